This is an optimization exercise on Yosys and OpenROAD, whose aim is small area, a short achievable clock period and few clock cycles per item, not a production implementation. RTL that was checked went through simulation tests only; none was proved equivalent to the original. Order is by start time. A run may have started before the one above it ended, and the first run may already hold edits. Not every run is shown, and edits may drop behaviour that the tests do not exercise. Only the layout flow was run in runs 5, 10 and 11; the RTL was not checked for function there.

==> config.mk <==
export PLATFORM = sky130hd
export DESIGN_NAME = fma_unit
export DESIGN_NICKNAME = fma_unit
export VERILOG_FILES = /design/flow/design.v
export SDC_FILE = /design/flow/constraint.sdc
export NUM_CORES = 4
export LEC_CHECK = 0
export CAP_MARGIN = 20
export CORE_MARGIN = 2
export CORE_UTILIZATION = 40
export PLACE_DENSITY = 0.6
export SETUP_SLACK_MARGIN = 5
export SLEW_MARGIN = 20
==> constraint.sdc <==
create_clock -name core_clock -period 32.0 [get_ports {clk}]
set_input_delay 6.4000 -clock core_clock [delete_from_list [all_inputs] [get_ports {clk}]]
set_output_delay 6.4000 -clock core_clock [all_outputs]
set_load 0.01 [all_outputs]
==> design.v <==
module fma_core (
    input  wire [31:0] a,
    input  wire [31:0] b,
    input  wire [31:0] c,
    output reg  [31:0] y
);
    localparam [31:0] QNAN = 32'h7FC00000;
    wire        sa = a[31], sb = b[31], sc = c[31];
    wire [7:0]  ea = a[30:23], eb = b[30:23], ec = c[30:23];
    wire [22:0] fa = a[22:0],  fb = b[22:0],  fc = c[22:0];
    wire a_zero = (ea == 8'd0) && (fa == 23'd0);
    wire b_zero = (eb == 8'd0) && (fb == 23'd0);
    wire c_zero = (ec == 8'd0) && (fc == 23'd0);
    wire a_inf  = (ea == 8'hFF) && (fa == 23'd0);
    wire b_inf  = (eb == 8'hFF) && (fb == 23'd0);
    wire c_inf  = (ec == 8'hFF) && (fc == 23'd0);
    wire a_nan  = (ea == 8'hFF) && (fa != 23'd0);
    wire b_nan  = (eb == 8'hFF) && (fb != 23'd0);
    wire c_nan  = (ec == 8'hFF) && (fc != 23'd0);
    wire sp = sa ^ sb;                        
    reg  [23:0] ma, mb, mc;
    reg  signed [10:0] xa, xb, xc;
    reg  [4:0]  lza, lzb, lzc;
    integer i;
    always @* begin
        lza = 5'd0;
        for (i = 0; i < 23; i = i + 1)
            if (fa[i]) lza = 5'd22 - i[4:0];
        lzb = 5'd0;
        for (i = 0; i < 23; i = i + 1)
            if (fb[i]) lzb = 5'd22 - i[4:0];
        lzc = 5'd0;
        for (i = 0; i < 23; i = i + 1)
            if (fc[i]) lzc = 5'd22 - i[4:0];
        if (ea != 8'd0) begin
            ma = {1'b1, fa};
            xa = $signed({3'b000, ea});
        end else begin
            ma = {1'b0, fa} << (lza + 5'd1);
            xa = -$signed({6'b0, lza});
        end
        if (eb != 8'd0) begin
            mb = {1'b1, fb};
            xb = $signed({3'b000, eb});
        end else begin
            mb = {1'b0, fb} << (lzb + 5'd1);
            xb = -$signed({6'b0, lzb});
        end
        if (ec != 8'd0) begin
            mc = {1'b1, fc};
            xc = $signed({3'b000, ec});
        end else begin
            mc = {1'b0, fc} << (lzc + 5'd1);
            xc = -$signed({6'b0, lzc});
        end
    end
    wire [47:0] mp = ma * mb;
    wire signed [11:0] d = $signed({xc[10], xc}) - $signed({xa[10], xa})
                         - $signed({xb[10], xb}) + 12'sd150;
    wire c_far = !c_zero && (d > 12'sd50);
    wire [11:0] rs_raw = 12'sd50 - d;
    wire [6:0]  rs = c_far ? 7'd0 :
                     (rs_raw > 12'd100) ? 7'd100 : rs_raw[6:0];
    wire [176:0] c_wide  = {1'b0, mc, 152'd0} >> rs;   
    wire         c_stick = |c_wide[99:0];
    wire [76:0]  c_field = {c_wide[176:101], c_wide[100] | c_stick};
    wire [76:0]  p_field = c_far ? 77'd1 : {27'd0, mp, 2'b00};
    wire signed [11:0] base = c_far ? ($signed({xc[10], xc}) - 12'sd202)
                                    : ($signed({xa[10], xa}) + $signed({xb[10], xb})
                                       - 12'sd302);
    wire        sub   = sp ^ sc;
    wire [77:0] sum   = {1'b0, p_field} + {1'b0, c_field};
    wire [77:0] diff  = {1'b0, p_field} - {1'b0, c_field};
    wire        neg   = sub & diff[77];
    wire [76:0] mag   = !sub ? sum[76:0] : (neg ? (~diff[76:0] + 77'd1) : diff[76:0]);
    wire        s_res = neg ? sc : sp;
    reg [6:0] lz;
    always @* begin
        lz = 7'd0;
        for (i = 0; i < 77; i = i + 1)
            if (mag[i]) lz = 7'd76 - i[6:0];
    end
    wire [76:0] norm = mag << lz;
    wire signed [11:0] er = 12'sd76 - $signed({5'd0, lz}) + base + 12'sd127;
    wire        tiny  = (er < 12'sd1);
    wire [11:0] k_raw = 12'sd1 - er;
    wire [6:0]  k     = !tiny ? 7'd0 : (k_raw > 12'd80) ? 7'd80 : k_raw[6:0];
    wire [153:0] den_wide = {norm, 77'd0} >> k;
    wire [76:0]  den   = den_wide[153:77];
    wire         den_s = |den_wide[76:0];
    wire [23:0] mant  = den[76:53];
    wire        guard = den[52];
    wire        stick = (|den[51:0]) | den_s;
    wire        inc   = guard & (stick | mant[0]);
    wire [7:0]  efld  = tiny ? 8'd0 : er[7:0];
    wire [30:0] rnd   = {efld, mant[22:0]} + {30'd0, inc};
    wire        ovf   = !tiny && (er > 12'sd254);
    wire [31:0] y_fin = (mag == 77'd0) ? 32'h00000000 :
                        ovf ? {s_res, 8'hFF, 23'd0} :
                              {s_res, rnd};
    wire p_inf  = a_inf | b_inf;
    wire p_zero = a_zero | b_zero;
    wire is_nan = a_nan | b_nan | c_nan |
                  (a_inf & b_zero) | (a_zero & b_inf) |
                  (p_inf & c_inf & (sp != sc));
    always @* begin
        if (is_nan)
            y = QNAN;
        else if (p_inf)
            y = {sp, 8'hFF, 23'd0};
        else if (c_inf)
            y = {sc, 8'hFF, 23'd0};
        else if (p_zero)
            y = c_zero ? {sp & sc, 31'd0} : c;
        else
            y = y_fin;
    end
endmodule
module fma_unit (
    input  wire        clk,
    input  wire        rst,         
    input  wire        in_valid,
    output wire        in_ready,
    input  wire [31:0] a,
    input  wire [31:0] b,
    input  wire [31:0] c,
    output reg         out_valid,
    output reg  [31:0] y
);
    reg        v_q;
    reg [31:0] a_q, b_q, c_q;
    assign in_ready = 1'b1;
    always @(posedge clk) begin
        if (rst)
            v_q <= 1'b0;
        else
            v_q <= in_valid;
        if (in_valid) begin
            a_q <= a;
            b_q <= b;
            c_q <= c;
        end
    end
    wire [31:0] y_d;
    fma_core u_core (.a(a_q), .b(b_q), .c(c_q), .y(y_d));
    always @(posedge clk) begin
        if (rst)
            out_valid <= 1'b0;
        else
            out_valid <= v_q;
        if (v_q)
            y <= y_d;
    end
endmodule
==> run.sh <==
#!/bin/bash
# synth_recipe.tcl (not shown) runs the flow's synth.tcl, then flattens the netlist and writes it again
# the make line also repeats each setting of config.mk as NAME=value (left out here)
make -C /OpenROAD-flow-scripts/flow DESIGN_CONFIG=/design/flow/config.mk WORK_HOME=/design/flow/orfs CLKGATE_MAP_FILE= SYNTH_SCRIPT=/design/flow/synth_recipe.tcl finish
==> results_dict.tcl, run 1 <==
set metrics [dict create \
    initial_core_util_pct 40.4 \
    die_w_um 402 \
    portBuffers 131 \
    maxSlewViolCount 0 \
    synth.cell_area_um2 63200 \
    start_kind "flip-flop" \
    drt-met1-wl_mm 144 \
    overflow 0 \
    cts.path.max_buffers 3 \
    area_growth_pct 11.1 \
    syn_area_per_cell_um2 7.05 \
    dieHeight_um 402 \
    path_class "reg -> reg" \
    grt_usage_pct 40.9 \
    finClkSkew_ps 24.8 \
    drt-pass1-iter-count 10 \
    post_drt_wl_per_cell_um 31.4 \
    boundaryPins 133 \
    drt-total-wl_mm 348 \
    grt_max_degree 131 \
    fin_tns_setup_ps 0 \
    synth_ff_type "edfxtp_1" \
    cts_made_buffers 25 \
    synth-edff-count 128 \
    htree_levels 4 \
    cts_tree "done" \
    clock_latency_ps 490 \
    final_cell_mix "1069 x nor2_1, 1013 x nand2_1, 820 x inv_1, 496 x fa_1, 476 x a21oi_1" \
    vias 75200 \
    hpwl_mm 278 \
    max_cap_violations 0 \
    layout_min_cycle_time_ps 25990 \
    fillers 16300 \
    crit_fanout 21 \
    num_rows 145 \
    yosys_warnings 2 \
    first_global_vias 69600 \
    cts_root_buf "clkbuf_16" \
    cts.sinks 130 \
    fin_crit_sh_pct 81.2 \
    status "finished clean" \
    cpPeakStageDelay_ps 560 \
    drtAntennaViolNets 0 \
    layout-drive-gt1-share_pct 10.1 \
    via_per_inst 6.80 \
    critical_path.endpoint_type "flip-flop" \
    ys_ff_latch 130 \
    synth.distinct_cells 129 \
    hp-class "reg -> reg" \
    fmax_mhz 38.5 \
    wl_met3_mm 39.4 \
    nets 9938 \
    final_common_cell "nor2_1" \
    finalSetupViolations 0 \
    slowest_stage "or4_1" \
    gp_congestion 1.05 \
    grt_pass1_wl_mm 496 \
    worst_pin_slew_ps 1340 \
    drcViolationCount 0 \
    clkTransAtPathRegs_ps 60 \
    core_area_um2 157000 \
    seq_area_um2 3880 \
    relSlewSlack_pct 10.1 \
    required_ps 32240 \
    synth_seq_area_share_pct 6.14 \
    drtIter0Drc 11300 \
    holdBufCountCts 0 \
    die_area_um2 161000 \
    cp_common_cell "nor3_1" \
    cp.arrival_ps 26230 \
    rsz0062_at_grt "no" \
    top_layer_used "met5" \
    finalHoldViolCount 0 \
    route.met2.wl_mm 144 \
    antenna_found_initial 15 \
    synthCells 8976 \
    multi_input_area_um2 55400 \
    synthArstFlopShare_pct 0 \
]
## metal layers
metal  vias to the layer above  track usage, %
met5                         -               0
met4                         4            18.0
met3                       996            9.19
met2                      5150            60.8
met1                     36700            56.3
li1                      32400               -
## final timing paths
check	endpoint	startpoint	cells past startpoint	slack, ps
worst max register to register	y[25]$_SDFFCE_PP1P_	a_q[1]$_DFFE_PP_	102	6010
worst min-delay path	out_valid$_SDFF_PP0_	v_q$_SDFF_PP0_	1	470
worst max-delay path	y[25]$_SDFFCE_PP1P_	a_q[1]$_DFFE_PP_	102	6010
worst min register to register	out_valid$_SDFF_PP0_	v_q$_SDFF_PP0_	1	470
## per-stage QoR
step / hold slack (ps) / instances / setup WS (ps) / instance area (um2) / util, %
after floorplan: 560 / 8979 / 5000 / 63300 / -
after global routing: 478 / 11000 / 4890 / 70200 / 44.8
final: 467 / 11100 / 6010 / 70200 / 44.9
after CTS: 468 / 11000 / 5010 / 68800 / 43.9
after detailed placement: 460 / 10900 / 2620 / 67500 / 43.1
after global placement: 450 / 10900 / 2860 / 67500 / 43.1
## synth_stat cells, types with 29 or more instances
master / n / share of area (%)
a2111oi_0: 42 / 0.58
a211o_1: 42 / 0.58
a211oi_1: 155 / 1.8
a21o_1: 81 / 0.96
a21oi_1: 496 / 3.9
a221oi_1: 49 / 0.68
a22o_1: 47 / 0.65
a22oi_1: 81 / 0.96
a311oi_1: 29 / 0.40
a31oi_1: 113 / 1.1
a32oi_1: 38 / 0.53
and2_1: 121 / 1.2
and3_1: 84 / 0.83
buf_1: 43 / 0.26
buf_2: 95 / 0.75
clkbuf_1: 403 / 2.4
edfxtp_1: 128 / 6.1
fa_1: 496 / 16
ha_1: 359 / 7.1
inv_1: 821 / 4.9
mux2_2: 46 / 0.82
mux2i_1: 227 / 3.6
nand2_1: 1027 / 6.1
nand2b_1: 63 / 0.62
nand3_1: 304 / 2.4
nand4_1: 98 / 0.97
nor2_1: 1082 / 6.4
nor2b_1: 43 / 0.43
nor3_1: 306 / 2.4
nor4_1: 113 / 1.1
o2111ai_1: 53 / 0.73
o211ai_1: 118 / 1.4
o21a_1: 60 / 0.71
o21ai_0: 394 / 3.1
o21ai_1: 46 / 0.36
o21bai_1: 51 / 0.61
o221ai_1: 49 / 0.68
o22ai_1: 92 / 0.91
o31ai_1: 66 / 0.78
or2_2: 55 / 0.54
or3_1: 86 / 0.85
or4_1: 36 / 0.43
xnor2_1: 187 / 2.6
xor2_1: 68 / 0.94
## critical path: cells and delay by family, from the launching register on
| kind | cells | cell delay (ps) |
|---|---|---|
| compound gates | 38 | 9890 |
| simple gates | 35 | 8540 |
| fa+ha+maj | 11 | 3540 |
| buf+inv | 14 | 2030 |
| mux | 2 | 810 |
| flops | 1 | 490 |
| xor+xnor | 2 | 360 |
## cell families (layout without fill, tap and decap cells)
| kind of cell | after synthesis | in the layout | share of synthesized area (%) |
|---|---|---|---|
| compound gates | 2493 | 2493 | 27.6 |
| xor+xnor | 256 | 256 | 3.57 |
| fa+ha+maj | 855 | 855 | 22.8 |
| buf+inv | 1390 | 1395 | 8.60 |
| flops | 130 | 130 | 6.14 |
| mux | 286 | 286 | 4.86 |
| other cells | 2 | 13 | 0.0119 |
| simple gates | 3564 | 3569 | 26.4 |
## sequential cells by signal, summed over array words and instances (netlist names)
register and count:
y 32, out_valid 1, v_q 1, c_q 32, b_q 32, a_q 32
## final cells by class
| class | instances | area share, % |
|---|---|---|
| multi-input combinational | 7464 | 78.9 |
| antenna | 8 | 0.0285 |
| inverter | 828 | 4.45 |
| sequential | 130 | 5.53 |
| clock buffer | 26 | 0.896 |
| timing repair buffer | 535 | 6.45 |
| clock inverter | 6 | 0.0713 |
| tap | 2058 | 3.67 |
## repair_timing
item | in CTS | in global routing
setup buffers | 20 | 60
gates cloned | 3 | 4
setup endpoints to repair | 31 | 31
pin swaps | 11 | 32
resized for setup | 83 | 213
Testbench counts, summed over its fixed seeds: cycles 24,016, items 24,000.
Power of run 1 is left out: the tool's default activity adds up to more than one toggle a clock period on the data nets, which glitch-free logic cannot reach.
==> run 2: changes to the inputs <==
==> design.v (replaced) <==
module fma_core (
    input  wire        clk,
    input  wire        rst,
    input  wire        in_valid,
    input  wire [31:0] a,
    input  wire [31:0] b,
    input  wire [31:0] c,
    output reg         out_valid,
    output reg  [31:0] y
);
    localparam [31:0] QNAN = 32'h7FC00000;
    integer i;
    reg        v0;
    reg [31:0] a0, b0, c0;
    always @(posedge clk) begin
        v0 <= rst ? 1'b0 : in_valid;
        a0 <= a;
        b0 <= b;
        c0 <= c;
    end
    wire        sa = a0[31], sb = b0[31], sc = c0[31];
    wire [7:0]  ea = a0[30:23], eb = b0[30:23], ec = c0[30:23];
    wire [22:0] fa = a0[22:0],  fb = b0[22:0],  fc = c0[22:0];
    wire ha = |ea, hb = |eb, hc = |ec;
    wire a_zero = !ha && (fa == 23'd0);
    wire b_zero = !hb && (fb == 23'd0);
    wire c_zero = !hc && (fc == 23'd0);
    wire a_max = &ea, b_max = &eb, c_max = &ec;
    wire a_inf = a_max && (fa == 23'd0);
    wire b_inf = b_max && (fb == 23'd0);
    wire c_inf = c_max && (fc == 23'd0);
    wire a_nan = a_max && (fa != 23'd0);
    wire b_nan = b_max && (fb != 23'd0);
    wire c_nan = c_max && (fc != 23'd0);
    wire sp = sa ^ sb;
    wire p_zero = a_zero | b_zero;
    wire p_inf  = a_inf | b_inf;
    wire is_nan = a_nan | b_nan | c_nan | (a_inf & b_zero) | (a_zero & b_inf) |
                  (p_inf & c_inf & (sp != sc));
    wire is_inf = p_inf | c_inf;
    wire inf_s  = p_inf ? sp : sc;
    wire        swp = !hb;
    wire [22:0] fx  = swp ? fb : fa;
    wire [7:0]  ex  = swp ? eb : ea;
    wire        hx  = swp ? hb : ha;
    wire [22:0] fy  = swp ? fa : fb;
    wire [7:0]  ey  = swp ? ea : eb;
    wire        hy  = swp ? ha : hb;
    reg [4:0] lzx;
    always @* begin
        lzx = 5'd0;
        for (i = 0; i < 23; i = i + 1)
            if (fx[i]) lzx = 5'd22 - i[4:0];
    end
    wire [23:0] mx = hx ? {1'b1, fx} : ({fx, 1'b0} << lzx);
    wire [23:0] my = {hy, fy};
    wire signed [10:0] xe = hx ? $signed({3'b000, ex}) : -$signed({6'd0, lzx});
    wire signed [10:0] ye = $signed({3'b000, ey[7:1], ey[0] | !hy});
    wire signed [10:0] ce = $signed({3'b000, ec[7:1], ec[0] | !hc});
    wire [47:0] mp = mx * my;
    wire signed [10:0] es = xe + ye;
    wire signed [10:0] d  = ce - es + 11'sd150;
    wire c_far = !c_zero && (p_zero || d > 11'sd50);
    wire signed [10:0] rs_raw = 11'sd50 - d;
    wire [6:0] rs = c_far ? 7'd0 : (rs_raw > 11'sd127) ? 7'd127 : rs_raw[6:0];
    wire signed [10:0] ebias = c_far ? ce + 11'sd1 : es - 11'sd99;
    reg        v1;
    reg [47:0] mp1;
    reg [23:0] mc1;
    reg [6:0]  rs1;
    reg        far1, pnz1, sub1, sp1, sc1, nan1, inf1, infs1;
    reg signed [10:0] eb1;
    always @(posedge clk) begin
        v1    <= rst ? 1'b0 : v0;
        mp1   <= mp;
        mc1   <= {hc, fc};
        rs1   <= rs;
        far1  <= c_far;
        pnz1  <= !p_zero;
        sub1  <= sp ^ sc;
        sp1   <= sp;
        sc1   <= sc;
        nan1  <= is_nan;
        inf1  <= is_inf;
        infs1 <= inf_s;
        eb1   <= ebias;
    end
    wire [75:0] c_al = {1'b0, mc1, 51'd0} >> rs1;
    reg  [4:0]  tzc;
    always @* begin
        tzc = 5'd24;
        for (i = 23; i >= 0; i = i - 1)
            if (mc1[i]) tzc = i[4:0];
    end
    wire        c_st = (|mc1) && (({2'b00, tzc} + 7'd51) < rs1);
    wire [75:0] c_f  = {c_al[75:1], c_al[0] | c_st};
    wire [75:0] p_f  = far1 ? {75'd0, pnz1} : {27'd0, mp1, 1'b0};
    wire [76:0] t    = sub1 ? ({1'b0, p_f} - {1'b0, c_f}) : ({1'b0, p_f} + {1'b0, c_f});
    wire        neg  = sub1 & t[76];
    wire [75:0] mag  = neg ? (~t[75:0] + 76'd1) : t[75:0];
    reg        v2;
    reg [75:0] mag2;
    reg        s2, zs2, nan2, inf2, infs2;
    reg signed [10:0] eb2;
    always @(posedge clk) begin
        v2    <= rst ? 1'b0 : v1;
        mag2  <= mag;
        s2    <= neg ? sc1 : sp1;
        zs2   <= sp1 & sc1;
        nan2  <= nan1;
        inf2  <= inf1;
        infs2 <= infs1;
        eb2   <= eb1;
    end
    reg [6:0] lz;
    always @* begin
        lz = 7'd76;
        for (i = 0; i < 76; i = i + 1)
            if (mag2[i]) lz = 7'd75 - i[6:0];
    end
    wire        mz   = (lz == 7'd76);
    wire        uflz = (eb2 < 11'sd1);       
    wire        sub_lim = (eb2 <= 11'sd76) && ($signed({4'd0, lz}) >= eb2);
    wire [6:0]  sh   = sub_lim ? (eb2[6:0] - 7'd1) : lz;
    wire [75:0] norm = mag2 << sh;
    wire [23:0] mant = norm[75:52];
    wire        grd  = norm[51];
    wire        stk  = |norm[50:0];
    wire        inc  = grd & (stk | mant[0]);
    wire signed [10:0] ef = eb2 - $signed({4'd0, sh});    
    wire        ovf  = ef > 11'sd254;
    wire [30:0] rnd  = {ef[7:0] - 8'd1, 23'd0} + {7'd0, mant} + {30'd0, inc};
    reg [31:0] yr;
    always @* begin
        if (nan2)
            yr = QNAN;
        else if (inf2)
            yr = {infs2, 8'hFF, 23'd0};
        else if (mz)
            yr = {zs2, 31'd0};
        else if (uflz)
            yr = {s2, 31'd0};
        else if (ovf)
            yr = {s2, 8'hFF, 23'd0};
        else
            yr = {s2, rnd};
    end
    always @(posedge clk) begin
        out_valid <= rst ? 1'b0 : v2;
        y         <= yr;
    end
endmodule
module fma_unit (
    input  wire        clk,
    input  wire        rst,         
    input  wire        in_valid,
    output wire        in_ready,
    input  wire [31:0] a,
    input  wire [31:0] b,
    input  wire [31:0] c,
    output wire        out_valid,
    output wire [31:0] y
);
    assign in_ready = 1'b1;
    fma_core u_core (
        .clk(clk), .rst(rst), .in_valid(in_valid),
        .a(a), .b(b), .c(c),
        .out_valid(out_valid), .y(y)
    );
endmodule
==> results_dict.tcl, run 2 <==
set metrics [dict create \
    synth_top_area_share_pct 19.5 \
    maxSlewViolCount 0 \
    initial_core_util_pct 40.4 \
    rsz0062_at_grt "no" \
    required_ps 32490 \
    grt_max_degree 72 \
    start_kind "flip-flop" \
    clock_latency_ps 600 \
    finalHoldViolCount 0 \
    finClkSkew_ps 40.9 \
    cpPeakStageDelay_ps 860 \
    antenna_found_initial 1 \
    fmax_mhz 74.4 \
    holdBufCountCts 0 \
    worst-r2r-setup-slack_ps 18550 \
    relSlewSlack_pct 20.4 \
    reg2reg_to "u_core.mp1[44]$_DFF_P_" \
    boundaryPins 133 \
    holdPathStages 0 \
    synth_common_cells "758 x nand2_1, 646 x inv_1, 551 x nor2_1, 486 x fa_1, 322 x dfxtp_1" \
    layout_min_cycle_time_ps 13450 \
    layout-drive-gt1-share_pct 6.59 \
    core_area_um2 124000 \
    r2r-start "u_core.b0[26]$_DFF_P_" \
    cts_root_buf "clkbuf_16" \
    fin_tns_setup_ps 0 \
    overflow 0 \
    synth_seq_area_share_pct 12.9 \
    timing.hold.ws_ps 327 \
    reg2regPathDepth 48 \
    htree_levels 2 \
    final_common_cell "nand2_1" \
    grt_usage_pct 29.4 \
    hpwl_mm 148 \
    post_drt_wl_per_cell_um 24.3 \
    num_rows 129 \
    yosys_warnings 1 \
    cts_tree "done" \
    cts_made_buffers 37 \
    min_to "u_core.inf2$_DFF_P_" \
    nets 7042 \
    worst_pin_slew_ps 1190 \
    area_growth_pct 8.24 \
    first_global_vias 46100 \
    drtAntennaViolNets 0 \
    yosysMostFrequentCell "nand2_1" \
    final_cell_mix "757 x nand2_1, 643 x inv_1, 546 x nor2_1, 486 x fa_1, 319 x dfxtp_1" \
    slowest_stage "o21a_1" \
    cts.path.max_buffers 3 \
    synthCells 6262 \
    drt-total-wl_mm 190 \
    cts.sinks 322 \
    die_w_um 358 \
    hp-class "reg -> reg" \
    synthArstFlopShare_pct 0 \
    largest_reg_flops 76 \
    ctsResizeCount 0 \
    post_cts_buffers 0 \
    portBuffers 131 \
    synth-edff-count 0 \
    path_class "reg -> reg" \
    crit_fanout 66 \
    finalSetupViolations 0 \
    regMostFlops "u_core.mag2" \
    via_per_inst 5.98 \
    drcViolationCount 0 \
    grt_pass1_wl_mm 289 \
    drtIter0Drc 4555 \
    synth_ff_type "dfxtp_1" \
    drt-pass1-iter-count 6 \
    fin_crit_sh_pct 42.0 \
    critical_path.endpoint_type "flip-flop" \
    dieHeight_um 358 \
    ys_ff_latch 322 \
    syn_area_per_cell_um2 7.99 \
    max_cap_violations 0 \
    vias 46900 \
    holdCritStartpoint "u_core.inf1$_DFF_P_" \
    die_area_um2 128000 \
    synth.distinct_cells 125 \
    status "finished clean" \
    top_regs "u_core.mag2: 76 flops, u_core.mp1: 48 flops" \
    cp_common_cell "fa_1" \
    cp.arrival_ps 13940 \
    synthTopCellsByArea "fa_1 19%, dfxtp_1 13%, ha_1 7.0%, mux2i_1 6.1%, nand2_1 5.7%" \
    synth_area_leader_cell "fa_1" \
    clkTransAtPathRegs_ps 60 \
    gp_congestion 0.978 \
    synth.cell_area_um2 50000 \
]
## run 2: changes by cell type after synthesis, sizes merged, moves of 175 or more
| cell | delta |
|---|---|
| nor2 | -535 |
| dfxtp | +320 |
| nand2 | -271 |
| o21ai | -246 |
| a21oi | -190 |
| inv | -175 |
## run 2: worst max-delay path by stage
stage                     startpoint                      to  slack [ps]  cells past startpoint
2_1_floorplan  u_core.b0[26]$_DFF_P_  u_core.mp1[47]$_DFF_P_       20400                     41
5_1_grt        u_core.b0[26]$_DFF_P_  u_core.mp1[44]$_DFF_P_       17550                     48
3_3_place_gp   u_core.b0[26]$_DFF_P_  u_core.mp1[47]$_DFF_P_       18880                     44
4_1_cts        u_core.b0[26]$_DFF_P_  u_core.mp1[47]$_DFF_P_       18690                     42
6_report       u_core.b0[26]$_DFF_P_  u_core.mp1[44]$_DFF_P_       18550                     48
3_5_place_dp   u_core.b0[26]$_DFF_P_  u_core.mp1[47]$_DFF_P_       18750                     41
## run 2: kinds of logic (layout without fill, tap and decap cells)
logic type      Yosys count  in the layout  synth area share (%)
simple gates           2209           2209                  20.9
compound gates         1223           1223                  16.7
buf+inv                1012            953                  7.86
fa+ha+maj               767            767                  26.5
mux                     409            409                  9.48
flops                   322            322                  12.9
xor+xnor                319            319                  5.67
other cells               1              2               0.00750
## run 2: worst max-delay path: cells and delay by family, from the launching register on
| family | cells | cell delay, ps |
|---|---|---|
| compound gates | 19 | 5000 |
| fa+ha+maj | 8 | 3860 |
| simple gates | 10 | 2070 |
| buf+inv | 8 | 1490 |
| mux | 2 | 400 |
| flops | 1 | 320 |
| xor+xnor | 1 | 130 |
## run 2: stage by stage
step | instances | setup WS (ps) | util, % | instance area (um2)
floorplan | 6262 | 20400 | - | 50000
detailed placement | 7771 | 18750 | 42.6 | 52800
finish | 7841 | 18550 | 43.7 | 54100
global route | 7840 | 17550 | 43.7 | 54100
global placement | 7771 | 18880 | 42.6 | 52800
CTS | 7837 | 18690 | 43.6 | 54100
## run 2: final cells by class
type	count	area, um2
Antenna cell	1	2.50
Clock inverter	19	253
Tap cell	1637	2050
Timing Repair Buffer	235	2110
Sequential cell	322	6450
Inverter	652	2450
Multi-Input combinational cell	4928	39800
Fill cell	12500	69800
Clock buffer	47	1000
## run 2: routing by layer
layer | share of wire [%] | GRT usage (%)
met1 | 42 | 38.9
met2 | 46 | 48.2
met3 | 7.7 | 4.75
met4 | 4.6 | 11.5
met5 | 0 | 0
Testbench counts for the RTL of run 2, summed over its fixed seeds: cycles 24,032, items 24,000.
Power of run 2 is left out for the same reason.
==> run 3: changes to the inputs <==
==> design.v (replaced) <==
module fma_core (
    input  wire        clk,
    input  wire        rst,
    input  wire        in_valid,
    input  wire [31:0] a,
    input  wire [31:0] b,
    input  wire [31:0] c,
    output reg         out_valid,
    output reg  [31:0] y
);
    localparam [31:0] QNAN = 32'h7FC00000;
    reg        v0;
    reg [31:0] a0, b0, c0;
    always @(posedge clk) begin
        v0 <= rst ? 1'b0 : in_valid;
        a0 <= a;
        b0 <= b;
        c0 <= c;
    end
    wire        sa = a0[31], sb = b0[31], sc = c0[31];
    wire [7:0]  ea = a0[30:23], eb = b0[30:23], ec = c0[30:23];
    wire [22:0] fa = a0[22:0],  fb = b0[22:0],  fc = c0[22:0];
    wire ha = |ea, hb = |eb, hc = |ec;
    wire a_fz = (fa == 23'd0), b_fz = (fb == 23'd0), c_fz = (fc == 23'd0);
    wire a_zero = !ha && a_fz;
    wire b_zero = !hb && b_fz;
    wire c_zero = !hc && c_fz;
    wire a_max = &ea, b_max = &eb, c_max = &ec;
    wire a_inf = a_max && a_fz;
    wire b_inf = b_max && b_fz;
    wire c_inf = c_max && c_fz;
    wire a_nan = a_max && !a_fz;
    wire b_nan = b_max && !b_fz;
    wire c_nan = c_max && !c_fz;
    wire sp = sa ^ sb;
    wire p_zero = a_zero | b_zero;
    wire p_inf  = a_inf | b_inf;
    wire is_nan = a_nan | b_nan | c_nan | (a_inf & b_zero) | (a_zero & b_inf) |
                  (p_inf & c_inf & (sp != sc));
    wire is_inf = p_inf | c_inf;
    wire inf_s  = p_inf ? sp : sc;
    wire [47:0] mp;
    fma_mul24 u_mul (.x({ha, fa}), .y({hb, fb}), .p(mp));
    wire [7:0] xa = {ea[7:1], ea[0] | !ha};
    wire [7:0] xb = {eb[7:1], eb[0] | !hb};
    wire [7:0] xc = {ec[7:1], ec[0] | !hc};
    wire [8:0] es = {1'b0, xa} + {1'b0, xb};
    wire signed [9:0] dd = $signed({1'b0, es}) - $signed({2'b00, xc});
    wire c_far = !c_zero && (p_zero || dd < 10'sd100);
    wire signed [9:0] rs_raw = dd - 10'sd100;
    wire [6:0] rs = c_far ? 7'd0 : (rs_raw > 10'sd127) ? 7'd127 : rs_raw[6:0];
    wire signed [9:0] ebias = c_far ? $signed({2'b00, xc}) + 10'sd1
                                    : $signed({1'b0, es}) - 10'sd99;
    reg        v1;
    reg [47:0] mp1;
    reg [23:0] mc1;
    reg [6:0]  rs1;
    reg        far1, pnz1, sub1, sp1, sc1, nan1, inf1, infs1;
    reg signed [9:0] eb1;
    always @(posedge clk) begin
        v1    <= rst ? 1'b0 : v0;
        mp1   <= mp;
        mc1   <= {hc, fc};
        rs1   <= rs;
        far1  <= c_far;
        pnz1  <= !p_zero;
        sub1  <= sp ^ sc;
        sp1   <= sp;
        sc1   <= sc;
        nan1  <= is_nan;
        inf1  <= is_inf;
        infs1 <= inf_s;
        eb1   <= ebias;
    end
    wire [77:0] c_al = {1'b0, mc1, 53'd0} >> rs1;
    reg  [4:0]  tzc;
    integer i;
    always @* begin
        tzc = 5'd0;
        for (i = 23; i >= 0; i = i - 1)
            if (mc1[i]) tzc = i[4:0];
    end
    wire        c_st = (|mc1) && ({2'b00, tzc} + 7'd53 < rs1);
    wire [77:0] c_f  = {c_al[77:1], c_al[0] | c_st};
    wire [77:0] p_f  = far1 ? {77'd0, pnz1} : {27'd0, mp1, 3'd0};
    wire [77:0] bo = sub1 ? ~c_f : c_f;
    wire [77:0] gg = p_f & bo;
    wire [77:0] pp = p_f ^ bo;
    wire [77:0] gp, pg;
    wire [77:0] gu [0:7];
    wire [77:0] pu [0:7];
    wire [77:0] gd [1:7];
    wire [77:0] pd [1:7];
    assign gu[0] = gg;
    assign pu[0] = pp;
    genvar k, j;
    generate
        for (k = 0; k < 7; k = k + 1) begin : g_up
            for (j = 0; j < 78; j = j + 1) begin : g_bit
                if (((j + 1) % (2 << k)) == 0) begin : g_op
                    assign gu[k+1][j] = gu[k][j] | (pu[k][j] & gu[k][j - (1 << k)]);
                    assign pu[k+1][j] = pu[k][j] & pu[k][j - (1 << k)];
                end else begin : g_pass
                    assign gu[k+1][j] = gu[k][j];
                    assign pu[k+1][j] = pu[k][j];
                end
            end
        end
        assign gd[7] = gu[7];
        assign pd[7] = pu[7];
        for (k = 6; k >= 1; k = k - 1) begin : g_dn
            for (j = 0; j < 78; j = j + 1) begin : g_bit
                if (((j + 1) % (2 << k)) != 0 && ((j + 1) % (1 << k)) == 0 && j >= (2 << k)) begin : g_op
                    assign gd[k][j] = gd[k+1][j] | (pd[k+1][j] & gd[k+1][j - (1 << k)]);
                    assign pd[k][j] = pd[k+1][j] & pd[k+1][j - (1 << k)];
                end else begin : g_pass
                    assign gd[k][j] = gd[k+1][j];
                    assign pd[k][j] = pd[k+1][j];
                end
            end
        end
        for (j = 0; j < 78; j = j + 1) begin : g_fin
            if ((j % 2) == 0 && j >= 2) begin : g_op
                assign gp[j] = gd[1][j] | (pd[1][j] & gd[1][j-1]);
                assign pg[j] = pd[1][j] & pd[1][j-1];
            end else begin : g_pass
                assign gp[j] = gd[1][j];
                assign pg[j] = pd[1][j];
            end
        end
    endgenerate
    wire        inc = sub1 & gp[77];
    wire        neg = sub1 & !gp[77];
    wire [77:0] cy  = {gp[76:0], 1'b0} | ({78{inc}} & {pg[76:0], 1'b1});
    wire [77:0] mag = pp ^ cy ^ {78{neg}};
    reg        v2;
    reg [77:0] mag2;
    reg        s2, zs2, nan2, inf2, infs2;
    reg signed [9:0] eb2;
    always @(posedge clk) begin
        v2    <= rst ? 1'b0 : v1;
        mag2  <= mag;
        s2    <= neg ? sc1 : sp1;
        zs2   <= sp1 & sc1;
        nan2  <= nan1;
        inf2  <= inf1;
        infs2 <= infs1;
        eb2   <= eb1;
    end
    wire [6:0] lz, tz;
    wire       mz;
    fma_lzc78 u_lzc (.x(mag2), .lz(lz), .zero(mz));
    fma_tzc78 u_tzc (.x(mag2), .tz(tz));
    wire        uflz = (eb2 < 10'sd1);       
    wire        sub_lim = (eb2 <= 10'sd78) && ($signed({3'd0, lz}) >= eb2);
    wire [6:0]  sh  = sub_lim ? (eb2[6:0] - 7'd1) : lz;
    wire [77:0] n6  = sh[6] ? {mag2[13:0], 64'd0} : mag2;
    wire [77:0] n5  = sh[5] ? {n6[45:0], 32'd0} : n6;
    wire [77:0] n4  = sh[4] ? {n5[61:0], 16'd0} : n5;
    wire [77:0] n3  = sh[3] ? {n4[69:0], 8'd0}  : n4;
    wire [77:0] n2  = sh[2] ? {n3[73:0], 4'd0}  : n3;
    wire [77:0] n1  = sh[1] ? {n2[75:0], 2'd0}  : n2;
    wire [77:0] n0  = sh[0] ? {n1[76:0], 1'd0}  : n1;
    wire [23:0] mant = n0[77:54];
    wire        grd  = n0[53];
    wire        stk  = ({1'b0, tz} + {1'b0, sh}) < 8'd53;
    wire        rinc = grd & (stk | mant[0]);
    wire signed [9:0] ef = eb2 - $signed({3'd0, sh});    
    wire        ovf  = ef > 10'sd254;
    wire [30:0] rnd  = {ef[7:0] - 8'd1, 23'd0} + {7'd0, mant} + {30'd0, rinc};
    reg [31:0] yr;
    always @* begin
        if (nan2)
            yr = QNAN;
        else if (inf2)
            yr = {infs2, 8'hFF, 23'd0};
        else if (mz)
            yr = {zs2, 31'd0};
        else if (uflz)
            yr = {s2, 31'd0};
        else if (ovf)
            yr = {s2, 8'hFF, 23'd0};
        else
            yr = {s2, rnd};
    end
    always @(posedge clk) begin
        out_valid <= rst ? 1'b0 : v2;
        y         <= yr;
    end
endmodule
module fma_prefix #(parameter N = 48, parameter L = 6) (
    input  wire [N-1:0] g,
    input  wire [N-1:0] p,
    output wire [N-1:0] gp,
    output wire [N-1:0] pg
);
    wire [N-1:0] gu [0:L];
    wire [N-1:0] pu [0:L];
    assign gu[0] = g;
    assign pu[0] = p;
    genvar k, i;
    generate
        for (k = 0; k < L; k = k + 1) begin : g_up
            for (i = 0; i < N; i = i + 1) begin : g_bit
                if (((i + 1) % (2 << k)) == 0) begin : g_op
                    assign gu[k+1][i] = gu[k][i] | (pu[k][i] & gu[k][i - (1 << k)]);
                    assign pu[k+1][i] = pu[k][i] & pu[k][i - (1 << k)];
                end else begin : g_pass
                    assign gu[k+1][i] = gu[k][i];
                    assign pu[k+1][i] = pu[k][i];
                end
            end
        end
    endgenerate
    wire [N-1:0] gd [1:L];
    wire [N-1:0] pd [1:L];
    assign gd[L] = gu[L];
    assign pd[L] = pu[L];
    generate
        for (k = L - 1; k >= 1; k = k - 1) begin : g_dn
            for (i = 0; i < N; i = i + 1) begin : g_bit
                if (((i + 1) % (2 << k)) != 0 && ((i + 1) % (1 << k)) == 0 && i >= (2 << k)) begin : g_op
                    assign gd[k][i] = gd[k+1][i] | (pd[k+1][i] & gd[k+1][i - (1 << k)]);
                    assign pd[k][i] = pd[k+1][i] & pd[k+1][i - (1 << k)];
                end else begin : g_pass
                    assign gd[k][i] = gd[k+1][i];
                    assign pd[k][i] = pd[k+1][i];
                end
            end
        end
        for (i = 0; i < N; i = i + 1) begin : g_fin
            if ((i % 2) == 0 && i >= 2) begin : g_op
                assign gp[i] = gd[1][i] | (pd[1][i] & gd[1][i-1]);
                assign pg[i] = pd[1][i] & pd[1][i-1];
            end else begin : g_pass
                assign gp[i] = gd[1][i];
                assign pg[i] = pd[1][i];
            end
        end
    endgenerate
endmodule
module fma_add #(parameter N = 48, parameter L = 6) (
    input  wire [N-1:0] a,
    input  wire [N-1:0] b,
    output wire [N-1:0] s,
    output wire         co
);
    wire [N-1:0] gp, pg;
    fma_prefix #(.N(N), .L(L)) u_pfx (.g(a & b), .p(a ^ b), .gp(gp), .pg(pg));
    assign s  = a ^ b ^ {gp[N-2:0], 1'b0};
    assign co = gp[N-1];
endmodule
module fma_lzc78 (
    input  wire [77:0] x,
    output wire [6:0]  lz,
    output wire        zero
);
    wire [127:0] w = {x, 50'd0};
    wire [63:0] v1;  wire [63:0] z1;
    wire [31:0] v2;  wire [63:0] z2;
    wire [15:0] v3;  wire [47:0] z3;
    wire [7:0]  v4;  wire [31:0] z4;
    wire [3:0]  v5;  wire [19:0] z5;
    wire [1:0]  v6;  wire [11:0] z6;
    genvar i;
    generate
        for (i = 0; i < 64; i = i + 1) begin : g_l1
            assign v1[i] = w[2*i+1] | w[2*i];
            assign z1[i] = !w[2*i+1];
        end
        for (i = 0; i < 32; i = i + 1) begin : g_l2
            assign v2[i] = v1[2*i+1] | v1[2*i];
            assign z2[2*i+1:2*i] = v1[2*i+1] ? {1'b0, z1[2*i+1]} : {1'b1, z1[2*i]};
        end
        for (i = 0; i < 16; i = i + 1) begin : g_l3
            assign v3[i] = v2[2*i+1] | v2[2*i];
            assign z3[3*i+2:3*i] = v2[2*i+1] ? {1'b0, z2[4*i+3:4*i+2]} : {1'b1, z2[4*i+1:4*i]};
        end
        for (i = 0; i < 8; i = i + 1) begin : g_l4
            assign v4[i] = v3[2*i+1] | v3[2*i];
            assign z4[4*i+3:4*i] = v3[2*i+1] ? {1'b0, z3[6*i+5:6*i+3]} : {1'b1, z3[6*i+2:6*i]};
        end
        for (i = 0; i < 4; i = i + 1) begin : g_l5
            assign v5[i] = v4[2*i+1] | v4[2*i];
            assign z5[5*i+4:5*i] = v4[2*i+1] ? {1'b0, z4[8*i+7:8*i+4]} : {1'b1, z4[8*i+3:8*i]};
        end
        for (i = 0; i < 2; i = i + 1) begin : g_l6
            assign v6[i] = v5[2*i+1] | v5[2*i];
            assign z6[6*i+5:6*i] = v5[2*i+1] ? {1'b0, z5[10*i+9:10*i+5]} : {1'b1, z5[10*i+4:10*i]};
        end
    endgenerate
    assign zero = !(v6[1] | v6[0]);
    assign lz   = zero ? 7'd78 : (v6[1] ? {1'b0, z6[11:6]} : {1'b1, z6[5:0]});
endmodule
module fma_tzc78 (
    input  wire [77:0] x,
    output wire [6:0]  tz
);
    wire [77:0] r;
    wire        zero;
    genvar i;
    generate
        for (i = 0; i < 78; i = i + 1) begin : g_rev
            assign r[i] = x[77 - i];
        end
    endgenerate
    fma_lzc78 u_lz (.x(r), .lz(tz), .zero(zero));
endmodule
module fma_mul24 (
    input  wire [23:0] x,
    input  wire [23:0] y,
    output wire [47:0] p
);
    wire [575:0] pn;
    genvar gi, gj;
    generate
        for (gi = 0; gi < 24; gi = gi + 1) begin : g_pp_i
            for (gj = 0; gj < 24; gj = gj + 1) begin : g_pp_j
                assign pn[gi * 24 + gj] = ~(x[gi] & y[gj]);
            end
        end
    endgenerate
    wire s1, k2;
    wire s3, k4;
    wire s5, k6;
    wire s7, k8;
    wire s9, k10;
    wire s11, k12;
    wire s13, k14;
    wire s15, k16;
    wire s17, k18;
    wire s19, k20;
    wire s21, k22;
    wire s23, k24;
    wire s25, k26;
    wire s27, k28;
    wire s29, k30;
    wire s31, k32;
    wire s33, k34;
    wire s35, k36;
    wire s37, k38;
    wire s39, k40;
    wire s41, k42;
    wire s43, k44;
    wire s45, k46;
    wire s47, k48;
    wire s49, k50;
    wire s51, k52;
    wire s53, k54;
    wire s55, k56;
    wire s57, k58;
    wire s59, k60;
    wire s61, k62;
    wire s63, k64;
    wire s65, k66;
    wire s67, k68;
    wire s69, k70;
    wire s71, k72;
    wire s73, k74;
    wire s75, k76;
    wire s77, k78;
    wire s79, k80;
    wire s81, k82;
    wire s83, k84;
    wire s85, k86;
    wire s87, k88;
    wire s89, k90;
    wire s91, k92;
    wire s93, k94;
    wire s95, k96;
    wire s97, k98;
    wire s99, k100;
    wire s101, k102;
    wire s103, k104;
    wire s105, k106;
    wire s107, k108;
    wire s109, k110;
    wire s111, k112;
    wire s113, k114;
    wire s115, k116;
    wire s117, k118;
    wire s119, k120;
    wire s121, k122;
    wire s123, k124;
    wire s125, k126;
    wire s127, k128;
    wire s129, k130;
    wire s131, k132;
    wire s133, k134;
    wire s135, k136;
    wire s137, k138;
    wire s139, k140;
    wire s141, k142;
    wire s143, k144;
    wire s145, k146;
    wire s147, k148;
    wire s149, k150;
    wire s151, k152;
    wire s153, k154;
    wire s155, k156;
    wire s157, k158;
    wire s159, k160;
    wire s161, k162;
    wire s163, k164;
    wire s165, k166;
    wire s167, k168;
    wire s169, k170;
    wire s171, k172;
    wire s173, k174;
    wire s175, k176;
    wire s177, k178;
    wire s179, k180;
    wire s181, k182;
    wire s183, k184;
    wire s185, k186;
    wire s187, k188;
    wire s189, k190;
    wire s191, k192;
    wire s193, k194;
    wire s195, k196;
    wire s197, k198;
    wire s199, k200;
    wire s201, k202;
    wire s203, k204;
    wire s205, k206;
    wire s207, k208;
    wire s209, k210;
    wire s211, k212;
    wire s213, k214;
    wire s215, k216;
    wire s217, k218;
    wire s219, k220;
    wire s221, k222;
    wire s223, k224;
    wire s225, k226;
    wire s227, k228;
    wire s229, k230;
    wire s231, k232;
    wire s233, k234;
    wire s235, k236;
    wire s237, k238;
    wire s239, k240;
    wire s241, k242;
    wire s243, k244;
    wire s245, k246;
    wire s247, k248;
    wire s249, k250;
    wire s251, k252;
    wire s253, k254;
    wire s255, k256;
    wire s257, k258;
    wire s259, k260;
    wire s261, k262;
    wire s263, k264;
    wire s265, k266;
    wire s267, k268;
    wire s269, k270;
    wire s271, k272;
    wire s273, k274;
    wire s275, k276;
    wire s277, k278;
    wire s279, k280;
    wire s281, k282;
    wire s283, k284;
    wire s285, k286;
    wire s287, k288;
    wire s289, k290;
    wire s291, k292;
    wire s293, k294;
    wire s295, k296;
    wire s297, k298;
    wire s299, k300;
    wire s301, k302;
    wire s303, k304;
    wire s305, k306;
    wire s307, k308;
    wire s309, k310;
    wire s311, k312;
    wire s313, k314;
    wire s315, k316;
    wire s317, k318;
    wire s319, k320;
    wire s321, k322;
    wire s323, k324;
    wire s325, k326;
    wire s327, k328;
    wire s329, k330;
    wire s331, k332;
    wire s333, k334;
    wire s335, k336;
    wire s337, k338;
    wire s339, k340;
    wire s341, k342;
    wire s343, k344;
    wire s345, k346;
    wire s347, k348;
    wire s349, k350;
    wire s351, k352;
    wire s353, k354;
    wire s355, k356;
    wire s357, k358;
    wire s359, k360;
    wire s361, k362;
    wire s363, k364;
    wire s365, k366;
    wire s367, k368;
    wire s369, k370;
    wire s371, k372;
    wire s373, k374;
    wire s375, k376;
    wire s377, k378;
    wire s379, k380;
    wire s381, k382;
    wire s383, k384;
    wire s385, k386;
    wire s387, k388;
    wire s389, k390;
    wire s391, k392;
    wire s393, k394;
    wire s395, k396;
    wire s397, k398;
    wire s399, k400;
    wire s401, k402;
    wire s403, k404;
    wire s405, k406;
    wire s407, k408;
    wire s409, k410;
    wire s411, k412;
    wire s413, k414;
    wire s415, k416;
    wire s417, k418;
    wire s419, k420;
    wire s421, k422;
    wire s423, k424;
    wire s425, k426;
    wire s427, k428;
    wire s429, k430;
    wire s431, k432;
    wire s433, k434;
    wire s435, k436;
    wire s437, k438;
    wire s439, k440;
    wire s441, k442;
    wire s443, k444;
    wire s445, k446;
    wire s447, k448;
    wire s449, k450;
    wire s451, k452;
    wire s453, k454;
    wire s455, k456;
    wire s457, k458;
    wire s459, k460;
    wire s461, k462;
    wire s463, k464;
    wire s465, k466;
    wire s467, k468;
    wire s469, k470;
    wire s471, k472;
    wire s473, k474;
    wire s475, k476;
    wire s477, k478;
    wire s479, k480;
    wire s481, k482;
    wire s483, k484;
    wire s485, k486;
    wire s487, k488;
    wire s489, k490;
    wire s491, k492;
    wire s493, k494;
    wire s495, k496;
    wire s497, k498;
    wire s499, k500;
    wire s501, k502;
    wire s503, k504;
    wire s505, k506;
    wire s507, k508;
    wire s509, k510;
    wire s511, k512;
    wire s513, k514;
    wire s515, k516;
    wire s517, k518;
    wire s519, k520;
    wire s521, k522;
    wire s523, k524;
    wire s525, k526;
    wire s527, k528;
    wire s529, k530;
    wire s531, k532;
    wire s533, k534;
    wire s535, k536;
    wire s537, k538;
    wire s539, k540;
    wire s541, k542;
    wire s543, k544;
    wire s545, k546;
    wire s547, k548;
    wire s549, k550;
    wire s551, k552;
    wire s553, k554;
    wire s555, k556;
    wire s557, k558;
    wire s559, k560;
    wire s561, k562;
    wire s563, k564;
    wire s565, k566;
    wire s567, k568;
    wire s569, k570;
    wire s571, k572;
    wire s573, k574;
    wire s575, k576;
    wire s577, k578;
    wire s579, k580;
    wire s581, k582;
    wire s583, k584;
    wire s585, k586;
    wire s587, k588;
    wire s589, k590;
    wire s591, k592;
    wire s593, k594;
    wire s595, k596;
    wire s597, k598;
    wire s599, k600;
    wire s601, k602;
    wire s603, k604;
    wire s605, k606;
    wire s607, k608;
    wire s609, k610;
    wire s611, k612;
    wire s613, k614;
    wire s615, k616;
    wire s617, k618;
    wire s619, k620;
    wire s621, k622;
    wire s623, k624;
    wire s625, k626;
    wire s627, k628;
    wire s629, k630;
    wire s631, k632;
    wire s633, k634;
    wire s635, k636;
    wire s637, k638;
    wire s639, k640;
    wire s641, k642;
    wire s643, k644;
    wire s645, k646;
    wire s647, k648;
    wire s649, k650;
    wire s651, k652;
    wire s653, k654;
    wire s655, k656;
    wire s657, k658;
    wire s659, k660;
    wire s661, k662;
    wire s663, k664;
    wire s665, k666;
    wire s667, k668;
    wire s669, k670;
    wire s671, k672;
    wire s673, k674;
    wire s675, k676;
    wire s677, k678;
    wire s679, k680;
    wire s681, k682;
    wire s683, k684;
    wire s685, k686;
    wire s687, k688;
    wire s689, k690;
    wire s691, k692;
    wire s693, k694;
    wire s695, k696;
    wire s697, k698;
    wire s699, k700;
    wire s701, k702;
    wire s703, k704;
    wire s705, k706;
    wire s707, k708;
    wire s709, k710;
    wire s711, k712;
    wire s713, k714;
    wire s715, k716;
    wire s717, k718;
    wire s719, k720;
    wire s721, k722;
    wire s723, k724;
    wire s725, k726;
    wire s727, k728;
    wire s729, k730;
    wire s731, k732;
    wire s733, k734;
    wire s735, k736;
    wire s737, k738;
    wire s739, k740;
    wire s741, k742;
    wire s743, k744;
    wire s745, k746;
    wire s747, k748;
    wire s749, k750;
    wire s751, k752;
    wire s753, k754;
    wire s755, k756;
    wire s757, k758;
    wire s759, k760;
    wire s761, k762;
    wire s763, k764;
    wire s765, k766;
    wire s767, k768;
    wire s769, k770;
    wire s771, k772;
    wire s773, k774;
    wire s775, k776;
    wire s777, k778;
    wire s779, k780;
    wire s781, k782;
    wire s783, k784;
    wire s785, k786;
    wire s787, k788;
    wire s789, k790;
    wire s791, k792;
    wire s793, k794;
    wire s795, k796;
    wire s797, k798;
    wire s799, k800;
    wire s801, k802;
    wire s803, k804;
    wire s805, k806;
    wire s807, k808;
    wire s809, k810;
    wire s811, k812;
    wire s813, k814;
    wire s815, k816;
    wire s817, k818;
    wire s819, k820;
    wire s821, k822;
    wire s823, k824;
    wire s825, k826;
    wire s827, k828;
    wire s829, k830;
    wire s831, k832;
    wire s833, k834;
    wire s835, k836;
    wire s837, k838;
    wire s839, k840;
    wire s841, k842;
    wire s843, k844;
    wire s845, k846;
    wire s847, k848;
    wire s849, k850;
    wire s851, k852;
    wire s853, k854;
    wire s855, k856;
    wire s857, k858;
    wire s859, k860;
    wire s861, k862;
    wire s863, k864;
    wire s865, k866;
    wire s867, k868;
    wire s869, k870;
    wire s871, k872;
    wire s873, k874;
    wire s875, k876;
    wire s877, k878;
    wire s879, k880;
    wire s881, k882;
    wire s883, k884;
    wire s885, k886;
    wire s887, k888;
    wire s889, k890;
    wire s891, k892;
    wire s893, k894;
    wire s895, k896;
    wire s897, k898;
    wire s899, k900;
    wire s901, k902;
    wire s903, k904;
    wire s905, k906;
    wire s907, k908;
    wire s909, k910;
    wire s911, k912;
    wire s913, k914;
    wire s915, k916;
    wire s917, k918;
    wire s919, k920;
    wire s921, k922;
    wire s923, k924;
    wire s925, k926;
    wire s927, k928;
    wire s929, k930;
    wire s931, k932;
    wire s933, k934;
    wire s935, k936;
    wire s937, k938;
    wire s939, k940;
    wire s941, k942;
    wire s943, k944;
    wire s945, k946;
    wire s947, k948;
    wire s949, k950;
    wire s951, k952;
    wire s953, k954;
    wire s955, k956;
    wire s957, k958;
    wire s959, k960;
    wire s961, k962;
    wire s963, k964;
    wire s965, k966;
    wire s967, k968;
    wire s969, k970;
    wire s971, k972;
    wire s973, k974;
    wire s975, k976;
    wire s977, k978;
    wire s979, k980;
    wire s981, k982;
    wire s983, k984;
    wire s985, k986;
    wire s987, k988;
    wire s989, k990;
    wire s991, k992;
    wire s993, k994;
    wire s995, k996;
    wire s997, k998;
    wire s999, k1000;
    wire s1001, k1002;
    wire s1003, k1004;
    wire s1005, k1006;
    wire s1007, k1008;
    wire s1009, k1010;
    wire s1011, k1012;
    assign s1 = ~(pn[19] ^ pn[42]);
    assign k2 = pn[19] | pn[42];
    fma_fa u_fa1 (.a(pn[20]), .b(pn[43]), .c(pn[66]), .s(s3), .co(k4));
    assign s5 = ~(pn[89] ^ pn[112]);
    assign k6 = pn[89] | pn[112];
    fma_fa u_fa2 (.a(pn[21]), .b(pn[44]), .c(pn[67]), .s(s7), .co(k8));
    fma_fa u_fa3 (.a(pn[90]), .b(pn[113]), .c(pn[136]), .s(s9), .co(k10));
    assign s11 = ~(pn[159] ^ pn[182]);
    assign k12 = pn[159] | pn[182];
    fma_fa u_fa4 (.a(pn[22]), .b(pn[45]), .c(pn[68]), .s(s13), .co(k14));
    fma_fa u_fa5 (.a(pn[91]), .b(pn[114]), .c(pn[137]), .s(s15), .co(k16));
    fma_fa u_fa6 (.a(pn[160]), .b(pn[183]), .c(pn[206]), .s(s17), .co(k18));
    assign s19 = ~(pn[229] ^ pn[252]);
    assign k20 = pn[229] | pn[252];
    fma_fa u_fa7 (.a(pn[23]), .b(pn[46]), .c(pn[69]), .s(s21), .co(k22));
    fma_fa u_fa8 (.a(pn[92]), .b(pn[115]), .c(pn[138]), .s(s23), .co(k24));
    fma_fa u_fa9 (.a(pn[161]), .b(pn[184]), .c(pn[207]), .s(s25), .co(k26));
    fma_fa u_fa10 (.a(pn[230]), .b(pn[253]), .c(pn[276]), .s(s27), .co(k28));
    assign s29 = ~(pn[299] ^ pn[322]);
    assign k30 = pn[299] | pn[322];
    fma_fa u_fa11 (.a(pn[47]), .b(pn[70]), .c(pn[93]), .s(s31), .co(k32));
    fma_fa u_fa12 (.a(pn[116]), .b(pn[139]), .c(pn[162]), .s(s33), .co(k34));
    fma_fa u_fa13 (.a(pn[185]), .b(pn[208]), .c(pn[231]), .s(s35), .co(k36));
    fma_fa u_fa14 (.a(pn[254]), .b(pn[277]), .c(pn[300]), .s(s37), .co(k38));
    assign s39 = ~(pn[323] ^ pn[346]);
    assign k40 = pn[323] | pn[346];
    fma_fa u_fa15 (.a(pn[71]), .b(pn[94]), .c(pn[117]), .s(s41), .co(k42));
    fma_fa u_fa16 (.a(pn[140]), .b(pn[163]), .c(pn[186]), .s(s43), .co(k44));
    fma_fa u_fa17 (.a(pn[209]), .b(pn[232]), .c(pn[255]), .s(s45), .co(k46));
    fma_fa u_fa18 (.a(pn[278]), .b(pn[301]), .c(pn[324]), .s(s47), .co(k48));
    fma_fa u_fa19 (.a(pn[95]), .b(pn[118]), .c(pn[141]), .s(s49), .co(k50));
    fma_fa u_fa20 (.a(pn[164]), .b(pn[187]), .c(pn[210]), .s(s51), .co(k52));
    fma_fa u_fa21 (.a(pn[233]), .b(pn[256]), .c(pn[279]), .s(s53), .co(k54));
    fma_fa u_fa22 (.a(pn[119]), .b(pn[142]), .c(pn[165]), .s(s55), .co(k56));
    fma_fa u_fa23 (.a(pn[188]), .b(pn[211]), .c(pn[234]), .s(s57), .co(k58));
    fma_fa u_fa24 (.a(pn[143]), .b(pn[166]), .c(pn[189]), .s(s59), .co(k60));
    assign s61 = ~(pn[13] ^ pn[36]);
    assign k62 = pn[13] | pn[36];
    fma_fa u_fa25 (.a(pn[14]), .b(pn[37]), .c(pn[60]), .s(s63), .co(k64));
    assign s65 = ~(pn[83] ^ pn[106]);
    assign k66 = pn[83] | pn[106];
    fma_fa u_fa26 (.a(pn[15]), .b(pn[38]), .c(pn[61]), .s(s67), .co(k68));
    fma_fa u_fa27 (.a(pn[84]), .b(pn[107]), .c(pn[130]), .s(s69), .co(k70));
    assign s71 = ~(pn[153] ^ pn[176]);
    assign k72 = pn[153] | pn[176];
    fma_fa u_fa28 (.a(pn[16]), .b(pn[39]), .c(pn[62]), .s(s73), .co(k74));
    fma_fa u_fa29 (.a(pn[85]), .b(pn[108]), .c(pn[131]), .s(s75), .co(k76));
    fma_fa u_fa30 (.a(pn[154]), .b(pn[177]), .c(pn[200]), .s(s77), .co(k78));
    assign s79 = ~(pn[223] ^ pn[246]);
    assign k80 = pn[223] | pn[246];
    fma_fa u_fa31 (.a(pn[17]), .b(pn[40]), .c(pn[63]), .s(s81), .co(k82));
    fma_fa u_fa32 (.a(pn[86]), .b(pn[109]), .c(pn[132]), .s(s83), .co(k84));
    fma_fa u_fa33 (.a(pn[155]), .b(pn[178]), .c(pn[201]), .s(s85), .co(k86));
    fma_fa u_fa34 (.a(pn[224]), .b(pn[247]), .c(pn[270]), .s(s87), .co(k88));
    assign s89 = ~(pn[293] ^ pn[316]);
    assign k90 = pn[293] | pn[316];
    fma_fa u_fa35 (.a(pn[18]), .b(pn[41]), .c(pn[64]), .s(s91), .co(k92));
    fma_fa u_fa36 (.a(pn[87]), .b(pn[110]), .c(pn[133]), .s(s93), .co(k94));
    fma_fa u_fa37 (.a(pn[156]), .b(pn[179]), .c(pn[202]), .s(s95), .co(k96));
    fma_fa u_fa38 (.a(pn[225]), .b(pn[248]), .c(pn[271]), .s(s97), .co(k98));
    fma_fa u_fa39 (.a(pn[294]), .b(pn[317]), .c(pn[340]), .s(s99), .co(k100));
    assign s101 = ~(pn[363] ^ pn[386]);
    assign k102 = pn[363] | pn[386];
    fma_fa u_fa40 (.a(pn[65]), .b(pn[88]), .c(pn[111]), .s(s103), .co(k104));
    fma_fa u_fa41 (.a(pn[134]), .b(pn[157]), .c(pn[180]), .s(s105), .co(k106));
    fma_fa u_fa42 (.a(pn[203]), .b(pn[226]), .c(pn[249]), .s(s107), .co(k108));
    fma_fa u_fa43 (.a(pn[272]), .b(pn[295]), .c(pn[318]), .s(s109), .co(k110));
    fma_fa u_fa44 (.a(pn[341]), .b(pn[364]), .c(pn[387]), .s(s111), .co(k112));
    fma_fa u_fa45 (.a(pn[410]), .b(pn[433]), .c(pn[456]), .s(s113), .co(k114));
    fma_fa u_fa46 (.a(pn[135]), .b(pn[158]), .c(pn[181]), .s(s115), .co(k116));
    fma_fa u_fa47 (.a(pn[204]), .b(pn[227]), .c(pn[250]), .s(s117), .co(k118));
    fma_fa u_fa48 (.a(pn[273]), .b(pn[296]), .c(pn[319]), .s(s119), .co(k120));
    fma_fa u_fa49 (.a(pn[342]), .b(pn[365]), .c(pn[388]), .s(s121), .co(k122));
    fma_fa u_fa50 (.a(pn[411]), .b(pn[434]), .c(pn[457]), .s(s123), .co(k124));
    fma_fa u_fa51 (.a(pn[480]), .b(s3), .c(s5), .s(s125), .co(k126));
    fma_fa u_fa52 (.a(pn[205]), .b(pn[228]), .c(pn[251]), .s(s127), .co(k128));
    fma_fa u_fa53 (.a(pn[274]), .b(pn[297]), .c(pn[320]), .s(s129), .co(k130));
    fma_fa u_fa54 (.a(pn[343]), .b(pn[366]), .c(pn[389]), .s(s131), .co(k132));
    fma_fa u_fa55 (.a(pn[412]), .b(pn[435]), .c(pn[458]), .s(s133), .co(k134));
    fma_fa u_fa56 (.a(pn[481]), .b(pn[504]), .c(s7), .s(s135), .co(k136));
    fma_fa u_fa57 (.a(s9), .b(s11), .c(k4), .s(s137), .co(k138));
    fma_fa u_fa58 (.a(pn[275]), .b(pn[298]), .c(pn[321]), .s(s139), .co(k140));
    fma_fa u_fa59 (.a(pn[344]), .b(pn[367]), .c(pn[390]), .s(s141), .co(k142));
    fma_fa u_fa60 (.a(pn[413]), .b(pn[436]), .c(pn[459]), .s(s143), .co(k144));
    fma_fa u_fa61 (.a(pn[482]), .b(pn[505]), .c(pn[528]), .s(s145), .co(k146));
    fma_fa u_fa62 (.a(s13), .b(s15), .c(s17), .s(s147), .co(k148));
    fma_fa u_fa63 (.a(s19), .b(k8), .c(k10), .s(s149), .co(k150));
    fma_fa u_fa64 (.a(pn[345]), .b(pn[368]), .c(pn[391]), .s(s151), .co(k152));
    fma_fa u_fa65 (.a(pn[414]), .b(pn[437]), .c(pn[460]), .s(s153), .co(k154));
    fma_fa u_fa66 (.a(pn[483]), .b(pn[506]), .c(pn[529]), .s(s155), .co(k156));
    fma_fa u_fa67 (.a(pn[552]), .b(s21), .c(s23), .s(s157), .co(k158));
    fma_fa u_fa68 (.a(s25), .b(s27), .c(s29), .s(s159), .co(k160));
    fma_fa u_fa69 (.a(k14), .b(k16), .c(k18), .s(s161), .co(k162));
    fma_fa u_fa70 (.a(pn[369]), .b(pn[392]), .c(pn[415]), .s(s163), .co(k164));
    fma_fa u_fa71 (.a(pn[438]), .b(pn[461]), .c(pn[484]), .s(s165), .co(k166));
    fma_fa u_fa72 (.a(pn[507]), .b(pn[530]), .c(pn[553]), .s(s167), .co(k168));
    fma_fa u_fa73 (.a(s31), .b(s33), .c(s35), .s(s169), .co(k170));
    fma_fa u_fa74 (.a(s37), .b(s39), .c(k22), .s(s171), .co(k172));
    fma_fa u_fa75 (.a(k24), .b(k26), .c(k28), .s(s173), .co(k174));
    fma_fa u_fa76 (.a(pn[347]), .b(pn[370]), .c(pn[393]), .s(s175), .co(k176));
    fma_fa u_fa77 (.a(pn[416]), .b(pn[439]), .c(pn[462]), .s(s177), .co(k178));
    fma_fa u_fa78 (.a(pn[485]), .b(pn[508]), .c(pn[531]), .s(s179), .co(k180));
    fma_fa u_fa79 (.a(pn[554]), .b(s41), .c(s43), .s(s181), .co(k182));
    fma_fa u_fa80 (.a(s45), .b(s47), .c(k32), .s(s183), .co(k184));
    fma_fa u_fa81 (.a(k34), .b(k36), .c(k38), .s(s185), .co(k186));
    fma_fa u_fa82 (.a(pn[302]), .b(pn[325]), .c(pn[348]), .s(s187), .co(k188));
    fma_fa u_fa83 (.a(pn[371]), .b(pn[394]), .c(pn[417]), .s(s189), .co(k190));
    fma_fa u_fa84 (.a(pn[440]), .b(pn[463]), .c(pn[486]), .s(s191), .co(k192));
    fma_fa u_fa85 (.a(pn[509]), .b(pn[532]), .c(pn[555]), .s(s193), .co(k194));
    fma_fa u_fa86 (.a(s49), .b(s51), .c(s53), .s(s195), .co(k196));
    fma_fa u_fa87 (.a(k42), .b(k44), .c(k46), .s(s197), .co(k198));
    fma_fa u_fa88 (.a(pn[257]), .b(pn[280]), .c(pn[303]), .s(s199), .co(k200));
    fma_fa u_fa89 (.a(pn[326]), .b(pn[349]), .c(pn[372]), .s(s201), .co(k202));
    fma_fa u_fa90 (.a(pn[395]), .b(pn[418]), .c(pn[441]), .s(s203), .co(k204));
    fma_fa u_fa91 (.a(pn[464]), .b(pn[487]), .c(pn[510]), .s(s205), .co(k206));
    fma_fa u_fa92 (.a(pn[533]), .b(pn[556]), .c(s55), .s(s207), .co(k208));
    fma_fa u_fa93 (.a(s57), .b(k50), .c(k52), .s(s209), .co(k210));
    fma_fa u_fa94 (.a(pn[212]), .b(pn[235]), .c(pn[258]), .s(s211), .co(k212));
    fma_fa u_fa95 (.a(pn[281]), .b(pn[304]), .c(pn[327]), .s(s213), .co(k214));
    fma_fa u_fa96 (.a(pn[350]), .b(pn[373]), .c(pn[396]), .s(s215), .co(k216));
    fma_fa u_fa97 (.a(pn[419]), .b(pn[442]), .c(pn[465]), .s(s217), .co(k218));
    fma_fa u_fa98 (.a(pn[488]), .b(pn[511]), .c(pn[534]), .s(s219), .co(k220));
    fma_fa u_fa99 (.a(pn[557]), .b(s59), .c(k56), .s(s221), .co(k222));
    fma_fa u_fa100 (.a(pn[167]), .b(pn[190]), .c(pn[213]), .s(s223), .co(k224));
    fma_fa u_fa101 (.a(pn[236]), .b(pn[259]), .c(pn[282]), .s(s225), .co(k226));
    fma_fa u_fa102 (.a(pn[305]), .b(pn[328]), .c(pn[351]), .s(s227), .co(k228));
    fma_fa u_fa103 (.a(pn[374]), .b(pn[397]), .c(pn[420]), .s(s229), .co(k230));
    fma_fa u_fa104 (.a(pn[443]), .b(pn[466]), .c(pn[489]), .s(s231), .co(k232));
    fma_fa u_fa105 (.a(pn[512]), .b(pn[535]), .c(pn[558]), .s(s233), .co(k234));
    fma_fa u_fa106 (.a(pn[191]), .b(pn[214]), .c(pn[237]), .s(s235), .co(k236));
    fma_fa u_fa107 (.a(pn[260]), .b(pn[283]), .c(pn[306]), .s(s237), .co(k238));
    fma_fa u_fa108 (.a(pn[329]), .b(pn[352]), .c(pn[375]), .s(s239), .co(k240));
    fma_fa u_fa109 (.a(pn[398]), .b(pn[421]), .c(pn[444]), .s(s241), .co(k242));
    fma_fa u_fa110 (.a(pn[467]), .b(pn[490]), .c(pn[513]), .s(s243), .co(k244));
    fma_fa u_fa111 (.a(pn[215]), .b(pn[238]), .c(pn[261]), .s(s245), .co(k246));
    fma_fa u_fa112 (.a(pn[284]), .b(pn[307]), .c(pn[330]), .s(s247), .co(k248));
    fma_fa u_fa113 (.a(pn[353]), .b(pn[376]), .c(pn[399]), .s(s249), .co(k250));
    fma_fa u_fa114 (.a(pn[422]), .b(pn[445]), .c(pn[468]), .s(s251), .co(k252));
    fma_fa u_fa115 (.a(pn[239]), .b(pn[262]), .c(pn[285]), .s(s253), .co(k254));
    fma_fa u_fa116 (.a(pn[308]), .b(pn[331]), .c(pn[354]), .s(s255), .co(k256));
    fma_fa u_fa117 (.a(pn[377]), .b(pn[400]), .c(pn[423]), .s(s257), .co(k258));
    fma_fa u_fa118 (.a(pn[263]), .b(pn[286]), .c(pn[309]), .s(s259), .co(k260));
    fma_fa u_fa119 (.a(pn[332]), .b(pn[355]), .c(pn[378]), .s(s261), .co(k262));
    fma_fa u_fa120 (.a(pn[287]), .b(pn[310]), .c(pn[333]), .s(s263), .co(k264));
    assign s265 = ~(pn[9] ^ pn[32]);
    assign k266 = pn[9] | pn[32];
    fma_fa u_fa121 (.a(pn[10]), .b(pn[33]), .c(pn[56]), .s(s267), .co(k268));
    assign s269 = ~(pn[79] ^ pn[102]);
    assign k270 = pn[79] | pn[102];
    fma_fa u_fa122 (.a(pn[11]), .b(pn[34]), .c(pn[57]), .s(s271), .co(k272));
    fma_fa u_fa123 (.a(pn[80]), .b(pn[103]), .c(pn[126]), .s(s273), .co(k274));
    assign s275 = ~(pn[149] ^ pn[172]);
    assign k276 = pn[149] | pn[172];
    fma_fa u_fa124 (.a(pn[12]), .b(pn[35]), .c(pn[58]), .s(s277), .co(k278));
    fma_fa u_fa125 (.a(pn[81]), .b(pn[104]), .c(pn[127]), .s(s279), .co(k280));
    fma_fa u_fa126 (.a(pn[150]), .b(pn[173]), .c(pn[196]), .s(s281), .co(k282));
    assign s283 = ~(pn[219] ^ pn[242]);
    assign k284 = pn[219] | pn[242];
    fma_fa u_fa127 (.a(pn[59]), .b(pn[82]), .c(pn[105]), .s(s285), .co(k286));
    fma_fa u_fa128 (.a(pn[128]), .b(pn[151]), .c(pn[174]), .s(s287), .co(k288));
    fma_fa u_fa129 (.a(pn[197]), .b(pn[220]), .c(pn[243]), .s(s289), .co(k290));
    fma_fa u_fa130 (.a(pn[266]), .b(pn[289]), .c(pn[312]), .s(s291), .co(k292));
    fma_fa u_fa131 (.a(pn[129]), .b(pn[152]), .c(pn[175]), .s(s293), .co(k294));
    fma_fa u_fa132 (.a(pn[198]), .b(pn[221]), .c(pn[244]), .s(s295), .co(k296));
    fma_fa u_fa133 (.a(pn[267]), .b(pn[290]), .c(pn[313]), .s(s297), .co(k298));
    fma_fa u_fa134 (.a(pn[336]), .b(s63), .c(s65), .s(s299), .co(k300));
    fma_fa u_fa135 (.a(pn[199]), .b(pn[222]), .c(pn[245]), .s(s301), .co(k302));
    fma_fa u_fa136 (.a(pn[268]), .b(pn[291]), .c(pn[314]), .s(s303), .co(k304));
    fma_fa u_fa137 (.a(pn[337]), .b(pn[360]), .c(s67), .s(s305), .co(k306));
    fma_fa u_fa138 (.a(s69), .b(s71), .c(k64), .s(s307), .co(k308));
    fma_fa u_fa139 (.a(pn[269]), .b(pn[292]), .c(pn[315]), .s(s309), .co(k310));
    fma_fa u_fa140 (.a(pn[338]), .b(pn[361]), .c(pn[384]), .s(s311), .co(k312));
    fma_fa u_fa141 (.a(s73), .b(s75), .c(s77), .s(s313), .co(k314));
    fma_fa u_fa142 (.a(s79), .b(k68), .c(k70), .s(s315), .co(k316));
    fma_fa u_fa143 (.a(pn[339]), .b(pn[362]), .c(pn[385]), .s(s317), .co(k318));
    fma_fa u_fa144 (.a(pn[408]), .b(s81), .c(s83), .s(s319), .co(k320));
    fma_fa u_fa145 (.a(s85), .b(s87), .c(s89), .s(s321), .co(k322));
    fma_fa u_fa146 (.a(k74), .b(k76), .c(k78), .s(s323), .co(k324));
    fma_fa u_fa147 (.a(pn[409]), .b(pn[432]), .c(s91), .s(s325), .co(k326));
    fma_fa u_fa148 (.a(s93), .b(s95), .c(s97), .s(s327), .co(k328));
    fma_fa u_fa149 (.a(s99), .b(s101), .c(k82), .s(s329), .co(k330));
    fma_fa u_fa150 (.a(k84), .b(k86), .c(k88), .s(s331), .co(k332));
    fma_fa u_fa151 (.a(s1), .b(s103), .c(s105), .s(s333), .co(k334));
    fma_fa u_fa152 (.a(s107), .b(s109), .c(s111), .s(s335), .co(k336));
    fma_fa u_fa153 (.a(s113), .b(k92), .c(k94), .s(s337), .co(k338));
    fma_fa u_fa154 (.a(k96), .b(k98), .c(k100), .s(s339), .co(k340));
    fma_fa u_fa155 (.a(k2), .b(s115), .c(s117), .s(s341), .co(k342));
    fma_fa u_fa156 (.a(s119), .b(s121), .c(s123), .s(s343), .co(k344));
    fma_fa u_fa157 (.a(s125), .b(k104), .c(k106), .s(s345), .co(k346));
    fma_fa u_fa158 (.a(k108), .b(k110), .c(k112), .s(s347), .co(k348));
    fma_fa u_fa159 (.a(k6), .b(s127), .c(s129), .s(s349), .co(k350));
    fma_fa u_fa160 (.a(s131), .b(s133), .c(s135), .s(s351), .co(k352));
    fma_fa u_fa161 (.a(s137), .b(k116), .c(k118), .s(s353), .co(k354));
    fma_fa u_fa162 (.a(k120), .b(k122), .c(k124), .s(s355), .co(k356));
    fma_fa u_fa163 (.a(k12), .b(s139), .c(s141), .s(s357), .co(k358));
    fma_fa u_fa164 (.a(s143), .b(s145), .c(s147), .s(s359), .co(k360));
    fma_fa u_fa165 (.a(s149), .b(k128), .c(k130), .s(s361), .co(k362));
    fma_fa u_fa166 (.a(k132), .b(k134), .c(k136), .s(s363), .co(k364));
    fma_fa u_fa167 (.a(k20), .b(s151), .c(s153), .s(s365), .co(k366));
    fma_fa u_fa168 (.a(s155), .b(s157), .c(s159), .s(s367), .co(k368));
    fma_fa u_fa169 (.a(s161), .b(k140), .c(k142), .s(s369), .co(k370));
    fma_fa u_fa170 (.a(k144), .b(k146), .c(k148), .s(s371), .co(k372));
    fma_fa u_fa171 (.a(k30), .b(s163), .c(s165), .s(s373), .co(k374));
    fma_fa u_fa172 (.a(s167), .b(s169), .c(s171), .s(s375), .co(k376));
    fma_fa u_fa173 (.a(s173), .b(k152), .c(k154), .s(s377), .co(k378));
    fma_fa u_fa174 (.a(k156), .b(k158), .c(k160), .s(s379), .co(k380));
    fma_fa u_fa175 (.a(k40), .b(s175), .c(s177), .s(s381), .co(k382));
    fma_fa u_fa176 (.a(s179), .b(s181), .c(s183), .s(s383), .co(k384));
    fma_fa u_fa177 (.a(s185), .b(k164), .c(k166), .s(s385), .co(k386));
    fma_fa u_fa178 (.a(k168), .b(k170), .c(k172), .s(s387), .co(k388));
    fma_fa u_fa179 (.a(k48), .b(s187), .c(s189), .s(s389), .co(k390));
    fma_fa u_fa180 (.a(s191), .b(s193), .c(s195), .s(s391), .co(k392));
    fma_fa u_fa181 (.a(s197), .b(k176), .c(k178), .s(s393), .co(k394));
    fma_fa u_fa182 (.a(k180), .b(k182), .c(k184), .s(s395), .co(k396));
    fma_fa u_fa183 (.a(k54), .b(s199), .c(s201), .s(s397), .co(k398));
    fma_fa u_fa184 (.a(s203), .b(s205), .c(s207), .s(s399), .co(k400));
    fma_fa u_fa185 (.a(s209), .b(k188), .c(k190), .s(s401), .co(k402));
    fma_fa u_fa186 (.a(k192), .b(k194), .c(k196), .s(s403), .co(k404));
    fma_fa u_fa187 (.a(k58), .b(s211), .c(s213), .s(s405), .co(k406));
    fma_fa u_fa188 (.a(s215), .b(s217), .c(s219), .s(s407), .co(k408));
    fma_fa u_fa189 (.a(s221), .b(k200), .c(k202), .s(s409), .co(k410));
    fma_fa u_fa190 (.a(k204), .b(k206), .c(k208), .s(s411), .co(k412));
    fma_fa u_fa191 (.a(k60), .b(s223), .c(s225), .s(s413), .co(k414));
    fma_fa u_fa192 (.a(s227), .b(s229), .c(s231), .s(s415), .co(k416));
    fma_fa u_fa193 (.a(s233), .b(k212), .c(k214), .s(s417), .co(k418));
    fma_fa u_fa194 (.a(k216), .b(k218), .c(k220), .s(s419), .co(k420));
    fma_fa u_fa195 (.a(pn[536]), .b(pn[559]), .c(s235), .s(s421), .co(k422));
    fma_fa u_fa196 (.a(s237), .b(s239), .c(s241), .s(s423), .co(k424));
    fma_fa u_fa197 (.a(s243), .b(k224), .c(k226), .s(s425), .co(k426));
    fma_fa u_fa198 (.a(k228), .b(k230), .c(k232), .s(s427), .co(k428));
    fma_fa u_fa199 (.a(pn[491]), .b(pn[514]), .c(pn[537]), .s(s429), .co(k430));
    fma_fa u_fa200 (.a(pn[560]), .b(s245), .c(s247), .s(s431), .co(k432));
    fma_fa u_fa201 (.a(s249), .b(s251), .c(k236), .s(s433), .co(k434));
    fma_fa u_fa202 (.a(k238), .b(k240), .c(k242), .s(s435), .co(k436));
    fma_fa u_fa203 (.a(pn[446]), .b(pn[469]), .c(pn[492]), .s(s437), .co(k438));
    fma_fa u_fa204 (.a(pn[515]), .b(pn[538]), .c(pn[561]), .s(s439), .co(k440));
    fma_fa u_fa205 (.a(s253), .b(s255), .c(s257), .s(s441), .co(k442));
    fma_fa u_fa206 (.a(k246), .b(k248), .c(k250), .s(s443), .co(k444));
    fma_fa u_fa207 (.a(pn[401]), .b(pn[424]), .c(pn[447]), .s(s445), .co(k446));
    fma_fa u_fa208 (.a(pn[470]), .b(pn[493]), .c(pn[516]), .s(s447), .co(k448));
    fma_fa u_fa209 (.a(pn[539]), .b(pn[562]), .c(s259), .s(s449), .co(k450));
    fma_fa u_fa210 (.a(s261), .b(k254), .c(k256), .s(s451), .co(k452));
    fma_fa u_fa211 (.a(pn[356]), .b(pn[379]), .c(pn[402]), .s(s453), .co(k454));
    fma_fa u_fa212 (.a(pn[425]), .b(pn[448]), .c(pn[471]), .s(s455), .co(k456));
    fma_fa u_fa213 (.a(pn[494]), .b(pn[517]), .c(pn[540]), .s(s457), .co(k458));
    fma_fa u_fa214 (.a(pn[563]), .b(s263), .c(k260), .s(s459), .co(k460));
    fma_fa u_fa215 (.a(pn[311]), .b(pn[334]), .c(pn[357]), .s(s461), .co(k462));
    fma_fa u_fa216 (.a(pn[380]), .b(pn[403]), .c(pn[426]), .s(s463), .co(k464));
    fma_fa u_fa217 (.a(pn[449]), .b(pn[472]), .c(pn[495]), .s(s465), .co(k466));
    fma_fa u_fa218 (.a(pn[518]), .b(pn[541]), .c(pn[564]), .s(s467), .co(k468));
    fma_fa u_fa219 (.a(pn[335]), .b(pn[358]), .c(pn[381]), .s(s469), .co(k470));
    fma_fa u_fa220 (.a(pn[404]), .b(pn[427]), .c(pn[450]), .s(s471), .co(k472));
    fma_fa u_fa221 (.a(pn[473]), .b(pn[496]), .c(pn[519]), .s(s473), .co(k474));
    fma_fa u_fa222 (.a(pn[359]), .b(pn[382]), .c(pn[405]), .s(s475), .co(k476));
    fma_fa u_fa223 (.a(pn[428]), .b(pn[451]), .c(pn[474]), .s(s477), .co(k478));
    fma_fa u_fa224 (.a(pn[383]), .b(pn[406]), .c(pn[429]), .s(s479), .co(k480));
    assign s481 = ~(pn[6] ^ pn[29]);
    assign k482 = pn[6] | pn[29];
    fma_fa u_fa225 (.a(pn[7]), .b(pn[30]), .c(pn[53]), .s(s483), .co(k484));
    assign s485 = ~(pn[76] ^ pn[99]);
    assign k486 = pn[76] | pn[99];
    fma_fa u_fa226 (.a(pn[8]), .b(pn[31]), .c(pn[54]), .s(s487), .co(k488));
    fma_fa u_fa227 (.a(pn[77]), .b(pn[100]), .c(pn[123]), .s(s489), .co(k490));
    assign s491 = ~(pn[146] ^ pn[169]);
    assign k492 = pn[146] | pn[169];
    fma_fa u_fa228 (.a(pn[55]), .b(pn[78]), .c(pn[101]), .s(s493), .co(k494));
    fma_fa u_fa229 (.a(pn[124]), .b(pn[147]), .c(pn[170]), .s(s495), .co(k496));
    fma_fa u_fa230 (.a(pn[193]), .b(pn[216]), .c(s265), .s(s497), .co(k498));
    fma_fa u_fa231 (.a(pn[125]), .b(pn[148]), .c(pn[171]), .s(s499), .co(k500));
    fma_fa u_fa232 (.a(pn[194]), .b(pn[217]), .c(pn[240]), .s(s501), .co(k502));
    fma_fa u_fa233 (.a(s267), .b(s269), .c(k266), .s(s503), .co(k504));
    fma_fa u_fa234 (.a(pn[195]), .b(pn[218]), .c(pn[241]), .s(s505), .co(k506));
    fma_fa u_fa235 (.a(pn[264]), .b(s271), .c(s273), .s(s507), .co(k508));
    fma_fa u_fa236 (.a(s275), .b(k268), .c(k270), .s(s509), .co(k510));
    fma_fa u_fa237 (.a(pn[265]), .b(pn[288]), .c(s277), .s(s511), .co(k512));
    fma_fa u_fa238 (.a(s279), .b(s281), .c(s283), .s(s513), .co(k514));
    fma_fa u_fa239 (.a(k272), .b(k274), .c(k276), .s(s515), .co(k516));
    fma_fa u_fa240 (.a(s61), .b(s285), .c(s287), .s(s517), .co(k518));
    fma_fa u_fa241 (.a(s289), .b(s291), .c(k278), .s(s519), .co(k520));
    fma_fa u_fa242 (.a(k280), .b(k282), .c(k284), .s(s521), .co(k522));
    fma_fa u_fa243 (.a(k62), .b(s293), .c(s295), .s(s523), .co(k524));
    fma_fa u_fa244 (.a(s297), .b(s299), .c(k286), .s(s525), .co(k526));
    fma_fa u_fa245 (.a(k288), .b(k290), .c(k292), .s(s527), .co(k528));
    fma_fa u_fa246 (.a(k66), .b(s301), .c(s303), .s(s529), .co(k530));
    fma_fa u_fa247 (.a(s305), .b(s307), .c(k294), .s(s531), .co(k532));
    fma_fa u_fa248 (.a(k296), .b(k298), .c(k300), .s(s533), .co(k534));
    fma_fa u_fa249 (.a(k72), .b(s309), .c(s311), .s(s535), .co(k536));
    fma_fa u_fa250 (.a(s313), .b(s315), .c(k302), .s(s537), .co(k538));
    fma_fa u_fa251 (.a(k304), .b(k306), .c(k308), .s(s539), .co(k540));
    fma_fa u_fa252 (.a(k80), .b(s317), .c(s319), .s(s541), .co(k542));
    fma_fa u_fa253 (.a(s321), .b(s323), .c(k310), .s(s543), .co(k544));
    fma_fa u_fa254 (.a(k312), .b(k314), .c(k316), .s(s545), .co(k546));
    fma_fa u_fa255 (.a(k90), .b(s325), .c(s327), .s(s547), .co(k548));
    fma_fa u_fa256 (.a(s329), .b(s331), .c(k318), .s(s549), .co(k550));
    fma_fa u_fa257 (.a(k320), .b(k322), .c(k324), .s(s551), .co(k552));
    fma_fa u_fa258 (.a(k102), .b(s333), .c(s335), .s(s553), .co(k554));
    fma_fa u_fa259 (.a(s337), .b(s339), .c(k326), .s(s555), .co(k556));
    fma_fa u_fa260 (.a(k328), .b(k330), .c(k332), .s(s557), .co(k558));
    fma_fa u_fa261 (.a(k114), .b(s341), .c(s343), .s(s559), .co(k560));
    fma_fa u_fa262 (.a(s345), .b(s347), .c(k334), .s(s561), .co(k562));
    fma_fa u_fa263 (.a(k336), .b(k338), .c(k340), .s(s563), .co(k564));
    fma_fa u_fa264 (.a(k126), .b(s349), .c(s351), .s(s565), .co(k566));
    fma_fa u_fa265 (.a(s353), .b(s355), .c(k342), .s(s567), .co(k568));
    fma_fa u_fa266 (.a(k344), .b(k346), .c(k348), .s(s569), .co(k570));
    fma_fa u_fa267 (.a(k138), .b(s357), .c(s359), .s(s571), .co(k572));
    fma_fa u_fa268 (.a(s361), .b(s363), .c(k350), .s(s573), .co(k574));
    fma_fa u_fa269 (.a(k352), .b(k354), .c(k356), .s(s575), .co(k576));
    fma_fa u_fa270 (.a(k150), .b(s365), .c(s367), .s(s577), .co(k578));
    fma_fa u_fa271 (.a(s369), .b(s371), .c(k358), .s(s579), .co(k580));
    fma_fa u_fa272 (.a(k360), .b(k362), .c(k364), .s(s581), .co(k582));
    fma_fa u_fa273 (.a(k162), .b(s373), .c(s375), .s(s583), .co(k584));
    fma_fa u_fa274 (.a(s377), .b(s379), .c(k366), .s(s585), .co(k586));
    fma_fa u_fa275 (.a(k368), .b(k370), .c(k372), .s(s587), .co(k588));
    fma_fa u_fa276 (.a(k174), .b(s381), .c(s383), .s(s589), .co(k590));
    fma_fa u_fa277 (.a(s385), .b(s387), .c(k374), .s(s591), .co(k592));
    fma_fa u_fa278 (.a(k376), .b(k378), .c(k380), .s(s593), .co(k594));
    fma_fa u_fa279 (.a(k186), .b(s389), .c(s391), .s(s595), .co(k596));
    fma_fa u_fa280 (.a(s393), .b(s395), .c(k382), .s(s597), .co(k598));
    fma_fa u_fa281 (.a(k384), .b(k386), .c(k388), .s(s599), .co(k600));
    fma_fa u_fa282 (.a(k198), .b(s397), .c(s399), .s(s601), .co(k602));
    fma_fa u_fa283 (.a(s401), .b(s403), .c(k390), .s(s603), .co(k604));
    fma_fa u_fa284 (.a(k392), .b(k394), .c(k396), .s(s605), .co(k606));
    fma_fa u_fa285 (.a(k210), .b(s405), .c(s407), .s(s607), .co(k608));
    fma_fa u_fa286 (.a(s409), .b(s411), .c(k398), .s(s609), .co(k610));
    fma_fa u_fa287 (.a(k400), .b(k402), .c(k404), .s(s611), .co(k612));
    fma_fa u_fa288 (.a(k222), .b(s413), .c(s415), .s(s613), .co(k614));
    fma_fa u_fa289 (.a(s417), .b(s419), .c(k406), .s(s615), .co(k616));
    fma_fa u_fa290 (.a(k408), .b(k410), .c(k412), .s(s617), .co(k618));
    fma_fa u_fa291 (.a(k234), .b(s421), .c(s423), .s(s619), .co(k620));
    fma_fa u_fa292 (.a(s425), .b(s427), .c(k414), .s(s621), .co(k622));
    fma_fa u_fa293 (.a(k416), .b(k418), .c(k420), .s(s623), .co(k624));
    fma_fa u_fa294 (.a(k244), .b(s429), .c(s431), .s(s625), .co(k626));
    fma_fa u_fa295 (.a(s433), .b(s435), .c(k422), .s(s627), .co(k628));
    fma_fa u_fa296 (.a(k424), .b(k426), .c(k428), .s(s629), .co(k630));
    fma_fa u_fa297 (.a(k252), .b(s437), .c(s439), .s(s631), .co(k632));
    fma_fa u_fa298 (.a(s441), .b(s443), .c(k430), .s(s633), .co(k634));
    fma_fa u_fa299 (.a(k432), .b(k434), .c(k436), .s(s635), .co(k636));
    fma_fa u_fa300 (.a(k258), .b(s445), .c(s447), .s(s637), .co(k638));
    fma_fa u_fa301 (.a(s449), .b(s451), .c(k438), .s(s639), .co(k640));
    fma_fa u_fa302 (.a(k440), .b(k442), .c(k444), .s(s641), .co(k642));
    fma_fa u_fa303 (.a(k262), .b(s453), .c(s455), .s(s643), .co(k644));
    fma_fa u_fa304 (.a(s457), .b(s459), .c(k446), .s(s645), .co(k646));
    fma_fa u_fa305 (.a(k448), .b(k450), .c(k452), .s(s647), .co(k648));
    fma_fa u_fa306 (.a(k264), .b(s461), .c(s463), .s(s649), .co(k650));
    fma_fa u_fa307 (.a(s465), .b(s467), .c(k454), .s(s651), .co(k652));
    fma_fa u_fa308 (.a(k456), .b(k458), .c(k460), .s(s653), .co(k654));
    fma_fa u_fa309 (.a(pn[542]), .b(pn[565]), .c(s469), .s(s655), .co(k656));
    fma_fa u_fa310 (.a(s471), .b(s473), .c(k462), .s(s657), .co(k658));
    fma_fa u_fa311 (.a(k464), .b(k466), .c(k468), .s(s659), .co(k660));
    fma_fa u_fa312 (.a(pn[497]), .b(pn[520]), .c(pn[543]), .s(s661), .co(k662));
    fma_fa u_fa313 (.a(pn[566]), .b(s475), .c(s477), .s(s663), .co(k664));
    fma_fa u_fa314 (.a(k470), .b(k472), .c(k474), .s(s665), .co(k666));
    fma_fa u_fa315 (.a(pn[452]), .b(pn[475]), .c(pn[498]), .s(s667), .co(k668));
    fma_fa u_fa316 (.a(pn[521]), .b(pn[544]), .c(pn[567]), .s(s669), .co(k670));
    fma_fa u_fa317 (.a(s479), .b(k476), .c(k478), .s(s671), .co(k672));
    fma_fa u_fa318 (.a(pn[407]), .b(pn[430]), .c(pn[453]), .s(s673), .co(k674));
    fma_fa u_fa319 (.a(pn[476]), .b(pn[499]), .c(pn[522]), .s(s675), .co(k676));
    fma_fa u_fa320 (.a(pn[545]), .b(pn[568]), .c(k480), .s(s677), .co(k678));
    fma_fa u_fa321 (.a(pn[431]), .b(pn[454]), .c(pn[477]), .s(s679), .co(k680));
    fma_fa u_fa322 (.a(pn[500]), .b(pn[523]), .c(pn[546]), .s(s681), .co(k682));
    fma_fa u_fa323 (.a(pn[455]), .b(pn[478]), .c(pn[501]), .s(s683), .co(k684));
    assign s685 = ~(pn[4] ^ pn[27]);
    assign k686 = pn[4] | pn[27];
    fma_fa u_fa324 (.a(pn[5]), .b(pn[28]), .c(pn[51]), .s(s687), .co(k688));
    assign s689 = ~(pn[74] ^ pn[97]);
    assign k690 = pn[74] | pn[97];
    fma_fa u_fa325 (.a(pn[52]), .b(pn[75]), .c(pn[98]), .s(s691), .co(k692));
    fma_fa u_fa326 (.a(pn[121]), .b(pn[144]), .c(s481), .s(s693), .co(k694));
    fma_fa u_fa327 (.a(pn[122]), .b(pn[145]), .c(pn[168]), .s(s695), .co(k696));
    fma_fa u_fa328 (.a(s483), .b(s485), .c(k482), .s(s697), .co(k698));
    fma_fa u_fa329 (.a(pn[192]), .b(s487), .c(s489), .s(s699), .co(k700));
    fma_fa u_fa330 (.a(s491), .b(k484), .c(k486), .s(s701), .co(k702));
    fma_fa u_fa331 (.a(s493), .b(s495), .c(s497), .s(s703), .co(k704));
    fma_fa u_fa332 (.a(k488), .b(k490), .c(k492), .s(s705), .co(k706));
    fma_fa u_fa333 (.a(s499), .b(s501), .c(s503), .s(s707), .co(k708));
    fma_fa u_fa334 (.a(k494), .b(k496), .c(k498), .s(s709), .co(k710));
    fma_fa u_fa335 (.a(s505), .b(s507), .c(s509), .s(s711), .co(k712));
    fma_fa u_fa336 (.a(k500), .b(k502), .c(k504), .s(s713), .co(k714));
    fma_fa u_fa337 (.a(s511), .b(s513), .c(s515), .s(s715), .co(k716));
    fma_fa u_fa338 (.a(k506), .b(k508), .c(k510), .s(s717), .co(k718));
    fma_fa u_fa339 (.a(s517), .b(s519), .c(s521), .s(s719), .co(k720));
    fma_fa u_fa340 (.a(k512), .b(k514), .c(k516), .s(s721), .co(k722));
    fma_fa u_fa341 (.a(s523), .b(s525), .c(s527), .s(s723), .co(k724));
    fma_fa u_fa342 (.a(k518), .b(k520), .c(k522), .s(s725), .co(k726));
    fma_fa u_fa343 (.a(s529), .b(s531), .c(s533), .s(s727), .co(k728));
    fma_fa u_fa344 (.a(k524), .b(k526), .c(k528), .s(s729), .co(k730));
    fma_fa u_fa345 (.a(s535), .b(s537), .c(s539), .s(s731), .co(k732));
    fma_fa u_fa346 (.a(k530), .b(k532), .c(k534), .s(s733), .co(k734));
    fma_fa u_fa347 (.a(s541), .b(s543), .c(s545), .s(s735), .co(k736));
    fma_fa u_fa348 (.a(k536), .b(k538), .c(k540), .s(s737), .co(k738));
    fma_fa u_fa349 (.a(s547), .b(s549), .c(s551), .s(s739), .co(k740));
    fma_fa u_fa350 (.a(k542), .b(k544), .c(k546), .s(s741), .co(k742));
    fma_fa u_fa351 (.a(s553), .b(s555), .c(s557), .s(s743), .co(k744));
    fma_fa u_fa352 (.a(k548), .b(k550), .c(k552), .s(s745), .co(k746));
    fma_fa u_fa353 (.a(s559), .b(s561), .c(s563), .s(s747), .co(k748));
    fma_fa u_fa354 (.a(k554), .b(k556), .c(k558), .s(s749), .co(k750));
    fma_fa u_fa355 (.a(s565), .b(s567), .c(s569), .s(s751), .co(k752));
    fma_fa u_fa356 (.a(k560), .b(k562), .c(k564), .s(s753), .co(k754));
    fma_fa u_fa357 (.a(s571), .b(s573), .c(s575), .s(s755), .co(k756));
    fma_fa u_fa358 (.a(k566), .b(k568), .c(k570), .s(s757), .co(k758));
    fma_fa u_fa359 (.a(s577), .b(s579), .c(s581), .s(s759), .co(k760));
    fma_fa u_fa360 (.a(k572), .b(k574), .c(k576), .s(s761), .co(k762));
    fma_fa u_fa361 (.a(s583), .b(s585), .c(s587), .s(s763), .co(k764));
    fma_fa u_fa362 (.a(k578), .b(k580), .c(k582), .s(s765), .co(k766));
    fma_fa u_fa363 (.a(s589), .b(s591), .c(s593), .s(s767), .co(k768));
    fma_fa u_fa364 (.a(k584), .b(k586), .c(k588), .s(s769), .co(k770));
    fma_fa u_fa365 (.a(s595), .b(s597), .c(s599), .s(s771), .co(k772));
    fma_fa u_fa366 (.a(k590), .b(k592), .c(k594), .s(s773), .co(k774));
    fma_fa u_fa367 (.a(s601), .b(s603), .c(s605), .s(s775), .co(k776));
    fma_fa u_fa368 (.a(k596), .b(k598), .c(k600), .s(s777), .co(k778));
    fma_fa u_fa369 (.a(s607), .b(s609), .c(s611), .s(s779), .co(k780));
    fma_fa u_fa370 (.a(k602), .b(k604), .c(k606), .s(s781), .co(k782));
    fma_fa u_fa371 (.a(s613), .b(s615), .c(s617), .s(s783), .co(k784));
    fma_fa u_fa372 (.a(k608), .b(k610), .c(k612), .s(s785), .co(k786));
    fma_fa u_fa373 (.a(s619), .b(s621), .c(s623), .s(s787), .co(k788));
    fma_fa u_fa374 (.a(k614), .b(k616), .c(k618), .s(s789), .co(k790));
    fma_fa u_fa375 (.a(s625), .b(s627), .c(s629), .s(s791), .co(k792));
    fma_fa u_fa376 (.a(k620), .b(k622), .c(k624), .s(s793), .co(k794));
    fma_fa u_fa377 (.a(s631), .b(s633), .c(s635), .s(s795), .co(k796));
    fma_fa u_fa378 (.a(k626), .b(k628), .c(k630), .s(s797), .co(k798));
    fma_fa u_fa379 (.a(s637), .b(s639), .c(s641), .s(s799), .co(k800));
    fma_fa u_fa380 (.a(k632), .b(k634), .c(k636), .s(s801), .co(k802));
    fma_fa u_fa381 (.a(s643), .b(s645), .c(s647), .s(s803), .co(k804));
    fma_fa u_fa382 (.a(k638), .b(k640), .c(k642), .s(s805), .co(k806));
    fma_fa u_fa383 (.a(s649), .b(s651), .c(s653), .s(s807), .co(k808));
    fma_fa u_fa384 (.a(k644), .b(k646), .c(k648), .s(s809), .co(k810));
    fma_fa u_fa385 (.a(s655), .b(s657), .c(s659), .s(s811), .co(k812));
    fma_fa u_fa386 (.a(k650), .b(k652), .c(k654), .s(s813), .co(k814));
    fma_fa u_fa387 (.a(s661), .b(s663), .c(s665), .s(s815), .co(k816));
    fma_fa u_fa388 (.a(k656), .b(k658), .c(k660), .s(s817), .co(k818));
    fma_fa u_fa389 (.a(s667), .b(s669), .c(s671), .s(s819), .co(k820));
    fma_fa u_fa390 (.a(k662), .b(k664), .c(k666), .s(s821), .co(k822));
    fma_fa u_fa391 (.a(s673), .b(s675), .c(s677), .s(s823), .co(k824));
    fma_fa u_fa392 (.a(k668), .b(k670), .c(k672), .s(s825), .co(k826));
    fma_fa u_fa393 (.a(pn[569]), .b(s679), .c(s681), .s(s827), .co(k828));
    fma_fa u_fa394 (.a(k674), .b(k676), .c(k678), .s(s829), .co(k830));
    fma_fa u_fa395 (.a(pn[524]), .b(pn[547]), .c(pn[570]), .s(s831), .co(k832));
    fma_fa u_fa396 (.a(s683), .b(k680), .c(k682), .s(s833), .co(k834));
    fma_fa u_fa397 (.a(pn[479]), .b(pn[502]), .c(pn[525]), .s(s835), .co(k836));
    fma_fa u_fa398 (.a(pn[548]), .b(pn[571]), .c(k684), .s(s837), .co(k838));
    fma_fa u_fa399 (.a(pn[503]), .b(pn[526]), .c(pn[549]), .s(s839), .co(k840));
    assign s841 = ~(pn[3] ^ pn[26]);
    assign k842 = pn[3] | pn[26];
    fma_fa u_fa400 (.a(pn[50]), .b(pn[73]), .c(pn[96]), .s(s843), .co(k844));
    fma_fa u_fa401 (.a(pn[120]), .b(s687), .c(s689), .s(s845), .co(k846));
    fma_fa u_fa402 (.a(s691), .b(s693), .c(k688), .s(s847), .co(k848));
    fma_fa u_fa403 (.a(s695), .b(s697), .c(k692), .s(s849), .co(k850));
    fma_fa u_fa404 (.a(s699), .b(s701), .c(k696), .s(s851), .co(k852));
    fma_fa u_fa405 (.a(s703), .b(s705), .c(k700), .s(s853), .co(k854));
    fma_fa u_fa406 (.a(s707), .b(s709), .c(k704), .s(s855), .co(k856));
    fma_fa u_fa407 (.a(s711), .b(s713), .c(k708), .s(s857), .co(k858));
    fma_fa u_fa408 (.a(s715), .b(s717), .c(k712), .s(s859), .co(k860));
    fma_fa u_fa409 (.a(s719), .b(s721), .c(k716), .s(s861), .co(k862));
    fma_fa u_fa410 (.a(s723), .b(s725), .c(k720), .s(s863), .co(k864));
    fma_fa u_fa411 (.a(s727), .b(s729), .c(k724), .s(s865), .co(k866));
    fma_fa u_fa412 (.a(s731), .b(s733), .c(k728), .s(s867), .co(k868));
    fma_fa u_fa413 (.a(s735), .b(s737), .c(k732), .s(s869), .co(k870));
    fma_fa u_fa414 (.a(s739), .b(s741), .c(k736), .s(s871), .co(k872));
    fma_fa u_fa415 (.a(s743), .b(s745), .c(k740), .s(s873), .co(k874));
    fma_fa u_fa416 (.a(s747), .b(s749), .c(k744), .s(s875), .co(k876));
    fma_fa u_fa417 (.a(s751), .b(s753), .c(k748), .s(s877), .co(k878));
    fma_fa u_fa418 (.a(s755), .b(s757), .c(k752), .s(s879), .co(k880));
    fma_fa u_fa419 (.a(s759), .b(s761), .c(k756), .s(s881), .co(k882));
    fma_fa u_fa420 (.a(s763), .b(s765), .c(k760), .s(s883), .co(k884));
    fma_fa u_fa421 (.a(s767), .b(s769), .c(k764), .s(s885), .co(k886));
    fma_fa u_fa422 (.a(s771), .b(s773), .c(k768), .s(s887), .co(k888));
    fma_fa u_fa423 (.a(s775), .b(s777), .c(k772), .s(s889), .co(k890));
    fma_fa u_fa424 (.a(s779), .b(s781), .c(k776), .s(s891), .co(k892));
    fma_fa u_fa425 (.a(s783), .b(s785), .c(k780), .s(s893), .co(k894));
    fma_fa u_fa426 (.a(s787), .b(s789), .c(k784), .s(s895), .co(k896));
    fma_fa u_fa427 (.a(s791), .b(s793), .c(k788), .s(s897), .co(k898));
    fma_fa u_fa428 (.a(s795), .b(s797), .c(k792), .s(s899), .co(k900));
    fma_fa u_fa429 (.a(s799), .b(s801), .c(k796), .s(s901), .co(k902));
    fma_fa u_fa430 (.a(s803), .b(s805), .c(k800), .s(s903), .co(k904));
    fma_fa u_fa431 (.a(s807), .b(s809), .c(k804), .s(s905), .co(k906));
    fma_fa u_fa432 (.a(s811), .b(s813), .c(k808), .s(s907), .co(k908));
    fma_fa u_fa433 (.a(s815), .b(s817), .c(k812), .s(s909), .co(k910));
    fma_fa u_fa434 (.a(s819), .b(s821), .c(k816), .s(s911), .co(k912));
    fma_fa u_fa435 (.a(s823), .b(s825), .c(k820), .s(s913), .co(k914));
    fma_fa u_fa436 (.a(s827), .b(s829), .c(k824), .s(s915), .co(k916));
    fma_fa u_fa437 (.a(s831), .b(s833), .c(k828), .s(s917), .co(k918));
    fma_fa u_fa438 (.a(s835), .b(s837), .c(k832), .s(s919), .co(k920));
    fma_fa u_fa439 (.a(pn[572]), .b(s839), .c(k836), .s(s921), .co(k922));
    fma_fa u_fa440 (.a(pn[527]), .b(pn[550]), .c(pn[573]), .s(s923), .co(k924));
    assign s925 = ~(pn[2] ^ pn[25]);
    assign k926 = pn[2] | pn[25];
    fma_fa u_fa441 (.a(pn[49]), .b(pn[72]), .c(s841), .s(s927), .co(k928));
    fma_fa u_fa442 (.a(s685), .b(s843), .c(k842), .s(s929), .co(k930));
    fma_fa u_fa443 (.a(k686), .b(s845), .c(k844), .s(s931), .co(k932));
    fma_fa u_fa444 (.a(k690), .b(s847), .c(k846), .s(s933), .co(k934));
    fma_fa u_fa445 (.a(k694), .b(s849), .c(k848), .s(s935), .co(k936));
    fma_fa u_fa446 (.a(k698), .b(s851), .c(k850), .s(s937), .co(k938));
    fma_fa u_fa447 (.a(k702), .b(s853), .c(k852), .s(s939), .co(k940));
    fma_fa u_fa448 (.a(k706), .b(s855), .c(k854), .s(s941), .co(k942));
    fma_fa u_fa449 (.a(k710), .b(s857), .c(k856), .s(s943), .co(k944));
    fma_fa u_fa450 (.a(k714), .b(s859), .c(k858), .s(s945), .co(k946));
    fma_fa u_fa451 (.a(k718), .b(s861), .c(k860), .s(s947), .co(k948));
    fma_fa u_fa452 (.a(k722), .b(s863), .c(k862), .s(s949), .co(k950));
    fma_fa u_fa453 (.a(k726), .b(s865), .c(k864), .s(s951), .co(k952));
    fma_fa u_fa454 (.a(k730), .b(s867), .c(k866), .s(s953), .co(k954));
    fma_fa u_fa455 (.a(k734), .b(s869), .c(k868), .s(s955), .co(k956));
    fma_fa u_fa456 (.a(k738), .b(s871), .c(k870), .s(s957), .co(k958));
    fma_fa u_fa457 (.a(k742), .b(s873), .c(k872), .s(s959), .co(k960));
    fma_fa u_fa458 (.a(k746), .b(s875), .c(k874), .s(s961), .co(k962));
    fma_fa u_fa459 (.a(k750), .b(s877), .c(k876), .s(s963), .co(k964));
    fma_fa u_fa460 (.a(k754), .b(s879), .c(k878), .s(s965), .co(k966));
    fma_fa u_fa461 (.a(k758), .b(s881), .c(k880), .s(s967), .co(k968));
    fma_fa u_fa462 (.a(k762), .b(s883), .c(k882), .s(s969), .co(k970));
    fma_fa u_fa463 (.a(k766), .b(s885), .c(k884), .s(s971), .co(k972));
    fma_fa u_fa464 (.a(k770), .b(s887), .c(k886), .s(s973), .co(k974));
    fma_fa u_fa465 (.a(k774), .b(s889), .c(k888), .s(s975), .co(k976));
    fma_fa u_fa466 (.a(k778), .b(s891), .c(k890), .s(s977), .co(k978));
    fma_fa u_fa467 (.a(k782), .b(s893), .c(k892), .s(s979), .co(k980));
    fma_fa u_fa468 (.a(k786), .b(s895), .c(k894), .s(s981), .co(k982));
    fma_fa u_fa469 (.a(k790), .b(s897), .c(k896), .s(s983), .co(k984));
    fma_fa u_fa470 (.a(k794), .b(s899), .c(k898), .s(s985), .co(k986));
    fma_fa u_fa471 (.a(k798), .b(s901), .c(k900), .s(s987), .co(k988));
    fma_fa u_fa472 (.a(k802), .b(s903), .c(k902), .s(s989), .co(k990));
    fma_fa u_fa473 (.a(k806), .b(s905), .c(k904), .s(s991), .co(k992));
    fma_fa u_fa474 (.a(k810), .b(s907), .c(k906), .s(s993), .co(k994));
    fma_fa u_fa475 (.a(k814), .b(s909), .c(k908), .s(s995), .co(k996));
    fma_fa u_fa476 (.a(k818), .b(s911), .c(k910), .s(s997), .co(k998));
    fma_fa u_fa477 (.a(k822), .b(s913), .c(k912), .s(s999), .co(k1000));
    fma_fa u_fa478 (.a(k826), .b(s915), .c(k914), .s(s1001), .co(k1002));
    fma_fa u_fa479 (.a(k830), .b(s917), .c(k916), .s(s1003), .co(k1004));
    fma_fa u_fa480 (.a(k834), .b(s919), .c(k918), .s(s1005), .co(k1006));
    fma_fa u_fa481 (.a(k838), .b(s921), .c(k920), .s(s1007), .co(k1008));
    fma_fa u_fa482 (.a(k840), .b(s923), .c(k922), .s(s1009), .co(k1010));
    fma_fa u_fa483 (.a(pn[551]), .b(pn[574]), .c(k924), .s(s1011), .co(k1012));
    wire [47:0] ra_n = {1'b1, pn[575], s1011, s1009, s1007, s1005, s1003, s1001, s999, s997, s995, s993, s991, s989, s987, s985, s983, s981, s979, s977, s975, s973, s971, s969, s967, s965, s963, s961, s959, s957, s955, s953, s951, s949, s947, s945, s943, s941, s939, s937, s935, s933, s931, s929, s927, pn[48], pn[1], pn[0]};
    wire [47:0] rb_n = {1'b1, k1012, k1010, k1008, k1006, k1004, k1002, k1000, k998, k996, k994, k992, k990, k988, k986, k984, k982, k980, k978, k976, k974, k972, k970, k968, k966, k964, k962, k960, k958, k956, k954, k952, k950, k948, k946, k944, k942, k940, k938, k936, k934, k932, k930, k928, k926, s925, pn[24], 1'b1};
    wire co;
    fma_add #(.N(48)) u_cpa (.a(~ra_n), .b(~rb_n), .s(p), .co(co));
endmodule
module fma_fa (
    input  wire a,
    input  wire b,
    input  wire c,
    output wire s,
    output wire co
);
    assign s  = a ^ b ^ c;
    assign co = (a & b) | (a & c) | (b & c);
endmodule
module fma_unit (
    input  wire        clk,
    input  wire        rst,         
    input  wire        in_valid,
    output wire        in_ready,
    input  wire [31:0] a,
    input  wire [31:0] b,
    input  wire [31:0] c,
    output wire        out_valid,
    output wire [31:0] y
);
    assign in_ready = 1'b1;
    fma_core u_core (
        .clk(clk), .rst(rst), .in_valid(in_valid),
        .a(a), .b(b), .c(c),
        .out_valid(out_valid), .y(y)
    );
endmodule
--- a/config.mk
+++ b/config.mk
@@ -7,7 +7,9 @@
 export LEC_CHECK = 0
 export CAP_MARGIN = 20
 export CORE_MARGIN = 2
-export CORE_UTILIZATION = 40
-export PLACE_DENSITY = 0.6
+export CORE_UTILIZATION = 60
+export PLACE_DENSITY = 0.7
 export SETUP_SLACK_MARGIN = 5
 export SLEW_MARGIN = 20
+export SYNTH_HIERARCHICAL = 1
+export SYNTH_MINIMUM_KEEP_SIZE = 0
==> results_dict.tcl, run 3 <==
set metrics [dict create \
    status "finished clean" \
    fin_tns_setup_ps 0 \
    maxSlewViolCount 0 \
    die_area_um2 66100 \
    largest_reg_flops 78 \
    worst-r2r-setup-slack_ps 23520 \
    worst_pin_slew_ps 1180 \
    diodes 0 \
    cts_tree "done" \
    relSlewSlack_pct 21.3 \
    area_growth_pct 7.88 \
    syn_area_per_cell_um2 8.88 \
    initial_core_util_pct 60.8 \
    drtIter0Drc 3392 \
    drtAntennaViolNets 0 \
    timing.hold.ws_ps 325 \
    required_ps 32430 \
    synthCells 4328 \
    hp-class "reg -> reg" \
    post_drt_wl_per_cell_um 25.5 \
    post_cts_buffers 0 \
    grt_pass1_wl_mm 202 \
    grt_max_degree 54 \
    ctsResizeCount 0 \
    clkTransAtPathRegs_ps 60 \
    hpwl_mm 99.0 \
    utilization_pct 65.6 \
    yosys_warnings 8 \
    finalSetupViolations 0 \
    finalHoldViolCount 0 \
    overflow 0 \
    fillers 5319 \
    nets 5114 \
    antenna_found_initial 4 \
    cts_made_buffers 40 \
    path_class "reg -> reg" \
    drt-pass1-iter-count 8 \
    layout_min_cycle_time_ps 8480 \
    crit_fanout 40 \
    htree_levels 2 \
    boundaryPins 133 \
    via_per_inst 6.48 \
    drt-total-wl_mm 133 \
    max_cap_violations 0 \
    first_global_vias 34100 \
    gp_congestion 1.13 \
    fmax_mhz 118 \
    regMostFlops "u_core.mag2" \
    synth.cell_area_um2 38400 \
    layout-drive-gt1-share_pct 7.66 \
    grt_usage_pct 39.9 \
    drcViolationCount 0 \
    core_area_um2 63200 \
    critical_path.endpoint_type "flip-flop" \
    final_cell_mix "714 x nand2_1, 488 x fa_1, 318 x dfxtp_1, 252 x inv_1, 236 x a21oi_1" \
    vias 33900 \
    die_w_um 257 \
    dieHeight_um 257 \
    portBuffers 131 \
    multi_input_area_um2 29600 \
    num_rows 92 \
    top_regs "u_core.mag2: 78 flops, u_core.mp1: 48 flops" \
    finClkSkew_ps 20.1 \
    final_common_cell "nand2_1" \
    start_kind "flip-flop" \
    cts.sinks 322 \
    holdBufCountCts 0 \
    cp.arrival_ps 8910 \
    clock_latency_ps 580 \
    fin_crit_sh_pct 26.5 \
    rsz0062_at_grt "no" \
    cts.path.max_buffers 3 \
    seq_area_um2 6450 \
    cts_root_buf "clkbuf_16" \
]
[run 3: critical path, cell delays in order (launching register included)]
cell       delay, ps
dfxtp_1          450
nor4_1           710
nand4_2          270
nor3_4           480
mux2i_1          550
ha_1             330
a2111oi_1        390
nor3_2           120
and2_1           210
o21a_1           380
nand2_2          140
buf_4            460
inv_2            250
buf_4            330
and4_1           230
nor4_1           720
nor2_1           110
nor3_1           380
a22o_1           230
nor2_1            60
ha_1             200
inv_1            110
a211oi_2          70
nand3_2          310
nor3_1           170
a2111oi_0        470
a311oi_1         100
[run 3: final cells by class]
type	count	area share, %
clock inverters	24	0.751
flip-flops and latches	322	15.6
well taps	846	2.55
inverters	265	2.40
multi-input cells	3507	71.4
clock buffers	49	2.59
repair buffers	217	4.72
[run 3: path summary, 6_finish.rpt]
kind                                   to  depth (start not counted)               startpoint
setup / recovery  u_core.y[28]$_SDFF_PP1_                         26  u_core.mag2[36]$_DFF_P_
hold / removal       u_core.infs2$_DFF_P_                          0     u_core.infs1$_DFF_P_
setup reg to reg  u_core.y[28]$_SDFF_PP1_                         26  u_core.mag2[36]$_DFF_P_
hold reg to reg      u_core.infs2$_DFF_P_                          0     u_core.infs1$_DFF_P_
[run 3: per-stage QoR]
| stage | worst slack (ps) | instances | instance area (um2) |
|---|---|---|---|
| 6_report | 23520 | 5230 | 41500 |
| 5_1_grt | 23080 | 5230 | 41500 |
| 4_1_cts | 23680 | 5230 | 41500 |
| 2_1_floorplan | 24920 | 4330 | 38500 |
| 3_3_place_gp | 23890 | 5157 | 40100 |
| 3_5_place_dp | 23700 | 5157 | 40100 |
[run 3: metal layers]
metal	track usage [%]	vias up	part of all wire (%)
li1	-	14900	-
met1	47.9	16500	37
met2	65.8	1986	47
met3	8.09	528	8.8
met4	25.0	2	7.5
met5	0	-	0.0098
Testbench counts for the RTL of run 3, summed over its fixed seeds: cycles 24,032, items 24,000.
Power of run 3 is left out for the same reason.
==> run 4: changes to the inputs <==
==> flow/run.sh (new file) <==
#!/bin/bash
set -euo pipefail
MARGIN=24.5
grep -q 'SETUP_SLACK_MARGIN=5' standard.sh
sed -e "s/SETUP_SLACK_MARGIN=5/SETUP_SLACK_MARGIN=${MARGIN}/" standard.sh > standard_margin.sh
grep -q "SETUP_SLACK_MARGIN=${MARGIN}" standard_margin.sh
bash standard_margin.sh > make.log 2>&1
==> standard.sh (new file) <==
#!/bin/bash
# synth_recipe.tcl (not shown) runs the flow's synth.tcl, then flattens the netlist and writes it again
# the make line also repeats each setting of config.mk as NAME=value (left out here)
make -C /OpenROAD-flow-scripts/flow DESIGN_CONFIG=/design/flow/config.mk WORK_HOME=/design/flow/orfs CLKGATE_MAP_FILE= SYNTH_SCRIPT=/design/flow/synth_recipe.tcl "${@:-finish}"
removed: run.sh
==> results_dict.tcl, run 4 <==
set metrics [dict create \
    overflow 0 \
    layout_min_cycle_time_ps 7430 \
    relSlewSlack_pct 16.9 \
    rsz0062_at_grt "no" \
    dieHeight_um 257 \
    cts_made_buffers 40 \
    drtAntennaViolNets 0 \
    clkTransAtPathRegs_ps 60 \
    num_rows 92 \
    boundaryPins 133 \
    largest_reg_flops 78 \
    yosys_warnings 8 \
    fin_crit_sh_pct 23.2 \
    fin_area_um2 41800 \
    synthCells 4328 \
    drt-total-wl_mm 134 \
    fin_tns_setup_ps 0 \
    synth.cell_area_um2 38400 \
    first_global_vias 34100 \
    cp_top_family "flip-flops" \
    maxSlewViolCount 0 \
    grt_max_degree 54 \
    drtIter0Drc 3404 \
    finalHoldViolCount 0 \
    cp.arrival_ps 1030 \
    finalSetupViolations 0 \
    vias 34100 \
    cts.path.max_buffers 3 \
    finClkSkew_ps 19.9 \
    hp-class "reg -> reg" \
    die_w_um 257 \
    drt-pass1-iter-count 6 \
    fmax_mhz 135 \
    grt_usage_pct 39.9 \
    placed_cell_area_um2 40100 \
    path_buf_inv 1 \
    nets 5126 \
    regMostFlops "u_core.mag2" \
    drcViolationCount 0 \
    status "finished clean" \
    worst_pin_slew_ps 1240 \
    cpPeakStageDelay_ps 330 \
    final_cell_mix "713 x nand2_1, 488 x fa_1, 311 x dfxtp_1, 252 x inv_1, 233 x a21oi_1" \
    area_growth_pct 8.69 \
    top_regs "u_core.mag2: 78 flops, u_core.mp1: 48 flops" \
    critical_path.endpoint_type "primary output" \
    layout-drive-gt1-share_pct 9.55 \
    required_ps 25600 \
    htree_levels 2 \
    clock_latency_ps 580 \
    start_kind "flip-flop" \
    portBuffers 131 \
    crit_fanout 1 \
    die_area_um2 66100 \
    crit_chain "buf_2" \
    cts.sinks 322 \
    slowest_stage "dfxtp_1" \
    core_area_um2 63200 \
    grt_pass1_wl_mm 202 \
    final_common_cell "nand2_1" \
    hpwl_mm 99.0 \
    cts_tree "done" \
    gp_congestion 1.13 \
    via_per_inst 6.50 \
    antenna_found_initial 9 \
    syn_area_per_cell_um2 8.88 \
    initial_core_util_pct 60.8 \
    utilization_pct 66.1 \
    max_cap_violations 0 \
    post_drt_wl_per_cell_um 25.5 \
    path_class "reg -> out" \
    cts_root_buf "clkbuf_16" \
]
run 4: layer usage:
metal	vias to the layer above	wire, um	GRT usage, %
met4	4	9760	24.2
li1	15000	-	-
met3	510	12200	8.46
met1	16600	48800	47.6
met5	-	30	0
met2	2067	63000	66.3
run 4: area by class of cell:
class                   count  area (um2)
clock buffers              49        1070
diodes                      6        15.0
well taps                 846        1060
repair buffers            229        1940
multi-input cells        3507       29900
clock inverters            24         312
flip-flops and latches    322        6460
fillers                  5291       21400
inverters                 265        1010
run 4: worst paths after layout:
check / from / to / slack (ps) / cells after the start
setup / recovery: u_core.y[29]$_SDFF_PP1_ / y[29] / 24570 / 1
setup reg to reg: u_core.a0[9]$_DFF_P_ / u_core.mp1[39]$_DFF_P_ / 24590 / 17
hold / removal: u_core.nan1$_DFF_P_ / u_core.nan2$_DFF_P_ / 320 / 0
hold reg to reg: u_core.nan1$_DFF_P_ / u_core.nan2$_DFF_P_ / 320 / 0
run 4: per-stage QoR:
step / hold WS, ps / setup slack [ps] / cells
floorplan: 310 / 24920 / 4330
global placement: 310 / 23890 / 5157
detailed placement: 312 / 23700 / 5157
CTS: 321 / 24500 / 5234
global route: 335 / 24410 / 5243
finish: 324 / 24570 / 5248
run 4: repair_timing:
item	in CTS	in global routing
hold buffers	0	0
resized for setup	152	62
gates cloned	0	0
endpoints found under the setup margin	76	76
pin swaps	3	3
setup buffers	4	8
Power of run 4 is left out for the same reason.
==> run 5: changes to the inputs <==
--- a/design.v
+++ b/design.v
@@ -51,20 +51,30 @@
     wire [6:0] rs = c_far ? 7'd0 : (rs_raw > 10'sd127) ? 7'd127 : rs_raw[6:0];
     wire signed [9:0] ebias = c_far ? $signed({2'b00, xc}) + 10'sd1
                                     : $signed({1'b0, es}) - 10'sd99;
+    reg  [4:0]  tzc;
+    integer i;
+    always @* begin
+        tzc = 5'd0;
+        for (i = 23; i >= 0; i = i - 1)
+            if ((i == 23) ? hc : fc[i]) tzc = i[4:0];
+    end
+    wire c_st = !c_zero && ({2'b00, tzc} + 7'd53 < rs);
+    wire sub  = sp ^ sc;
     reg        v1;
     reg [47:0] mp1;
     reg [23:0] mc1;
     reg [6:0]  rs1;
-    reg        far1, pnz1, sub1, sp1, sc1, nan1, inf1, infs1;
+    reg        cst1, far1, pnz1, sub1, sp1, sc1, nan1, inf1, infs1;
     reg signed [9:0] eb1;
     always @(posedge clk) begin
         v1    <= rst ? 1'b0 : v0;
         mp1   <= mp;
         mc1   <= {hc, fc};
+        cst1  <= c_st;
         rs1   <= rs;
         far1  <= c_far;
         pnz1  <= !p_zero;
-        sub1  <= sp ^ sc;
+        sub1  <= sub;
         sp1   <= sp;
         sc1   <= sc;
         nan1  <= is_nan;
@@ -73,15 +83,7 @@
         eb1   <= ebias;
     end
     wire [77:0] c_al = {1'b0, mc1, 53'd0} >> rs1;
-    reg  [4:0]  tzc;
-    integer i;
-    always @* begin
-        tzc = 5'd0;
-        for (i = 23; i >= 0; i = i - 1)
-            if (mc1[i]) tzc = i[4:0];
-    end
-    wire        c_st = (|mc1) && ({2'b00, tzc} + 7'd53 < rs1);
-    wire [77:0] c_f  = {c_al[77:1], c_al[0] | c_st};
+    wire [77:0] c_f  = {c_al[77:1], c_al[0] | cst1};
     wire [77:0] p_f  = far1 ? {77'd0, pnz1} : {27'd0, mp1, 3'd0};
     wire [77:0] bo = sub1 ? ~c_f : c_f;
     wire [77:0] gg = p_f & bo;
@@ -147,13 +149,21 @@
         infs2 <= infs1;
         eb2   <= eb1;
     end
-    wire [6:0] lz, tz;
-    wire       mz;
-    fma_lzc78 u_lzc (.x(mag2), .lz(lz), .zero(mz));
+    wire         mkv = (eb2[9:7] == 3'd0);    
+    wire [127:0] mkw = {127'd0, mkv} << eb2[6:0];
+    wire [77:0]  mk;
+    genvar q;
+    generate
+        for (q = 0; q < 78; q = q + 1) begin : g_mk
+            assign mk[q] = mkw[78 - q];
+        end
+    endgenerate
+    wire [6:0] sh, tz;
+    wire       mkz;
+    fma_lzc78 u_lzc (.x(mag2 | mk), .lz(sh), .zero(mkz));
     fma_tzc78 u_tzc (.x(mag2), .tz(tz));
+    wire        mz   = !(|mag2);
     wire        uflz = (eb2 < 10'sd1);       
-    wire        sub_lim = (eb2 <= 10'sd78) && ($signed({3'd0, lz}) >= eb2);
-    wire [6:0]  sh  = sub_lim ? (eb2[6:0] - 7'd1) : lz;
     wire [77:0] n6  = sh[6] ? {mag2[13:0], 64'd0} : mag2;
     wire [77:0] n5  = sh[5] ? {n6[45:0], 32'd0} : n6;
     wire [77:0] n4  = sh[4] ? {n5[61:0], 16'd0} : n5;
@@ -165,9 +175,16 @@
     wire        grd  = n0[53];
     wire        stk  = ({1'b0, tz} + {1'b0, sh}) < 8'd53;
     wire        rinc = grd & (stk | mant[0]);
-    wire signed [9:0] ef = eb2 - $signed({3'd0, sh});    
-    wire        ovf  = ef > 10'sd254;
-    wire [30:0] rnd  = {ef[7:0] - 8'd1, 23'd0} + {7'd0, mant} + {30'd0, rinc};
+    wire signed [9:0] en = eb2 - $signed({3'd0, sh});
+    wire        ovf  = en > 10'sd254;
+    wire [22:0] fr1  = mant[22:0] + 23'd1;
+    wire [22:0] frac = rinc ? fr1 : mant[22:0];
+    wire        cout = rinc & (&mant[22:0]);
+    wire [7:0]  ebp  = eb2[7:0] + 8'd1;
+    wire [7:0]  em1  = eb2[7:0] + {1'b1, ~sh};
+    wire [7:0]  ep1  = ebp - {1'b0, sh};
+    wire [7:0]  ex   = (mant[23] & cout) ? ep1 : (mant[23] ^ cout) ? en[7:0] : em1;
+    wire [30:0] rnd  = {ex, frac};
     reg [31:0] yr;
     always @* begin
         if (nan2)
==> results_dict.tcl, run 5 <==
set metrics [dict create \
    layout-drive-gt1-share_pct 10.5 \
    hp-class "reg -> reg" \
    min_to "u_core.eb2[7]$_DFF_P_" \
    num_rows 93 \
    post_drt_wl_per_cell_um 24.9 \
    first_global_vias 34500 \
    start_kind "flip-flop" \
    gp_congestion 1.03 \
    drtAntennaViolNets 0 \
    dieHeight_um 259 \
    pre_cts_ws_ps 23750 \
    finalSetupViolations 0 \
    boundaryPins 133 \
    utilization_pct 66.2 \
    finalHoldViolCount 0 \
    final_common_cell "nand2_1" \
    reg2regPathDepth 35 \
    largest_reg_flops 78 \
    cp_top_family "flip-flops" \
    cp.arrival_ps 1050 \
    fin_tns_setup_ps 0 \
    crit_chain "buf_2" \
    slowest_stage "dfxtp_1" \
    grt_usage_pct 39.0 \
    die_area_um2 67000 \
    status "finished clean" \
    htree_levels 2 \
    fmax_mhz 134 \
    r2r-start "u_core.eb2[8]$_DFF_P_" \
    clkTransAtPathRegs_ps 60 \
    final_cell_mix "710 x nand2_1, 494 x fa_1, 316 x dfxtp_1, 296 x nor2_1, 254 x inv_1" \
    synth.cell_area_um2 38900 \
    clock_latency_ps 590 \
    rsz0062_at_grt "yes" \
    drt-total-wl_mm 132 \
    die_w_um 259 \
    core_area_um2 64300 \
    timing.hold.ws_ps 326 \
    area_growth_pct 9.31 \
    fin_crit_sh_pct 23.3 \
    path_buf_inv 1 \
    portBuffers 131 \
    fillers 5391 \
    cpPeakStageDelay_ps 330 \
    path_class "reg -> out" \
    relSlewSlack_pct 32.7 \
    via_per_inst 6.50 \
    holdCritStartpoint "u_core.eb1[7]$_DFF_P_" \
    finClkSkew_ps 22.1 \
    drcViolationCount 0 \
    top_regs "u_core.mag2: 78 flops, u_core.mp1: 48 flops" \
    crit_fanout 1 \
    fin_ws_ps 24550 \
    initial_core_util_pct 60.5 \
    holdBufCountCts 0 \
    grt_pass1_wl_mm 200 \
    worst-r2r-setup-slack_ps 24790 \
    overflow 0 \
    cts_tree "done" \
    grt_max_degree 65 \
    syn_area_per_cell_um2 8.99 \
    regMostFlops "u_core.mag2" \
    critical_path.endpoint_type "primary output" \
    cts_made_buffers 39 \
    drtIter0Drc 3745 \
    vias 34300 \
    max_cap_violations 0 \
    worst_pin_slew_ps 1000 \
    cts.sinks 323 \
    cts.path.max_buffers 3 \
    synthCells 4334 \
    antenna_found_initial 4 \
    layout_min_cycle_time_ps 7450 \
    maxSlewViolCount 0 \
    reg2reg_to "u_core.y[30]$_SDFF_PP1_" \
    drt-pass1-iter-count 8 \
    required_ps 25600 \
    hpwl_mm 94.1 \
    holdPathStages 0 \
    nets 5164 \
    cts_root_buf "clkbuf_16" \
    yosys_warnings 8 \
]
run 5: layer usage:
layer | GRT usage [%] | share of wire (%) | vias to the layer above
li1 | - | - | 14900
met1 | 52.1 | 39 | 16700
met2 | 61.2 | 45 | 2207
met3 | 9.20 | 12 | 454
met4 | 15.8 | 4.6 | 6
met5 | 0.285 | 0.054 | -
run 5: per-stage QoR:
| stage | cells | cell area, um2 |
|---|---|---|
| after floorplan | 4336 | 39000 |
| after global placement | 5183 | 40700 |
| after detailed placement | 5183 | 40700 |
| after CTS | 5258 | 42000 |
| after global routing | 5283 | 42600 |
| final | 5285 | 42600 |
run 5: worst max path at each step:
stage | start | endpoint | cells past startpoint
CTS | u_core.eb2[1]$_DFF_P_ | u_core.y[30]$_SDFF_PP1_ | 35
finish | u_core.y[14]$_SDFF_PP0_ | y[14] | 1
floorplan | u_core.eb2[9]$_DFF_P_ | u_core.y[30]$_SDFF_PP1_ | 36
detailed placement | u_core.eb2[7]$_DFF_P_ | u_core.y[30]$_SDFF_PP1_ | 34
global route | u_core.eb2[8]$_DFF_P_ | u_core.y[30]$_SDFF_PP1_ | 35
global placement | u_core.eb2[7]$_DFF_P_ | u_core.y[30]$_SDFF_PP1_ | 34
run 5: layout make-up:
type	count	area (um2)	area share, %
multi-input combinational	3527	30500	71.8
timing repair buffer	239	2090	4.91
clock inverter	26	330	0.776
antenna	2	5.00	0.0118
inverter	265	1010	2.37
timing repair inverter	3	15.0	0.0353
sequential	323	6480	15.2
clock buffer	45	1030	2.42
tap	855	1070	2.51
run 5: what timing repair did:
action	in CTS	in global routing
pin swaps	1	12
gates cloned	2	4
setup endpoints to repair	40	69
setup buffers	2	21
resized for setup	160	63
Power of run 5 is not shown: the default activity estimate is doubtful for this run.
==> run 6: changes to the inputs <==
--- a/design.v
+++ b/design.v
@@ -158,10 +158,9 @@
             assign mk[q] = mkw[78 - q];
         end
     endgenerate
-    wire [6:0] sh, tz;
+    wire [6:0] sh;
     wire       mkz;
     fma_lzc78 u_lzc (.x(mag2 | mk), .lz(sh), .zero(mkz));
-    fma_tzc78 u_tzc (.x(mag2), .tz(tz));
     wire        mz   = !(|mag2);
     wire        uflz = (eb2 < 10'sd1);       
     wire [77:0] n6  = sh[6] ? {mag2[13:0], 64'd0} : mag2;
@@ -173,7 +172,8 @@
     wire [77:0] n0  = sh[0] ? {n1[76:0], 1'd0}  : n1;
     wire [23:0] mant = n0[77:54];
     wire        grd  = n0[53];
-    wire        stk  = ({1'b0, tz} + {1'b0, sh}) < 8'd53;
+    wire [52:0] stm  = {53{1'b1}} >> sh;
+    wire        stk  = |(mag2[52:0] & stm);
     wire        rinc = grd & (stk | mant[0]);
     wire signed [9:0] en = eb2 - $signed({3'd0, sh});
     wire        ovf  = en > 10'sd254;
@@ -309,20 +309,6 @@
     assign zero = !(v6[1] | v6[0]);
     assign lz   = zero ? 7'd78 : (v6[1] ? {1'b0, z6[11:6]} : {1'b1, z6[5:0]});
 endmodule
-module fma_tzc78 (
-    input  wire [77:0] x,
-    output wire [6:0]  tz
-);
-    wire [77:0] r;
-    wire        zero;
-    genvar i;
-    generate
-        for (i = 0; i < 78; i = i + 1) begin : g_rev
-            assign r[i] = x[77 - i];
-        end
-    endgenerate
-    fma_lzc78 u_lz (.x(r), .lz(tz), .zero(zero));
-endmodule
 module fma_mul24 (
     input  wire [23:0] x,
     input  wire [23:0] y,
==> flow/run.sh (replaced) <==
#!/bin/bash
set -euo pipefail
MARGIN=24.7
grep -q 'SETUP_SLACK_MARGIN=5' standard.sh
sed -e "s/SETUP_SLACK_MARGIN=5/SETUP_SLACK_MARGIN=${MARGIN}/" standard.sh > standard_margin.sh
grep -q "SETUP_SLACK_MARGIN=${MARGIN}" standard_margin.sh
bash standard_margin.sh > make.log 2>&1
--- a/config.mk
+++ b/config.mk
@@ -8,6 +8,8 @@
 export CAP_MARGIN = 20
 export CORE_MARGIN = 2
 export CORE_UTILIZATION = 60
+export CTS_CLUSTER_DIAMETER = 150
+export CTS_CLUSTER_SIZE = 30
 export PLACE_DENSITY = 0.7
 export SETUP_SLACK_MARGIN = 5
 export SLEW_MARGIN = 20
==> results_dict.tcl, run 6 <==
set metrics [dict create \
    status "finished clean" \
    cp.arrival_ps 1040 \
    boundaryPins 133 \
    finClkSkew_ps 31.1 \
    initial_core_util_pct 60.5 \
    path_class "reg -> out" \
    drt-total-wl_mm 124 \
    num_rows 92 \
    holdPathStages 0 \
    synth.cell_area_um2 38100 \
    htree_levels 1 \
    antenna_found_initial 8 \
    cts.sinks 323 \
    cts_tree "done" \
    use_met3_pct 8.67 \
    cts.path.max_buffers 3 \
    use_met1_pct 49.8 \
    holdCritStartpoint "u_core.eb1[7]$_DFF_P_" \
    regMostFlops "u_core.mag2" \
    path_buf_inv 1 \
    yosys_warnings 8 \
    via_per_inst 6.40 \
    synthCells 4211 \
    top_regs "u_core.mag2: 78 flops, u_core.mp1: 48 flops" \
    syn_area_per_cell_um2 9.04 \
    cts_made_buffers 16 \
    fin_ws_ps 24560 \
    worst_pin_slew_ps 1020 \
    nets 4993 \
    hpwl_mm 91.1 \
    start_kind "flip-flop" \
    portBuffers 131 \
    first_global_vias 33200 \
    drt-pass1-iter-count 6 \
    layout_min_cycle_time_ps 7440 \
    die_area_um2 65500 \
    clkTransAtPathRegs_ps 120 \
    max_cap_violations 0 \
    drtAntennaViolNets 0 \
    dieHeight_um 256 \
    fin_crit_sh_pct 23.2 \
    cts_root_buf "clkbuf_16" \
    finalSetupViolations 0 \
    post_drt_wl_per_cell_um 24.3 \
    worst-r2r-setup-slack_ps 24940 \
    layout-drive-gt1-share_pct 9.50 \
    drtIter0Drc 3537 \
    grt_use_met2_pct 59.6 \
    finalHoldViolCount 0 \
    final_cell_mix "728 x nand2_1, 493 x fa_1, 297 x dfxtp_1, 267 x nor2_1, 231 x inv_1" \
    crit_fanout 1 \
    relSlewSlack_pct 31.2 \
    area_growth_pct 7.28 \
    fmax_mhz 134 \
    clock_latency_ps 580 \
    holdBufCountCts 0 \
    fin_tns_setup_ps 0 \
    pre_cts_ws_ps 23290 \
    maxSlewViolCount 0 \
    cpPeakStageDelay_ps 350 \
    cp_top_family "flip-flops" \
    fillers 5431 \
    grt_pass1_wl_mm 192 \
    grt-busiest-layer "met2" \
    reg2reg_to "u_core.y[30]$_SDFF_PP1_" \
    gp_congestion 1.00 \
    reg2regPathDepth 37 \
    largest_reg_flops 78 \
    slowest_stage "dfxtp_2" \
    critical_path.endpoint_type "primary output" \
    grt_usage_pct 37.6 \
    crit_chain "buf_6" \
    drcViolationCount 0 \
    min_to "u_core.eb2[7]$_DFF_P_" \
    overflow 0 \
    hp-class "reg -> reg" \
    grt_max_degree 65 \
    final_common_cell "nand2_1" \
    die_w_um 256 \
    required_ps 25600 \
    rsz0062_at_grt "yes" \
    core_area_um2 63000 \
    vias 32600 \
    r2r-start "u_core.eb2[7]$_DFF_P_" \
]
run 6: worst max path at each step:
stage	start	to	cells after the start
CTS	u_core.y[19]$_SDFF_PP0_	y[19]	1
detailed placement	u_core.eb2[1]$_DFF_P_	u_core.y[30]$_SDFF_PP1_	34
floorplan	u_core.eb2[7]$_DFF_P_	u_core.y[30]$_SDFF_PP1_	35
global placement	u_core.eb2[1]$_DFF_P_	u_core.y[30]$_SDFF_PP1_	35
finish	u_core.y[19]$_SDFF_PP0_	y[19]	1
global route	u_core.y[19]$_SDFF_PP0_	y[19]	1
run 6: through the flow:
stage,std cells,hold WS (ps),area (um2),utilization (%)
final,5089,336,40900,64.9
after global routing,5087,351,40900,64.9
after CTS,5068,337,40300,64.0
after detailed placement,5037,316,39700,63.1
after global placement,5037,314,39700,63.1
after floorplan,4213,310,38100,-
run 6: final cells by class:
class                   instances  area, um2  area share (%)
flip-flops and latches        323       6510            15.9
diodes                          2       5.00          0.0122
multi-input cells            3421      29700            72.8
well taps                     846       1060            2.59
inverters                     242        925            2.26
repair buffers                230       2110            5.16
clock inverters                 5       78.8           0.193
repair inverters                1       5.00          0.0122
clock buffers                  19        433            1.06
run 6: timing repair:
action / 4_1_cts / 5_1_grt
resized for setup: 180 / 79
setup endpoints to repair: 57 / 79
hold endpoints to repair: 0 / 0
pin swaps: 5 / 11
cloned: 2 / 2
setup buffers: 5 / 17
run 6: metal layers:
metal  share of wire (%)  up-vias  wire length (um)
met5               0.022        -                27
met4                 4.6        4              5690
met3                  11      425             13500
met2                  45     1887             55700
met1                  39    15900             48900
li1                    -    14400                 -
Testbench counts for the RTL of run 6, summed over its fixed seeds: cycles 24,032, items 24,000.
Power of run 6 is not shown: default switching activity piles up to over one toggle a cycle in this logic, so the estimate is an artifact.
==> run 7: changes to the inputs <==
==> flow/run.sh (replaced) <==
#!/bin/bash
set -euo pipefail
MARGIN=24.5
grep -q 'SETUP_SLACK_MARGIN=5' standard.sh
grep -q 'CLKGATE_MAP_FILE= ' standard.sh
sed -e "s/SETUP_SLACK_MARGIN=5/SETUP_SLACK_MARGIN=${MARGIN}/" \
    -e "s/CLKGATE_MAP_FILE= /CLKGATE_MAP_FILE= 'BUFFER_PORTS_ARGS=-buffer_cell sky130_fd_sc_hd__buf_1' /" \
    standard.sh > standard_custom.sh
grep -q "SETUP_SLACK_MARGIN=${MARGIN}" standard_custom.sh
grep -q "BUFFER_PORTS_ARGS" standard_custom.sh
bash standard_custom.sh > make.log 2>&1
--- a/config.mk
+++ b/config.mk
@@ -7,10 +7,8 @@
 export LEC_CHECK = 0
 export CAP_MARGIN = 20
 export CORE_MARGIN = 2
-export CORE_UTILIZATION = 60
-export CTS_CLUSTER_DIAMETER = 150
-export CTS_CLUSTER_SIZE = 30
-export PLACE_DENSITY = 0.7
+export CORE_UTILIZATION = 70
+export PLACE_DENSITY = 0.78
 export SETUP_SLACK_MARGIN = 5
 export SLEW_MARGIN = 20
 export SYNTH_HIERARCHICAL = 1
==> results_dict.tcl, run 7 <==
set metrics [dict create \
    relSlewSlack_pct 35.9 \
    drt-pass1-iter-count 10 \
    status "finished clean" \
    cp_top_family "flip-flops" \
    cts.sinks 323 \
    drt-total-wl_mm 129 \
    path_class "reg -> out" \
    maxSlewViolCount 0 \
    synthCells 4211 \
    cts.path.max_buffers 3 \
    drtAntennaViolNets 0 \
    finalSetupViolations 0 \
    via_per_inst 6.86 \
    clkTransAtPathRegs_ps 60 \
    largest_reg_flops 78 \
    clock_latency_ps 620 \
    cts_root_buf "clkbuf_16" \
    fmax_mhz 134 \
    final_common_cell "nand2_1" \
    htree_levels 2 \
    num_rows 85 \
    layout_min_cycle_time_ps 7490 \
    drcViolationCount 0 \
    critical_path.endpoint_type "primary output" \
    hp-class "reg -> reg" \
    slowest_stage "dfxtp_1" \
    worst_pin_slew_ps 960 \
    seq_area_um2 6490 \
    fin_ws_ps 24510 \
    nets 5016 \
    start_kind "flip-flop" \
    holdBufCountCts 0 \
    utilization_pct 75.8 \
    layout-drive-gt1-share_pct 9.56 \
    pre_cts_ws_ps 22900 \
    regMostFlops "u_core.mag2" \
    fin_crit_sh_pct 23.4 \
    crit_chain "buf_1" \
    fin_tns_setup_ps 0 \
    post_drt_wl_per_cell_um 25.9 \
    cts_tree "done" \
    area_growth_pct 7.11 \
    placedCellCount 4888 \
    drtIter0Drc 4733 \
    portBuffers 131 \
    finalHoldViolCount 0 \
    finClkSkew_ps 53.4 \
    core_area_um2 53800 \
    yosys_warnings 8 \
    die_w_um 237 \
    initial_core_util_pct 70.8 \
    rsz0062_at_grt "yes" \
    vias 34200 \
    gp_congestion 1.03 \
    diodes 0 \
    grt_usage_pct 45.4 \
    overflow 0 \
    fillers 3737 \
    grt_pass1_wl_mm 196 \
    hpwl_mm 91.0 \
    crit_fanout 1 \
    dieHeight_um 237 \
    final_cell_mix "728 x nand2_1, 493 x fa_1, 311 x dfxtp_1, 265 x nor2_1, 233 x inv_1" \
    cpPeakStageDelay_ps 330 \
    die_area_um2 56300 \
    path_buf_inv 1 \
    max_cap_violations 0 \
    cts_made_buffers 39 \
    required_ps 25600 \
    antenna_found_initial 4 \
    first_global_vias 34700 \
    multi_input_area_um2 29700 \
    grt_max_degree 60 \
    syn_area_per_cell_um2 9.04 \
    top_regs "u_core.mag2: 78 flops, u_core.mp1: 48 flops" \
    synth.cell_area_um2 38100 \
    boundaryPins 133 \
    stdcell_count 4984 \
    cp.arrival_ps 1090 \
]
-- run 7: timing repair --
action / in CTS / in global routing
endpoints found under the setup margin: 16 / 33
resized for setup: 43 / 54
setup buffers: 7 / 13
gates cloned: 4 / 1
pin swaps: 3 / 6
-- run 7: final cells by class --
type | count | area share, %
timing repair buffer | 230 | 3.48
clock inverter | 24 | 0.782
timing repair inverter | 1 | 0.0123
clock buffer | 47 | 2.54
inverter | 242 | 2.24
multi-input combinational | 3421 | 72.9
tap | 696 | 2.13
sequential | 323 | 15.9
-- run 7: path summary, 6_finish.rpt --
| path | from | endpoint | slack, ps | cells past startpoint |
|---|---|---|---|---|
| hold / removal | u_core.inf1$_DFF_P_ | u_core.inf2$_DFF_P_ | 330 | 0 |
| setup reg to reg | u_core.b0[18]$_DFF_P_ | u_core.mp1[42]$_DFF_P_ | 24670 | 19 |
| hold reg to reg | u_core.inf1$_DFF_P_ | u_core.inf2$_DFF_P_ | 330 | 0 |
| setup / recovery | u_core.y[6]$_SDFF_PP0_ | y[6] | 24510 | 1 |
-- run 7: per-layer routing --
layer  routed length [um]  track usage, %
met1                46600            58.2
met4                 8640            25.2
met3                16900            12.6
met5                   29           0.260
met2                56900            70.0
-- run 7: per-stage QoR --
stage,instance area (um2),hold WS [ps]
after floorplan,38100,310
after global routing,40800,331
after global placement,38700,310
final,40800,328
after detailed placement,38700,313
after CTS,40400,328
Power of run 7 is left out for the same reason.
==> run 8: changes to the inputs <==
--- a/flow/run.sh
+++ b/flow/run.sh
@@ -1,6 +1,6 @@
 #!/bin/bash
 set -euo pipefail
-MARGIN=24.5
+MARGIN=24.65
 grep -q 'SETUP_SLACK_MARGIN=5' standard.sh
 grep -q 'CLKGATE_MAP_FILE= ' standard.sh
 sed -e "s/SETUP_SLACK_MARGIN=5/SETUP_SLACK_MARGIN=${MARGIN}/" \
--- a/config.mk
+++ b/config.mk
@@ -8,6 +8,8 @@
 export CAP_MARGIN = 20
 export CORE_MARGIN = 2
 export CORE_UTILIZATION = 70
+export CTS_CLUSTER_DIAMETER = 150
+export CTS_CLUSTER_SIZE = 30
 export PLACE_DENSITY = 0.78
 export SETUP_SLACK_MARGIN = 5
 export SLEW_MARGIN = 20
==> results_dict.tcl, run 8 <==
set metrics [dict create \
    status "finished clean" \
    boundaryPins 133 \
    top_regs "u_core.mag2: 78 flops, u_core.mp1: 48 flops" \
    reg2regPathDepth 21 \
    grt_max_degree 60 \
    drt-pass1-iter-count 10 \
    post_drt_wl_per_cell_um 25.7 \
    path_class "reg -> out" \
    num_rows 85 \
    relSlewSlack_pct 36.1 \
    cts.sinks 323 \
    initial_core_util_pct 70.8 \
    critical_path.endpoint_type "primary output" \
    gp_congestion 1.03 \
    cp.depth 1 \
    cts_made_buffers 16 \
    max_cap_violations 0 \
    overflow 0 \
    finalHoldViolCount 0 \
    regMostFlops "u_core.mag2" \
    fin_tns_setup_ps 0 \
    cp_top_family "flip-flops" \
    yosys_warnings 8 \
    hpwl_mm 91.0 \
    slowest_stage "dfxtp_2" \
    required_ps 25600 \
    multi_input_area_um2 29800 \
    finClkSkew_ps 62.1 \
    first_global_vias 34300 \
    fin_crit_sh_pct 23.3 \
    worst-r2r-setup-slack_ps 24830 \
    crit_fanout 1 \
    final_common_cell "nand2_1" \
    cp.arrival_ps 1050 \
    hp-class "reg -> reg" \
    nets 5019 \
    syn_area_per_cell_um2 9.04 \
    largest_reg_flops 78 \
    holdBufCountCts 0 \
    maxSlewViolCount 0 \
    grt_usage_pct 44.8 \
    drtIter0Drc 4421 \
    layout_min_cycle_time_ps 7450 \
    drcViolationCount 0 \
    synth.cell_area_um2 38100 \
    htree_levels 1 \
    seq_area_um2 6510 \
    portBuffers 131 \
    cts_tree "done" \
    grt_pass1_wl_mm 193 \
    cts_root_buf "clkbuf_16" \
    clock_latency_ps 600 \
    antenna_found_initial 7 \
    cts.path.max_buffers 3 \
    finalSetupViolations 0 \
    path_buf_inv 1 \
    final_cell_mix "727 x nand2_1, 493 x fa_1, 291 x dfxtp_1, 266 x nor2_1, 232 x inv_1" \
    fillers 3812 \
    drtAntennaViolNets 0 \
    dieHeight_um 237 \
    die_w_um 237 \
    fmax_mhz 134 \
    layout-drive-gt1-share_pct 10.5 \
    via_per_inst 6.87 \
    stdcell_count 4962 \
    drt-total-wl_mm 128 \
    min_to "u_core.inf2$_DFF_P_" \
    rsz0062_at_grt "yes" \
    cpPeakStageDelay_ps 340 \
    crit_chain "buf_6" \
    holdCritStartpoint "u_core.inf1$_DFF_P_" \
    clkTransAtPathRegs_ps 110 \
    die_area_um2 56300 \
    r2r-start "u_core.b0[28]$_DFF_P_" \
    placedCellCount 4888 \
    synthCells 4211 \
    reg2reg_to "u_core.mp1[42]$_DFF_P_" \
    vias 34100 \
    area_growth_pct 6.05 \
    start_kind "flip-flop" \
    holdPathStages 0 \
    core_area_um2 53800 \
    worst_pin_slew_ps 957 \
]
==> run 8: worst max-delay path by stage <==
| stage | startpoint | to |
|---|---|---|
| CTS | u_core.y[31]$_SDFF_PP0_ | y[31] |
| finish | u_core.y[31]$_SDFF_PP0_ | y[31] |
| global route | u_core.eb2[7]$_DFF_P_ | u_core.y[30]$_SDFF_PP1_ |
| detailed placement | u_core.eb2[1]$_DFF_P_ | u_core.y[30]$_SDFF_PP1_ |
| global placement | u_core.eb2[1]$_DFF_P_ | u_core.y[30]$_SDFF_PP1_ |
| floorplan | u_core.eb2[7]$_DFF_P_ | u_core.y[30]$_SDFF_PP1_ |
==> run 8: area by class of cell <==
| class | count | area share, % |
|---|---|---|
| inverters | 242 | 2.27 |
| well taps | 696 | 2.16 |
| multi-input cells | 3423 | 73.7 |
| repair inverters | 1 | 0.0124 |
| diodes | 1 | 0.00620 |
| repair buffers | 254 | 4.40 |
| clock inverters | 6 | 0.307 |
| clock buffers | 16 | 0.991 |
| flip-flops and latches | 323 | 16.1 |
==> run 8: per-stage QoR <==
stage | cell area, um2 | utilization, % | hold WS (ps) | worst slack (ps)
after detailed placement | 38700 | 71.9 | 313 | 22900
after global placement | 38700 | 71.9 | 310 | 23030
after CTS | 39800 | 73.9 | 340 | 24550
after floorplan | 38100 | - | 310 | 25030
final | 40400 | 75.1 | 340 | 24550
after global routing | 40400 | 75.1 | 344 | 24490
==> run 8: metal layers <==
layer | global-route usage (%) | wire (um) | up-vias
li1 | - | - | 14400
met1 | 56.9 | 46000 | 16300
met2 | 69.3 | 56100 | 2632
met3 | 13.9 | 17200 | 709
met4 | 22.9 | 8210 | 8
met5 | 0.866 | 55 | -
==> run 8: repair_timing <==
| action | CTS | global route |
|---|---|---|
| endpoints found under the setup margin | 67 | 69 |
| pin swaps | 4 | 13 |
| setup buffers | 11 | 32 |
| cloned | 4 | 4 |
| resized for setup | 105 | 77 |
Power of run 8 is left out for the same reason.
==> run 9: changes to the inputs <==
--- a/config.mk
+++ b/config.mk
@@ -8,8 +8,8 @@
 export CAP_MARGIN = 20
 export CORE_MARGIN = 2
 export CORE_UTILIZATION = 70
-export CTS_CLUSTER_DIAMETER = 150
-export CTS_CLUSTER_SIZE = 30
+export CTS_CLUSTER_DIAMETER = 120
+export CTS_CLUSTER_SIZE = 25
 export PLACE_DENSITY = 0.78
 export SETUP_SLACK_MARGIN = 5
 export SLEW_MARGIN = 20
==> results_dict.tcl, run 9 <==
set metrics [dict create \
    grt_pass1_wl_mm 193 \
    dieHeight_um 237 \
    grt_max_degree 60 \
    grt_usage_pct 44.6 \
    placedCellCount 4888 \
    crit_chain "buf_6" \
    start_kind "flip-flop" \
    slowest_stage "dfxtp_2" \
    reg2regPathDepth 21 \
    portBuffers 131 \
    gp_congestion 1.03 \
    largest_reg_flops 78 \
    syn_area_per_cell_um2 9.04 \
    final_common_cell "nand2_1" \
    crit_fanout 1 \
    cts_tree "done" \
    drcViolationCount 0 \
    area_growth_pct 5.98 \
    cpPeakStageDelay_ps 340 \
    cp.depth 1 \
    post_drt_wl_per_cell_um 25.7 \
    nets 5016 \
    path_class "reg -> out" \
    r2r-start "u_core.b0[24]$_DFF_P_" \
    maxSlewViolCount 0 \
    synth.cell_area_um2 38100 \
    first_global_vias 34400 \
    clock_latency_ps 580 \
    synthCells 4211 \
    core_area_um2 53800 \
    finalSetupViolations 0 \
    initial_core_util_pct 70.8 \
    regMostFlops "u_core.mag2" \
    stdcell_count 4961 \
    num_rows 85 \
    fin_ws_ps 24580 \
    crit_path_start "u_core.y[3]$_SDFF_PP0_" \
    path_buf_inv 1 \
    cp.arrival_ps 1020 \
    cts.path.max_buffers 3 \
    hp-class "reg -> reg" \
    endpoint "y[3]" \
    htree_levels 1 \
    top_regs "u_core.mag2: 78 flops, u_core.mp1: 48 flops" \
    cts_root_buf "clkbuf_16" \
    drt-pass1-iter-count 9 \
    critical_path.endpoint_type "primary output" \
    finClkSkew_ps 30.2 \
    finalHoldViolCount 0 \
    max_cap_violations 0 \
    cp_top_family "flip-flops" \
    die_w_um 237 \
    relSlewSlack_pct 37.3 \
    layout-drive-gt1-share_pct 10.3 \
    overflow 0 \
    fmax_mhz 135 \
    cts.sinks 323 \
    yosys_warnings 8 \
    drtAntennaViolNets 0 \
    clkTransAtPathRegs_ps 100 \
    worst_pin_slew_ps 940 \
    utilization_pct 75.0 \
    holdBufCountCts 0 \
    fin_crit_sh_pct 23.2 \
    fin_tns_setup_ps 0 \
    pre_cts_ws_ps 22900 \
    cts_made_buffers 18 \
    vias 34000 \
    worst-r2r-setup-slack_ps 24800 \
    die_area_um2 56300 \
    required_ps 25600 \
    layout_min_cycle_time_ps 7420 \
    hpwl_mm 91.0 \
    final_cell_mix "727 x nand2_1, 493 x fa_1, 292 x dfxtp_1, 266 x nor2_1, 233 x inv_1" \
    fillers 3823 \
    antenna_found_initial 7 \
    drt-total-wl_mm 128 \
    rsz0062_at_grt "yes" \
    via_per_inst 6.85 \
    reg2reg_to "u_core.mp1[42]$_DFF_P_" \
    boundaryPins 133 \
    drtIter0Drc 4420 \
    status "finished clean" \
]
-- run 9: cell types whose count changed in the layout (fill, tap and decap cells not counted), moves of 2 or more --
cell / previous run / this run
a21oi_1: 174 / 172
a21oi_2: 7 / 9
buf_4: 104 / 101
buf_6: 24 / 21
nor3_1: 54 / 56
nor3_2: 9 / 7
nor4_2: 10 / 7
nor4_4: 8 / 10
-- run 9: how the worst min path moves through the flow --
stage	startpoint	endpoint	slack, ps	cells after the start
floorplan	u_core.eb1[0]$_DFF_P_	u_core.eb2[0]$_DFF_P_	310	0
global placement	u_core.inf1$_DFF_P_	u_core.inf2$_DFF_P_	310	0
detailed placement	u_core.inf1$_DFF_P_	u_core.inf2$_DFF_P_	310	0
CTS	u_core.inf1$_DFF_P_	u_core.inf2$_DFF_P_	340	0
global route	u_core.inf1$_DFF_P_	u_core.inf2$_DFF_P_	340	0
finish	u_core.inf1$_DFF_P_	u_core.inf2$_DFF_P_	340	0
-- run 9: layout make-up --
cell class | count | area (um2) | share of cell area [%]
Multi-Input combinational cell | 3423 | 29800 | 73.8
Sequential cell | 323 | 6510 | 16.1
Timing Repair Buffer | 249 | 1720 | 4.26
Inverter | 242 | 915 | 2.27
Tap cell | 696 | 871 | 2.16
Clock buffer | 19 | 454 | 1.13
Clock inverter | 6 | 81.3 | 0.202
Timing Repair inverter | 1 | 5.00 | 0.0124
Antenna cell | 2 | 5.00 | 0.0124
-- run 9: repair_timing --
action | 4_1_cts | 5_1_grt
endpoints found under the hold margin | 0 | 0
resized for setup | 102 | 79
cloned | 4 | 3
pin swaps | 4 | 18
setup buffers | 12 | 27
endpoints found under the setup margin | 63 | 72
-- run 9: layer usage --
layer,track usage [%],part of all wire (%)
met5,0,0.033
met3,12.0,13
met2,69.3,44
met4,23.2,6.2
met1,57.7,37
-- run 9: stage by stage --
stage | hold WS (ps) | area (um2)
3_5_place_dp | 313 | 38700
4_1_cts | 336 | 39800
2_1_floorplan | 310 | 38100
5_1_grt | 341 | 40400
3_3_place_gp | 310 | 38700
6_report | 337 | 40400
Power of run 9 is left out for the same reason.
==> run 10: changes to the inputs <==
--- a/design.v
+++ b/design.v
@@ -160,7 +160,41 @@
     endgenerate
     wire [6:0] sh;
     wire       mkz;
-    fma_lzc78 u_lzc (.x(mag2 | mk), .lz(sh), .zero(mkz));
+    wire [127:0] lw = {mag2 | mk, 50'd0};
+    wire [63:0] lv1;  wire [63:0] lz1;
+    wire [31:0] lv2;  wire [63:0] lz2;
+    wire [15:0] lv3;  wire [47:0] lz3;
+    wire [7:0]  lv4;  wire [31:0] lz4;
+    wire [3:0]  lv5;  wire [19:0] lz5;
+    wire [1:0]  lv6;  wire [11:0] lz6;
+    generate
+        for (q = 0; q < 64; q = q + 1) begin : g_l1
+            assign lv1[q] = lw[2*q+1] | lw[2*q];
+            assign lz1[q] = !lw[2*q+1];
+        end
+        for (q = 0; q < 32; q = q + 1) begin : g_l2
+            assign lv2[q] = lv1[2*q+1] | lv1[2*q];
+            assign lz2[2*q+1:2*q] = lv1[2*q+1] ? {1'b0, lz1[2*q+1]} : {1'b1, lz1[2*q]};
+        end
+        for (q = 0; q < 16; q = q + 1) begin : g_l3
+            assign lv3[q] = lv2[2*q+1] | lv2[2*q];
+            assign lz3[3*q+2:3*q] = lv2[2*q+1] ? {1'b0, lz2[4*q+3:4*q+2]} : {1'b1, lz2[4*q+1:4*q]};
+        end
+        for (q = 0; q < 8; q = q + 1) begin : g_l4
+            assign lv4[q] = lv3[2*q+1] | lv3[2*q];
+            assign lz4[4*q+3:4*q] = lv3[2*q+1] ? {1'b0, lz3[6*q+5:6*q+3]} : {1'b1, lz3[6*q+2:6*q]};
+        end
+        for (q = 0; q < 4; q = q + 1) begin : g_l5
+            assign lv5[q] = lv4[2*q+1] | lv4[2*q];
+            assign lz5[5*q+4:5*q] = lv4[2*q+1] ? {1'b0, lz4[8*q+7:8*q+4]} : {1'b1, lz4[8*q+3:8*q]};
+        end
+        for (q = 0; q < 2; q = q + 1) begin : g_l6
+            assign lv6[q] = lv5[2*q+1] | lv5[2*q];
+            assign lz6[6*q+5:6*q] = lv5[2*q+1] ? {1'b0, lz5[10*q+9:10*q+5]} : {1'b1, lz5[10*q+4:10*q]};
+        end
+    endgenerate
+    assign mkz = !(lv6[1] | lv6[0]);
+    assign sh  = mkz ? 7'd78 : (lv6[1] ? {1'b0, lz6[11:6]} : {1'b1, lz6[5:0]});
     wire        mz   = !(|mag2);
     wire        uflz = (eb2 < 10'sd1);       
     wire [77:0] n6  = sh[6] ? {mag2[13:0], 64'd0} : mag2;
@@ -205,110 +239,6 @@
         y         <= yr;
     end
 endmodule
-module fma_prefix #(parameter N = 48, parameter L = 6) (
-    input  wire [N-1:0] g,
-    input  wire [N-1:0] p,
-    output wire [N-1:0] gp,
-    output wire [N-1:0] pg
-);
-    wire [N-1:0] gu [0:L];
-    wire [N-1:0] pu [0:L];
-    assign gu[0] = g;
-    assign pu[0] = p;
-    genvar k, i;
-    generate
-        for (k = 0; k < L; k = k + 1) begin : g_up
-            for (i = 0; i < N; i = i + 1) begin : g_bit
-                if (((i + 1) % (2 << k)) == 0) begin : g_op
-                    assign gu[k+1][i] = gu[k][i] | (pu[k][i] & gu[k][i - (1 << k)]);
-                    assign pu[k+1][i] = pu[k][i] & pu[k][i - (1 << k)];
-                end else begin : g_pass
-                    assign gu[k+1][i] = gu[k][i];
-                    assign pu[k+1][i] = pu[k][i];
-                end
-            end
-        end
-    endgenerate
-    wire [N-1:0] gd [1:L];
-    wire [N-1:0] pd [1:L];
-    assign gd[L] = gu[L];
-    assign pd[L] = pu[L];
-    generate
-        for (k = L - 1; k >= 1; k = k - 1) begin : g_dn
-            for (i = 0; i < N; i = i + 1) begin : g_bit
-                if (((i + 1) % (2 << k)) != 0 && ((i + 1) % (1 << k)) == 0 && i >= (2 << k)) begin : g_op
-                    assign gd[k][i] = gd[k+1][i] | (pd[k+1][i] & gd[k+1][i - (1 << k)]);
-                    assign pd[k][i] = pd[k+1][i] & pd[k+1][i - (1 << k)];
-                end else begin : g_pass
-                    assign gd[k][i] = gd[k+1][i];
-                    assign pd[k][i] = pd[k+1][i];
-                end
-            end
-        end
-        for (i = 0; i < N; i = i + 1) begin : g_fin
-            if ((i % 2) == 0 && i >= 2) begin : g_op
-                assign gp[i] = gd[1][i] | (pd[1][i] & gd[1][i-1]);
-                assign pg[i] = pd[1][i] & pd[1][i-1];
-            end else begin : g_pass
-                assign gp[i] = gd[1][i];
-                assign pg[i] = pd[1][i];
-            end
-        end
-    endgenerate
-endmodule
-module fma_add #(parameter N = 48, parameter L = 6) (
-    input  wire [N-1:0] a,
-    input  wire [N-1:0] b,
-    output wire [N-1:0] s,
-    output wire         co
-);
-    wire [N-1:0] gp, pg;
-    fma_prefix #(.N(N), .L(L)) u_pfx (.g(a & b), .p(a ^ b), .gp(gp), .pg(pg));
-    assign s  = a ^ b ^ {gp[N-2:0], 1'b0};
-    assign co = gp[N-1];
-endmodule
-module fma_lzc78 (
-    input  wire [77:0] x,
-    output wire [6:0]  lz,
-    output wire        zero
-);
-    wire [127:0] w = {x, 50'd0};
-    wire [63:0] v1;  wire [63:0] z1;
-    wire [31:0] v2;  wire [63:0] z2;
-    wire [15:0] v3;  wire [47:0] z3;
-    wire [7:0]  v4;  wire [31:0] z4;
-    wire [3:0]  v5;  wire [19:0] z5;
-    wire [1:0]  v6;  wire [11:0] z6;
-    genvar i;
-    generate
-        for (i = 0; i < 64; i = i + 1) begin : g_l1
-            assign v1[i] = w[2*i+1] | w[2*i];
-            assign z1[i] = !w[2*i+1];
-        end
-        for (i = 0; i < 32; i = i + 1) begin : g_l2
-            assign v2[i] = v1[2*i+1] | v1[2*i];
-            assign z2[2*i+1:2*i] = v1[2*i+1] ? {1'b0, z1[2*i+1]} : {1'b1, z1[2*i]};
-        end
-        for (i = 0; i < 16; i = i + 1) begin : g_l3
-            assign v3[i] = v2[2*i+1] | v2[2*i];
-            assign z3[3*i+2:3*i] = v2[2*i+1] ? {1'b0, z2[4*i+3:4*i+2]} : {1'b1, z2[4*i+1:4*i]};
-        end
-        for (i = 0; i < 8; i = i + 1) begin : g_l4
-            assign v4[i] = v3[2*i+1] | v3[2*i];
-            assign z4[4*i+3:4*i] = v3[2*i+1] ? {1'b0, z3[6*i+5:6*i+3]} : {1'b1, z3[6*i+2:6*i]};
-        end
-        for (i = 0; i < 4; i = i + 1) begin : g_l5
-            assign v5[i] = v4[2*i+1] | v4[2*i];
-            assign z5[5*i+4:5*i] = v4[2*i+1] ? {1'b0, z4[8*i+7:8*i+4]} : {1'b1, z4[8*i+3:8*i]};
-        end
-        for (i = 0; i < 2; i = i + 1) begin : g_l6
-            assign v6[i] = v5[2*i+1] | v5[2*i];
-            assign z6[6*i+5:6*i] = v5[2*i+1] ? {1'b0, z5[10*i+9:10*i+5]} : {1'b1, z5[10*i+4:10*i]};
-        end
-    endgenerate
-    assign zero = !(v6[1] | v6[0]);
-    assign lz   = zero ? 7'd78 : (v6[1] ? {1'b0, z6[11:6]} : {1'b1, z6[5:0]});
-endmodule
 module fma_mul24 (
     input  wire [23:0] x,
     input  wire [23:0] y,
@@ -1360,8 +1290,49 @@
     fma_fa u_fa483 (.a(pn[551]), .b(pn[574]), .c(k924), .s(s1011), .co(k1012));
     wire [47:0] ra_n = {1'b1, pn[575], s1011, s1009, s1007, s1005, s1003, s1001, s999, s997, s995, s993, s991, s989, s987, s985, s983, s981, s979, s977, s975, s973, s971, s969, s967, s965, s963, s961, s959, s957, s955, s953, s951, s949, s947, s945, s943, s941, s939, s937, s935, s933, s931, s929, s927, pn[48], pn[1], pn[0]};
     wire [47:0] rb_n = {1'b1, k1012, k1010, k1008, k1006, k1004, k1002, k1000, k998, k996, k994, k992, k990, k988, k986, k984, k982, k980, k978, k976, k974, k972, k970, k968, k966, k964, k962, k960, k958, k956, k954, k952, k950, k948, k946, k944, k942, k940, k938, k936, k934, k932, k930, k928, k926, s925, pn[24], 1'b1};
-    wire co;
-    fma_add #(.N(48)) u_cpa (.a(~ra_n), .b(~rb_n), .s(p), .co(co));
+    wire [47:0] ca = ~ra_n, cb = ~rb_n;
+    wire [47:0] gu [0:6];
+    wire [47:0] pu [0:6];
+    wire [47:0] gd [1:6];
+    wire [47:0] pd [1:6];
+    wire [47:0] gp;
+    assign gu[0] = ca & cb;
+    assign pu[0] = ca ^ cb;
+    genvar k, j;
+    generate
+        for (k = 0; k < 6; k = k + 1) begin : g_up
+            for (j = 0; j < 48; j = j + 1) begin : g_bit
+                if (((j + 1) % (2 << k)) == 0) begin : g_op
+                    assign gu[k+1][j] = gu[k][j] | (pu[k][j] & gu[k][j - (1 << k)]);
+                    assign pu[k+1][j] = pu[k][j] & pu[k][j - (1 << k)];
+                end else begin : g_pass
+                    assign gu[k+1][j] = gu[k][j];
+                    assign pu[k+1][j] = pu[k][j];
+                end
+            end
+        end
+        assign gd[6] = gu[6];
+        assign pd[6] = pu[6];
+        for (k = 5; k >= 1; k = k - 1) begin : g_dn
+            for (j = 0; j < 48; j = j + 1) begin : g_bit
+                if (((j + 1) % (2 << k)) != 0 && ((j + 1) % (1 << k)) == 0 && j >= (2 << k)) begin : g_op
+                    assign gd[k][j] = gd[k+1][j] | (pd[k+1][j] & gd[k+1][j - (1 << k)]);
+                    assign pd[k][j] = pd[k+1][j] & pd[k+1][j - (1 << k)];
+                end else begin : g_pass
+                    assign gd[k][j] = gd[k+1][j];
+                    assign pd[k][j] = pd[k+1][j];
+                end
+            end
+        end
+        for (j = 0; j < 48; j = j + 1) begin : g_fin
+            if ((j % 2) == 0 && j >= 2) begin : g_op
+                assign gp[j] = gd[1][j] | (pd[1][j] & gd[1][j-1]);
+            end else begin : g_pass
+                assign gp[j] = gd[1][j];
+            end
+        end
+    endgenerate
+    assign p = pu[0] ^ {gp[46:0], 1'b0};
 endmodule
 module fma_fa (
     input  wire a,
==> results_dict.tcl, run 10 <==
set metrics [dict create \
    synth_ff_type "dfxtp_1" \
    maxSlewViolCount 0 \
    final_cell_mix "709 x nand2_1, 506 x fa_1, 282 x dfxtp_1, 226 x inv_1, 200 x xnor2_1" \
    finClkSkew_ps 31.9 \
    hp-class "reg -> reg" \
    status "finished clean" \
    syn_area_per_cell_um2 8.96 \
    slowest_stage "dfxtp_4" \
    grt_use_met2_pct 72.6 \
    crit_fanout 1 \
    layout_min_cycle_time_ps 7450 \
    fin_crit_sh_pct 23.3 \
    hpwl_mm 95.6 \
    area_growth_pct 7.90 \
    max_cap_violations 0 \
    start_kind "flip-flop" \
    rsz0062_at_grt "yes" \
    dieHeight_um 236 \
    worst_pin_slew_ps 1080 \
    boundaryPins 133 \
    antenna_found_initial 5 \
    path_class "reg -> out" \
    cts_tree "done" \
    cp_top_family "flip-flops" \
    drtAntennaViolNets 0 \
    cts_root_buf "clkbuf_16" \
    fillers 3581 \
    yosysMostFrequentCell "nand2_1" \
    via_per_inst 7.19 \
    drcViolationCount 0 \
    drt-pass1-iter-count 8 \
    clkTransAtPathRegs_ps 110 \
    grt_usage_pct 48.4 \
    cpPeakStageDelay_ps 380 \
    overflow 0 \
    drt-total-wl_mm 138 \
    synthArstFlopShare_pct 0 \
    layout-drive-gt1-share_pct 10.9 \
    crit_chain "buf_6" \
    synthTopCellsByArea "fa_1 27%, dfxtp_1 17%, nand2_1 7.1%, ha_1 5.4%, xnor2_1 4.7%" \
    use_met3_pct 15.7 \
    critical_path.endpoint_type "primary output" \
    synth-edff-count 0 \
    drtIter0Drc 5721 \
    path_buf_inv 1 \
    ys_ff_latch 323 \
    synth_top_area_share_pct 27.4 \
    largest_reg_flops 78 \
    synth_seq_area_share_pct 17.2 \
    core_area_um2 53500 \
    htree_levels 1 \
    synth_area_leader_cell "fa_1" \
    synth_common_cells "717 x nand2_1, 516 x fa_1, 323 x dfxtp_1, 229 x inv_1, 203 x clkbuf_1" \
    fin_ws_ps 24550 \
    die_area_um2 55700 \
    first_global_vias 35900 \
    fmax_mhz 134 \
    synth.cell_area_um2 37700 \
    use_met1_pct 61.7 \
    regMostFlops "u_core.mag2" \
    final_common_cell "nand2_1" \
    cts.path.max_buffers 3 \
    fin_area_um2 40700 \
    pre_cts_ws_ps 22970 \
    required_ps 25600 \
    top_regs "u_core.mag2: 78 flops, u_core.mp1: 48 flops" \
    placed_cell_area_um2 38700 \
    cp.arrival_ps 1050 \
    clock_latency_ps 580 \
    grt-busiest-layer "met2" \
    gp_congestion 1.13 \
    finalHoldViolCount 0 \
    post_drt_wl_per_cell_um 27.9 \
    grt_max_degree 59 \
    relSlewSlack_pct 28.1 \
    cts.sinks 323 \
    initial_core_util_pct 70.4 \
    fin_tns_setup_ps 0 \
    synth.distinct_cells 111 \
    die_w_um 236 \
    num_rows 85 \
    finalSetupViolations 0 \
    cts_made_buffers 19 \
    yosys_warnings 8 \
    grt_pass1_wl_mm 206 \
    holdBufCountCts 0 \
    vias 35500 \
    nets 5020 \
    portBuffers 131 \
    synthCells 4206 \
]
-- run 10: changes by cell type in the layout (fill, tap and decap cells not counted), sizes merged, moves of 23 or more --
| cell | change |
|---|---|
| a21o | -72 |
| a31oi | +28 |
| buf | +25 |
| fa | +23 |
| mux4 | -23 |
| nor2 | -76 |
| xor2 | -30 |
-- run 10: timing repair --
action	in CTS	in global routing
cloned	4	4
setup endpoints to repair	80	69
resized for setup	123	121
pin swaps	18	53
setup buffers	15	27
-- run 10: area by class of cell --
type                    count  area, um2  area share [%]
repair buffers            273       1890            4.65
flip-flops and latches    323       6560            16.1
clock inverters             9        131           0.323
diodes                      1       2.50         0.00615
multi-input cells        3389      29800            73.4
repair inverters            1       5.00          0.0123
clock buffers              19        475            1.17
well taps                 696        871            2.14
inverters                 234        900            2.21
-- run 10: per-module statistics from Yosys, one instance, submodules excluded --
module	cells inside	times used	cell area, um2
fma_core	2683	1	22600
fma_mul24	1038	1	5370
fma_fa	1	483	20.0
fma_unit	2	1	11.3
-- run 10: per-layer routing --
metal	share of wire [%]	wire [um]	vias to the layer above
met4	7.6	10500	8
met2	43	59400	3190
met5	0.060	83	-
met3	14	19400	934
li1	-	-	14500
met1	35	48600	16900
-- run 10: per-stage QoR --
step                      instances  hold slack [ps]  util, %
after floorplan                4206              310        -
after global routing           4944              350     76.0
final                          4945              335     76.0
after detailed placement       4866              318     72.4
after CTS                      4913              341     74.6
after global placement         4866              311     72.4
-- run 10: cells by family after synthesis --
| logic type | Yosys count | synth area share [%] |
|---|---|---|
| AND/OR/NAND/NOR | 1446 | 18.2 |
| AO/OA/AOI/OAI | 826 | 14.9 |
| adder cells (fa/ha/maj) | 682 | 32.9 |
| buffers and inverters | 497 | 5.26 |
| flip-flops | 323 | 17.2 |
| XOR/XNOR | 267 | 6.21 |
| multiplexers | 164 | 5.41 |
| other | 1 | 0.00995 |
-- run 10: worst paths after layout --
| check | endpoint | startpoint | depth (start not counted) | slack (ps) |
|---|---|---|---|---|
| min reg2reg | u_core.eb2[9]$_DFF_P_ | u_core.eb1[9]$_SDFF_PP0_ | 0 | 330 |
| min | u_core.eb2[9]$_DFF_P_ | u_core.eb1[9]$_SDFF_PP0_ | 0 | 330 |
| max | y[19] | u_core.y[19]$_SDFF_PP0_ | 1 | 24550 |
| max reg2reg | u_core.mp1[46]$_DFF_P_ | u_core.a0[9]$_DFF_P_ | 19 | 24600 |
Power of run 10 is left out for the same reason.
==> run 11: changes to the inputs <==
--- a/design.v
+++ b/design.v
@@ -239,6 +239,68 @@
         y         <= yr;
     end
 endmodule
+module fma_prefix #(parameter N = 48, parameter L = 6) (
+    input  wire [N-1:0] g,
+    input  wire [N-1:0] p,
+    output wire [N-1:0] gp,
+    output wire [N-1:0] pg
+);
+    wire [N-1:0] gu [0:L];
+    wire [N-1:0] pu [0:L];
+    assign gu[0] = g;
+    assign pu[0] = p;
+    genvar k, i;
+    generate
+        for (k = 0; k < L; k = k + 1) begin : g_up
+            for (i = 0; i < N; i = i + 1) begin : g_bit
+                if (((i + 1) % (2 << k)) == 0) begin : g_op
+                    assign gu[k+1][i] = gu[k][i] | (pu[k][i] & gu[k][i - (1 << k)]);
+                    assign pu[k+1][i] = pu[k][i] & pu[k][i - (1 << k)];
+                end else begin : g_pass
+                    assign gu[k+1][i] = gu[k][i];
+                    assign pu[k+1][i] = pu[k][i];
+                end
+            end
+        end
+    endgenerate
+    wire [N-1:0] gd [1:L];
+    wire [N-1:0] pd [1:L];
+    assign gd[L] = gu[L];
+    assign pd[L] = pu[L];
+    generate
+        for (k = L - 1; k >= 1; k = k - 1) begin : g_dn
+            for (i = 0; i < N; i = i + 1) begin : g_bit
+                if (((i + 1) % (2 << k)) != 0 && ((i + 1) % (1 << k)) == 0 && i >= (2 << k)) begin : g_op
+                    assign gd[k][i] = gd[k+1][i] | (pd[k+1][i] & gd[k+1][i - (1 << k)]);
+                    assign pd[k][i] = pd[k+1][i] & pd[k+1][i - (1 << k)];
+                end else begin : g_pass
+                    assign gd[k][i] = gd[k+1][i];
+                    assign pd[k][i] = pd[k+1][i];
+                end
+            end
+        end
+        for (i = 0; i < N; i = i + 1) begin : g_fin
+            if ((i % 2) == 0 && i >= 2) begin : g_op
+                assign gp[i] = gd[1][i] | (pd[1][i] & gd[1][i-1]);
+                assign pg[i] = pd[1][i] & pd[1][i-1];
+            end else begin : g_pass
+                assign gp[i] = gd[1][i];
+                assign pg[i] = pd[1][i];
+            end
+        end
+    endgenerate
+endmodule
+module fma_add #(parameter N = 48, parameter L = 6) (
+    input  wire [N-1:0] a,
+    input  wire [N-1:0] b,
+    output wire [N-1:0] s,
+    output wire         co
+);
+    wire [N-1:0] gp, pg;
+    fma_prefix #(.N(N), .L(L)) u_pfx (.g(a & b), .p(a ^ b), .gp(gp), .pg(pg));
+    assign s  = a ^ b ^ {gp[N-2:0], 1'b0};
+    assign co = gp[N-1];
+endmodule
 module fma_mul24 (
     input  wire [23:0] x,
     input  wire [23:0] y,
@@ -1290,49 +1352,8 @@
     fma_fa u_fa483 (.a(pn[551]), .b(pn[574]), .c(k924), .s(s1011), .co(k1012));
     wire [47:0] ra_n = {1'b1, pn[575], s1011, s1009, s1007, s1005, s1003, s1001, s999, s997, s995, s993, s991, s989, s987, s985, s983, s981, s979, s977, s975, s973, s971, s969, s967, s965, s963, s961, s959, s957, s955, s953, s951, s949, s947, s945, s943, s941, s939, s937, s935, s933, s931, s929, s927, pn[48], pn[1], pn[0]};
     wire [47:0] rb_n = {1'b1, k1012, k1010, k1008, k1006, k1004, k1002, k1000, k998, k996, k994, k992, k990, k988, k986, k984, k982, k980, k978, k976, k974, k972, k970, k968, k966, k964, k962, k960, k958, k956, k954, k952, k950, k948, k946, k944, k942, k940, k938, k936, k934, k932, k930, k928, k926, s925, pn[24], 1'b1};
-    wire [47:0] ca = ~ra_n, cb = ~rb_n;
-    wire [47:0] gu [0:6];
-    wire [47:0] pu [0:6];
-    wire [47:0] gd [1:6];
-    wire [47:0] pd [1:6];
-    wire [47:0] gp;
-    assign gu[0] = ca & cb;
-    assign pu[0] = ca ^ cb;
-    genvar k, j;
-    generate
-        for (k = 0; k < 6; k = k + 1) begin : g_up
-            for (j = 0; j < 48; j = j + 1) begin : g_bit
-                if (((j + 1) % (2 << k)) == 0) begin : g_op
-                    assign gu[k+1][j] = gu[k][j] | (pu[k][j] & gu[k][j - (1 << k)]);
-                    assign pu[k+1][j] = pu[k][j] & pu[k][j - (1 << k)];
-                end else begin : g_pass
-                    assign gu[k+1][j] = gu[k][j];
-                    assign pu[k+1][j] = pu[k][j];
-                end
-            end
-        end
-        assign gd[6] = gu[6];
-        assign pd[6] = pu[6];
-        for (k = 5; k >= 1; k = k - 1) begin : g_dn
-            for (j = 0; j < 48; j = j + 1) begin : g_bit
-                if (((j + 1) % (2 << k)) != 0 && ((j + 1) % (1 << k)) == 0 && j >= (2 << k)) begin : g_op
-                    assign gd[k][j] = gd[k+1][j] | (pd[k+1][j] & gd[k+1][j - (1 << k)]);
-                    assign pd[k][j] = pd[k+1][j] & pd[k+1][j - (1 << k)];
-                end else begin : g_pass
-                    assign gd[k][j] = gd[k+1][j];
-                    assign pd[k][j] = pd[k+1][j];
-                end
-            end
-        end
-        for (j = 0; j < 48; j = j + 1) begin : g_fin
-            if ((j % 2) == 0 && j >= 2) begin : g_op
-                assign gp[j] = gd[1][j] | (pd[1][j] & gd[1][j-1]);
-            end else begin : g_pass
-                assign gp[j] = gd[1][j];
-            end
-        end
-    endgenerate
-    assign p = pu[0] ^ {gp[46:0], 1'b0};
+    wire co;
+    fma_add #(.N(48)) u_cpa (.a(~ra_n), .b(~rb_n), .s(p), .co(co));
 endmodule
 module fma_fa (
     input  wire a,
--- a/flow/run.sh
+++ b/flow/run.sh
@@ -1,6 +1,6 @@
 #!/bin/bash
 set -euo pipefail
-MARGIN=24.65
+MARGIN=24.6
 grep -q 'SETUP_SLACK_MARGIN=5' standard.sh
 grep -q 'CLKGATE_MAP_FILE= ' standard.sh
 sed -e "s/SETUP_SLACK_MARGIN=5/SETUP_SLACK_MARGIN=${MARGIN}/" \
==> results_dict.tcl, run 11 <==
set metrics [dict create \
    drt-met1-wl_mm 47.7 \
    maxSlewViolCount 0 \
    final_cell_mix "725 x nand2_1, 493 x fa_1, 300 x dfxtp_1, 225 x inv_1, 213 x xnor2_1" \
    core_area_um2 53800 \
    drt-total-wl_mm 132 \
    synth.cell_area_um2 38100 \
    drtAntennaViolNets 0 \
    synthCells 4245 \
    fin_crit_sh_pct 23.3 \
    reg2regPathDepth 30 \
    finalHoldViolCount 0 \
    wl_met3_mm 18.7 \
    fillers 3873 \
    die_w_um 237 \
    drcViolationCount 0 \
    yosys_warnings 8 \
    cp.depth 1 \
    path_buf_inv 1 \
    grt_usage_pct 46.6 \
    grt_max_degree 56 \
    cp.arrival_ps 1040 \
    regMostFlops "u_core.mag2" \
    cts_root_buf "clkbuf_16" \
    fmax_mhz 134 \
    cts.sinks 323 \
    max_cap_violations 0 \
    via_per_inst 7.07 \
    dieHeight_um 237 \
    post_drt_wl_per_cell_um 26.6 \
    holdPathStages 0 \
    r2r-start "u_core.mag2[73]$_DFF_P_" \
    cpPeakStageDelay_ps 340 \
    required_ps 25600 \
    route.met2.wl_mm 57.2 \
    nets 5029 \
    clock_latency_ps 590 \
    drt-pass1-iter-count 8 \
    critical_path.endpoint_type "primary output" \
    boundaryPins 133 \
    cts_tree "done" \
    largest_reg_flops 78 \
    placedCellCount 4912 \
    fin_tns_setup_ps 0 \
    num_rows 85 \
    final_common_cell "nand2_1" \
    path_class "reg -> out" \
    start_kind "flip-flop" \
    rsz0062_at_grt "yes" \
    portBuffers 131 \
    cp_top_family "flip-flops" \
    vias 35200 \
    finalSetupViolations 0 \
    cts_made_buffers 19 \
    holdCritStartpoint "u_core.eb1[3]$_DFF_P_" \
    hp-class "reg -> reg" \
    crit_path_start "u_core.y[25]$_SDFF_PP1_" \
    layout_min_cycle_time_ps 7440 \
    clkTransAtPathRegs_ps 100 \
    overflow 0 \
    htree_levels 1 \
    initial_core_util_pct 70.7 \
    finClkSkew_ps 44.7 \
    area_growth_pct 5.26 \
    crit_chain "buf_2" \
    relSlewSlack_pct 19.3 \
    utilization_pct 74.5 \
    stdcell_count 4973 \
    drtIter0Drc 4914 \
    crit_fanout 1 \
    grt_pass1_wl_mm 201 \
    gp_congestion 1.10 \
    syn_area_per_cell_um2 8.97 \
    top_layer_used "met5" \
    top_regs "u_core.mag2: 78 flops, u_core.mp1: 48 flops" \
    layout-drive-gt1-share_pct 9.07 \
    antenna_found_initial 3 \
    status "finished clean" \
    slowest_stage "dfxtp_1" \
    die_area_um2 56300 \
    worst_pin_slew_ps 1200 \
    cts.path.max_buffers 3 \
    holdBufCountCts 0 \
    hpwl_mm 94.5 \
    first_global_vias 35200 \
]
## run 11: changes by cell type in the layout (fill, tap and decap cells not counted), moves of 12 or more
cell / delta
a21oi_1: +23
and3_1: +12
xor2_1: +12
buf_6: -22
nand2_1: +16
fa_1: -13
mux2_2: -13
dfxtp_1: +18
ha_1: +12
xnor2_1: +13
## run 11: through the flow
stage	cell area [um2]	worst slack, ps	hold slack [ps]
6_report	40100	24560	330
2_1_floorplan	38100	25270	310
5_1_grt	40100	24440	331
4_1_cts	39600	24490	331
3_5_place_dp	38700	22740	312
3_3_place_gp	38700	23040	313
## run 11: routing by layer
metal | vias to the layer above | track usage, %
met5 | - | 0
met4 | 6 | 25.4
met3 | 788 | 15.3
met2 | 2944 | 69.8
met1 | 16800 | 60.2
li1 | 14700 | -
## run 11: cell type report
class | count | area (um2) | area share (%)
Multi-Input combinational cell | 3437 | 29600 | 74.0
Sequential cell | 323 | 6510 | 16.3
Timing Repair Buffer | 250 | 1540 | 3.83
Inverter | 238 | 922 | 2.30
Tap cell | 696 | 871 | 2.17
Clock buffer | 19 | 475 | 1.19
Clock inverter | 8 | 109 | 0.272
Timing Repair inverter | 1 | 5.00 | 0.0125
Antenna cell | 1 | 2.50 | 0.00625
## run 11: repair_timing
action / in CTS / in global routing
endpoints found under the setup margin: 104 / 117
gates resized for setup: 74 / 64
pin swaps: 5 / 3
setup buffers: 13 / 16
cloned: 1 / 2
## run 11: worst paths after layout
path,to,slack (ps)
max,y[25],24560
min,u_core.eb2[3]$_DFF_P_,330
max reg2reg,u_core.y[30]$_SDFF_PP1_,24640
min reg2reg,u_core.eb2[3]$_DFF_P_,330
Power of run 11 is left out for the same reason.
==> run 12: changes to the inputs <==
==> design.v: back to that of run 6 <==
--- a/flow/run.sh
+++ b/flow/run.sh
@@ -1,6 +1,6 @@
 #!/bin/bash
 set -euo pipefail
-MARGIN=24.6
+MARGIN=24.55
 grep -q 'SETUP_SLACK_MARGIN=5' standard.sh
 grep -q 'CLKGATE_MAP_FILE= ' standard.sh
 sed -e "s/SETUP_SLACK_MARGIN=5/SETUP_SLACK_MARGIN=${MARGIN}/" \
==> results_dict.tcl, run 12 <==
set metrics [dict create \
    status "finished clean" \
    cts.path.max_buffers 3 \
    fmax_mhz 135 \
    grt_usage_pct 44.5 \
    antenna_found_initial 5 \
    largest_reg_flops 78 \
    drtIter0Drc 4293 \
    worst_pin_slew_ps 945 \
    worst-r2r-setup-slack_ps 24690 \
    area_growth_pct 5.45 \
    final_cell_mix "727 x nand2_1, 493 x fa_1, 309 x dfxtp_1, 266 x nor2_1, 233 x inv_1" \
    start_kind "flip-flop" \
    cts_made_buffers 18 \
    layout-drive-gt1-share_pct 9.69 \
    path_class "reg -> out" \
    reg2regPathDepth 40 \
    drt-pass1-iter-count 8 \
    fin_ws_ps 24570 \
    drt-total-wl_mm 127 \
    syn_area_per_cell_um2 9.04 \
    cts_tree "done" \
    via_per_inst 6.86 \
    post_drt_wl_per_cell_um 25.6 \
    grt_pass1_wl_mm 192 \
    hp-class "reg -> reg" \
    stdcell_count 4960 \
    yosys_warnings 8 \
    required_ps 25600 \
    drcViolationCount 0 \
    grt_max_degree 60 \
    crit_chain "buf_2" \
    die_area_um2 56300 \
    first_global_vias 34300 \
    holdCritStartpoint "u_core.inf1$_DFF_P_" \
    clkTransAtPathRegs_ps 100 \
    dieHeight_um 237 \
    finClkSkew_ps 23.5 \
    portBuffers 131 \
    cts.sinks 323 \
    max_cap_violations 0 \
    top_regs "u_core.mag2: 78 flops, u_core.mp1: 48 flops" \
    holdBufCountCts 0 \
    core_area_um2 53800 \
    r2r-start "u_core.eb2[7]$_DFF_P_" \
    initial_core_util_pct 70.8 \
    utilization_pct 74.6 \
    vias 34000 \
    slowest_stage "dfxtp_1" \
    min_to "u_core.inf2$_DFF_P_" \
    nets 5014 \
    cpPeakStageDelay_ps 340 \
    reg2reg_to "u_core.y[30]$_SDFF_PP1_" \
    fillers 3878 \
    finalSetupViolations 0 \
    rsz0062_at_grt "yes" \
    die_w_um 237 \
    fin_tns_setup_ps 0 \
    overflow 0 \
    regMostFlops "u_core.mag2" \
    critical_path.endpoint_type "primary output" \
    final_common_cell "nand2_1" \
    placedCellCount 4888 \
    htree_levels 1 \
    synthCells 4211 \
    drtAntennaViolNets 0 \
    cp.arrival_ps 1030 \
    fin_crit_sh_pct 23.2 \
    pre_cts_ws_ps 22900 \
    num_rows 85 \
    finalHoldViolCount 0 \
    gp_congestion 1.03 \
    cts_root_buf "clkbuf_16" \
    hpwl_mm 91.0 \
    synth.cell_area_um2 38100 \
    maxSlewViolCount 0 \
    clock_latency_ps 580 \
    relSlewSlack_pct 36.9 \
    holdPathStages 0 \
    boundaryPins 133 \
    seq_area_um2 6490 \
    layout_min_cycle_time_ps 7430 \
    path_buf_inv 1 \
    crit_fanout 1 \
    cp_top_family "flip-flops" \
    multi_input_area_um2 29800 \
]
[run 12: cell types whose count changed in the layout (fill, tap and decap cells not counted), sizes merged, moves of 23 or more]
cell   before  now
a21o       73  142
a21oi     216  182
a31oi      48   23
buf       249  225
mux4       27   50
nor2      212  277
xnor2     213  186
[run 12: repair_timing]
action	CTS	global route
gates cloned	4	4
pin swaps	4	13
resized for setup	56	76
endpoints found under the setup margin	38	51
setup buffers	11	25
[run 12: worst max-delay path by stage]
stage | start | end | cells after the start
floorplan | u_core.eb2[7]$_DFF_P_ | u_core.y[30]$_SDFF_PP1_ | 35
global placement | u_core.eb2[1]$_DFF_P_ | u_core.y[30]$_SDFF_PP1_ | 35
detailed placement | u_core.eb2[1]$_DFF_P_ | u_core.y[30]$_SDFF_PP1_ | 35
CTS | u_core.eb2[8]$_DFF_P_ | u_core.y[30]$_SDFF_PP1_ | 38
global route | u_core.eb2[7]$_DFF_P_ | u_core.y[30]$_SDFF_PP1_ | 39
finish | u_core.y[6]$_SDFF_PP0_ | y[6] | 1
[run 12: cell type report]
cell class / count / share of cell area (%)
Clock inverter: 6 / 0.203
Inverter: 242 / 2.28
Timing Repair Buffer: 246 / 3.92
Antenna cell: 3 / 0.0187
Multi-Input combinational cell: 3424 / 74.1
Timing Repair inverter: 1 / 0.0125
Sequential cell: 323 / 16.2
Clock buffer: 19 / 1.13
Tap cell: 696 / 2.17
[run 12: per-layer routing]
metal	up-vias	wire length [um]	GRT usage [%]
li1	14400	-	-
met1	16300	46400	57.8
met2	2679	56200	69.2
met3	646	16800	11.6
met4	2	7830	23.0
met5	-	12	0
[run 12: stage by stage]
stage,cell area [um2],hold slack [ps]
3_3_place_gp,38700,310
5_1_grt,40200,341
2_1_floorplan,38100,310
6_report,40200,336
3_5_place_dp,38700,313
4_1_cts,39600,336
Testbench counts for the RTL of run 12, summed over its fixed seeds: cycles 24,032, items 24,000.
Power of run 12 is left out for the same reason.
==> run 13: changes to the inputs <==
--- a/config.mk
+++ b/config.mk
@@ -7,10 +7,11 @@
 export LEC_CHECK = 0
 export CAP_MARGIN = 20
 export CORE_MARGIN = 2
-export CORE_UTILIZATION = 70
+export CORE_UTILIZATION = 75
 export CTS_CLUSTER_DIAMETER = 120
 export CTS_CLUSTER_SIZE = 25
-export PLACE_DENSITY = 0.78
+export GPL_TIMING_DRIVEN = 1
+export PLACE_DENSITY = 0.82
 export SETUP_SLACK_MARGIN = 5
 export SLEW_MARGIN = 20
 export SYNTH_HIERARCHICAL = 1
==> results_dict.tcl, run 13 <==
set metrics [dict create \
    layout_min_cycle_time_ps 7440 \
    seq_area_um2 6490 \
    post_drt_wl_per_cell_um 25.5 \
    max_cap_violations 0 \
    layout-drive-gt1-share_pct 9.32 \
    required_ps 25600 \
    vias 34200 \
    min_to "u_core.inf2$_DFF_P_" \
    reg2regPathDepth 22 \
    slowest_stage "dfxtp_1" \
    finClkSkew_ps 25.0 \
    drcViolationCount 0 \
    via_per_inst 6.96 \
    cts_tree "done" \
    worst-r2r-setup-slack_ps 24740 \
    placedCellCount 4862 \
    crit_chain "buf_2" \
    holdCritStartpoint "u_core.inf1$_DFF_P_" \
    relSlewSlack_pct 32.5 \
    maxSlewViolCount 0 \
    drt-pass1-iter-count 9 \
    final_common_cell "nand2_1" \
    timing.hold.ws_ps 345 \
    drtIter0Drc 4688 \
    regMostFlops "u_core.mag2" \
    portBuffers 131 \
    synth.cell_area_um2 38100 \
    boundaryPins 133 \
    nets 4992 \
    cp.arrival_ps 1040 \
    finalHoldViolCount 0 \
    reg2reg_to "u_core.mp1[45]$_DFF_P_" \
    die_area_um2 52600 \
    yosys_warnings 8 \
    final_cell_mix "728 x nand2_1, 493 x fa_1, 307 x dfxtp_1, 265 x nor2_1, 233 x inv_1" \
    overflow 0 \
    cts_made_buffers 18 \
    grt_max_degree 62 \
    finalSetupViolations 0 \
    num_rows 82 \
    start_kind "flip-flop" \
    drt-total-wl_mm 125 \
    fillers 3183 \
    hp-class "reg -> reg" \
    clkTransAtPathRegs_ps 100 \
    cts.path.max_buffers 3 \
    r2r-start "u_core.b0[24]$_DFF_P_" \
    rsz0062_at_grt "yes" \
    hpwl_mm 89.5 \
    largest_reg_flops 78 \
    syn_area_per_cell_um2 9.04 \
    first_global_vias 34600 \
    status "finished clean" \
    critical_path.endpoint_type "primary output" \
    cts.sinks 323 \
    grt_pass1_wl_mm 191 \
    grt_usage_pct 46.8 \
    top_regs "u_core.mag2: 78 flops, u_core.mp1: 48 flops" \
    stdcell_count 4914 \
    dieHeight_um 229 \
    synthCells 4211 \
    cpPeakStageDelay_ps 340 \
    gp_congestion 1.04 \
    initial_core_util_pct 75.9 \
    fin_tns_setup_ps 0 \
    drtAntennaViolNets 0 \
    holdBufCountCts 0 \
    fmax_mhz 134 \
    fin_crit_sh_pct 23.2 \
    multi_input_area_um2 29700 \
    crit_fanout 1 \
    cts_root_buf "clkbuf_16" \
    htree_levels 1 \
    antenna_found_initial 4 \
    core_area_um2 50200 \
    worst_pin_slew_ps 985 \
    area_growth_pct 4.75 \
    holdPathStages 0 \
    cp_top_family "flip-flops" \
    path_buf_inv 1 \
    path_class "reg -> out" \
    utilization_pct 79.5 \
    clock_latency_ps 580 \
    die_w_um 229 \
]
[run 13: through the flow]
stage / area (um2) / setup WS [ps]
floorplan: 38100 / 25030
global placement: 38700 / 23310
detailed placement: 38700 / 23140
CTS: 39400 / 24520
global route: 39900 / 24450
finish: 39900 / 24560
[run 13: worst max path at each step]
stage	startpoint	to	slack (ps)	cells past startpoint
CTS	u_core.eb2[3]$_DFF_P_	u_core.y[30]$_SDFF_PP1_	24520	33
global route	u_core.eb2[7]$_DFF_P_	u_core.y[30]$_SDFF_PP1_	24450	36
floorplan	u_core.eb2[7]$_DFF_P_	u_core.y[30]$_SDFF_PP1_	25030	35
detailed placement	u_core.eb2[7]$_DFF_P_	u_core.y[30]$_SDFF_PP1_	23140	32
finish	u_core.y[10]$_SDFF_PP0_	y[10]	24560	1
global placement	u_core.eb2[7]$_DFF_P_	u_core.y[30]$_SDFF_PP1_	23310	32
[run 13: layout make-up]
type	instances	share of cell area, %
multi-input cells	3422	74.5
flip-flops and latches	323	16.3
repair buffers	226	3.42
inverters	242	2.29
well taps	672	2.11
clock buffers	20	1.17
clock inverters	6	0.185
repair inverters	1	0.0125
diodes	2	0.0125
[run 13: metal layers]
metal  part of all wire [%]  global-route usage (%)  up-vias
li1                       -                       -    14400
met1                     35                    58.5    16100
met2                     44                    72.7     2890
met3                     14                    14.1      815
met4                    7.0                    26.9        2
met5                 0.0080                       0        -
[run 13: timing repair]
| action | CTS | global route |
|---|---|---|
| gates cloned | 2 | 4 |
| setup buffers | 3 | 15 |
| endpoints found under the setup margin | 25 | 51 |
| pin swaps | 2 | 13 |
| gates resized for setup | 49 | 85 |
Power of run 13 is left out for the same reason.
==> run 14: changes to the inputs <==
--- a/config.mk
+++ b/config.mk
@@ -7,11 +7,11 @@
 export LEC_CHECK = 0
 export CAP_MARGIN = 20
 export CORE_MARGIN = 2
-export CORE_UTILIZATION = 75
+export CORE_UTILIZATION = 80
 export CTS_CLUSTER_DIAMETER = 120
 export CTS_CLUSTER_SIZE = 25
 export GPL_TIMING_DRIVEN = 1
-export PLACE_DENSITY = 0.82
+export PLACE_DENSITY = 0.86
 export SETUP_SLACK_MARGIN = 5
 export SLEW_MARGIN = 20
 export SYNTH_HIERARCHICAL = 1
==> results_dict.tcl, run 14 <==
set metrics [dict create \
    nets 5010 \
    use_met3_pct 22.8 \
    required_ps 25600 \
    holdPathStages 0 \
    post_drt_wl_per_cell_um 28.1 \
    holdBufCountCts 0 \
    placed_cell_area_um2 38600 \
    fin_area_um2 39900 \
    drt-pass1-iter-count 13 \
    grt_usage_pct 54.3 \
    finClkSkew_ps 20.8 \
    fillers 2383 \
    via_per_inst 7.57 \
    slowest_stage "dfxtp_1" \
    clock_latency_ps 590 \
    finalHoldViolCount 0 \
    yosys_warnings 8 \
    grt-busiest-layer "met2" \
    drtAntennaViolNets 0 \
    crit_fanout 1 \
    start_kind "flip-flop" \
    gp_congestion 1.06 \
    antenna_found_initial 7 \
    portBuffers 131 \
    layout_min_cycle_time_ps 7460 \
    cp.depth 1 \
    overflow 0 \
    final_cell_mix "728 x nand2_1, 492 x fa_1, 309 x dfxtp_1, 271 x nor2_1, 231 x inv_1" \
    fmax_mhz 134 \
    reg2regPathDepth 19 \
    fin_ws_ps 24540 \
    max_cap_violations 0 \
    fin_crit_sh_pct 23.3 \
    cts_tree "done" \
    drtIter0Drc 6762 \
    num_rows 79 \
    final_common_cell "nand2_1" \
    worst-r2r-setup-slack_ps 24580 \
    die_area_um2 49400 \
    drt-total-wl_mm 137 \
    path_class "reg -> out" \
    cts.path.max_buffers 3 \
    grt_use_met2_pct 80.7 \
    core_area_um2 46800 \
    cpPeakStageDelay_ps 330 \
    dieHeight_um 222 \
    top_regs "u_core.mag2: 78 flops, u_core.mp1: 48 flops" \
    cts_root_buf "clkbuf_16" \
    rsz0062_at_grt "yes" \
    cts_made_buffers 19 \
    pre_cts_ws_ps 23250 \
    cp_top_family "flip-flops" \
    cts.sinks 323 \
    relSlewSlack_pct 22.6 \
    layout-drive-gt1-share_pct 9.25 \
    fin_tns_setup_ps 0 \
    drcViolationCount 0 \
    htree_levels 1 \
    timing.hold.ws_ps 336 \
    cp.arrival_ps 1060 \
    die_w_um 222 \
    path_buf_inv 1 \
    synthCells 4211 \
    crit_chain "buf_1" \
    use_met1_pct 63.3 \
    grt_max_degree 66 \
    status "finished clean" \
    hp-class "reg -> reg" \
    grt_pass1_wl_mm 206 \
    area_growth_pct 4.87 \
    syn_area_per_cell_um2 9.04 \
    initial_core_util_pct 81.5 \
    synth.cell_area_um2 38100 \
    first_global_vias 37300 \
    vias 36900 \
    largest_reg_flops 78 \
    boundaryPins 133 \
    hpwl_mm 92.6 \
    finalSetupViolations 0 \
    worst_pin_slew_ps 1160 \
    critical_path.endpoint_type "primary output" \
    maxSlewViolCount 0 \
    clkTransAtPathRegs_ps 100 \
    regMostFlops "u_core.mag2" \
]
## run 14: final timing paths
path                      startpoint                endpoint
max          u_core.y[11]$_SDFF_PP0_                   y[11]
min              u_core.nan1$_DFF_P_     u_core.nan2$_DFF_P_
max reg2reg    u_core.b0[19]$_DFF_P_  u_core.mp1[42]$_DFF_P_
min reg2reg      u_core.nan1$_DFF_P_     u_core.nan2$_DFF_P_
## run 14: through the flow
stage / util, % / std cells
2_1_floorplan: - / 4213
3_3_place_gp: 82.6 / 4803
3_5_place_dp: 82.6 / 4803
4_1_cts: 84.2 / 4834
5_1_grt: 85.4 / 4867
6_report: 85.4 / 4871
## run 14: what timing repair did
item                       in CTS  in global routing
cloned                          1                  2
gates resized for setup        29                 82
pin swaps                       4                 10
setup endpoints to repair      29                 56
setup buffers                   2                 30
## run 14: layout make-up
type                            count  area (um2)  area share (%)
Clock buffer                       19         475            1.19
Antenna cell                        5        12.5          0.0313
Clock inverter                      9         128           0.320
Timing Repair Buffer              243        1470            3.67
Timing Repair inverter              1        5.00          0.0125
Tap cell                          607         759            1.90
Multi-Input combinational cell   3422       29700            74.3
Inverter                          242         922            2.31
Sequential cell                   323        6490            16.3
## run 14: per-layer routing
metal	share of wire, %	vias up
met5	0.092	-
met4	9.7	6
met3	16	1388
met2	42	4036
met1	32	17000
li1	-	14400
Power of run 14 is left out for the same reason.
==> run 15: changes to the inputs <==
--- a/flow/run.sh
+++ b/flow/run.sh
@@ -1,6 +1,6 @@
 #!/bin/bash
 set -euo pipefail
-MARGIN=24.55
+MARGIN=24.5
 grep -q 'SETUP_SLACK_MARGIN=5' standard.sh
 grep -q 'CLKGATE_MAP_FILE= ' standard.sh
 sed -e "s/SETUP_SLACK_MARGIN=5/SETUP_SLACK_MARGIN=${MARGIN}/" \
--- a/config.mk
+++ b/config.mk
@@ -7,11 +7,11 @@
 export LEC_CHECK = 0
 export CAP_MARGIN = 20
 export CORE_MARGIN = 2
-export CORE_UTILIZATION = 80
+export CORE_UTILIZATION = 75
 export CTS_CLUSTER_DIAMETER = 120
 export CTS_CLUSTER_SIZE = 25
 export GPL_TIMING_DRIVEN = 1
-export PLACE_DENSITY = 0.86
+export PLACE_DENSITY = 0.82
 export SETUP_SLACK_MARGIN = 5
 export SLEW_MARGIN = 20
 export SYNTH_HIERARCHICAL = 1
==> results_dict.tcl, run 15 <==
set metrics [dict create \
    layout-drive-gt1-share_pct 8.15 \
    path_class "reg -> out" \
    grt_max_degree 62 \
    cts.path.max_buffers 3 \
    seq_area_um2 6480 \
    drtAntennaViolNets 0 \
    status "finished clean" \
    drt-pass1-iter-count 7 \
    gp_congestion 1.04 \
    area_growth_pct 4.29 \
    dieHeight_um 229 \
    maxSlewViolCount 0 \
    regMostFlops "u_core.mag2" \
    crit_fanout 1 \
    timing.hold.ws_ps 343 \
    fin_tns_setup_ps 0 \
    cpPeakStageDelay_ps 350 \
    first_global_vias 34600 \
    hp-class "reg -> reg" \
    rsz0062_at_grt "yes" \
    drt-total-wl_mm 124 \
    cp_top_family "flip-flops" \
    hpwl_mm 89.5 \
    die_w_um 229 \
    nets 4984 \
    cp.arrival_ps 1080 \
    cts_tree "done" \
    core_area_um2 50200 \
    start_kind "flip-flop" \
    largest_reg_flops 78 \
    via_per_inst 6.97 \
    cts.sinks 323 \
    post_drt_wl_per_cell_um 25.3 \
    clkTransAtPathRegs_ps 100 \
    initial_core_util_pct 75.9 \
    cts_root_buf "clkbuf_16" \
    final_cell_mix "728 x nand2_1, 493 x fa_1, 313 x dfxtp_1, 265 x nor2_1, 233 x inv_1" \
    max_cap_violations 0 \
    final_common_cell "nand2_1" \
    drcViolationCount 0 \
    portBuffers 131 \
    yosys_warnings 8 \
    finalHoldViolCount 0 \
    grt_pass1_wl_mm 191 \
    worst_pin_slew_ps 998 \
    critical_path.endpoint_type "primary output" \
    syn_area_per_cell_um2 9.04 \
    num_rows 82 \
    path_buf_inv 1 \
    multi_input_area_um2 29700 \
    drtIter0Drc 4520 \
    grt_usage_pct 46.8 \
    layout_min_cycle_time_ps 7480 \
    fmax_mhz 134 \
    clock_latency_ps 580 \
    worst-r2r-setup-slack_ps 24610 \
    crit_path_start "u_core.y[4]$_SDFF_PP0_" \
    synthCells 4211 \
    antenna_found_initial 4 \
    relSlewSlack_pct 31.6 \
    fin_crit_sh_pct 23.4 \
    slowest_stage "dfxtp_1" \
    synth.cell_area_um2 38100 \
    top_regs "u_core.mag2: 78 flops, u_core.mp1: 48 flops" \
    reg2regPathDepth 20 \
    finalSetupViolations 0 \
    overflow 0 \
    vias 34200 \
    reg2reg_to "u_core.mp1[45]$_DFF_P_" \
    fillers 3208 \
    cts_made_buffers 18 \
    required_ps 25600 \
    endpoint "y[4]" \
    crit_chain "buf_1" \
    fin_ws_ps 24520 \
    r2r-start "u_core.a0[7]$_DFF_P_" \
    die_area_um2 52600 \
    boundaryPins 133 \
    htree_levels 1 \
    finClkSkew_ps 26.0 \
    cp.depth 1 \
    pre_cts_ws_ps 23140 \
]
## run 15: per-layer routing
layer | part of all wire, % | up-vias | global-route usage [%]
met2 | 44 | 2863 | 72.7
li1 | - | 14300 | -
met1 | 35 | 16200 | 58.5
met5 | 0.0081 | - | 0
met4 | 7.2 | 2 | 26.9
met3 | 14 | 816 | 14.1
## run 15: area by class of cell
type	count	share of cell area [%]
repair buffers	219	3.14
inverters	242	2.30
clock inverters	6	0.186
multi-input cells	3421	74.7
diodes	1	0.00630
clock buffers	20	1.18
repair inverters	1	0.0126
well taps	672	2.12
flip-flops and latches	323	16.3
## run 15: how the worst min path moves through the flow
| stage | start | to | slack, ps | cells after the start |
|---|---|---|---|---|
| final | u_core.inf1$_DFF_P_ | u_core.inf2$_DFF_P_ | 340 | 0 |
| after global routing | u_core.eb1[5]$_DFF_P_ | u_core.eb2[5]$_DFF_P_ | 350 | 0 |
| after CTS | u_core.inf1$_DFF_P_ | u_core.inf2$_DFF_P_ | 340 | 0 |
| after detailed placement | u_core.inf1$_DFF_P_ | u_core.inf2$_DFF_P_ | 320 | 0 |
| after global placement | u_core.infs1$_DFF_P_ | u_core.infs2$_DFF_P_ | 310 | 0 |
| after floorplan | u_core.eb1[0]$_DFF_P_ | u_core.eb2[0]$_DFF_P_ | 310 | 0 |
## run 15: timing repair
| action | in CTS | in global routing |
|---|---|---|
| setup endpoints to repair | 12 | 25 |
| hold buffers | 0 | 0 |
| pin swaps | 2 | 7 |
| setup buffers | 3 | 10 |
| resized for setup | 36 | 46 |
| gates cloned | 2 | 1 |
## run 15: per-stage QoR
step / cell area, um2 / cells / utilization, %
detailed placement: 38700 / 4862 / 77.1
CTS: 39400 / 4893 / 78.5
floorplan: 38100 / 4213 / -
finish: 39700 / 4905 / 79.2
global placement: 38700 / 4862 / 77.1
global route: 39700 / 4904 / 79.2
Power of run 15 is left out for the same reason.
==> run 16: changes to the inputs <==
--- a/flow/run.sh
+++ b/flow/run.sh
@@ -1,6 +1,6 @@
 #!/bin/bash
 set -euo pipefail
-MARGIN=24.5
+MARGIN=24.55
 grep -q 'SETUP_SLACK_MARGIN=5' standard.sh
 grep -q 'CLKGATE_MAP_FILE= ' standard.sh
 sed -e "s/SETUP_SLACK_MARGIN=5/SETUP_SLACK_MARGIN=${MARGIN}/" \
--- a/config.mk
+++ b/config.mk
@@ -7,11 +7,11 @@
 export LEC_CHECK = 0
 export CAP_MARGIN = 20
 export CORE_MARGIN = 2
-export CORE_UTILIZATION = 75
+export CORE_UTILIZATION = 72
 export CTS_CLUSTER_DIAMETER = 120
 export CTS_CLUSTER_SIZE = 25
 export GPL_TIMING_DRIVEN = 1
-export PLACE_DENSITY = 0.82
+export PLACE_DENSITY = 0.8
 export SETUP_SLACK_MARGIN = 5
 export SLEW_MARGIN = 20
 export SYNTH_HIERARCHICAL = 1
==> results_dict.tcl, run 16 <==
set metrics [dict create \
    status "finished clean" \
    clock_latency_ps 570 \
    synthCells 4211 \
    start_kind "flip-flop" \
    slowest_stage "dfxtp_1" \
    path_class "reg -> out" \
    drtAntennaViolNets 0 \
    cp.arrival_ps 1020 \
    drt-pass1-iter-count 9 \
    portBuffers 131 \
    crit_fanout 1 \
    timing.hold.ws_ps 332 \
    htree_levels 1 \
    fin_crit_sh_pct 23.2 \
    num_rows 84 \
    antenna_found_initial 3 \
    regMostFlops "u_core.mag2" \
    fin_ws_ps 24580 \
    layout-drive-gt1-share_pct 9.18 \
    critical_path.endpoint_type "primary output" \
    worst_pin_slew_ps 989 \
    hp-class "reg -> reg" \
    grt_usage_pct 44.8 \
    initial_core_util_pct 72.6 \
    pre_cts_ws_ps 23060 \
    fin_tns_setup_ps 0 \
    required_ps 25600 \
    largest_reg_flops 78 \
    via_per_inst 6.84 \
    path_buf_inv 1 \
    maxSlewViolCount 0 \
    max_cap_violations 0 \
    final_cell_mix "728 x nand2_1, 493 x fa_1, 307 x dfxtp_1, 265 x nor2_1, 232 x inv_1" \
    finalHoldViolCount 0 \
    vias 33800 \
    post_drt_wl_per_cell_um 24.8 \
    cts_made_buffers 18 \
    drt-total-wl_mm 122 \
    final_common_cell "nand2_1" \
    grt_pass1_wl_mm 187 \
    top_regs "u_core.mag2: 78 flops, u_core.mp1: 48 flops" \
    fmax_mhz 135 \
    cts_root_buf "clkbuf_16" \
    cts_tree "done" \
    grt_max_degree 62 \
    rsz0062_at_grt "yes" \
    yosys_warnings 8 \
    nets 4999 \
    core_area_um2 52400 \
    relSlewSlack_pct 34.1 \
    finClkSkew_ps 26.0 \
    boundaryPins 133 \
    die_area_um2 54800 \
    crit_chain "buf_4" \
    drcViolationCount 0 \
    cts.path.max_buffers 3 \
    hpwl_mm 88.3 \
    first_global_vias 33300 \
    overflow 0 \
    area_growth_pct 4.88 \
    syn_area_per_cell_um2 9.04 \
    cpPeakStageDelay_ps 310 \
    layout_min_cycle_time_ps 7420 \
    synth.cell_area_um2 38100 \
    holdBufCountCts 0 \
    gp_congestion 1.02 \
    cts.sinks 323 \
    drtIter0Drc 4094 \
    clkTransAtPathRegs_ps 90 \
    cp_top_family "flip-flops" \
    finalSetupViolations 0 \
    fillers 3757 \
    dieHeight_um 234 \
    die_w_um 234 \
]
==> run 16: path summary, 6_finish.rpt <==
kind                                               from                 endpoint  slack, ps  depth (start not counted)
worst max register to register    u_core.eb2[7]$_DFF_P_  u_core.y[30]$_SDFF_PP1_      24690                         36
worst min-delay path               u_core.infs1$_DFF_P_     u_core.infs2$_DFF_P_        330                          0
worst min register to register     u_core.infs1$_DFF_P_     u_core.infs2$_DFF_P_        330                          0
worst max-delay path            u_core.y[22]$_SDFF_PP1_                    y[22]      24580                          1
==> run 16: final cells by class <==
cell class	instances	area, um2	share of cell area [%]
clock buffers	21	462	1.16
inverters	242	918	2.30
diodes	3	7.51	0.0188
repair inverters	1	7.51	0.0188
repair buffers	233	1430	3.57
multi-input cells	3422	29700	74.3
flip-flops and latches	323	6490	16.3
clock inverters	5	75.1	0.188
well taps	688	861	2.16
==> run 16: through the flow <==
| step | utilization [%] | cell area [um2] | instances |
|---|---|---|---|
| after floorplan | - | 38100 | 4213 |
| after global placement | 73.8 | 38700 | 4878 |
| after detailed placement | 73.8 | 38700 | 4878 |
| after CTS | 75.4 | 39500 | 4915 |
| after global routing | 76.1 | 39900 | 4935 |
| final | 76.2 | 39900 | 4938 |
==> run 16: what timing repair did <==
action / in CTS / in global routing
setup buffers: 8 / 19
cloned: 3 / 1
gates resized for setup: 52 / 76
setup endpoints to repair: 18 / 40
pin swaps: 6 / 8
==> run 16: routing by layer <==
| metal | GRT usage, % | vias up | routed length (um) |
|---|---|---|---|
| met5 | 0 | - | 13 |
| met4 | 24.4 | 2 | 8590 |
| met3 | 14.1 | 698 | 16300 |
| met2 | 68.0 | 2537 | 53200 |
| met1 | 57.3 | 16100 | 44400 |
| li1 | - | 14400 | - |
Power of run 16 is left out for the same reason.

## separate check: timing with driven ports
No port has a modelled driver above. Below, the same layouts with a new extraction and two added sets of constraints. Step 1: set_driving_cell puts a clkbuf_16 on clk and a buf_2 on each other input, an assumption about the parent block. Step 2 also shifts input and output timing later by t, the mid clock arrival at the registers, as if the neighbouring blocks saw the same clock. Slacks: ideal ports / drivers / drivers and shift; pairs: ideal ports / drivers.
run	t, ns	slack for setup (ns)	hold slack, ns	latest minus earliest clock arrival (ns)	worst slew at a driven data input, ns
run 1	0.538	6.010 / 6.010 / 6.010	0.467 / 0.467 / 0.467	0.025 / 0.025	0.08
run 2	0.645	18.551 / 18.551 / 18.551	0.327 / 0.327 / 0.327	0.041 / 0.041	0.05
run 3	0.634	23.520 / 23.520 / 23.520	0.325 / 0.325 / 0.325	0.020 / 0.020	0.04
run 4	0.634	24.570 / 24.505 / 24.587	0.324 / 0.324 / 0.324	0.020 / 0.020	0.04
run 5	0.645	24.552 / 24.486 / 24.789	0.326 / 0.326 / 0.326	0.022 / 0.022	0.05
run 6	0.630	24.561 / 24.491 / 24.830	0.336 / 0.336 / 0.336	0.031 / 0.032	0.05
run 7	0.657	24.513 / 24.449 / 24.675	0.328 / 0.328 / 0.328	0.054 / 0.053	0.05
run 8	0.632	24.552 / 24.490 / 24.831	0.340 / 0.340 / 0.340	0.067 / 0.066	0.04
run 9	0.631	24.583 / 24.517 / 24.796	0.337 / 0.337 / 0.337	0.032 / 0.031	0.05
run 10	0.629	24.545 / 24.483 / 24.596	0.335 / 0.335 / 0.335	0.032 / 0.032	0.06
run 11	0.627	24.559 / 24.500 / 24.637	0.330 / 0.330 / 0.330	0.046 / 0.046	0.06
run 12	0.631	24.565 / 24.501 / 24.686	0.336 / 0.336 / 0.336	0.024 / 0.025	0.05
run 13	0.631	24.564 / 24.502 / 24.740	0.345 / 0.345 / 0.345	0.026 / 0.025	0.05
run 14	0.647	24.536 / 24.473 / 24.579	0.336 / 0.336 / 0.336	0.021 / 0.021	0.05
run 15	0.632	24.524 / 24.461 / 24.608	0.343 / 0.343 / 0.343	0.026 / 0.026	0.05
run 16	0.625	24.578 / 24.514 / 24.692	0.332 / 0.332 / 0.332	0.026 / 0.026	0.05
After both steps every run listed still meets setup and hold.
